From an optimization exercise on the open Yosys and OpenROAD flow, aimed at small area and a short achievable clock period; shortcuts taken in it are not production practice. At most, simulation tests tie the RTL to the original design; equivalence was not proved. Runs are listed by start time; runs that overlapped did not see each other's results, and the first one shown may already differ from the original design. Some runs may be left out. An edit can pass the tests and still lose a function that they never use. For runs 18 and 19, only the layout was checked, not whether the RTL still works. Power is estimated from default activity; no workload was simulated.

--- flow/design.v ---
module hbm_pair_enc (
  input  wire [83:0] info,
  output wire [7:0]  check
);
  function automatic [6:0] info_pos(input integer j);
    integer p, cnt;
    begin
      info_pos = 7'd0;
      cnt = 0;
      for (p = 3; p <= 91; p = p + 1) begin
        if ((p & (p - 1)) != 0) begin
          if (cnt == j) info_pos = p[6:0];
          cnt = cnt + 1;
        end
      end
    end
  endfunction
  function automatic [83:0] check_mask(input integer k);
    integer j;
    reg [6:0] p;
    begin
      check_mask = 84'd0;
      for (j = 0; j < 84; j = j + 1) begin
        p = info_pos(j);
        check_mask[j] = p[k];
      end
    end
  endfunction
  genvar k;
  generate
    for (k = 0; k < 7; k = k + 1) begin : g_chk
      localparam [83:0] MASK = check_mask(k);
      assign check[k] = ^(info & MASK);
    end
  endgenerate
  assign check[7] = ^info ^ ^check[6:0];
endmodule
module hbm_pair_dec (
  input  wire [83:0] info,        
  input  wire [7:0]  stored,      
  output reg  [73:0] corrected,   
  output reg  [1:0]  outcome      
);
  function automatic [6:0] info_pos(input integer j);
    integer p, cnt;
    begin
      info_pos = 7'd0;
      cnt = 0;
      for (p = 3; p <= 91; p = p + 1) begin
        if ((p & (p - 1)) != 0) begin
          if (cnt == j) info_pos = p[6:0];
          cnt = cnt + 1;
        end
      end
    end
  endfunction
  wire [7:0] recomputed;
  hbm_pair_enc u_enc (.info(info), .check(recomputed));
  wire [6:0] syndrome = recomputed[6:0] ^ stored[6:0];
  wire       parity   = ^info ^ ^stored;
  wire [83:0] hit;
  genvar j;
  generate
    for (j = 0; j < 84; j = j + 1) begin : g_hit
      localparam [6:0] POS = info_pos(j);
      assign hit[j] = (syndrome == POS);
    end
  endgenerate
  always @* begin
    corrected = info[73:0];
    outcome   = 2'd0;
    if (syndrome == 7'd0) begin
      if (parity) outcome = 2'd1;               
    end else if (!parity) begin
      outcome = 2'd2;                            
    end else if (syndrome > 7'd91) begin
      outcome = 2'd2;                            
    end else if (|hit[83:74]) begin
      outcome = 2'd3;                            
    end else begin
      outcome   = 2'd1;                          
      corrected = info[73:0] ^ hit[73:0];
    end
  end
endmodule
module hbm_line_codec (
  input  wire         clk,
  input  wire         rst,            
  input  wire         in_valid,
  input  wire         in_write,       
  input  wire [5:0]   in_mask,        
  input  wire [32:0]  in_addr,        
  input  wire [255:0] in_line,        
  input  wire [215:0] in_wdata,       
  output reg          out_valid,
  output reg  [1:0]   out_class,      
  output reg          out_status,     
  output reg  [5:0]   out_word_err,   
  output reg  [215:0] out_data,       
  output reg          out_wb,         
  output reg  [255:0] out_line        
);
  wire [9:0] fold   = in_addr[9:0] ^ in_addr[19:10] ^ in_addr[29:20] ^ {7'd0, in_addr[32:30]};
  wire [9:0] g      = in_line[255:246];
  wire [9:0] fdiff  = fold ^ g;
  wire [3:0] fdist  = fdiff[0] + fdiff[1] + fdiff[2] + fdiff[3] + fdiff[4]
                    + fdiff[5] + fdiff[6] + fdiff[7] + fdiff[8] + fdiff[9];
  wire [73:0] corr    [0:2];
  wire [1:0]  outcome [0:2];
  genvar p;
  generate
    for (p = 0; p < 3; p = p + 1) begin : g_dec
      hbm_pair_dec u_dec (
        .info      ({fold, in_line[216 + 10*p + 9 : 216 + 10*p + 8], in_line[72*p + 71 : 72*p]}),
        .stored    (in_line[216 + 10*p + 7 : 216 + 10*p]),
        .corrected (corr[p]),
        .outcome   (outcome[p])
      );
    end
  endgenerate
  wire any_addr   = (outcome[0] == 2'd3) || (outcome[1] == 2'd3) || (outcome[2] == 2'd3) || (fdist >= 4'd2);
  wire any_uncorr = (outcome[0] == 2'd2) || (outcome[1] == 2'd2) || (outcome[2] == 2'd2);
  wire any_corr   = (outcome[0] == 2'd1) || (outcome[1] == 2'd1) || (outcome[2] == 2'd1) || (fdist == 4'd1);
  wire full_write = in_write && (in_mask == 6'h3F);
  reg [1:0] line_class;
  always @* begin
    if (full_write)      line_class = 2'd0;    
    else if (any_addr)   line_class = 2'd3;
    else if (any_uncorr) line_class = 2'd2;
    else if (any_corr)   line_class = 2'd1;
    else                 line_class = 2'd0;
  end
  wire line_bad = line_class[1];
  wire [215:0] raw_data  = in_line[215:0];
  wire [215:0] corr_data = {corr[2][71:0], corr[1][71:0], corr[0][71:0]};
  wire [5:0]   corr_pois = {corr[2][73:72], corr[1][73:72], corr[0][73:72]};
  reg [215:0] new_data;
  reg [5:0]   new_pois;
  integer i;
  always @* begin
    for (i = 0; i < 6; i = i + 1) begin
      if (in_write && in_mask[i]) begin
        new_data[36*i +: 36] = in_wdata[36*i +: 36];
        new_pois[i]          = 1'b0;
      end else if (line_bad) begin
        new_data[36*i +: 36] = raw_data[36*i +: 36];
        new_pois[i]          = 1'b1;
      end else begin
        new_data[36*i +: 36] = corr_data[36*i +: 36];
        new_pois[i]          = corr_pois[i];
      end
    end
  end
  wire [7:0] new_check [0:2];
  generate
    for (p = 0; p < 3; p = p + 1) begin : g_enc
      hbm_pair_enc u_enc (
        .info  ({fold, new_pois[2*p + 1 : 2*p], new_data[72*p + 71 : 72*p]}),
        .check (new_check[p])
      );
    end
  endgenerate
  wire [255:0] new_line = {fold,
                           new_pois[5:4], new_check[2],
                           new_pois[3:2], new_check[1],
                           new_pois[1:0], new_check[0],
                           new_data};
  always @(posedge clk) begin
    if (rst) out_valid <= 1'b0;
    else     out_valid <= in_valid;
    out_class    <= line_class;
    out_status   <= in_write && !full_write && line_bad;
    out_word_err <= {6{line_bad}} | corr_pois;
    out_data     <= corr_data;
    out_wb       <= in_write || (line_class == 2'd1);
    out_line     <= new_line;
  end
endmodule
--- flow/run.sh ---
#!/bin/bash
# synth_recipe.tcl (not shown) runs the flow's synth.tcl, then flattens the netlist and writes it again
# the make line also repeats each setting of config.mk as NAME=value (left out here)
make -C /OpenROAD-flow-scripts/flow DESIGN_CONFIG=/design/flow/config.mk WORK_HOME=/design/flow/orfs CLKGATE_MAP_FILE= SYNTH_SCRIPT=/design/flow/synth_recipe.tcl finish
--- flow/config.mk ---
export PLATFORM = sky130hd
export DESIGN_NAME = hbm_line_codec
export DESIGN_NICKNAME = hbm_line_codec
export VERILOG_FILES = /design/flow/design.v
export SDC_FILE = /design/flow/constraint.sdc
export NUM_CORES = 4
export LEC_CHECK = 0
export CAP_MARGIN = 20
export CORE_MARGIN = 2
export CORE_UTILIZATION = 40
export SLEW_MARGIN = 20
--- flow/constraint.sdc ---
create_clock -name core_clock -period 10.0 [get_ports {clk}]
set_input_delay 2.0000 -clock core_clock [delete_from_list [all_inputs] [get_ports {clk}]]
set_output_delay 2.0000 -clock core_clock [all_outputs]
set_load 0.01 [all_outputs]
==> results.tsv, run 1 <==
metric	value	unit
pwr-share-clk	12.1	%
gp_congestion	1.03	
path_class	primary input to flop	
p_leak	0.0200	uW
grt_pass1_wl	239000	um
yosysUniqueCellTypes	74	
hp-start	rst	
syn-cell-area	31500	um2
synth-seq-cells	483	
post-synth-top-area-fraction	30.7	%
final_hold_viol_count	0	
drtIter0Drc	2972	
busiest_layer	met2	
end_kind	flop	
vias	30400	
layout.cells.non_filler	5558	
synthesis.instances	3180	
drc_errors	0	
drive_gt1_share	13.1	%
coreArea	77700	um2
io_pins	998	
port-buffer-count	997	
grt_usage	41.9	%
die_area	81100	um2
layout.nets	4979	
status	no timing/DRC/antenna violations	
syn_avg_cell_area	9.92	um2
ys_top_cells_by_area	dfxtp_1 (31%), xnor2_1 (17%), xnor3_1 (13%)	
switching_power	9030	uW
p_sw_share	49.6	%
cts_tree	done	
p_per_area	387	nW/um2
maxCapViolations	0	
grt_pass1_vias	29900	
rsz0062_at_grt	no	
h-tree-depth	2	
slew_viol_final	0	
rows	102	
syn2layout_area_growth	49.3	%
ir_worst_vdd	0.458	mV
drt_first_pass_iters	6	
whs_path_depth	2	
grt_util_met2	70.4	%
cp-start-kind	primary input	
slew_headroom	29.8	%
power.internal	9190	uW
max_freq	103	MHz
grt_max_degree	71	
grt-ovfl-total	0	
syn-num-nets	3703	
hold_class	primary input to flop	
grtUsageMet3	8.43	%
antenna_left	0	
setup_viol	0	
worst_ep_arrival_time	10.17	ns
period_share	96.7	%
cts_buffers	57	
clk_pin_slew	0.06	ns
synth_edf_count	0	
drt-total-wl	177000	um
synth-main-ff-cell	dfxtp_1	
yosysTopAreaCell	dfxtp_1	
cts_hold_buf	0	
fin_crit	9.67	ns
synthArstFlopShare	0	%
clock-sinks	483	
start_util	40.6	%
clockBufferDepth	3	
worstPathRequired	10.50	ns
sequentialPowerShare	13.6	%
via_per_inst	5.47	
met1_usage	50.6	%
combPwrFrac	74.3	%
post_cts_resize_count	0	
cp_max_fo	70	
yosysWarnings	2	
dp_hpwl	147000	um
cts-root-buf	clkbuf_16	
post_cts_buffers	0	
worst_pin_slew	1.05	ns
antenna_found_initial	28	
dp_cells	5436	
min_to	out_valid	
power.total	18200	uW
die_y	285	um
wl_per_cell	31.8	um
seq_area_frac_synth	30.7	%
die_width	285	um
[logic make-up after synthesis]
| kind of cell | after synthesis | synth area share, % |
|---|---|---|
| AO/OA/AOI/OAI | 361 | 8.39 |
| XOR/XNOR | 1151 | 41.9 |
| adder cells (fa/ha/maj) | 8 | 0.460 |
| buffers and inverters | 343 | 4.53 |
| flip-flops | 483 | 30.7 |
| multiplexers | 45 | 1.43 |
| AND/OR/NAND/NOR | 789 | 12.6 |
[synthesized netlist by cell type, types with 5 or more instances]
| master | number |
|---|---|
| o21ai_0 | 40 |
| nor3_1 | 39 |
| xor3_1 | 21 |
| nor4_1 | 43 |
| nand2b_1 | 55 |
| inv_1 | 171 |
| xor2_1 | 295 |
| clkbuf_1 | 116 |
| a21oi_1 | 17 |
| xnor2_2 | 9 |
| and4_1 | 11 |
| nor3b_1 | 7 |
| and3_1 | 29 |
| fa_1 | 6 |
| o21ai_1 | 10 |
| a21boi_0 | 28 |
| o31a_1 | 15 |
| nand3_1 | 33 |
| xnor3_1 | 187 |
| a31o_2 | 40 |
| or3_1 | 29 |
| a31oi_1 | 60 |
| xnor3_2 | 7 |
| nor2b_1 | 7 |
| buf_1 | 13 |
| buf_6 | 13 |
| dfxtp_1 | 483 |
| or2_2 | 15 |
| and2_1 | 14 |
| or4_1 | 72 |
| nor2_1 | 248 |
| nand2_1 | 164 |
| xnor2_1 | 626 |
| buf_2 | 21 |
| nand4_1 | 9 |
| o21bai_1 | 5 |
| mux2i_1 | 44 |
| o31ai_1 | 114 |
[worst max-delay path by stage]
stage                      from       endpoint  slack [ns]  depth (start not counted)
CTS                 in_addr[19]  out_line[223]        0.38                         27
global placement    in_addr[19]  out_line[223]       -0.29                         27
detailed placement  in_addr[19]  out_line[223]       -0.23                         27
global route        in_addr[19]  out_line[233]        0.06                         28
finish              in_addr[19]  out_line[223]        0.33                         27
floorplan           in_addr[19]  out_line[233]        0.85                         29
[power groups by stage]
stage	sequential, uW	clock (uW)	combinational, uW
floorplan	2650	0	7640
global placement	2510	0	13100
detailed placement	2510	0	13100
CTS	2470	2220	13200
global route	2500	2290	14000
finish	2480	2210	13500
[final cells by class]
type                       count  area [um2]
antenna                       16        40.0
clock inverter                27         314
multi-input combinational   2354       20500
inverter                     173         654
sequential                   483        9670
clock buffer                  78        1640
fill                        6722       30600
tap                         1040        1300
timing repair buffer        1387       13000
[critical path, stage by stage]
cell	delay (ns)
clkdlybuf4s50_1	0.55
xnor3_1	0.47
xnor2_1	0.17
fa_1	0.55
inv_1	0.06
fa_1	0.54
inv_1	0.05
fa_1	0.49
ha_1	0.18
inv_1	0.07
fa_1	0.42
a2111oi_0	0.38
a21o_1	0.21
nand2_1	0.08
a41oi_1	0.27
o211ai_4	0.17
o21ai_4	0.27
inv_6	0.13
buf_12	0.22
or4_1	0.57
a31oi_1	0.34
xnor2_1	0.20
xnor3_1	0.34
xor2_1	0.28
xnor3_1	0.50
xor3_1	0.42
xnor3_1	0.20
[layout by cell type (no fill, tap or decap), types with 21 or more instances in the layout]
| cell | instances |
|---|---|
| a31o_2 | 40 |
| nand2b_1 | 55 |
| a21boi_0 | 28 |
| clkbuf_16 | 57 |
| nand3_1 | 33 |
| or4_1 | 72 |
| mux2i_1 | 44 |
| a31oi_1 | 60 |
| inv_1 | 171 |
| or3_1 | 29 |
| xnor3_1 | 187 |
| clkdlybuf4s50_1 | 997 |
| nand2_1 | 162 |
| nor2_1 | 248 |
| o31ai_1 | 114 |
| xor3_1 | 21 |
| xnor2_1 | 626 |
| buf_4 | 383 |
| o21ai_0 | 39 |
| and3_1 | 29 |
| xor2_1 | 294 |
| nor4_1 | 43 |
| nor3_1 | 38 |
| dfxtp_1 | 483 |
[routing by layer]
layer | share of wire [%] | vias up
met3 | 8.9 | 430
met1 | 38 | 14800
met5 | 0.071 | -
li1 | - | 13200
met4 | 6.0 | 18
met2 | 47 | 1922
[flip-flops by register name, indices dropped and copies added (netlist names)]
name / cells
out_wb: 1
out_line: 256
out_valid: 1
out_word_err: 6
out_class: 2
out_status: 1
out_data: 216
[through the flow]
| step | area (um2) | worst slack [ns] | utilization, % | hold WS [ns] | setup TNS [ns] |
|---|---|---|---|---|---|
| floorplan | 31500 | 0.848 | - | 2.07 | 0 |
| global placement | 45100 | -0.293 | 58.0 | 2.53 | -0.574 |
| detailed placement | 45100 | -0.233 | 58.0 | 2.54 | -0.664 |
| CTS | 47000 | 0.384 | 60.5 | 1.89 | 0 |
| global route | 47100 | 0.0582 | 60.6 | 1.91 | 0 |
| finish | 47100 | 0.327 | 60.6 | 1.91 | 0 |
==> run 2, diff against run 1 <==
==> flow/design.v (replaced) <==
module hbm_pair_enc (
  input  wire [73:0] x,
  output wire [6:0]  hs,
  output wire        px
);
  function automatic [6:0] info_pos(input integer j);
    integer p, cnt;
    begin
      info_pos = 7'd0;
      cnt = 0;
      for (p = 3; p <= 91; p = p + 1) begin
        if ((p & (p - 1)) != 0) begin
          if (cnt == j) info_pos = p[6:0];
          cnt = cnt + 1;
        end
      end
    end
  endfunction
  function automatic [73:0] col_mask(input integer b);
    integer j;
    reg [6:0] p;
    begin
      col_mask = 74'd0;
      for (j = 0; j < 74; j = j + 1) begin
        p = info_pos(j);
        col_mask[j] = (p[2:0] == b);
      end
    end
  endfunction
  function automatic [73:0] row_mask(input integer a);
    integer j;
    reg [6:0] p;
    begin
      row_mask = 74'd0;
      for (j = 0; j < 74; j = j + 1) begin
        p = info_pos(j);
        row_mask[j] = (p[6:3] == a);
      end
    end
  endfunction
  wire [7:0]  col;
  wire [10:0] row;
  genvar k;
  generate
    for (k = 0; k < 8; k = k + 1) begin : g_col
      localparam [73:0] CM = col_mask(k);
      assign col[k] = ^(x & CM);
    end
    for (k = 0; k < 11; k = k + 1) begin : g_row
      localparam [73:0] RM = row_mask(k);
      assign row[k] = ^(x & RM);
    end
  endgenerate
  assign hs[0] = col[1] ^ col[3] ^ col[5] ^ col[7];
  assign hs[1] = col[2] ^ col[3] ^ col[6] ^ col[7];
  assign hs[2] = col[4] ^ col[5] ^ col[6] ^ col[7];
  assign hs[3] = row[1] ^ row[3] ^ row[5] ^ row[7] ^ row[9];
  assign hs[4] = row[2] ^ row[3] ^ row[6] ^ row[7] ^ row[10];
  assign hs[5] = row[4] ^ row[5] ^ row[6] ^ row[7];
  assign hs[6] = row[8] ^ row[9] ^ row[10];
  assign px    = ^col;
endmodule
module hbm_fold_enc (
  input  wire [9:0] f,
  output wire [6:0] hs,
  output wire       px
);
  assign hs[0] = f[1] ^ f[3] ^ f[5] ^ f[7] ^ f[9];
  assign hs[1] = f[0] ^ f[1] ^ f[4] ^ f[5] ^ f[8] ^ f[9];
  assign hs[2] = f[2] ^ f[3] ^ f[4] ^ f[5];
  assign hs[3] = f[6] ^ f[7] ^ f[8] ^ f[9];
  assign hs[4] = ^f;
  assign hs[5] = 1'b0;
  assign hs[6] = ^f;
  assign px    = ^f;
endmodule
module hbm_pair_dec (
  input  wire [6:0]  hs,          
  input  wire        px,          
  input  wire [6:0]  fhs,         
  input  wire        fpx,         
  input  wire [7:0]  stored,      
  input  wire        kill,        
  output wire [73:0] flip,        
  output wire        unc,         
  output wire        afault       
);
  function automatic [6:0] info_pos(input integer j);
    integer p, cnt;
    begin
      info_pos = 7'd0;
      cnt = 0;
      for (p = 3; p <= 91; p = p + 1) begin
        if ((p & (p - 1)) != 0) begin
          if (cnt == j) info_pos = p[6:0];
          cnt = cnt + 1;
        end
      end
    end
  endfunction
  wire [6:0] s = hs ^ fhs ^ stored[6:0];
  wire       p = px ^ fpx ^ (^stored);
  wire zero   = (s == 7'd0);
  wire big    = s[6] & (s[5] | (s[4] & s[3] & s[2]));         
  wire foldp  = s[6] & !s[5] & s[4] & (s[3] ? !s[2] : (s[1] | s[2]));   
  assign unc    = p ? big : !zero;
  assign afault = p & foldp;
  wire [7:0]  lo;
  wire [15:0] hi;
  genvar j;
  generate
    for (j = 0; j < 8; j = j + 1) begin : g_lo
      assign lo[j] = !kill & (s[2:0] == j);
    end
    for (j = 0; j < 16; j = j + 1) begin : g_hi
      assign hi[j] = (s[6:3] == j);
    end
    for (j = 0; j < 74; j = j + 1) begin : g_flip
      localparam [6:0] POS = info_pos(j);
      assign flip[j] = lo[POS[2:0]] & hi[POS[6:3]];
    end
  endgenerate
endmodule
module hbm_line_codec (
  input  wire         clk,
  input  wire         rst,            
  input  wire         in_valid,
  input  wire         in_write,       
  input  wire [5:0]   in_mask,        
  input  wire [32:0]  in_addr,        
  input  wire [255:0] in_line,        
  input  wire [215:0] in_wdata,       
  output reg          out_valid,
  output reg  [1:0]   out_class,      
  output wire         out_status,     
  output wire [5:0]   out_word_err,   
  output wire [215:0] out_data,       
  output reg          out_wb,         
  output wire [255:0] out_line        
);
  wire [9:0] fold  = in_addr[9:0] ^ in_addr[19:10] ^ in_addr[29:20] ^ {7'd0, in_addr[32:30]};
  wire [9:0] fdiff = fold ^ in_line[255:246];
  wire [4:0] a1, a2;
  genvar i;
  generate
    for (i = 0; i < 5; i = i + 1) begin : g_fd
      assign a1[i] = fdiff[2*i] | fdiff[2*i + 1];
      assign a2[i] = fdiff[2*i] & fdiff[2*i + 1];
    end
  endgenerate
  wire b1 = a1[0] | a1[1];
  wire b2 = a2[0] | a2[1] | (a1[0] & a1[1]);
  wire c1 = a1[2] | a1[3] | a1[4];
  wire c2 = a2[2] | a2[3] | a2[4] | (a1[2] & a1[3]) | (a1[4] & (a1[2] | a1[3]));
  wire fd2 = b2 | c2 | (b1 & c1);
  wire fd1 = (b1 | c1) & !fd2;
  wire [6:0] fhs;
  wire       fpx;
  hbm_fold_enc u_fenc (.f(fold), .hs(fhs), .px(fpx));
  wire [6:0]  phs [0:2];
  wire [2:0]  ppx;
  wire [73:0] flip [0:2];
  wire [2:0]  unc, afault;
  wire        bad;
  generate
    for (i = 0; i < 3; i = i + 1) begin : g_dec
      hbm_pair_enc u_enc (
        .x  ({in_line[216 + 10*i + 9 : 216 + 10*i + 8], in_line[72*i + 71 : 72*i]}),
        .hs (phs[i]),
        .px (ppx[i])
      );
      hbm_pair_dec u_dec (
        .hs     (phs[i]),
        .px     (ppx[i]),
        .fhs    (fhs),
        .fpx    (fpx),
        .stored (in_line[216 + 10*i + 7 : 216 + 10*i]),
        .kill   (bad),
        .flip   (flip[i]),
        .unc    (unc[i]),
        .afault (afault[i])
      );
    end
  endgenerate
  wire [2:0] pcorr;
  generate
    for (i = 0; i < 3; i = i + 1) begin : g_pc
      assign pcorr[i] = (^in_line[216 + 10*i + 7 : 216 + 10*i]) ^ ppx[i] ^ fpx;
    end
  endgenerate
  wire any_addr   = (|afault) | fd2;
  wire any_uncorr = |unc;
  wire any_corr   = (|pcorr) | fd1;
  wire full_write = in_write & (&in_mask);
  assign bad      = any_addr | any_uncorr;
  wire [1:0] line_class = full_write ? 2'd0 :
                          any_addr   ? 2'd3 :
                          any_uncorr ? 2'd2 :
                          any_corr   ? 2'd1 : 2'd0;
  reg [215:0] new_data;
  reg [5:0]   new_pois;
  integer w;
  always @* begin
    for (w = 0; w < 6; w = w + 1) begin
      if (in_write && in_mask[w]) begin
        new_data[36*w +: 36] = in_wdata[36*w +: 36];
        new_pois[w]          = 1'b0;
      end else begin
        new_data[36*w +: 36] = in_line[36*w +: 36] ^ flip[w/2][36*(w%2) +: 36];
        new_pois[w]          = bad | (in_line[216 + 10*(w/2) + 8 + (w%2)] ^ flip[w/2][72 + (w%2)]);
      end
    end
  end
  reg [215:0] r_data;
  reg [5:0]   r_pois;
  reg [9:0]   r_fold;
  always @(posedge clk) begin
    if (rst) out_valid <= 1'b0;
    else     out_valid <= in_valid;
    out_class <= line_class;
    out_wb    <= in_write | (line_class == 2'd1);
    r_data    <= new_data;
    r_pois    <= new_pois;
    r_fold    <= fold;
  end
  wire [6:0] rfhs;
  wire       rfpx;
  hbm_fold_enc u_rfenc (.f(r_fold), .hs(rfhs), .px(rfpx));
  wire [7:0] check [0:2];
  generate
    for (i = 0; i < 3; i = i + 1) begin : g_enc
      wire [6:0] hs;
      wire       px;
      hbm_pair_enc u_enc (
        .x  ({r_pois[2*i + 1 : 2*i], r_data[72*i + 71 : 72*i]}),
        .hs (hs),
        .px (px)
      );
      assign check[i][6:0] = hs ^ rfhs;
      assign check[i][7]   = px ^ rfpx ^ (^(hs ^ rfhs));
    end
  endgenerate
  assign out_line = {r_fold,
                     r_pois[5:4], check[2],
                     r_pois[3:2], check[1],
                     r_pois[1:0], check[0],
                     r_data};
  assign out_data     = r_data;
  assign out_word_err = r_pois;
  assign out_status   = out_class[1];
endmodule
==> run 2 against run 1 <==
Compared with the run above: the run now fails in 3_2_place_iop; synthesized cell count decreased by 8.6%; area after synthesis down 23%.
==> results.tsv, run 2 <==
metric	value	unit	change
yosysWarnings	1		-1
syn_avg_cell_area	8.38	um2	-16%
synth-xor-area-share	40.4	%	-1.5 points
error	[ERROR PPL-0024] Number of IO pins (998) exceeds maximum number of available positions (902). Increase the die perimeter from 1002.80um to 1357.28um.		
ys_top_cells_by_count	xnor2_1 (827), nor2_1 (265), dfxtp_1 (236)		
syn-cell-area	24300	um2	-23%
ys_top_cells_by_area	xnor2_1 (30%), dfxtp_1 (19%), buf_4 (6.9%)		
seq_area_frac_synth	19.4	%	-11 points
start_util	40.4	%	-0.18 points
synth_compound_area_share	13.2	%	+4.8 points
die_width	251	um	-12%
yosys.area_share.simple	16.6	%	+4.0 points
synthAdderAreaFrac	0	%	-0.46 points
post-synth-top-count-cell	xnor2_1		
status	aborted with a tool error		
synthesis.instances	2906		-8.6%
rows	90		-12%
die_y	251	um	-12%
post-synth-top-area-fraction	29.8	%	-0.90 points
stop_stage	3_2_place_iop		
synth_comb_area_leader	XOR/XNOR gates		
syn-num-nets	3421		-7.6%
yosysUniqueCellTypes	64		-14%
synth_edf_count	0		unchanged
synth-main-ff-cell	dfxtp_1		
synthArstFlopShare	0	%	unchanged
synth-seq-cells	236		-51%
muxShareOfSynthArea	0.236	%	-1.2 points
yosysTopAreaCell	xnor2_1		
-- run 2: cell types whose count changed after synthesis, sizes merged, moves of 65 or more --
cell	change
or4	+139
xnor2	+198
nand2	+65
inv	-157
xor2	-182
xnor3	-136
dfxtp	-247
buf	+239
a31oi	+153
o31ai	+92
-- run 2: logic make-up after synthesis --
family                    after synthesis
DFF                                   236
AOI/OAI and AO/OA                     464
buffers and inverters                 394
xor gates and xnor gates             1013
and+or+nand+nor                       795
muxes                                   4
==> run 3, diff against run 2 <==
--- a/flow/config.mk
+++ b/flow/config.mk
@@ -6,6 +6,6 @@
 export NUM_CORES = 4
 export LEC_CHECK = 0
 export CAP_MARGIN = 20
-export CORE_MARGIN = 2
-export CORE_UTILIZATION = 40
+export CORE_AREA = 4 4 346 346
+export DIE_AREA = 0 0 350 350
 export SLEW_MARGIN = 20
==> run 3 against run 2 <==
Compared with the run above: the run now finishes clean; synthesized cell count stayed put; area after synthesis stayed put.
==> results.tsv, run 3 <==
metric	value	unit	change
fin_crit	7.09	ns	
dp_hpwl	122000	um	
crit_top_cell	xnor3_1		
worstPathRequired	10.50	ns	
cts_buffers	36		
status	no timing/DRC/antenna violations		
crit_path_end	r_data[53]		
path_class	primary input to flop		
synth_edf_count	0		unchanged
grt_usage	23.2	%	
mostFrequentLayoutCells	clkdlybuf4s50_1 (997), xnor2_1 (821), nor2_1 (260), dfxtp_1 (236), nand2_1 (223)		
hold_class	primary input to flop		
p_leak	0.0117	uW	
syn2layout_area_growth	46.2	%	
maxCapViolations	0		
largest_register	r_data		
cp_max_fo	145		
yosysUniqueCellTypes	64		unchanged
seq_area_frac_synth	19.4	%	unchanged
wl_per_cell	29.1	um	
post_cts_buffers	0		
syn_avg_cell_area	8.38	um2	unchanged
synth-main-ff-cell	dfxtp_1		
drt-total-wl	151000	um	
rows	125		+39%
h-tree-depth	2		
power.total	15000	uW	
gp_congestion	0.935		
cts_hold_buf	0		
die_area	123000	um2	
worst_pin_slew	1.16	ns	
reg_top3	r_data (216), r_fold (10), r_pois (6)		
antenna_found_initial	29		
period_share	70.9	%	
via_per_inst	4.96		
grt_max_degree	146		
ir_worst_vdd	0.748	mV	
io_pins	998		
setup_viol	0		
die_width	350	um	+40%
fin_tns_setup	0	ns	
post-synth-top-count-cell	xnor2_1		
clk_pin_slew	0.06	ns	
syn-cell-area	24300	um2	unchanged
end_kind	flop		
layout.nets	4114		
drtIter0Drc	2753		
rsz0062_at_grt	no		
coreArea	116000	um2	
grt-ovfl-total	0		
post_cts_resize_count	0		
critPathLaunch	in_addr[28]		
worst_ep_arrival_time	7.60	ns	
post-synth-top-area-fraction	29.8	%	unchanged
drive_gt1_share	4.19	%	
grt_pass1_wl	200000	um	
antenna_left	0		
cts-root-buf	clkbuf_16		
slew_viol_final	0		
synth-seq-cells	236		unchanged
grt_pass1_vias	24200		
clockBufferDepth	3		
max_freq	141	MHz	
die_y	350	um	+40%
drc_errors	0		
cp-start-kind	primary input		
final_hold_viol_count	0		
finish.utilization	30.6	%	
clock-sinks	236		
yosysWarnings	1		unchanged
ys_top_cells_by_count	xnor2_1 (827), nor2_1 (265), dfxtp_1 (236)		
syn-num-nets	3421		unchanged
port-buffer-count	997		
synthArstFlopShare	0	%	unchanged
path_cells	clkdlybuf4s50_1 > xnor3_1 > xor2_2 > xnor2_4 > xnor3_1 > xnor2_1 > or2_2 > nor2_1 > a31oi_4 > nand3_4 > buf_12 > or4_1 > a31oi_1		
start_util	20.9	%	-19 points
final_common_cell	clkdlybuf4s50_1		
drt_first_pass_iters	9		
max_stage_delay	0.83	ns	
ys_top_cells_by_area	xnor2_1 (30%), dfxtp_1 (19%), buf_4 (6.9%)		
largest_reg_flops	216		
vias	25600		
synthesis.instances	2906		unchanged
yosysTopAreaCell	xnor2_1		
cp_slowest_cell	xnor2_1		
p_per_area	420	nW/um2	
cts_tree	done		
slew_headroom	22.7	%	
## run 3: cell counts after synthesis
No cell type changed its count.
## run 3: cell type report
| class | count | area, um2 |
|---|---|---|
| clock buffers | 48 | 1050 |
| diodes | 19 | 47.5 |
| inverters | 15 | 56.3 |
| clock inverters | 15 | 213 |
| fillers | 12300 | 80600 |
| flip-flops and latches | 236 | 4720 |
| well taps | 1524 | 1910 |
| multi-input cells | 2276 | 17300 |
| repair buffers | 1034 | 10300 |
## run 3: power by group
group	switching [uW]	internal (uW)
Clock	574	846
Sequential	219	1020
Combinational	7830	4460
Total	8630	6330
## run 3: through the flow
| step | setup WS, ns | cell area (um2) | cells | hold slack, ns |
|---|---|---|---|---|
| CTS | 3.05 | 35500 | 5148 | 1.91 |
| detailed placement | 2.46 | 34300 | 5085 | 2.54 |
| global route | 2.85 | 35600 | 5159 | 1.95 |
| global placement | 2.44 | 34300 | 5084 | 2.55 |
| floorplan | 4.44 | 24300 | 2906 | 2.07 |
| finish | 2.91 | 35600 | 5167 | 1.97 |
## run 3: cell families after synthesis
logic type | count (synthesis) | synth area share, %
AO/OA/AOI/OAI | 464 | 13.2
flip-flops | 236 | 19.4
AND/OR/NAND/NOR | 795 | 16.6
multiplexers | 4 | 0.236
XOR/XNOR | 1013 | 40.4
buffers and inverters | 394 | 10.1
## run 3: worst min-delay path by stage
stage	start	end	depth (start not counted)
finish	rst	out_valid	2
detailed placement	rst	out_valid	2
floorplan	rst	out_valid	1
CTS	rst	out_valid	2
global route	rst	out_valid	2
global placement	rst	out_valid	2
## run 3: worst max-delay path: cells and delay by family
family	cells	cell delay, ns
xor gates and xnor gates	5	2.72
and+or+nand+nor	4	1.35
buffers and inverters	2	0.76
AOI/OAI and AO/OA	2	0.53
## run 3: layer usage
| metal | part of all wire, % | global-route usage [%] | wire (um) | vias to the layer above |
|---|---|---|---|---|
| met3 | 9.7 | 5.20 | 14600 | 296 |
| met4 | 4.8 | 10.5 | 7180 | 14 |
| met2 | 47 | 38.4 | 70100 | 1621 |
| met5 | 0.066 | 0 | 99 | - |
| li1 | - | - | - | 11300 |
| met1 | 39 | 28.7 | 58600 | 12400 |
==> run 4, diff against run 3 <==
==> flow/design.v (replaced) <==
module hbm_pair_enc (
  input  wire [73:0] x,
  output wire [6:0]  hs,
  output wire        px,
  output wire        pe           
);
  function automatic [6:0] info_pos(input integer j);
    integer p, cnt;
    begin
      info_pos = 7'd0;
      cnt = 0;
      for (p = 3; p <= 91; p = p + 1) begin
        if ((p & (p - 1)) != 0) begin
          if (cnt == j) info_pos = p[6:0];
          cnt = cnt + 1;
        end
      end
    end
  endfunction
  function automatic [73:0] col_mask(input integer b);
    integer j;
    reg [6:0] p;
    begin
      col_mask = 74'd0;
      for (j = 0; j < 74; j = j + 1) begin
        p = info_pos(j);
        col_mask[j] = (p[2:0] == b);
      end
    end
  endfunction
  function automatic [73:0] row_mask(input integer a);
    integer j;
    reg [6:0] p;
    begin
      row_mask = 74'd0;
      for (j = 0; j < 74; j = j + 1) begin
        p = info_pos(j);
        row_mask[j] = (p[6:3] == a);
      end
    end
  endfunction
  wire [7:0]  col;
  wire [10:0] row;
  genvar k;
  generate
    for (k = 0; k < 8; k = k + 1) begin : g_col
      localparam [73:0] CM = col_mask(k);
      assign col[k] = ^(x & CM);
    end
    for (k = 0; k < 11; k = k + 1) begin : g_row
      localparam [73:0] RM = row_mask(k);
      assign row[k] = ^(x & RM);
    end
  endgenerate
  assign hs[0] = col[1] ^ col[3] ^ col[5] ^ col[7];
  assign hs[1] = col[2] ^ col[3] ^ col[6] ^ col[7];
  assign hs[2] = col[4] ^ col[5] ^ col[6] ^ col[7];
  assign hs[3] = row[1] ^ row[3] ^ row[5] ^ row[7] ^ row[9];
  assign hs[4] = row[2] ^ row[3] ^ row[6] ^ row[7] ^ row[10];
  assign hs[5] = row[4] ^ row[5] ^ row[6] ^ row[7];
  assign hs[6] = row[8] ^ row[9] ^ row[10];
  assign px    = ^col;
  assign pe    = col[0] ^ col[3] ^ col[5] ^ col[6]
               ^ row[1] ^ row[2] ^ row[4] ^ row[7] ^ row[8];
endmodule
module hbm_fold_enc (
  input  wire [9:0] f,
  output wire [6:0] hs,
  output wire       px,
  output wire       pe
);
  assign hs[0] = f[1] ^ f[3] ^ f[5] ^ f[7] ^ f[9];
  assign hs[1] = f[0] ^ f[1] ^ f[4] ^ f[5] ^ f[8] ^ f[9];
  assign hs[2] = f[2] ^ f[3] ^ f[4] ^ f[5];
  assign hs[3] = f[6] ^ f[7] ^ f[8] ^ f[9];
  assign hs[4] = ^f;
  assign hs[5] = 1'b0;
  assign hs[6] = ^f;
  assign px    = ^f;
  assign pe    = f[1] ^ f[3] ^ f[4] ^ f[7] ^ f[8];
endmodule
module hbm_pair_dec (
  input  wire [6:0]  hs,          
  input  wire        px,          
  input  wire [6:0]  fhs,         
  input  wire        fpx,         
  input  wire [7:0]  stored,      
  input  wire [1:0]  pois,        
  input  wire [1:0]  wr,          
  input  wire        kill,        
  output wire [6:0]  seff,        
  output wire [1:0]  cpois,       
  output wire        p,           
  output wire        unc,         
  output wire        afault       
);
  wire [6:0] s = hs ^ fhs ^ stored[6:0];
  assign p = px ^ fpx ^ (^stored);
  wire zero   = (s == 7'd0);
  wire big    = s[6] & (s[5] | (s[4] & s[3] & s[2]));                     
  wire foldp  = s[6] & !s[5] & s[4] & (s[3] ? !s[2] : (s[1] | s[2]));     
  assign unc    = p ? big : !zero;
  assign afault = p & foldp;
  wire pow2  = (s[6:0] & (s[6:0] - 7'd1)) == 7'd0;
  wire data  = !pow2 && (s <= 7'd79);
  wire word1 = (s >= 7'd43);
  wire en    = !kill && data && (word1 ? !wr[1] : !wr[0]);
  assign seff = s & {7{en}};
  assign cpois[0] = pois[0] ^ (s == 7'd80);
  assign cpois[1] = pois[1] ^ (s == 7'd81);
endmodule
module hbm_line_codec (
  input  wire         clk,
  input  wire         rst,            
  input  wire         in_valid,
  input  wire         in_write,       
  input  wire [5:0]   in_mask,        
  input  wire [32:0]  in_addr,        
  input  wire [255:0] in_line,        
  input  wire [215:0] in_wdata,       
  output reg          out_valid,
  output reg  [1:0]   out_class,      
  output wire         out_status,     
  output wire [5:0]   out_word_err,   
  output wire [215:0] out_data,       
  output reg          out_wb,         
  output wire [255:0] out_line        
);
  function automatic [6:0] info_pos(input integer j);
    integer p, cnt;
    begin
      info_pos = 7'd0;
      cnt = 0;
      for (p = 3; p <= 91; p = p + 1) begin
        if ((p & (p - 1)) != 0) begin
          if (cnt == j) info_pos = p[6:0];
          cnt = cnt + 1;
        end
      end
    end
  endfunction
  wire [9:0] fold  = in_addr[9:0] ^ in_addr[19:10] ^ in_addr[29:20] ^ {7'd0, in_addr[32:30]};
  wire [9:0] fdiff = fold ^ in_line[255:246];
  wire [4:0] a1, a2;
  genvar i, j;
  generate
    for (i = 0; i < 5; i = i + 1) begin : g_fd
      assign a1[i] = fdiff[2*i] | fdiff[2*i + 1];
      assign a2[i] = fdiff[2*i] & fdiff[2*i + 1];
    end
  endgenerate
  wire b1 = a1[0] | a1[1];
  wire b2 = a2[0] | a2[1] | (a1[0] & a1[1]);
  wire c1 = a1[2] | a1[3] | a1[4];
  wire c2 = a2[2] | a2[3] | a2[4] | (a1[2] & a1[3]) | (a1[4] & (a1[2] | a1[3]));
  wire fd2 = b2 | c2 | (b1 & c1);
  wire fd1 = (b1 | c1) & !fd2;
  wire [6:0] fhs;
  wire       fpx, fpe;
  hbm_fold_enc u_fenc (.f(fold), .hs(fhs), .px(fpx), .pe(fpe));
  wire       wr [0:5];
  generate
    for (i = 0; i < 6; i = i + 1) begin : g_wr
      assign wr[i] = in_write & in_mask[i];
    end
  endgenerate
  wire [6:0] seff [0:2];
  wire [5:0] cpois;
  wire [2:0] pp, unc, afault;
  wire       bad;
  generate
    for (i = 0; i < 3; i = i + 1) begin : g_dec
      wire [6:0] hs;
      wire       px, pe;
      hbm_pair_enc u_enc (
        .x  ({in_line[216 + 10*i + 9 : 216 + 10*i + 8], in_line[72*i + 71 : 72*i]}),
        .hs (hs),
        .px (px),
        .pe (pe)
      );
      hbm_pair_dec u_dec (
        .hs     (hs),
        .px     (px),
        .fhs    (fhs),
        .fpx    (fpx),
        .stored (in_line[216 + 10*i + 7 : 216 + 10*i]),
        .pois   (in_line[216 + 10*i + 9 : 216 + 10*i + 8]),
        .wr     ({wr[2*i + 1], wr[2*i]}),
        .kill   (bad),
        .seff   (seff[i]),
        .cpois  (cpois[2*i + 1 : 2*i]),
        .p      (pp[i]),
        .unc    (unc[i]),
        .afault (afault[i])
      );
    end
  endgenerate
  wire any_addr   = (|afault) | fd2;
  wire any_uncorr = |unc;
  wire any_corr   = (|pp) | fd1;
  wire full_write = in_write & (&in_mask);
  assign bad      = any_addr | any_uncorr;
  wire [1:0] line_class = full_write ? 2'd0 :
                          any_addr   ? 2'd3 :
                          any_uncorr ? 2'd2 :
                          any_corr   ? 2'd1 : 2'd0;
  reg [215:0] new_data;
  reg [5:0]   new_pois;
  integer w;
  always @* begin
    for (w = 0; w < 6; w = w + 1) begin
      new_data[36*w +: 36] = wr[w] ? in_wdata[36*w +: 36] : in_line[36*w +: 36];
      new_pois[w]          = !wr[w] & (bad | cpois[w]);
    end
  end
  reg [215:0] r_data;
  reg [5:0]   r_pois;
  reg [9:0]   r_fold;
  reg [6:0]   r_seff [0:2];
  always @(posedge clk) begin
    if (rst) out_valid <= 1'b0;
    else     out_valid <= in_valid;
    out_class <= line_class;
    out_wb    <= in_write | (line_class == 2'd1);
    r_data    <= new_data;
    r_pois    <= new_pois;
    r_fold    <= fold;
    r_seff[0] <= seff[0];
    r_seff[1] <= seff[1];
    r_seff[2] <= seff[2];
  end
  wire [6:0] rfhs;
  wire       rfpx, rfpe;
  hbm_fold_enc u_rfenc (.f(r_fold), .hs(rfhs), .px(rfpx), .pe(rfpe));
  wire [215:0] data;
  wire [7:0]   check [0:2];
  generate
    for (i = 0; i < 3; i = i + 1) begin : g_enc
      wire [6:0] hs;
      wire       px, pe;
      hbm_pair_enc u_enc (
        .x  ({r_pois[2*i + 1 : 2*i], r_data[72*i + 71 : 72*i]}),
        .hs (hs),
        .px (px),
        .pe (pe)
      );
      wire [6:0] s = r_seff[i];
      wire [7:0]  lo;
      wire [15:0] hi;
      for (j = 0; j < 8; j = j + 1) begin : g_lo
        assign lo[j] = (s[2:0] == j);
      end
      for (j = 0; j < 16; j = j + 1) begin : g_hi
        assign hi[j] = (s[6:3] == j);
      end
      for (j = 0; j < 72; j = j + 1) begin : g_fix
        localparam [6:0] POS = info_pos(j);
        assign data[72*i + j] = r_data[72*i + j] ^ (lo[POS[2:0]] & hi[POS[6:3]]);
      end
      wire seven = (s != 7'd0) & !(^s);
      assign check[i][6:0] = hs ^ rfhs ^ s;
      assign check[i][7]   = pe ^ rfpe ^ seven;
    end
  endgenerate
  assign out_line = {r_fold,
                     r_pois[5:4], check[2],
                     r_pois[3:2], check[1],
                     r_pois[1:0], check[0],
                     data};
  assign out_data     = data;
  assign out_word_err = r_pois;
  assign out_status   = out_class[1];
endmodule
==> run 4 against run 3 <==
Compared with the run above: final area increased by 1.1%; largest cell class unchanged; sequential power about the same; non-clock buffer count decreased by 23; sequential share of layout area increased by 1.0 points; worst setup slack improved by 1.1 ns; count of clock-buffer cells in the layout decreased by 1; power decreased by 31%; highest routed layer unchanged; area after synthesis increased by 0.76%; clock power about the same; first-iteration DRC count decreased by 39%; maximum frequency increased by 18%.
==> results.tsv, run 4 <==
metric	value	unit	change
muxShareOfSynthArea	10.0	%	+9.8 points
p_leak	0.0127	uW	+9.0%
synth_edf_count	0		unchanged
syn2layout_area_growth	46.6	%	
period_share	60.2	%	-11 points
ir_worst_vdd	0.211	mV	-72%
drt_first_pass_iters	8		-1
clockBufferDepth	3		unchanged
cts_buffers	38		+5.6%
cts_hold_buf	0		unchanged
port-buffer-count	997		unchanged
setup_viol	0		unchanged
routed.top_layer	met5		
io_pins	998		unchanged
cp_slowest_cell	xnor3_2		
syn-num-nets	3079		-10%
path_cells	clkdlybuf4s50_1 > xnor2_1 > xnor3_2 > xnor2_2 > xnor3_2 > xnor2_1 > or3_1 > a21oi_1 > a22o_1 > o211ai_4 > buf_8 > o31a_1		
yosysUniqueCellTypes	72		+13%
final_hold_viol_count	0		unchanged
slew_viol_final	0		unchanged
register_area	5140	um2	+8.9%
drt-met1-wl	62900	um	+7.3%
clock-sinks	257		+8.9%
grt-ovfl-total	0		unchanged
vias	20800		-19%
synth-xor-area-share	49.3	%	+8.8 points
cp-start-kind	primary input		
fillCellCount	12200		-0.80%
multi_input_area	17400	um2	+0.80%
clk_pin_slew	0.06	ns	about the same
reg_top3	r_data (216), r_seff (21), r_fold (10)		
wl_met2	67100	um	-4.2%
cp_max_fo	18		-88%
cts_tree	done		
synth-main-ff-cell	dfxtp_1		
synth_comb_area_leader	XOR/XNOR gates		
rsz0062_at_grt	no		
die_y	350	um	unchanged
holdWs	1.97	ns	-0.00501 ns
max_freq	166	MHz	+18%
syn_avg_cell_area	9.63	um2	+15%
drive_gt1_share	11.1	%	+6.9 points
start_util	21.1	%	+0.16 points
synthesis.instances	2546		-12%
coreArea	116000	um2	unchanged
grt_pass1_wl	186000	um	-6.8%
synth_compound_area_share	2.03	%	-11 points
rows	125		unchanged
largest_register	r_data		
drtIter0Drc	1672		-39%
ys_top_cells_by_area	xnor2_1 (34%), dfxtp_1 (21%), mux2_2 (9.9%)		
dr_wl_met3	9620	um	-34%
via_per_inst	4.27		-14%
slew_headroom	28.4	%	+5.8 points
grt_max_degree	40		-73%
h-tree-depth	2		unchanged
wl_per_cell	29.4	um	+0.75%
worst_pin_slew	1.07	ns	-0.0842 ns
worstPathRequired	10.46	ns	-0.04 ns
maxCapViolations	0		unchanged
worst_ep_arrival_time	6.48	ns	-1.12 ns
largest_reg_flops	216		unchanged
fin_crit	6.02	ns	-1.08 ns
grt_pass1_vias	21400		-11%
dp_hpwl	125000	um	+2.4%
die_area	123000	um2	unchanged
mostFrequentLayoutCells	clkdlybuf4s50_1 (997), xnor2_1 (946), dfxtp_1 (257), xor2_1 (225), mux2_2 (216)		
hold_class	primary input to flop		
seq_area_frac_synth	21.0	%	+1.6 points
fin_tns_setup	0	ns	unchanged
status	no timing/DRC/antenna violations		
cts-root-buf	clkbuf_16		
post-synth-top-area-fraction	34.0	%	+4.3 points
post_cts_buffers	0		unchanged
final_common_cell	clkdlybuf4s50_1		
antenna_found_initial	29		unchanged
grt_usage	22.2	%	-1.0 points
yosysTopAreaCell	xnor2_1		
layout.nets	3847		-6.5%
synthAdderAreaFrac	1.12	%	+1.1 points
max_stage_delay	0.66	ns	-0.17 ns
post-synth-top-count-cell	xnor2_1		
yosysWarnings	3		+2
path_class	primary input to flop		
gp_congestion	0.963		+3.0%
ys_top_cells_by_count	xnor2_1 (953), dfxtp_1 (257), buf_4 (229)		
synth-seq-cells	257		+8.9%
p_per_area	289	nW/um2	-31%
die_width	350	um	unchanged
yosys.area_share.simple	8.21	%	-8.4 points
antenna_left	0		unchanged
syn-cell-area	24500	um2	+0.76%
synthArstFlopShare	0	%	unchanged
drt-total-wl	143000	um	-4.9%
drc_errors	0		unchanged
end_kind	flop		
post_cts_resize_count	0		unchanged
## run 4: power breakdown
group          leakage [uW]  internal [uW]  switching (uW)  total [uW]
clock              0.000622            841             578        1420
combinational       0.00992           3610            4110        7720
sequential          0.00216           1110             146        1250
## run 4: logic make-up after synthesis
logic type	count (synthesis)
compound gates	60
mux	218
simple gates	418
fa+ha+maj	23
buf+inv	313
flops	257
xor+xnor	1257
## run 4: metal layers
metal  up-vias  track usage (%)
li1       9501                -
met4        12             5.48
met1     10200             29.5
met5         -                0
met3       130             4.38
met2       934             36.9
## run 4: path summary, 6_finish.rpt
kind / start / endpoint / slack [ns] / cells after the start
min: rst / out_valid / 1.97 / 2
max: in_addr[22] / r_pois[1] / 3.98 / 12
## run 4: layout make-up
type	instances	area share [%]
Inverter	30	0.313
Sequential cell	257	14.3
Clock inverter	20	0.633
Multi-Input combinational cell	1976	48.4
Clock buffer	47	2.88
Timing Repair Buffer	1011	28.1
Antenna cell	10	0.0696
Tap cell	1524	5.30
## run 4: critical path: cells and delay by family
kind	cells	cell delay [ns]
xor+xnor	5	2.37
compound gates	4	1.04
buf+inv	2	0.69
simple gates	1	0.34
## run 4: metrics by stage
step	worst slack, ns	power [uW]	area, um2	util, %	std cells
5_1_grt	3.79	10900	35900	30.9	4868
4_1_cts	3.73	10600	35900	30.9	4865
2_1_floorplan	4.88	6150	24500	-	2546
3_3_place_gp	3.16	9050	34600	29.8	4796
6_report	3.98	10400	36000	30.9	4875
3_5_place_dp	3.37	9080	34700	29.8	4798
==> run 5, diff against run 4 <==
==> flow/flow/run.sh (new file) <==
#!/bin/bash
# Layout flow: the standard flow, with the smallest buffer on the ports.
# Each ORFS step writes its full log under orfs/logs/; make's own output goes
# to standard.log.
set -euo pipefail
bash standard.sh BUFFER_PORTS_ARGS="-buffer_cell sky130_fd_sc_hd__buf_1" finish > standard.log 2>&1
==> flow/standard.sh (new file) <==
#!/bin/bash
# synth_recipe.tcl (not shown) runs the flow's synth.tcl, then flattens the netlist and writes it again
# the make line also repeats each setting of config.mk as NAME=value (left out here)
make -C /OpenROAD-flow-scripts/flow DESIGN_CONFIG=/design/flow/config.mk WORK_HOME=/design/flow/orfs CLKGATE_MAP_FILE= SYNTH_SCRIPT=/design/flow/synth_recipe.tcl "${@:-finish}"
removed: flow/run.sh
==> run 5 against run 4 <==
Compared with the run above: clock power grew 3%; routed wire length decreased by 2.0%; count of clock-buffer cells in the layout is 3 higher; sequential cell count stayed put; critical endpoint is now out_line[230].
==> results.tsv, run 5 <==
metric	value	unit	change
status	no timing/DRC/antenna violations		
fin_tns_setup	0	ns	unchanged
grt_max_degree	41		+2.5%
ir_worst_vdd	0.330	mV	+57%
end_kind	output port		
maxCapViolations	0		unchanged
grt_pass1_vias	20700		-3.5%
rows	125		unchanged
synth-main-ff-cell	dfxtp_1		
rsz0062_at_grt	no		
gp_congestion	1.01		+4.5%
worstPathRequired	8.00	ns	-2.46 ns
power.total	9670	uW	-7.0%
design_area	29800	um2	-17%
drt_first_pass_iters	5		-3
grt-ovfl-total	0		unchanged
antenna_found_initial	38		+31%
mostFrequentLayoutCells	buf_1 (997), xnor2_1 (946), dfxtp_1 (257), xor2_1 (225), mux2_2 (216)		
max_freq	175	MHz	+5.4%
period_share	57.1	%	-3.1 points
cts-root-buf	clkbuf_16		
seq_area_frac_synth	21.0	%	unchanged
final_hold_viol_count	0		unchanged
coreArea	116000	um2	unchanged
die_area	123000	um2	unchanged
ys_top_cells_by_count	xnor2_1 (953), dfxtp_1 (257), buf_4 (229)		
worst_pin_slew	1.07	ns	+0.0000360 ns
ys_top_cells_by_area	xnor2_1 (34%), dfxtp_1 (21%), mux2_2 (9.9%)		
drt-total-wl	140000	um	-2.0%
synth-seq-cells	257		unchanged
path_class	flop to output port		
largest_register	r_data		
reg_top3	r_data (216), r_seff (21), r_fold (10)		
yosysTopAreaCell	xnor2_1		
p_per_area	324	nW/um2	+12%
hold_class	primary input to flop		
die_y	350	um	unchanged
clock-sinks	257		unchanged
grt_pass1_wl	180000	um	-3.2%
post_cts_buffers	0		unchanged
post_cts_resize_count	0		unchanged
die_width	350	um	unchanged
synthesis.instances	2546		unchanged
yosysWarnings	3		unchanged
port-buffer-count	997		unchanged
syn2layout_area_growth	21.5	%	
syn-num-nets	3079		unchanged
p_leak	0.00999	uW	-21%
largest_reg_flops	216		unchanged
worst_ep_arrival_time	3.71	ns	-2.77 ns
syn_avg_cell_area	9.63	um2	unchanged
synth_edf_count	0		unchanged
cts_hold_buf	0		unchanged
antenna_left	0		unchanged
slew_viol_final	0		unchanged
slew_headroom	28.4	%	about the same
drive_gt1_share	11.1	%	+0.073 points
vias	21300		+2.5%
grt_usage	21.6	%	-0.57 points
cp_max_fo	4		-14
io_pins	998		unchanged
clk_pin_slew	0.06	ns	about the same
drtIter0Drc	1772		+6.0%
clockBufferDepth	3		unchanged
syn-cell-area	24500	um2	unchanged
fin_crit	5.71	ns	-0.306 ns
finish.utilization	25.6	%	-5.3 points
wl_per_cell	28.7	um	-2.2%
post_dp_cell_area	28500	um2	-18%
final_common_cell	buf_1		
drc_errors	0		unchanged
post-synth-top-count-cell	xnor2_1		
synthArstFlopShare	0	%	unchanged
layout.nets	3850		+0.078%
cp-start-kind	flop		
setup_viol	0		unchanged
via_per_inst	4.37		+2.3%
yosysUniqueCellTypes	72		unchanged
h-tree-depth	2		unchanged
start_util	21.1	%	unchanged
cts_tree	done		
cts_buffers	39		+2.6%
dp_hpwl	122000	um	-2.4%
post-synth-top-area-fraction	34.0	%	unchanged
run 5: logic make-up after synthesis:
| group | count (synthesis) | share of synthesized area (%) |
|---|---|---|
| compound gates | 60 | 2.03 |
| xor+xnor | 1257 | 49.3 |
| fa+ha+maj | 23 | 1.12 |
| buf+inv | 313 | 8.41 |
| flops | 257 | 21.0 |
| mux | 218 | 10.0 |
| simple gates | 418 | 8.21 |
run 5: final timing paths:
check | slack [ns] | cells after the start | end | startpoint
max | 4.29 | 9 | out_line[230] | r_fold[8]
min | 1.60 | 2 | out_valid | rst
run 5: final cells by class:
| class | instances | area, um2 |
|---|---|---|
| repair buffers | 1013 | 3900 |
| multi-input cells | 1976 | 17400 |
| fillers | 12700 | 86400 |
| clock inverters | 20 | 243 |
| flip-flops and latches | 257 | 5140 |
| diodes | 13 | 32.5 |
| inverters | 30 | 113 |
| clock buffers | 50 | 1070 |
| well taps | 1524 | 1910 |
run 5: stage by stage:
stage	cells	hold slack (ns)	worst slack, ns
floorplan	2546	2.07	4.88
global placement	4798	2.16	3.29
detailed placement	4800	2.17	3.57
CTS	4870	1.53	3.96
global route	4873	1.56	3.90
finish	4883	1.60	4.29
run 5: routing by layer:
| metal | up-vias | GRT usage [%] | share of wire [%] |
|---|---|---|---|
| met1 | 10600 | 28.5 | 43 |
| li1 | 9518 | - | - |
| met3 | 184 | 5.44 | 8.7 |
| met5 | - | 0 | 0.12 |
| met2 | 1043 | 35.0 | 46 |
| met4 | 26 | 5.93 | 2.8 |
run 5: worst max-delay path, stage by stage, from the launching register on:
cell	delay, ns
dfxtp_1	0.43
xor2_1	0.41
xnor2_2	0.16
buf_4	0.28
xnor2_1	0.16
xnor2_2	0.71
xnor2_1	0.31
xnor2_1	0.26
xnor2_1	0.17
buf_1	0.22
run 5: power by group:
group | switching [uW] | internal [uW] | total, uW | leakage, uW
registers | 147 | 1110 | 1250 | 0.00216
clock network | 597 | 864 | 1460 | 0.000628
logic | 4100 | 2860 | 6960 | 0.00720
==> run 6, diff against run 5 <==
--- a/flow/config.mk
+++ b/flow/config.mk
@@ -8,4 +8,5 @@
 export CAP_MARGIN = 20
 export CORE_AREA = 4 4 346 346
 export DIE_AREA = 0 0 350 350
+export SETUP_SLACK_MARGIN = 5
 export SLEW_MARGIN = 20
==> run 6 against run 5 <==
Compared with the run above: still clean; first-iteration DRC count rose by 8.4%; cell count is 1.5% higher; final area rose by 6.4%; synthesized cell count unchanged; sequential power barely moved; utilization is 1.6 points higher; routed wire length grew 3.2%; non-clock buffer count rose by 72; die area unchanged; maximum frequency is 14% higher; hold slack worse by 0.025 ns; critical path type unchanged; critical endpoint is now out_data[12]; highest routed layer unchanged.
==> results.tsv, run 6 <==
metric	value	unit	change
dp_hpwl	126000	um	+3.2%
layout.nets	3921		+1.8%
syn-num-nets	3079		unchanged
drtIter0Drc	1921		+8.4%
port-buffer-count	997		unchanged
whs_path_depth	2		unchanged
slew_viol_final	0		unchanged
sequentialPowerShare	11.3	%	-1.7 points
hold_class	primary input to flop		
slew_headroom	32.7	%	+4.3 points
antenna_found_initial	44		+16%
drc_errors	0		unchanged
post-synth-top-area-fraction	34.0	%	unchanged
drive_gt1_share	18.2	%	+7.0 points
p_per_area	352	nW/um2	+8.5%
ys_top_cells_by_area	xnor2_1 (34%), dfxtp_1 (21%), mux2_2 (9.9%)		
reg_top3	r_data (216), r_seff (21), r_fold (10)		
worst_ep_arrival_time	3.02	ns	-0.69 ns
die_width	350	um	unchanged
vias	21700		+1.8%
antenna_left	0		unchanged
synthesis.instances	2546		unchanged
clock-sinks	257		unchanged
end_kind	output port		
yosysWarnings	3		unchanged
grt_pass1_wl	186000	um	+3.1%
coreArea	116000	um2	unchanged
critPathLaunch	r_seff[0][0]		
max_stage_delay	0.73	ns	+0.02 ns
setup_viol	0		unchanged
start_util	21.1	%	unchanged
synth-seq-cells	257		unchanged
pwr-share-clk	13.3	%	-1.8 points
cts_buffers	38		-2.6%
cp_slowest_cell	nor2b_1		
ys_top_cells_by_count	xnor2_1 (953), dfxtp_1 (257), buf_4 (229)		
drt-total-wl	145000	um	+3.2%
cp_max_fo	9		+5
die_y	350	um	unchanged
synthArstFlopShare	0	%	unchanged
post-route-worst-setup-slack	4.98	ns	+0.687 ns
crit_path_end	out_data[12]		
grt-ovfl-total	0		unchanged
h-tree-depth	2		unchanged
power.internal	5810	uW	+20%
grt_pass1_vias	21300		+3.2%
combPwrFrac	75.3	%	+3.4 points
gp_congestion	0.980		-2.7%
io_pins	998		unchanged
yosysTopAreaCell	xnor2_1		
synth-main-ff-cell	dfxtp_1		
die_area	123000	um2	unchanged
period_share	50.2	%	-6.9 points
path_cells	inv_1 > ha_1 > nor2b_1 > nand2_1 > xnor2_1 > buf_1		
post-synth-top-count-cell	xnor2_1		
largest_register	r_data		
max_freq	199	MHz	+14%
p_leak	0.0110	uW	+10%
cts-root-buf	clkbuf_16		
cp.depth	6		-3
grt_usage	22.3	%	+0.72 points
rows	125		unchanged
synth_edf_count	0		unchanged
switching_power	5350	uW	+10%
clk_pin_slew	0.06	ns	about the same
largest_reg_flops	216		unchanged
worst_pin_slew	1.01	ns	-0.0642 ns
cts_tree	done		
wl_per_cell	29.2	um	+1.7%
final_hold_viol_count	0		unchanged
ir_worst_vdd	0.191	mV	-42%
cp_num_buf_inv	2		unchanged
mostFrequentLayoutCells	buf_1 (979), xnor2_1 (866), dfxtp_1 (224), xor2_1 (219), mux2_2 (216)		
clockBufferDepth	3		unchanged
yosysUniqueCellTypes	72		unchanged
grt_max_degree	39		-4.9%
fin_crit	5.02	ns	-0.687 ns
rsz0062_at_grt	yes		
cts_hold_buf	0		unchanged
final_common_cell	buf_1		
p_sw_share	47.9	%	-2.1 points
critPathTopFamily	simple AND/OR/NAND/NOR gates		
via_per_inst	4.38		+0.25%
worstPathRequired	8.00	ns	about the same
place_ws	3.70	ns	+0.126 ns
drt_first_pass_iters	5		unchanged
syn-cell-area	24500	um2	unchanged
maxCapViolations	0		unchanged
status	no timing/DRC/antenna violations		
path_class	flop to output port		
fin_tns_setup	0	ns	unchanged
cp-start-kind	flop		
seq_area_frac_synth	21.0	%	unchanged
syn2layout_area_growth	29.2	%	
syn_avg_cell_area	9.63	um2	unchanged
==> run 6: cell counts after synthesis <==
No cell type changed its count.
==> run 6: how the worst min path moves through the flow <==
stage,startpoint,endpoint,slack (ns)
6_report,rst,out_valid,1.58
5_1_grt,rst,out_valid,1.53
4_1_cts,rst,out_valid,1.50
3_5_place_dp,rst,out_valid,2.16
3_3_place_gp,rst,out_valid,2.16
2_1_floorplan,rst,out_valid,2.07
==> run 6: cell families after synthesis <==
logic type      count (synthesis)  share of synthesized area, %
compound gates                 60                          2.03
xor+xnor                     1257                          49.3
fa+ha+maj                      23                          1.12
buf+inv                       313                          8.41
flops                         257                          21.0
mux                           218                          10.0
simple gates                  418                          8.21
==> run 6: stage by stage <==
stage	instances	area (um2)	hold WS, ns	utilization (%)	power [uW]
final	4958	31700	1.58	27.3	11200
after detailed placement	4806	28600	2.16	24.6	8460
after floorplan	2546	24600	2.07	-	6180
after global routing	4939	31600	1.53	27.2	11700
after CTS	4912	31000	1.50	26.6	10700
after global placement	4803	28500	2.16	24.5	8330
==> run 6: cell type report <==
class	instances	area, um2
fill	12600	84500
multi-input combinational	1976	18400
sequential	257	5220
timing repair buffer	1085	4640
tap	1524	1910
clock buffer	46	1040
clock inverter	21	283
inverter	30	124
antenna	19	47.5
==> run 6: per-layer routing <==
layer | vias up | part of all wire (%) | track usage (%)
li1 | 9682 | - | -
met1 | 10600 | 41 | 28.7
met2 | 1168 | 46 | 36.6
met3 | 193 | 8.9 | 6.00
met4 | 30 | 3.2 | 6.77
met5 | - | 0.15 | 0
==> run 6: power by group through the flow <==
| stage | clock, uW | combinational (uW) | sequential [uW] |
|---|---|---|---|
| after floorplan | 0 | 4970 | 1210 |
| after global placement | 0 | 7050 | 1280 |
| after detailed placement | 0 | 7180 | 1280 |
| after CTS | 1540 | 7920 | 1260 |
| after global routing | 1570 | 8880 | 1270 |
| final | 1490 | 8400 | 1260 |
==> run 6: timing repair <==
item | CTS | global route
setup buffers | 39 | 27
pin swaps | 54 | 30
gates cloned | 0 | 0
gates resized for setup | 142 | 81
endpoints found under the setup margin | 122 | 50
endpoints found under the hold margin | 0 | 0
==> run 7, diff against run 6 <==
--- a/flow/design.v
+++ b/flow/design.v
@@ -78,6 +78,26 @@
   assign hs[6] = ^f;
   assign px    = ^f;
   assign pe    = f[1] ^ f[3] ^ f[4] ^ f[7] ^ f[8];
+endmodule
+module hbm_addr_enc (
+  input  wire [32:0] l,
+  output wire [6:0]  hs,
+  output wire        pe
+);
+  function automatic [32:0] lmask(input [9:0] fm);
+    integer i;
+    begin
+      for (i = 0; i < 33; i = i + 1) lmask[i] = fm[i % 10];
+    end
+  endfunction
+  assign hs[0] = ^(l & lmask(10'b1010101010));
+  assign hs[1] = ^(l & lmask(10'b1100110011));
+  assign hs[2] = ^(l & lmask(10'b0000111100));
+  assign hs[3] = ^(l & lmask(10'b1111000000));
+  assign hs[4] = ^l;
+  assign hs[5] = 1'b0;
+  assign hs[6] = ^l;
+  assign pe    = ^(l & lmask(10'b0110011010));
 endmodule
 module hbm_pair_dec (
   input  wire [6:0]  hs,          
@@ -156,8 +176,9 @@
   wire fd2 = b2 | c2 | (b1 & c1);
   wire fd1 = (b1 | c1) & !fd2;
   wire [6:0] fhs;
-  wire       fpx, fpe;
-  hbm_fold_enc u_fenc (.f(fold), .hs(fhs), .px(fpx), .pe(fpe));
+  wire       fpe;
+  hbm_addr_enc u_aenc (.l(in_addr), .hs(fhs), .pe(fpe));
+  wire       fpx = fhs[4];    
   wire       wr [0:5];
   generate
     for (i = 0; i < 6; i = i + 1) begin : g_wr
@@ -217,6 +238,8 @@
   reg [5:0]   r_pois;
   reg [9:0]   r_fold;
   reg [6:0]   r_seff [0:2];
+  reg [6:0]   r_fhs;
+  reg         r_fpe;
   always @(posedge clk) begin
     if (rst) out_valid <= 1'b0;
     else     out_valid <= in_valid;
@@ -225,13 +248,12 @@
     r_data    <= new_data;
     r_pois    <= new_pois;
     r_fold    <= fold;
+    r_fhs     <= fhs;
+    r_fpe     <= fpe;
     r_seff[0] <= seff[0];
     r_seff[1] <= seff[1];
     r_seff[2] <= seff[2];
   end
-  wire [6:0] rfhs;
-  wire       rfpx, rfpe;
-  hbm_fold_enc u_rfenc (.f(r_fold), .hs(rfhs), .px(rfpx), .pe(rfpe));
   wire [215:0] data;
   wire [7:0]   check [0:2];
   generate
@@ -258,8 +280,8 @@
         assign data[72*i + j] = r_data[72*i + j] ^ (lo[POS[2:0]] & hi[POS[6:3]]);
       end
       wire seven = (s != 7'd0) & !(^s);
-      assign check[i][6:0] = hs ^ rfhs ^ s;
-      assign check[i][7]   = pe ^ rfpe ^ seven;
+      assign check[i][6:0] = hs ^ r_fhs ^ s;
+      assign check[i][7]   = pe ^ r_fpe ^ seven;
     end
   endgenerate
   assign out_line = {r_fold,
--- a/flow/config.mk
+++ b/flow/config.mk
@@ -8,5 +8,4 @@
 export CAP_MARGIN = 20
 export CORE_AREA = 4 4 346 346
 export DIE_AREA = 0 0 350 350
-export SETUP_SLACK_MARGIN = 5
 export SLEW_MARGIN = 20
==> run 7 against run 6 <==
Compared with the run above: largest power group unchanged; critical endpoint is now r_seff[1][1]; first-iteration DRC count shrank 15%; clock power is essentially flat; sequential cell count grew 6; power shrank 21%; synthesized cell count shrank 0.43%; sequential share of layout area grew 1.4 points; cell count shrank 1.7%.
==> results.tsv, run 7 <==
metric	value	unit	change
fin_crit	5.73	ns	+0.709 ns
final_common_cell	buf_1		
p_leak	0.00992	uW	-9.9%
antenna_found_initial	30		-32%
layout.nets	3838		-2.1%
post-synth-top-area-fraction	33.6	%	-0.42 points
cp-start-kind	primary input		
die_area	123000	um2	unchanged
hold_class	primary input to flop		
drtIter0Drc	1626		-15%
min_to	out_valid		
syn2layout_area_growth	21.6	%	
end_kind	flop		
coreArea	116000	um2	unchanged
layout.cells.non_filler	4874		-1.7%
grt_max_degree	40		+2.6%
slew_viol_final	0		unchanged
worst_ep_arrival_time	6.21	ns	+3.19 ns
drive_gt1_share	10.1	%	-8.1 points
ys_top_cells_by_area	xnor2_1 (34%), dfxtp_1 (22%), mux2_2 (10%)		
setup_viol	0		unchanged
die_y	350	um	unchanged
p_per_area	301	nW/um2	-14%
post_cts_resize_count	0		-100%
max_freq	174	MHz	-12%
synthArstFlopShare	0	%	unchanged
grt_usage	20.8	%	-1.6 points
syn_avg_cell_area	9.53	um2	-1.1%
ir_worst_vdd	0.229	mV	+20%
finish.utilization	25.3	%	-2.0 points
mostFrequentLayoutCells	buf_1 (997), xnor2_1 (927), dfxtp_1 (263), xor2_1 (246), mux2_2 (217)		
reg_top3	r_data (216), r_seff (21), r_fold (10)		
grt_pass1_vias	20700		-2.8%
gp_congestion	0.964		-1.6%
dp_cells	4788		-0.37%
cts_tree	done		
largest_register	r_data		
cts_buffers	39		+2.6%
start_util	20.8	%	-0.32 points
grt_pass1_wl	174000	um	-6.0%
io_pins	998		unchanged
drc_errors	0		unchanged
clockBufferDepth	3		unchanged
drt-total-wl	134000	um	-7.3%
yosysTopAreaCell	xnor2_1		
hp-start	rst		
cts_hold_buf	0		unchanged
synth_edf_count	0		unchanged
status	no timing/DRC/antenna violations		
synth-seq-cells	263		+2.3%
power.total	8850	uW	-21%
seq_area_frac_synth	21.8	%	+0.82 points
fin_tns_setup	0	ns	unchanged
largest_reg_flops	216		unchanged
h-tree-depth	2		unchanged
grt-ovfl-total	0		unchanged
path_class	primary input to flop		
rsz0062_at_grt	no		
maxCapViolations	0		unchanged
whs_path_depth	2		unchanged
yosysWarnings	3		unchanged
cp_max_fo	22		+13
dp_hpwl	117000	um	-7.7%
vias	20900		-3.8%
via_per_inst	4.28		-2.1%
period_share	57.3	%	+7.1 points
syn-num-nets	3068		-0.36%
slew_headroom	23.7	%	-9.0 points
ys_top_cells_by_count	xnor2_1 (927), dfxtp_1 (263), xor2_1 (246)		
clk_pin_slew	0.06	ns	about the same
cts-root-buf	clkbuf_16		
port-buffer-count	997		unchanged
worst_pin_slew	1.14	ns	+0.135 ns
final_hold_viol_count	0		unchanged
rows	125		unchanged
wl_per_cell	27.5	um	-5.7%
post-synth-top-count-cell	xnor2_1		
post_cts_buffers	0		-100%
clock-sinks	263		+2.3%
syn-cell-area	24200	um2	-1.5%
worstPathRequired	10.48	ns	+2.48 ns
drt_first_pass_iters	5		unchanged
synthesis.instances	2535		-0.43%
antenna_left	0		unchanged
holdWs	1.58	ns	-0.00171 ns
yosysUniqueCellTypes	57		-21%
synth-main-ff-cell	dfxtp_1		
die_width	350	um	unchanged
==> run 7: cell types whose count changed after synthesis, sizes merged, moves of 5 or more <==
cell / change
nor4b: -5
xor2: +19
xnor2: -31
or2: +7
nand2: +10
dfxtp: +6
nor3: +7
clkbuf: +5
o21ai: +6
o21a: +6
buf: -8
nor4: -9
==> run 7: cell type report <==
| cell class | instances | area, um2 |
|---|---|---|
| diodes | 18 | 45.0 |
| clock buffers | 53 | 1120 |
| clock inverters | 15 | 216 |
| fillers | 12700 | 86800 |
| inverters | 30 | 113 |
| multi-input cells | 1962 | 16900 |
| flip-flops and latches | 263 | 5270 |
| well taps | 1524 | 1910 |
| repair buffers | 1009 | 3830 |
==> run 7: logic make-up after synthesis <==
logic type | share of synthesized area, %
fa+ha+maj | 1.14
mux | 10.4
flops | 21.8
xor+xnor | 48.7
simple gates | 7.90
buf+inv | 8.42
compound gates | 1.66
==> run 7: through the flow <==
step | setup WS (ns) | instance area [um2]
2_1_floorplan | 4.60 | 24200
3_5_place_dp | 3.55 | 28000
4_1_cts | 4.17 | 29300
5_1_grt | 3.95 | 29300
3_3_place_gp | 3.69 | 28000
6_report | 4.27 | 29400
==> run 7: routing by layer <==
metal | wire, um | global-route usage, %
met1 | 57900 | 27.1
met3 | 10100 | 4.97
met4 | 4410 | 6.62
met5 | 105 | 0
met2 | 61800 | 33.8
==> run 7: how the worst max path moves through the flow <==
stage                 from            to  slack [ns]  depth (start not counted)
4_1_cts        in_addr[29]  r_seff[1][1]        4.17                         12
3_3_place_gp   in_addr[29]  r_seff[1][1]        3.69                         12
5_1_grt        in_addr[29]  r_seff[1][1]        3.95                         12
2_1_floorplan   in_addr[5]     r_pois[1]        4.60                         12
3_5_place_dp   in_addr[29]  r_seff[1][1]        3.55                         12
6_report       in_addr[21]  r_seff[1][1]        4.27                         12
==> run 7: critical path: stages <==
cell and delay, ns:
buf_1 0.10, xnor2_2 0.27, xnor3_2 0.54, xor3_2 0.51, xnor2_4 0.43, xnor3_1 0.56
xnor2_2 0.20, nand3_1 0.20, o22ai_1 0.16, a311oi_4 0.40, nand3_4 0.39, nor4b_1 0.44
==> run 7: power breakdown <==
group | total, uW | switching [uW] | internal [uW]
Combinational | 6020 | 3600 | 2430
Sequential | 1330 | 185 | 1140
Clock | 1500 | 590 | 913
Total | 8850 | 4370 | 4480
==> run 8, diff against run 7 <==
--- a/flow/design.v
+++ b/flow/design.v
@@ -108,13 +108,14 @@
   input  wire [1:0]  pois,        
   input  wire [1:0]  wr,          
   input  wire        kill,        
-  output wire [6:0]  seff,        
+  output wire [6:0]  s,           
+  output wire        en,          
   output wire [1:0]  cpois,       
   output wire        p,           
   output wire        unc,         
   output wire        afault       
 );
-  wire [6:0] s = hs ^ fhs ^ stored[6:0];
+  assign s = hs ^ fhs ^ stored[6:0];
   assign p = px ^ fpx ^ (^stored);
   wire zero   = (s == 7'd0);
   wire big    = s[6] & (s[5] | (s[4] & s[3] & s[2]));                     
@@ -124,8 +125,7 @@
   wire pow2  = (s[6:0] & (s[6:0] - 7'd1)) == 7'd0;
   wire data  = !pow2 && (s <= 7'd79);
   wire word1 = (s >= 7'd43);
-  wire en    = !kill && data && (word1 ? !wr[1] : !wr[0]);
-  assign seff = s & {7{en}};
+  assign en = !kill && data && (word1 ? !wr[1] : !wr[0]);
   assign cpois[0] = pois[0] ^ (s == 7'd80);
   assign cpois[1] = pois[1] ^ (s == 7'd81);
 endmodule
@@ -185,7 +185,8 @@
       assign wr[i] = in_write & in_mask[i];
     end
   endgenerate
-  wire [6:0] seff [0:2];
+  wire [6:0] syn [0:2];
+  wire [2:0] en;
   wire [5:0] cpois;
   wire [2:0] pp, unc, afault;
   wire       bad;
@@ -208,7 +209,8 @@
         .pois   (in_line[216 + 10*i + 9 : 216 + 10*i + 8]),
         .wr     ({wr[2*i + 1], wr[2*i]}),
         .kill   (bad),
-        .seff   (seff[i]),
+        .s      (syn[i]),
+        .en     (en[i]),
         .cpois  (cpois[2*i + 1 : 2*i]),
         .p      (pp[i]),
         .unc    (unc[i]),
@@ -234,10 +236,12 @@
       new_pois[w]          = !wr[w] & (bad | cpois[w]);
     end
   end
-  reg [215:0] r_data;
+  reg [215:0] r_ndata;    
+  wire [215:0] r_data = ~r_ndata;
   reg [5:0]   r_pois;
   reg [9:0]   r_fold;
-  reg [6:0]   r_seff [0:2];
+  reg [6:0]   r_syn [0:2];
+  reg [2:0]   r_en;
   reg [6:0]   r_fhs;
   reg         r_fpe;
   always @(posedge clk) begin
@@ -245,14 +249,15 @@
     else     out_valid <= in_valid;
     out_class <= line_class;
     out_wb    <= in_write | (line_class == 2'd1);
-    r_data    <= new_data;
+    r_ndata   <= ~new_data;
     r_pois    <= new_pois;
     r_fold    <= fold;
     r_fhs     <= fhs;
     r_fpe     <= fpe;
-    r_seff[0] <= seff[0];
-    r_seff[1] <= seff[1];
-    r_seff[2] <= seff[2];
+    r_syn[0]  <= syn[0];
+    r_syn[1]  <= syn[1];
+    r_syn[2]  <= syn[2];
+    r_en      <= en;
   end
   wire [215:0] data;
   wire [7:0]   check [0:2];
@@ -266,11 +271,12 @@
         .px (px),
         .pe (pe)
       );
-      wire [6:0] s = r_seff[i];
+      wire [6:0] s = r_syn[i];
+      wire       e = r_en[i];
       wire [7:0]  lo;
       wire [15:0] hi;
       for (j = 0; j < 8; j = j + 1) begin : g_lo
-        assign lo[j] = (s[2:0] == j);
+        assign lo[j] = e & (s[2:0] == j);
       end
       for (j = 0; j < 16; j = j + 1) begin : g_hi
         assign hi[j] = (s[6:3] == j);
@@ -279,8 +285,8 @@
         localparam [6:0] POS = info_pos(j);
         assign data[72*i + j] = r_data[72*i + j] ^ (lo[POS[2:0]] & hi[POS[6:3]]);
       end
-      wire seven = (s != 7'd0) & !(^s);
-      assign check[i][6:0] = hs ^ r_fhs ^ s;
+      wire seven = e & !(^s);
+      assign check[i][6:0] = hs ^ r_fhs ^ (s & {7{e}});
       assign check[i][7]   = pe ^ r_fpe ^ seven;
     end
   endgenerate
--- a/flow/config.mk
+++ b/flow/config.mk
@@ -8,4 +8,5 @@
 export CAP_MARGIN = 20
 export CORE_AREA = 4 4 346 346
 export DIE_AREA = 0 0 350 350
+export SETUP_SLACK_MARGIN = 5
 export SLEW_MARGIN = 20
==> run 8 against run 7 <==
Compared with the run above: first-iteration DRC count increased by 9.8%; cell count about the same; utilization increased by 0.31 points; clock power about the same; still clean; critical path depth unchanged; worst setup slack improved by 0.72 ns; global-route usage increased by 1.9 points; sequential cell count increased by 3; final area increased by 1.2%; sequential power increased by 17%; critical path type unchanged; count of clock-buffer cells in the layout decreased by 4; die area unchanged.
==> results.tsv, run 8 <==
metric	value	unit	change
start_util	20.3	%	-0.53 points
fin_crit	5.01	ns	-0.717 ns
antenna_left	0		unchanged
grt_usage	22.7	%	+1.9 points
clock-sinks	266		+1.1%
antenna_found_initial	38		+27%
syn-num-nets	3044		-0.78%
synth-seq-cells	266		+1.1%
dp_cells	4775		-0.27%
syn2layout_area_growth	26.3	%	
yosysTopAreaCell	xnor2_1		
setup_viol	0		unchanged
die_y	350	um	unchanged
ys_top_cells_by_area	xnor2_1 (32%), dfxtp_1 (23%), xor2_1 (12%)		
fin_tns_setup	0	ns	unchanged
period_share	50.1	%	-7.2 points
dr_wl_met3	11800	um	+16%
layout.cells.non_filler	4877		+0.062%
syn_avg_cell_area	9.36	um2	-1.8%
clockBufferDepth	3		unchanged
wl_per_cell	30.1	um	+9.1%
cp_slowest_cell	xnor3_1		
drc_errors	0		unchanged
drt-total-wl	147000	um	+9.2%
path_cells	buf_1 > xnor2_1 > xnor3_1 > xnor2_1 > xnor2_2 > xnor3_1 > nor3_4 > and3b_1 > a2bb2oi_1 > nand4_2 > nor2_4 > a21boi_1		
die_width	350	um	unchanged
reg_top3	r_ndata (216), r_syn (21), r_fold (10)		
io_pins	998		unchanged
routed.top_layer	met5		
max_freq	199	MHz	+14%
cp_max_fo	6		-73%
syn-cell-area	23500	um2	-2.5%
maxCapViolations	0		unchanged
synth-main-ff-cell	dfxtp_1		
design_area	29700	um2	+1.2%
yosysWarnings	3		unchanged
seq_area_frac_synth	22.6	%	+0.82 points
multi_input_area	16800	um2	-0.29%
synthesis.instances	2517		-0.71%
h-tree-depth	2		unchanged
cts_hold_buf	0		unchanged
drtIter0Drc	1786		+9.8%
clk_pin_slew	0.06	ns	about the same
synthArstFlopShare	0	%	unchanged
max_stage_delay	0.58	ns	+0.02 ns
die_area	123000	um2	unchanged
via_per_inst	4.28		about the same
drt-met1-wl	63600	um	+9.8%
dp_hpwl	130000	um	+11%
path_class	primary input to flop		
post-synth-top-count-cell	xnor2_1		
grt_pass1_wl	187000	um	+7.0%
post-synth-top-area-fraction	32.0	%	-1.7 points
register_area	5350	um2	+1.5%
layout.nets	3840		+0.052%
port-buffer-count	997		unchanged
status	no timing/DRC/antenna violations		
grt-ovfl-total	0		unchanged
grt_max_degree	40		unchanged
final_hold_viol_count	0		unchanged
yosysUniqueCellTypes	57		unchanged
wl_met2	66000	um	+6.9%
cts_tree	done		
synth_edf_count	0		unchanged
post_dp_cell_area	27500	um2	-1.8%
cts-root-buf	clkbuf_16		
drt_first_pass_iters	7		+2
rsz0062_at_grt	yes		
final_common_cell	buf_1		
slew_viol_final	0		unchanged
grt_pass1_vias	20600		-0.48%
worst_pin_slew	1.07	ns	-0.0697 ns
end_kind	flop		
ys_top_cells_by_count	xnor2_1 (859), xor2_1 (328), dfxtp_1 (266)		
coreArea	116000	um2	unchanged
cts_buffers	38		-2.6%
mostFrequentLayoutCells	buf_1 (990), xnor2_1 (819), xor2_1 (314), dfxtp_1 (252), nand2_1 (245)		
worstPathRequired	10.48	ns	about the same
worst_ep_arrival_time	5.49	ns	-0.72 ns
vias	20900		-0.0096%
drive_gt1_share	7.00	%	-3.1 points
holdWs	1.56	ns	-0.0203 ns
p_per_area	324	nW/um2	+7.4%
largest_register	r_ndata		
slew_headroom	27.8	%	+4.1 points
rows	125		unchanged
cp-start-kind	primary input		
fillCellCount	12700		+0.23%
gp_congestion	0.973		+0.89%
largest_reg_flops	216		unchanged
p_leak	0.0109	uW	+9.5%
hold_class	primary input to flop		
ir_worst_vdd	0.195	mV	-15%
run 8: changes by cell type in the layout (fill, tap and decap cells not counted), moves of 12 or more:
cell	change
mux2_2	-216
mux2i_1	+215
nor2_1	-109
xnor2_1	-108
nand2_1	+104
xor2_1	+68
xnor2_2	+33
buf_4	+21
xor2_2	+14
dfxtp_2	+13
nand4_1	-13
nand3_1	-12
run 8: metal layers:
metal	up-vias	global-route usage [%]
li1	9353	-
met1	10200	30.1
met2	1087	36.3
met3	209	5.81
met4	26	6.89
met5	-	0
run 8: area by class of cell:
type	count	area share (%)
repair buffers	1037	13.9
diodes	12	0.101
clock buffers	49	3.44
well taps	1524	6.41
flip-flops and latches	266	18.0
multi-input cells	1931	56.6
clock inverters	19	1.07
inverters	39	0.492
run 8: cells by family after synthesis:
group | share of synthesized area [%]
XOR/XNOR | 49.7
buffers and inverters | 8.67
multiplexers | 9.50
flip-flops | 22.6
adder cells (fa/ha/maj) | 0.723
AO/OA/AOI/OAI | 1.40
AND/OR/NAND/NOR | 7.38
run 8: repair_timing:
item,in CTS,in global routing
pin swaps,10,12
cloned,1,0
setup buffers,12,9
endpoints found under the setup margin,101,58
resized for setup,61,51
run 8: power by group:
part | switching, uW | total, uW | internal (uW)
logic | 3860 | 6580 | 2720
clock network | 606 | 1500 | 890
registers | 327 | 1550 | 1230
run 8: path summary, 6_finish.rpt:
kind                     start           to  depth (start not counted)
hold / removal    in_wdata[69]  r_ndata[69]                          2
setup / recovery  in_line[161]    r_pois[4]                         12
run 8: stage by stage:
stage	total power, uW	util (%)	worst slack [ns]
detailed placement	7740	23.7	3.60
CTS	9570	25.3	4.93
global route	10100	25.6	4.89
floorplan	5460	-	5.02
global placement	7720	23.7	3.50
finish	9630	25.6	4.99
run 8: worst max-delay path, delay by kind of cell:
family	cells	cell delay, ns
and+or+nand+nor	4	1.10
xor gates and xnor gates	5	1.76
buffers and inverters	1	0.29
AOI/OAI and AO/OA	2	0.31
==> run 9, diff against run 8 <==
--- a/flow/config.mk
+++ b/flow/config.mk
@@ -7,6 +7,8 @@
 export LEC_CHECK = 0
 export CAP_MARGIN = 20
 export CORE_AREA = 4 4 346 346
+export CTS_BUF_LIST = sky130_fd_sc_hd__clkbuf_8
+export CTS_CLUSTER_SIZE = 24
 export DIE_AREA = 0 0 350 350
 export SETUP_SLACK_MARGIN = 5
 export SLEW_MARGIN = 20
==> run 9 against run 8 <==
Compared with the run above: worst setup slack got worse by 0.053 ns; count of clock-buffer cells in the layout rose by 18; sequential share of layout area rose by 0.12 points; synthesized cell count did not move; utilization barely moved; hold slack got worse by 0.11 ns; combinational power barely moved; die area did not move; maximum frequency fell by 1.0%; global-route usage barely moved; routed wire length barely moved; critical path type unchanged; largest power group unchanged; highest routed layer unchanged.
==> results.tsv, run 9 <==
metric	value	unit	change
antenna_left	0		unchanged
max_stage_delay	0.73	ns	+0.15 ns
clk_pin_slew	0.07	ns	about the same
hold_class	primary input to flop		
wl_per_cell	29.9	um	-0.58%
slew_viol_final	0		unchanged
clock-sinks	266		unchanged
post-synth-top-area-fraction	32.0	%	unchanged
critPathTopFamily	XOR/XNOR gates		
die_area	123000	um2	unchanged
start_util	20.3	%	unchanged
synth-seq-cells	266		unchanged
port-buffer-count	997		unchanged
clockBufferDepth	3		unchanged
met1_usage	29.7	%	-0.33 points
grt-ovfl-total	0		unchanged
grt_max_degree	40		unchanged
post-synth-top-count-cell	xnor2_1		
path_cells	buf_1 > xnor2_1 > xnor2_1 > xnor2_1 > xnor3_1 > xor2_1 > or3_1 > nand2_1 > o32a_1 > o211ai_2 > nor2_4 > a31o_1		
rows	125		unchanged
grtUsageMet3	6.23	%	+0.41 points
busiest_layer	met2		
holdWs	1.44	ns	-0.114 ns
crit_path_end	out_wb		
dp_hpwl	130000	um	unchanged
worstPathRequired	10.61	ns	+0.13 ns
final_common_cell	buf_1		
synthesis.instances	2517		unchanged
cts_buffers	55		+45%
whs_path_depth	2		unchanged
reg_top3	r_ndata (216), r_syn (21), r_fold (10)		
worst_ep_arrival_time	5.67	ns	+0.18 ns
period_share	50.7	%	+0.53 points
ys_top_cells_by_count	xnor2_1 (859), xor2_1 (328), dfxtp_1 (266)		
p_leak	0.0109	uW	+0.59%
slew_headroom	21.6	%	-6.2 points
coreArea	116000	um2	unchanged
cts-root-buf	clkbuf_8		
cp.depth	12		unchanged
seq_area_frac_synth	22.6	%	unchanged
cts_hold_buf	0		unchanged
cp-start-kind	primary input		
setup_viol	0		unchanged
cp_num_buf_inv	1		unchanged
path_class	primary input to flop		
grt_util_met2	36.1	%	-0.19 points
grt_pass1_wl	187000	um	about the same
fin_crit	5.07	ns	+0.0526 ns
syn_avg_cell_area	9.36	um2	unchanged
io_pins	998		unchanged
syn-num-nets	3044		unchanged
vias	20900		+0.019%
gp_congestion	0.973		unchanged
p_per_area	320	nW/um2	-1.3%
yosysTopAreaCell	xnor2_1		
via_per_inst	4.26		-0.59%
cp_slowest_cell	xor2_1		
fin_tns_setup	0	ns	unchanged
status	no timing/DRC/antenna violations		
max_freq	197	MHz	-1.0%
layout.nets	3853		+0.34%
mostFrequentLayoutCells	buf_1 (995), xnor2_1 (809), xor2_1 (314), nand2_1 (245), dfxtp_1 (232)		
drtIter0Drc	1595		-11%
largest_reg_flops	216		unchanged
place_ws	3.60	ns	unchanged
post-route-worst-setup-slack	4.93	ns	-0.0526 ns
h-tree-depth	2		unchanged
drc_errors	0		unchanged
worst_pin_slew	1.14	ns	+0.0707 ns
synth-main-ff-cell	dfxtp_1		
finish.utilization	25.6	%	about the same
ys_top_cells_by_area	xnor2_1 (32%), dfxtp_1 (23%), xor2_1 (12%)		
end_kind	flop		
synth_edf_count	0		unchanged
die_y	350	um	unchanged
drt_first_pass_iters	5		-2
fillCellCount	12800		+0.39%
maxCapViolations	0		unchanged
die_width	350	um	unchanged
drt-total-wl	147000	um	about the same
drive_gt1_share	8.54	%	+1.5 points
yosysWarnings	3		unchanged
yosysUniqueCellTypes	57		unchanged
largest_register	r_ndata		
synthArstFlopShare	0	%	unchanged
crit_top_cell	xnor2_1		
syn2layout_area_growth	26.2	%	about the same
critPathLaunch	in_line[110]		
grt_usage	22.7	%	-0.028 points
ir_worst_vdd	0.210	mV	+7.6%
cts_tree	done		
rsz0062_at_grt	yes		
final_hold_viol_count	0		unchanged
grt_pass1_vias	20800		+0.99%
antenna_found_initial	42		+11%
syn-cell-area	23500	um2	unchanged
cp_max_fo	6		unchanged
==> run 9: cell counts after synthesis <==
Identical to the previous run, type by type.
==> run 9: per-layer routing <==
metal | part of all wire (%) | up-vias
met1 | 43 | 10200
met2 | 45 | 1045
li1 | - | 9394
met4 | 3.4 | 34
met3 | 8.4 | 207
met5 | 0.17 | -
==> run 9: per-stage QoR <==
stage / instance area (um2) / power (uW) / instances
3_3_place_gp: 27500 / 7720 / 4775
5_1_grt: 29700 / 9970 / 4899
4_1_cts: 29300 / 9450 / 4886
6_report: 29700 / 9490 / 4907
3_5_place_dp: 27500 / 7740 / 4775
2_1_floorplan: 23500 / 5460 / 2517
==> run 9: where the power goes <==
group | switching, uW | internal [uW] | leakage, uW
Sequential | 333 | 1240 | 0.00224
Combinational | 3840 | 2720 | 0.00799
Clock | 610 | 753 | 0.000686
Total | 4780 | 4710 | 0.0109
==> run 9: cell families after synthesis <==
| group | count (synthesis) | synth area share [%] |
|---|---|---|
| simple gates | 396 | 7.38 |
| flops | 266 | 22.6 |
| buf+inv | 321 | 8.67 |
| compound gates | 50 | 1.40 |
| fa+ha+maj | 14 | 0.723 |
| xor+xnor | 1247 | 49.7 |
| mux | 223 | 9.50 |
==> run 9: worst min path at each step <==
stage,startpoint,end
3_5_place_dp,rst,out_valid
6_report,in_wdata[203],r_ndata[203]
4_1_cts,in_wdata[103],r_ndata[103]
2_1_floorplan,rst,out_valid
3_3_place_gp,rst,out_valid
5_1_grt,in_wdata[69],r_ndata[69]
==> run 9: layout make-up <==
class                   instances  area (um2)  share of cell area (%)
multi-input cells            1931       16900                    56.9
flip-flops and latches        266        5380                    18.1
inverters                      39         146                   0.493
clock inverters                35         347                    1.17
clock buffers                  67         922                    3.10
repair buffers               1033        4090                    13.8
well taps                    1524        1910                    6.42
diodes                         12        30.0                   0.101
==> run 9: repair_timing <==
action                     4_1_cts  5_1_grt
setup endpoints to repair      192       69
pin swaps                       10       10
gates cloned                     0        1
setup buffers                    9        8
gates resized for setup         94       49
==> run 10, diff against run 9 <==
--- a/flow/design.v
+++ b/flow/design.v
@@ -107,7 +107,6 @@
   input  wire [7:0]  stored,      
   input  wire [1:0]  pois,        
   input  wire [1:0]  wr,          
-  input  wire        kill,        
   output wire [6:0]  s,           
   output wire        en,          
   output wire [1:0]  cpois,       
@@ -125,7 +124,7 @@
   wire pow2  = (s[6:0] & (s[6:0] - 7'd1)) == 7'd0;
   wire data  = !pow2 && (s <= 7'd79);
   wire word1 = (s >= 7'd43);
-  assign en = !kill && data && (word1 ? !wr[1] : !wr[0]);
+  assign en = data && (word1 ? !wr[1] : !wr[0]);
   assign cpois[0] = pois[0] ^ (s == 7'd80);
   assign cpois[1] = pois[1] ^ (s == 7'd81);
 endmodule
@@ -189,7 +188,6 @@
   wire [2:0] en;
   wire [5:0] cpois;
   wire [2:0] pp, unc, afault;
-  wire       bad;
   generate
     for (i = 0; i < 3; i = i + 1) begin : g_dec
       wire [6:0] hs;
@@ -208,7 +206,6 @@
         .stored (in_line[216 + 10*i + 7 : 216 + 10*i]),
         .pois   (in_line[216 + 10*i + 9 : 216 + 10*i + 8]),
         .wr     ({wr[2*i + 1], wr[2*i]}),
-        .kill   (bad),
         .s      (syn[i]),
         .en     (en[i]),
         .cpois  (cpois[2*i + 1 : 2*i]),
@@ -222,57 +219,72 @@
   wire any_uncorr = |unc;
   wire any_corr   = (|pp) | fd1;
   wire full_write = in_write & (&in_mask);
-  assign bad      = any_addr | any_uncorr;
-  wire [1:0] line_class = full_write ? 2'd0 :
-                          any_addr   ? 2'd3 :
-                          any_uncorr ? 2'd2 :
-                          any_corr   ? 2'd1 : 2'd0;
-  reg [215:0] new_data;
-  reg [5:0]   new_pois;
-  integer w;
-  always @* begin
-    for (w = 0; w < 6; w = w + 1) begin
-      new_data[36*w +: 36] = wr[w] ? in_wdata[36*w +: 36] : in_line[36*w +: 36];
-      new_pois[w]          = !wr[w] & (bad | cpois[w]);
+  wire [215:0] new_data;
+  wire [7:0]   chk [0:2];
+  generate
+    for (i = 0; i < 6; i = i + 1) begin : g_mrg
+      assign new_data[36*i +: 36] = wr[i] ? in_wdata[36*i +: 36] : in_line[36*i +: 36];
     end
-  end
+    for (i = 0; i < 3; i = i + 1) begin : g_chk
+      wire [6:0] hs;
+      wire       px, pe;
+      hbm_pair_enc u_enc (
+        .x  ({2'b00, new_data[72*i + 71 : 72*i]}),
+        .hs (hs),
+        .px (px),
+        .pe (pe)
+      );
+      assign chk[i] = {pe ^ fpe, hs ^ fhs};
+    end
+  endgenerate
   reg [215:0] r_ndata;    
   wire [215:0] r_data = ~r_ndata;
-  reg [5:0]   r_pois;
   reg [9:0]   r_fold;
+  reg [7:0]   r_chk [0:2];
   reg [6:0]   r_syn [0:2];
   reg [2:0]   r_en;
-  reg [6:0]   r_fhs;
-  reg         r_fpe;
+  reg [5:0]   r_cpois;    
+  reg [5:0]   r_nwr;      
+  reg         r_addr, r_unc, r_corr, r_full, r_write;
+  integer w;
   always @(posedge clk) begin
     if (rst) out_valid <= 1'b0;
     else     out_valid <= in_valid;
-    out_class <= line_class;
-    out_wb    <= in_write | (line_class == 2'd1);
     r_ndata   <= ~new_data;
-    r_pois    <= new_pois;
     r_fold    <= fold;
-    r_fhs     <= fhs;
-    r_fpe     <= fpe;
+    r_chk[0]  <= chk[0];
+    r_chk[1]  <= chk[1];
+    r_chk[2]  <= chk[2];
     r_syn[0]  <= syn[0];
     r_syn[1]  <= syn[1];
     r_syn[2]  <= syn[2];
     r_en      <= en;
+    for (w = 0; w < 6; w = w + 1) begin
+      r_cpois[w] <= !wr[w] & cpois[w];
+      r_nwr[w]   <= !wr[w];
+    end
+    r_addr    <= any_addr;
+    r_unc     <= any_uncorr;
+    r_corr    <= any_corr;
+    r_full    <= full_write;
+    r_write   <= in_write;
   end
+  wire bad = r_addr | r_unc;
+  always @* begin
+    if (r_full)      out_class = 2'd0;    
+    else if (r_addr) out_class = 2'd3;
+    else if (r_unc)  out_class = 2'd2;
+    else if (r_corr) out_class = 2'd1;
+    else             out_class = 2'd0;
+    out_wb = r_write | (out_class == 2'd1);
+  end
+  wire [5:0] pois = r_cpois | ({6{bad}} & r_nwr);
   wire [215:0] data;
   wire [7:0]   check [0:2];
   generate
-    for (i = 0; i < 3; i = i + 1) begin : g_enc
-      wire [6:0] hs;
-      wire       px, pe;
-      hbm_pair_enc u_enc (
-        .x  ({r_pois[2*i + 1 : 2*i], r_data[72*i + 71 : 72*i]}),
-        .hs (hs),
-        .px (px),
-        .pe (pe)
-      );
+    for (i = 0; i < 3; i = i + 1) begin : g_fix
       wire [6:0] s = r_syn[i];
-      wire       e = r_en[i];
+      wire       e = r_en[i] & !bad;
       wire [7:0]  lo;
       wire [15:0] hi;
       for (j = 0; j < 8; j = j + 1) begin : g_lo
@@ -281,21 +293,24 @@
       for (j = 0; j < 16; j = j + 1) begin : g_hi
         assign hi[j] = (s[6:3] == j);
       end
-      for (j = 0; j < 72; j = j + 1) begin : g_fix
+      for (j = 0; j < 72; j = j + 1) begin : g_bit
         localparam [6:0] POS = info_pos(j);
         assign data[72*i + j] = r_data[72*i + j] ^ (lo[POS[2:0]] & hi[POS[6:3]]);
       end
+      wire p0 = pois[2*i];
+      wire p1 = pois[2*i + 1];
       wire seven = e & !(^s);
-      assign check[i][6:0] = hs ^ r_fhs ^ (s & {7{e}});
-      assign check[i][7]   = pe ^ r_fpe ^ seven;
+      assign check[i][6:0] = r_chk[i][6:0] ^ (s & {7{e}})
+                           ^ {p0 ^ p1, 1'b0, p0 ^ p1, 3'b000, p1};
+      assign check[i][7]   = r_chk[i][7] ^ seven ^ p0;
     end
   endgenerate
   assign out_line = {r_fold,
-                     r_pois[5:4], check[2],
-                     r_pois[3:2], check[1],
-                     r_pois[1:0], check[0],
+                     pois[5:4], check[2],
+                     pois[3:2], check[1],
+                     pois[1:0], check[0],
                      data};
   assign out_data     = data;
-  assign out_word_err = r_pois;
+  assign out_word_err = pois;
   assign out_status   = out_class[1];
 endmodule
--- a/flow/config.mk
+++ b/flow/config.mk
@@ -7,8 +7,6 @@
 export LEC_CHECK = 0
 export CAP_MARGIN = 20
 export CORE_AREA = 4 4 346 346
-export CTS_BUF_LIST = sky130_fd_sc_hd__clkbuf_8
-export CTS_CLUSTER_SIZE = 24
 export DIE_AREA = 0 0 350 350
 export SETUP_SLACK_MARGIN = 5
 export SLEW_MARGIN = 20
==> run 10 against run 9 <==
Compared with the run above: non-clock buffer count shrank 1; final area grew 0.28%; maximum frequency up 1.4%; routed wire length decreased by 9.7%; still clean on timing, DRC and antenna; synthesized cell count grew 0.56%.
==> results.tsv, run 10 <==
metric	value	unit	change
p_per_area	300	nW/um2	-6.1%
wl_per_cell	27.1	um	-9.2%
synthArstFlopShare	0	%	unchanged
p_leak	0.0107	uW	-1.6%
end_kind	flop		
fin_crit	4.99	ns	-0.0724 ns
cp_max_fo	38		+32
grt_max_degree	40		unchanged
syn-cell-area	24000	um2	+2.0%
worst_ep_arrival_time	5.53	ns	-0.14 ns
drt-total-wl	132000	um	-9.7%
synth-main-ff-cell	dfxtp_1		
largest_reg_flops	216		unchanged
io_pins	998		unchanged
rsz0062_at_grt	yes		
worstPathRequired	10.54	ns	-0.07 ns
mostFrequentLayoutCells	buf_1 (994), xnor2_1 (864), dfxtp_1 (292), xor2_1 (283), nand2_1 (257)		
cts_hold_buf	0		unchanged
reg_top3	r_ndata (216), r_chk (24), r_syn (21)		
drtIter0Drc	1743		+9.3%
cts-root-buf	clkbuf_16		
coreArea	116000	um2	unchanged
fin_tns_setup	0	ns	unchanged
largest_register	r_ndata		
hold_class	primary input to flop		
slew_viol_final	0		unchanged
ys_top_cells_by_count	xnor2_1 (869), xor2_1 (309), dfxtp_1 (292)		
final_hold_viol_count	0		unchanged
busiest_layer	met2		
drive_gt1_share	6.21	%	-2.3 points
drt_first_pass_iters	5		unchanged
post-synth-top-area-fraction	31.7	%	-0.26 points
grt_usage	20.5	%	-2.2 points
path_class	primary input to flop		
die_y	350	um	unchanged
hp-start	rst		
critPathLaunch	in_write		
cp-start-kind	primary input		
worst_pin_slew	1.14	ns	-0.00102 ns
dp_hpwl	114000	um	-12%
via_per_inst	4.25		-0.27%
maxCapViolations	0		unchanged
grt-ovfl-total	0		unchanged
synth_edf_count	0		unchanged
power.total	8940	uW	-5.8%
met1_usage	27.7	%	-2.0 points
layout.nets	3848		-0.13%
clockBufferDepth	3		unchanged
post_dp_cell_area	27900	um2	+1.5%
whs_path_depth	2		unchanged
drc_errors	0		unchanged
grt_pass1_vias	20300		-2.7%
grt_util_met2	33.8	%	-2.3 points
vias	20700		-0.81%
synthesis.instances	2531		+0.56%
syn-num-nets	3058		+0.46%
antenna_found_initial	27		-36%
final_common_cell	buf_1		
port-buffer-count	997		unchanged
die_area	123000	um2	unchanged
synth-seq-cells	292		+9.8%
setup_viol	0		unchanged
holdWs	1.56	ns	+0.118 ns
ys_top_cells_by_area	xnor2_1 (32%), dfxtp_1 (24%), xor2_1 (11%)		
post-synth-top-count-cell	xnor2_1		
clk_pin_slew	0.06	ns	about the same
seq_area_frac_synth	24.3	%	+1.7 points
cts_tree	done		
period_share	49.9	%	-0.72 points
clock-sinks	292		+9.8%
antenna_left	0		unchanged
syn_avg_cell_area	9.49	um2	+1.4%
ir_worst_vdd	0.186	mV	-11%
h-tree-depth	2		unchanged
yosysWarnings	5		+2
syn2layout_area_growth	24.1	%	
slew_headroom	23.5	%	+1.9 points
yosysUniqueCellTypes	53		-7.0%
rows	125		unchanged
die_width	350	um	unchanged
grt_pass1_wl	172000	um	-7.7%
start_util	20.7	%	+0.41 points
max_freq	200	MHz	+1.4%
yosysTopAreaCell	xnor2_1		
design_area	29800	um2	+0.28%
grtUsageMet3	4.15	%	-2.1 points
status	no timing/DRC/antenna violations		
gp_congestion	0.954		-1.9%
cts_buffers	42		-24%
[run 10: cell count changes after synthesis, sizes merged, moves of 12 or more]
| cell | change |
|---|---|
| and2 | +12 |
| xor2 | -18 |
| a21oi | +12 |
| nand2 | +12 |
| nor2 | -17 |
| dfxtp | +26 |
[run 10: timing repair]
action	in CTS	in global routing
gates cloned	0	0
setup buffers	16	1
gates resized for setup	42	36
endpoints found under the hold margin	0	0
endpoints found under the setup margin	447	128
pin swaps	4	1
[run 10: per-layer routing]
layer  routed length, um  vias to the layer above
met1               58300                    10200
met4                2590                       20
li1                    -                     9342
met3                9590                      143
met2               61900                      980
met5                 124                        -
[run 10: area by class of cell]
cell class	instances	area, um2
Antenna cell	5	12.5
Fill cell	12700	86400
Clock buffer	53	1150
Timing Repair Buffer	1032	4050
Clock inverter	21	215
Sequential cell	292	5850
Tap cell	1524	1910
Multi-Input combinational cell	1924	16500
Inverter	29	109
[run 10: power by group]
part           total [uW]  internal [uW]  switching [uW]  leakage [uW]
registers            1590           1430             161       0.00246
clock network        1510            856             659      0.000658
logic                5840           2460            3380       0.00762
total                8940           4740            4200        0.0107
[run 10: cell families (layout without fill, tap and decap cells)]
logic type      after synthesis  after routing  share of synthesized area [%]
xor+xnor                   1239           1239                           48.7
compound gates               58             58                           1.51
mux                         219            219                           9.13
fa+ha+maj                    15             15                          0.750
buf+inv                     315           1135                           8.50
simple gates                393            393                           7.09
flops                       292            292                           24.3
other cells                   0              5                              0
[run 10: worst max-delay path, cell delays in order]
cell and delay, ns:
clkbuf_2 0.08, buf_4 0.22, nand2_2 0.12, buf_4 0.62, mux2i_1 0.78, xnor2_1 0.23, xnor2_1 0.18, xnor2_1 0.28
xnor2_1 0.19, xnor2_1 0.39, xnor2_1 0.14, xnor2_1 0.19
[run 10: path summary, 6_finish.rpt]
kind           to  slack, ns
min     out_valid       1.56
max   r_chk[1][7]       5.01
[run 10: stage by stage]
| stage | util, % | instances | setup slack [ns] |
|---|---|---|---|
| finish | 25.6 | 4880 | 5.01 |
| global placement | 24.0 | 4784 | 3.94 |
| floorplan | - | 2531 | 5.03 |
| detailed placement | 24.0 | 4784 | 3.94 |
| global route | 25.6 | 4876 | 4.91 |
| CTS | 25.5 | 4874 | 5.00 |
==> run 11, diff against run 10 <==
==> flow/flow/run.sh (replaced) <==
#!/bin/bash
# Layout flow: the standard flow, with the smallest buffer on the ports
# and timing repair aimed at a setup slack of 6.5 ns.
# Each ORFS step writes its full log under orfs/logs/; make's own output goes
# to standard.log.
set -euo pipefail
bash standard.sh BUFFER_PORTS_ARGS="-buffer_cell sky130_fd_sc_hd__buf_1" \
  SETUP_SLACK_MARGIN=6.5 finish > standard.log 2>&1
==> run 11 against run 10 <==
Compared with the run above: count of clock-buffer cells in the layout grew 3; routed wire length grew 14%; worst setup slack gained 0.39 ns; power grew 46%; first-iteration DRC count shrank 8.1%.
==> results.tsv, run 11 <==
metric	value	unit	change
status	no timing/DRC/antenna violations		
grt_pass1_wl	193000	um	+12%
grt_max_degree	16		-60%
die_y	350	um	unchanged
power.total	13000	uW	+46%
h-tree-depth	2		unchanged
hold_class	primary input to flop		
whs_path_depth	2		unchanged
p_per_area	275	nW/um2	-8.3%
antenna_left	0		unchanged
ys_top_cells_by_count	xnor2_1 (869), xor2_1 (309), dfxtp_1 (292)		
clk_pin_slew	0.06	ns	about the same
place_ws	3.95	ns	+0.00917 ns
port-buffer-count	997		unchanged
synth-seq-cells	292		unchanged
maxCapViolations	0		unchanged
yosysWarnings	5		unchanged
grt_pass1_vias	23300		+15%
end_kind	output port		
synthesis.instances	2531		unchanged
drc_errors	0		unchanged
synthAdderAreaFrac	0.750	%	unchanged
via_per_inst	4.39		+3.5%
cts_tree	done		
yosysUniqueCellTypes	53		unchanged
layout.cells.non_filler	5318		+9.0%
cts_buffers	41		-2.4%
io_pins	998		unchanged
path_class	flop to output port		
holdWs	1.60	ns	+0.0391 ns
drt-total-wl	152000	um	+14%
ir_worst_vdd	0.339	mV	+82%
post-synth-top-count-cell	xnor2_1		
rsz0062_at_grt	yes		
vias	23400		+13%
fin_crit	4.61	ns	-0.388 ns
cp_max_fo	8		-79%
clockBufferDepth	3		unchanged
cp-start-kind	flop		
synth_compound_area_share	1.51	%	unchanged
dp_hpwl	115000	um	+0.73%
die_area	123000	um2	unchanged
drt_first_pass_iters	8		+3
muxShareOfSynthArea	9.13	%	unchanged
final_common_cell	xnor2_1		
start_util	20.7	%	unchanged
yosys.area_share.simple	7.09	%	unchanged
layout.nets	4285		+11%
fillCellCount	10600		-17%
cts-root-buf	clkbuf_16		
fin_tns_setup	0	ns	unchanged
dp_cells	4773		-0.23%
slew_viol_final	0		unchanged
max_freq	217	MHz	+8.4%
synth_edf_count	0		unchanged
rows	125		unchanged
synthArstFlopShare	0	%	unchanged
clock-sinks	292		unchanged
period_share	46.1	%	-3.9 points
post-route-worst-setup-slack	5.39	ns	+0.388 ns
syn2layout_area_growth	96.8	%	
largest_register	r_ndata		
worst_pin_slew	0.937	ns	-0.205 ns
cts_hold_buf	0		unchanged
worstPathRequired	8.00	ns	-2.54 ns
wl_per_cell	28.5	um	+5.0%
ys_top_cells_by_area	xnor2_1 (32%), dfxtp_1 (24%), xor2_1 (11%)		
grt-ovfl-total	0		unchanged
drtIter0Drc	1602		-8.1%
worst_ep_arrival_time	2.61	ns	-2.92 ns
synth-main-ff-cell	dfxtp_1		
yosysTopAreaCell	xnor2_1		
synth_comb_area_leader	XOR/XNOR gates		
setup_viol	0		unchanged
syn-cell-area	24000	um2	unchanged
grt_usage	22.9	%	+2.3 points
slew_headroom	37.0	%	+14 points
reg_top3	r_ndata (216), r_chk (24), r_syn (21)		
synth-xor-area-share	48.7	%	unchanged
die_width	350	um	unchanged
syn-num-nets	3058		unchanged
largest_reg_flops	216		unchanged
p_leak	0.0192	uW	+79%
syn_avg_cell_area	9.49	um2	unchanged
post-synth-top-area-fraction	31.7	%	unchanged
drive_gt1_share	55.6	%	+49 points
mostFrequentLayoutCells	xnor2_1 (607), buf_1 (510), buf_6 (319), dfxtp_1 (276), xnor2_2 (244)		
seq_area_frac_synth	24.3	%	unchanged
gp_congestion	0.960		+0.61%
final_hold_viol_count	0		unchanged
antenna_found_initial	9		-67%
coreArea	116000	um2	unchanged
[run 11: changes by cell type in the layout (fill, tap and decap cells not counted), sizes merged, moves of 3 or more]
cell	delta
and2	+3
and3	+5
buf	+373
bufinv	+3
clkinv	-4
clkbuf	+46
diode	+3
nand2	+13
inv	-4
[run 11: worst paths after layout]
check | start | end | slack (ns)
worst min-delay path | rst | out_valid | 1.60
worst max-delay path | r_syn[0][5] | out_line[67] | 5.39
[run 11: cell families (layout without fill, tap and decap cells)]
| group | count (synthesis) | in the layout |
|---|---|---|
| simple gates | 393 | 414 |
| xor+xnor | 1239 | 1239 |
| fa+ha+maj | 15 | 15 |
| flops | 292 | 292 |
| buf+inv | 315 | 1549 |
| mux | 219 | 219 |
| compound gates | 58 | 58 |
| other cells | 0 | 8 |
[run 11: layer usage]
layer / track usage [%] / part of all wire (%) / vias to the layer above
li1: - / - / 10200
met5: 0 / 0.0059 / -
met4: 6.50 / 3.7 / 2
met1: 28.6 / 40 / 11800
met3: 4.89 / 7.3 / 248
met2: 39.6 / 49 / 1199
[run 11: per-stage QoR]
step                      utilization (%)  area, um2
after global placement               26.8      31100
after floorplan                         -      28000
after global routing                 40.7      47300
after CTS                            36.1      41900
after detailed placement             26.8      31100
final                                40.7      47300
[run 11: worst max-delay path: stages (launching register included)]
cell and delay, ns:
dfxtp_2 0.38, nand2b_2 0.28, nor2_4 0.60, nand2_1 0.25, xor2_4 0.28, buf_4 0.20
[run 11: area by class of cell]
cell class / instances / area (um2) / share of cell area, %
inverter: 29 / 114 / 0.241
clock inverter: 15 / 204 / 0.431
multi-input combinational: 1945 / 26800 / 56.6
antenna: 8 / 20.0 / 0.0423
tap: 1524 / 1910 / 4.03
clock buffer: 56 / 1160 / 2.46
sequential: 292 / 5870 / 12.4
timing repair buffer: 1449 / 11200 / 23.8
[run 11: repair_timing]
item | in CTS | in global routing
hold endpoints to repair | 0 | 0
gates cloned | 28 | 3
pin swaps | 291 | 352
endpoints found under the setup margin | 527 | 526
resized for setup | 1362 | 770
setup buffers | 276 | 159
[run 11: power breakdown]
group	switching, uW	internal, uW	total (uW)
Combinational	4800	4920	9720
Sequential	309	1430	1740
Clock	635	918	1550
==> run 12, diff against run 11 <==
==> flow/flow/run.sh (replaced) <==
#!/bin/bash
# Layout flow: the standard flow, with the smallest buffer on the ports
# and the pins one routing track apart.
# Each ORFS step writes its full log under orfs/logs/; make's own output goes
# to standard.log.
set -euo pipefail
bash standard.sh BUFFER_PORTS_ARGS="-buffer_cell sky130_fd_sc_hd__buf_1" \
  PLACE_PINS_ARGS="-min_distance 1 -min_distance_in_tracks" finish > standard.log 2>&1
--- a/flow/config.mk
+++ b/flow/config.mk
@@ -6,7 +6,7 @@
 export NUM_CORES = 4
 export LEC_CHECK = 0
 export CAP_MARGIN = 20
-export CORE_AREA = 4 4 346 346
-export DIE_AREA = 0 0 350 350
+export CORE_AREA = 4 4 246 246
+export DIE_AREA = 0 0 250 250
 export SETUP_SLACK_MARGIN = 5
 export SLEW_MARGIN = 20
==> run 12 against run 11 <==
Compared with the run above: sequential share of layout area is 8.2 points higher; first-iteration DRC count is 12% lower; maximum frequency is 5.9% lower; clock power is 14% lower; routed wire length is 37% lower; hold slack better by 0.0096 ns; still clean; via count is 14% lower; sequential cell count stayed put; count of clock-buffer cells in the layout is 9 lower; final area is 40% lower; critical path depth is 1 higher.
==> results.tsv, run 12 <==
metric	value	unit	change
fin_crit	4.90	ns	+0.288 ns
synthesis.instances	2531		unchanged
p_leak	0.0105	uW	-45%
synth_comb_area_leader	XOR/XNOR gates		
yosysUniqueCellTypes	53		unchanged
grt_pass1_vias	20000		-14%
max_freq	204	MHz	-5.9%
path_class	flop to output port		
synth-main-ff-cell	dfxtp_1		
syn_avg_cell_area	9.49	um2	unchanged
final_common_cell	buf_1		
pwr-share-clk	16.0	%	+4.1 points
end_kind	output port		
coreArea	57800	um2	-50%
final_hold_viol_count	0		unchanged
mostFrequentLayoutCells	buf_1 (996), xnor2_1 (867), xor2_1 (304), dfxtp_1 (292), nand2_1 (257)		
clockBufferDepth	3		unchanged
yosys.area_share.simple	7.09	%	unchanged
synth-xor-area-share	48.7	%	unchanged
layout.nets	3830		-11%
grt_max_degree	40		+24
grt_usage	28.8	%	+5.9 points
antenna_found_initial	25		+16
rsz0062_at_grt	yes		
wl_per_cell	23.3	um	-18%
drive_gt1_share	4.21	%	-51 points
synth_edf_count	0		unchanged
clk_pin_slew	0.06	ns	about the same
power.internal	4620	uW	-36%
io_pins	998		unchanged
die_y	250	um	-29%
syn2layout_area_growth	17.9	%	
ys_top_cells_by_area	xnor2_1 (32%), dfxtp_1 (24%), xor2_1 (11%)		
cts-root-buf	clkbuf_16		
yosysWarnings	5		unchanged
post_dp_cell_area	26900	um2	-14%
muxShareOfSynthArea	9.13	%	unchanged
hold_class	primary input to flop		
grt_pass1_wl	134000	um	-31%
vias	20200		-14%
slew_viol_final	0		unchanged
cp_max_fo	13		+5
synthAdderAreaFrac	0.750	%	unchanged
largest_register	r_ndata		
dp_hpwl	81500	um	-29%
multi_input_area	16200	um2	-39%
via_per_inst	4.90		+12%
drtIter0Drc	1406		-12%
switching_power	3700	uW	-36%
cts_tree	done		
ys_top_cells_by_count	xnor2_1 (869), xor2_1 (309), dfxtp_1 (292)		
whs_path_depth	2		unchanged
yosysTopAreaCell	xnor2_1		
post-synth-top-area-fraction	31.7	%	unchanged
rows	88		-30%
cp-start-kind	flop		
drc_errors	0		unchanged
post-synth-top-count-cell	xnor2_1		
period_share	49.0	%	+2.9 points
start_util	41.6	%	+21 points
syn-cell-area	24000	um2	unchanged
combPwrFrac	65.1	%	-9.6 points
port-buffer-count	997		unchanged
antenna_left	0		unchanged
drt-total-wl	95900	um	-37%
die_area	62500	um2	-49%
clock-sinks	292		unchanged
synthArstFlopShare	0	%	unchanged
cts_buffers	36		-12%
p_per_area	294	nW/um2	+6.8%
gp_congestion	1.04		+7.8%
seq_area_frac_synth	24.3	%	unchanged
grt-ovfl-total	0		unchanged
worst_ep_arrival_time	2.90	ns	+0.29 ns
p_sw_share	44.5	%	+0.30 points
die_width	250	um	-29%
h-tree-depth	2		unchanged
synth-seq-cells	292		unchanged
worstPathRequired	8.00	ns	about the same
fin_tns_setup	0	ns	unchanged
largest_reg_flops	216		unchanged
ir_worst_vdd	0.216	mV	-36%
slew_headroom	31.5	%	-5.5 points
status	no timing/DRC/antenna violations		
synth_compound_area_share	1.51	%	unchanged
worst_pin_slew	1.02	ns	+0.0830 ns
design_area	28300	um2	-40%
maxCapViolations	0		unchanged
reg_top3	r_ndata (216), r_chk (24), r_syn (21)		
sequentialPowerShare	19.0	%	+5.6 points
register_area	5850	um2	-0.38%
drt_first_pass_iters	5		-3
syn-num-nets	3058		unchanged
fillCellCount	5731		-46%
setup_viol	0		unchanged
run 12: worst paths after layout:
check	slack, ns	start	endpoint
min	1.61	rst	out_valid
max	5.10	r_unc	out_line[3]
run 12: per-layer routing:
metal | GRT usage (%) | vias to the layer above | part of all wire [%]
met1 | 37.0 | 9395 | 41
met3 | 6.11 | 237 | 8.6
met2 | 46.0 | 1178 | 45
met4 | 14.1 | 6 | 5.6
met5 | 0 | - | 0.043
li1 | - | 9345 | -
run 12: per-stage QoR:
step	util [%]	total power, uW	std cells	hold WS [ns]	setup slack, ns
global route	49.0	8820	4113	1.60	4.97
finish	49.0	8330	4115	1.61	5.10
detailed placement	46.5	6880	4019	2.16	4.44
global placement	46.5	6850	4019	2.15	4.50
CTS	48.6	8240	4081	1.58	5.02
floorplan	-	5600	2531	2.03	5.03
run 12: area by class of cell:
type / count / share of cell area [%]
Antenna cell: 23 / 0.203
Clock buffer: 47 / 3.54
Clock inverter: 15 / 0.619
Inverter: 29 / 0.385
Multi-Input combinational cell: 1924 / 57.4
Sequential cell: 292 / 20.7
Tap cell: 765 / 3.38
Timing Repair Buffer: 1020 / 13.8
run 12: cells by family (layout without fill, tap and decap cells):
kind of cell    count (synthesis)  count (layout)
flops                         292             292
mux                           219             219
xor+xnor                     1239            1239
compound gates                 58              58
other cells                     0              23
fa+ha+maj                      15              15
buf+inv                       315            1111
simple gates                  393             393
run 12: critical path, stage by stage, from the launching register on:
cell and delay (ns):
dfxtp_1 0.32, nor2_2 0.24, and2_2 0.34, and3_1 0.63, nand2_1 0.15, xor2_1 0.44
buf_1 0.21
run 12: power groups by stage:
stage                     Clock, uW  Sequential (uW)  Combinational [uW]
after global routing           1400             1600                5830
after floorplan                   0             1540                4060
after CTS                      1350             1570                5310
final                          1330             1580                5420
after detailed placement          0             1600                5280
after global placement            0             1600                5250
run 12: repair_timing:
action                     in CTS  in global routing
pin swaps                       0                  1
hold buffers                    0                  0
setup buffers                   0                 10
gates resized for setup        13                 15
setup endpoints to repair     194                137
==> run 13, diff against run 12 <==
==> flow/flow/run.sh (replaced) <==
#!/bin/bash
# Layout flow: the standard flow, with the smallest buffer on the ports.
# Each ORFS step writes its full log under orfs/logs/; make's own output goes
# to standard.log.
set -euo pipefail
bash standard.sh BUFFER_PORTS_ARGS="-buffer_cell sky130_fd_sc_hd__buf_1" finish > standard.log 2>&1
--- a/flow/config.mk
+++ b/flow/config.mk
@@ -6,7 +6,8 @@
 export NUM_CORES = 4
 export LEC_CHECK = 0
 export CAP_MARGIN = 20
-export CORE_AREA = 4 4 246 246
-export DIE_AREA = 0 0 250 250
+export CORE_AREA = 4 4 346 346
+export DIE_AREA = 0 0 350 350
+export PLACE_DENSITY = 0.35
 export SETUP_SLACK_MARGIN = 5
 export SLEW_MARGIN = 20
==> run 13 against run 12 <==
Compared with the run above: clock power rose by 23%; global-route usage down 8.3 points; final area increased by 6.0%; maximum frequency decreased by 1.4%; die area grew 96%; worst setup slack worse by 0.067 ns; largest power group unchanged; critical endpoint is now r_chk[0][7]; highest routed layer unchanged; largest cell class unchanged; synthesized cell count unchanged; sequential power about the same; count of clock-buffer cells in the layout grew 14.
==> results.tsv, run 13 <==
metric	value	unit	change
status	no timing/DRC/antenna violations		
cp_max_fo	36		+23
largest_register	r_ndata		
post-synth-top-count-cell	xnor2_1		
synthArstFlopShare	0	%	unchanged
clockBufferDepth	3		unchanged
yosys.area_share.simple	7.09	%	unchanged
grt_pass1_wl	171000	um	+28%
dp_hpwl	113000	um	+38%
mostFrequentLayoutCells	buf_1 (996), xnor2_1 (861), dfxtp_1 (292), xor2_1 (285), nand2_1 (257)		
antenna_left	0		unchanged
syn_avg_cell_area	9.49	um2	unchanged
min_to	out_valid		
die_width	350	um	+40%
cts_tree	done		
grt_max_degree	40		unchanged
final_hold_viol_count	0		unchanged
drt-total-wl	132000	um	+38%
end_kind	flop		
fin_crit	4.96	ns	+0.0675 ns
path_class	primary input to flop		
grt-ovfl-total	0		unchanged
busiest_layer	met2		
slew_viol_final	0		unchanged
ys_top_cells_by_area	xnor2_1 (32%), dfxtp_1 (24%), xor2_1 (11%)		
drive_gt1_share	6.54	%	+2.3 points
grtUsageMet3	3.93	%	-2.2 points
worst_ep_arrival_time	5.44	ns	+2.54 ns
layout.nets	3855		+0.65%
period_share	49.6	%	+0.67 points
p_leak	0.0108	uW	+3.2%
rsz0062_at_grt	yes		
slew_headroom	35.0	%	+3.5 points
start_util	20.7	%	-21 points
io_pins	998		unchanged
cts-root-buf	clkbuf_16		
synthesis.instances	2531		unchanged
hold_class	primary input to flop		
yosysWarnings	5		unchanged
final_common_cell	buf_1		
coreArea	116000	um2	+100%
drt_first_pass_iters	4		-1
rows	125		+42%
met1_usage	25.4	%	-12 points
ys_top_cells_by_count	xnor2_1 (869), xor2_1 (309), dfxtp_1 (292)		
fin_tns_setup	0	ns	unchanged
wl_per_cell	27.0	um	+16%
grt_util_met2	36.1	%	-9.9 points
worst_pin_slew	0.968	ns	-0.0526 ns
die_y	350	um	+40%
synth-main-ff-cell	dfxtp_1		
muxShareOfSynthArea	9.13	%	unchanged
synth_comb_area_leader	XOR/XNOR gates		
die_area	123000	um2	+96%
yosysUniqueCellTypes	53		unchanged
cts_hold_buf	0		unchanged
whs_path_depth	2		unchanged
syn-num-nets	3058		unchanged
clk_pin_slew	0.06	ns	about the same
synth_compound_area_share	1.51	%	unchanged
holdWs	1.56	ns	-0.0513 ns
port-buffer-count	997		unchanged
maxCapViolations	0		unchanged
post-synth-top-area-fraction	31.7	%	unchanged
synth-xor-area-share	48.7	%	unchanged
worstPathRequired	10.48	ns	+2.48 ns
syn-cell-area	24000	um2	unchanged
max_freq	201	MHz	-1.4%
ir_worst_vdd	0.216	mV	+0.23%
drc_errors	0		unchanged
vias	19500		-3.1%
grt_pass1_vias	20300		+1.7%
largest_reg_flops	216		unchanged
clock-sinks	292		unchanged
grt_usage	20.4	%	-8.3 points
drtIter0Drc	927		-34%
yosysTopAreaCell	xnor2_1		
cts_buffers	44		+22%
hp-start	rst		
h-tree-depth	2		unchanged
syn2layout_area_growth	25.0	%	
antenna_found_initial	14		-44%
synth_edf_count	0		unchanged
reg_top3	r_ndata (216), r_chk (24), r_syn (21)		
via_per_inst	3.99		-19%
gp_congestion	0.858		-17%
cp-start-kind	primary input		
p_per_area	305	nW/um2	+3.8%
synthAdderAreaFrac	0.750	%	unchanged
setup_viol	0		unchanged
seq_area_frac_synth	24.3	%	unchanged
synth-seq-cells	292		unchanged
## run 13: worst max-delay path by stage
stage               start       endpoint  cells after the start
4_1_cts             r_unc  out_line[220]                      5
5_1_grt            r_addr   out_line[42]                      7
3_5_place_dp   in_addr[8]          r_unc                     10
6_report         in_write    r_chk[0][7]                     10
2_1_floorplan  in_addr[5]          r_unc                     10
3_3_place_gp   in_addr[9]          r_unc                     10
## run 13: layout make-up
type | count | area (um2)
Tap cell | 1524 | 1910
Clock buffer | 61 | 1240
Multi-Input combinational cell | 1925 | 16600
Fill cell | 12900 | 86200
Antenna cell | 7 | 17.5
Timing Repair Buffer | 1036 | 4100
Clock inverter | 20 | 231
Inverter | 29 | 109
Sequential cell | 292 | 5850
## run 13: power by group
part           internal, uW  total, uW  leakage (uW)  switching (uW)
clock network           956       1630      0.000707             671
registers              1430       1590       0.00246             166
logic                  2510       5940       0.00766            3430
total                  4890       9160        0.0108            4270
## run 13: cells by family after synthesis
| logic type | Yosys count |
|---|---|
| buffers and inverters | 315 |
| multiplexers | 219 |
| AO/OA/AOI/OAI | 58 |
| XOR/XNOR | 1239 |
| AND/OR/NAND/NOR | 393 |
| adder cells (fa/ha/maj) | 15 |
| flip-flops | 292 |
## run 13: critical path: stages
cell      delay [ns]
clkbuf_2        0.33
nand2_2         0.21
buf_4           0.57
mux2i_1         0.75
xnor2_1         0.16
xnor2_1         0.17
xnor2_1         0.48
xnor2_1         0.30
xnor2_1         0.22
xnor2_1         0.15
## run 13: layer usage
| metal | up-vias | wire (um) |
|---|---|---|
| met1 | 9294 | 56100 |
| li1 | 9362 | - |
| met5 | - | 13 |
| met3 | 127 | 7510 |
| met2 | 756 | 65000 |
| met4 | 2 | 3320 |
## run 13: timing repair
| item | CTS | global route |
|---|---|---|
| resized for setup | 51 | 33 |
| endpoints found under the setup margin | 463 | 101 |
| pin swaps | 4 | 6 |
| gates cloned | 0 | 1 |
| setup buffers | 13 | 2 |
## run 13: through the flow
step	power, uW	util [%]	instances	instance area [um2]	setup slack (ns)
after floorplan	5600	-	2531	24000	5.03
after global placement	7440	24.1	4789	28000	3.94
after detailed placement	7420	24.1	4790	28000	3.85
after CTS	9270	25.6	4884	29800	4.88
after global routing	9760	25.8	4888	30000	4.98
final	9160	25.8	4894	30000	5.04
==> run 14, diff against run 13 <==
==> flow/flow/run.sh (replaced) <==
#!/bin/bash
# Layout flow: the standard flow, with the smallest buffer on the ports
# and the pins one routing track apart.
# Each ORFS step writes its full log under orfs/logs/; make's own output goes
# to standard.log.
set -euo pipefail
bash standard.sh BUFFER_PORTS_ARGS="-buffer_cell sky130_fd_sc_hd__buf_1" \
  PLACE_PINS_ARGS="-min_distance 1 -min_distance_in_tracks" finish > standard.log 2>&1
--- a/flow/config.mk
+++ b/flow/config.mk
@@ -6,8 +6,8 @@
 export NUM_CORES = 4
 export LEC_CHECK = 0
 export CAP_MARGIN = 20
-export CORE_AREA = 4 4 346 346
-export DIE_AREA = 0 0 350 350
-export PLACE_DENSITY = 0.35
+export CORE_AREA = 4 4 216 216
+export DIE_AREA = 0 0 220 220
+export PLACE_DENSITY = 0.7
 export SETUP_SLACK_MARGIN = 5
 export SLEW_MARGIN = 20
==> run 14 against run 13 <==
Compared with the run above: critical endpoint is now out_line[138]; area after synthesis is the same; sequential power is essentially flat; first-iteration DRC count grew 90%; global-route usage grew 19 points; still clean on timing, DRC and antenna; final area shrank 5.8%; synthesized cell count is the same; combinational power shrank 6.6%; sequential share of layout area grew 1.2 points; cell count shrank 19%; critical path depth shrank 3.
==> results.tsv, run 14 <==
metric	value	unit	change
drt-total-wl	101000	um	-23%
slew_headroom	23.4	%	-12 points
synth-seq-cells	292		unchanged
syn2layout_area_growth	17.7	%	
post-synth-top-count-cell	xnor2_1		
cp-start-kind	flop		
io_pins	998		unchanged
grt_pass1_wl	139000	um	-19%
ir_worst_vdd	0.241	mV	+11%
critPathLaunch	r_unc		
period_share	49.6	%	about the same
reg_top3	r_ndata (216), r_chk (24), r_syn (21)		
h-tree-depth	2		unchanged
mostFrequentLayoutCells	buf_1 (996), xnor2_1 (867), xor2_1 (307), dfxtp_1 (292), nand2_1 (257)		
ys_top_cells_by_area	xnor2_1 (32%), dfxtp_1 (24%), xor2_1 (11%)		
synth_edf_count	0		unchanged
seq_area_frac_synth	24.3	%	unchanged
drtIter0Drc	1758		+90%
gp_congestion	1.09		+28%
synthArstFlopShare	0	%	unchanged
fin_crit	4.96	ns	-0.000960 ns
die_y	220	um	-37%
grt_max_degree	40		unchanged
whs_path_depth	2		unchanged
largest_register	r_ndata		
p_per_area	305	nW/um2	-0.23%
yosysTopAreaCell	xnor2_1		
post-synth-top-area-fraction	31.7	%	unchanged
via_per_inst	5.41		+36%
ys_top_cells_by_count	xnor2_1 (869), xor2_1 (309), dfxtp_1 (292)		
worstPathRequired	8.00	ns	-2.48 ns
fin_tns_setup	0	ns	unchanged
maxCapViolations	0		unchanged
crit_top_cell	and2_2		
grt-ovfl-total	0		unchanged
synth-main-ff-cell	dfxtp_1		
syn-num-nets	3058		unchanged
max_freq	202	MHz	about the same
status	no timing/DRC/antenna violations		
port-buffer-count	997		unchanged
wl_per_cell	25.7	um	-4.8%
rsz0062_at_grt	no		
drive_gt1_share	4.59	%	-1.9 points
yosysWarnings	5		unchanged
clockBufferDepth	3		unchanged
cts_buffers	35		-20%
cp_slowest_cell	xor2_1		
start_util	54.2	%	+34 points
antenna_left	0		unchanged
p_leak	0.0106	uW	-2.4%
clk_pin_slew	0.06	ns	about the same
synthesis.instances	2531		unchanged
hp-start	rst		
layout.nets	3832		-0.60%
cts-root-buf	clkbuf_16		
path_class	flop to output port		
coreArea	44300	um2	-62%
end_kind	output port		
drt_first_pass_iters	7		+3
worst_ep_arrival_time	2.96	ns	-2.48 ns
worst_pin_slew	1.15	ns	+0.177 ns
cts_hold_buf	0		unchanged
yosysUniqueCellTypes	53		unchanged
syn-cell-area	24000	um2	unchanged
max_stage_delay	0.49	ns	-0.26 ns
syn_avg_cell_area	9.49	um2	unchanged
largest_reg_flops	216		unchanged
holdWs	1.60	ns	+0.0471 ns
path_cells	nor2_2 > and2_2 > nor2b_1 > and2_2 > nand2_1 > xor2_1 > buf_1		
setup_viol	0		unchanged
antenna_found_initial	19		+5
grt_pass1_vias	21200		+4.3%
rows	77		-38%
final_hold_viol_count	0		unchanged
vias	21300		+9.2%
dp_hpwl	85200	um	-24%
cp_max_fo	13		-64%
die_area	48400	um2	-60%
clock-sinks	292		unchanged
grt_usage	39.4	%	+19 points
drc_errors	0		unchanged
min_to	out_valid		
slew_viol_final	0		unchanged
final_common_cell	buf_1		
hold_class	primary input to flop		
die_width	220	um	-37%
cts_tree	done		
power.total	8610	uW	-6.0%
run 14: worst max path at each step:
stage | end | slack [ns] | depth (start not counted)
finish | out_line[138] | 5.04 | 7
global route | out_line[21] | 5.01 | 7
CTS | r_unc | 5.00 | 11
detailed placement | r_unc | 4.34 | 10
global placement | r_unc | 4.39 | 10
floorplan | r_unc | 5.03 | 10
run 14: per-stage QoR:
stage | setup WS [ns] | instances | utilization (%) | instance area (um2)
5_1_grt | 5.01 | 3942 | 63.8 | 28300
4_1_cts | 5.00 | 3912 | 63.3 | 28000
3_3_place_gp | 4.39 | 3845 | 60.2 | 26700
3_5_place_dp | 4.34 | 3846 | 60.2 | 26700
2_1_floorplan | 5.03 | 2531 | - | 24000
6_report | 5.04 | 3943 | 63.8 | 28300
run 14: kinds of logic (layout without fill, tap and decap cells):
family                   count (synthesis)  in the layout  synth area share, %
XOR/XNOR                              1239           1239                 48.7
AND/OR/NAND/NOR                        393            393                 7.09
buffers and inverters                  315           1115                 8.50
flip-flops                             292            292                 24.3
multiplexers                           219            219                 9.13
AO/OA/AOI/OAI                           58             58                 1.51
adder cells (fa/ha/maj)                 15             15                0.750
other                                    0             20                    0
run 14: worst max-delay path, delay by kind of cell, from the launching register on:
family	cells	cell delay, ns
xor gates and xnor gates	1	0.49
DFF	1	0.33
and+or+nand+nor	5	1.38
buffers and inverters	1	0.21
run 14: layout make-up:
class | instances | area [um2]
sequential | 292 | 5850
inverter | 29 | 109
timing repair buffer | 1023 | 3950
clock buffer | 44 | 1000
tap | 592 | 741
antenna | 20 | 50.0
fill | 3912 | 16100
multi-input combinational | 1924 | 16300
clock inverter | 19 | 295
run 14: report_power, final:
| group | switching [uW] | internal (uW) |
|---|---|---|
| logic | 3110 | 2440 |
| clock network | 557 | 897 |
| registers | 176 | 1430 |
| total | 3840 | 4760 |
run 14: what timing repair did:
| item | 4_1_cts | 5_1_grt |
|---|---|---|
| gates resized for setup | 13 | 19 |
| setup buffers | 3 | 10 |
| pin swaps | 1 | 2 |
| setup endpoints to repair | 204 | 209 |
| hold endpoints to repair | 0 | 0 |
run 14: routing by layer:
| metal | up-vias | GRT usage, % | part of all wire (%) |
|---|---|---|---|
| met5 | - | 0 | 0 |
| met1 | 10000 | 47.5 | 37 |
| li1 | 9352 | - | - |
| met3 | 427 | 6.07 | 8.7 |
| met2 | 1541 | 64.0 | 46 |
| met4 | 0 | 28.5 | 8.5 |
==> run 15, diff against run 14 <==
--- a/flow/flow/run.sh
+++ b/flow/flow/run.sh
@@ -5,4 +5,4 @@
 # to standard.log.
 set -euo pipefail
 bash standard.sh BUFFER_PORTS_ARGS="-buffer_cell sky130_fd_sc_hd__buf_1" \
-  PLACE_PINS_ARGS="-min_distance 1 -min_distance_in_tracks" finish > standard.log 2>&1
+  SETUP_SLACK_MARGIN=5.3 PLACE_PINS_ARGS="-min_distance 1 -min_distance_in_tracks" finish > standard.log 2>&1
--- a/flow/config.mk
+++ b/flow/config.mk
@@ -6,8 +6,7 @@
 export NUM_CORES = 4
 export LEC_CHECK = 0
 export CAP_MARGIN = 20
-export CORE_AREA = 4 4 216 216
-export DIE_AREA = 0 0 220 220
-export PLACE_DENSITY = 0.7
+export CORE_AREA = 4 4 246 246
+export DIE_AREA = 0 0 250 250
 export SETUP_SLACK_MARGIN = 5
 export SLEW_MARGIN = 20
==> run 15 against run 14 <==
Compared with the run above: still clean on timing, DRC and antenna; die area increased by 29%; sequential share of layout area decreased by 0.41 points; routed wire length down 5.7%; via count down 5.4%; critical path type unchanged; highest routed layer is now met5.
==> results.tsv, run 15 <==
metric	value	unit	change
period_share	47.1	%	-2.5 points
end_kind	output port		
drt-total-wl	95400	um	-5.7%
syn_avg_cell_area	9.49	um2	unchanged
path_class	flop to output port		
largest_register	r_ndata		
drtIter0Drc	1512		-14%
maxCapViolations	0		unchanged
die_width	250	um	+14%
mostFrequentLayoutCells	buf_1 (996), xnor2_1 (859), xor2_1 (294), dfxtp_1 (292), nand2_1 (257)		
fillCellCount	5688		+45%
dp_hpwl	79700	um	-6.4%
cp_num_buf_inv	1		unchanged
drc_errors	0		unchanged
layout.cells.non_filler	4109		+4.2%
sequentialPowerShare	18.3	%	-0.3 points
switching_power	3800	uW	-1.0%
clock-sinks	292		unchanged
reg_top3	r_ndata (216), r_chk (24), r_syn (21)		
antenna_left	0		unchanged
cts_tree	done		
die_area	62500	um2	+29%
yosysUniqueCellTypes	53		unchanged
layout.nets	3842		+0.26%
synthArstFlopShare	0	%	unchanged
largest_reg_flops	216		unchanged
post-synth-top-count-cell	xnor2_1		
pwr-share-clk	16.1	%	-0.8 points
yosysTopAreaCell	xnor2_1		
status	no timing/DRC/antenna violations		
cts-root-buf	clkbuf_16		
power.internal	4890	uW	+2.6%
wl_per_cell	23.2	um	-9.5%
synth_edf_count	0		unchanged
p_leak	0.0107	uW	+1.3%
io_pins	998		unchanged
grt_pass1_wl	134000	um	-4.1%
cts_buffers	37		+5.7%
p_per_area	301	nW/um2	-0.99%
worstPathRequired	8.00	ns	about the same
dp_cells	4019		+4.5%
hold_class	primary input to flop		
antenna_found_initial	6		-13
ys_top_cells_by_count	xnor2_1 (869), xor2_1 (309), dfxtp_1 (292)		
coreArea	57800	um2	+30%
yosysWarnings	5		unchanged
rsz0062_at_grt	yes		
grt_pass1_vias	19900		-5.9%
rows	88		+14%
final_common_cell	buf_1		
holdWs	1.63	ns	+0.0219 ns
cp_slowest_cell	nor3_2		
finish.utilization	49.9	%	-14 points
max_freq	212	MHz	+5.4%
cp-start-kind	flop		
synth-main-ff-cell	dfxtp_1		
syn-cell-area	24000	um2	unchanged
p_sw_share	43.8	%	-0.90 points
post-synth-top-area-fraction	31.7	%	unchanged
synth-seq-cells	292		unchanged
fin_crit	4.71	ns	-0.254 ns
drive_gt1_share	6.26	%	+1.7 points
synthesis.instances	2531		unchanged
setup_viol	0		unchanged
clk_pin_slew	0.06	ns	about the same
vias	20200		-5.4%
via_per_inst	4.91		-9.3%
gp_congestion	0.995		-9.2%
slew_headroom	43.2	%	+20 points
seq_area_frac_synth	24.3	%	unchanged
grt_usage	28.6	%	-11 points
worst_pin_slew	0.829	ns	-0.316 ns
h-tree-depth	2		unchanged
fin_tns_setup	0	ns	unchanged
syn2layout_area_growth	20.0	%	
syn-num-nets	3058		unchanged
critPathTopFamily	simple AND/OR/NAND/NOR gates		
cp_max_fo	7		-6
clockBufferDepth	3		unchanged
slew_viol_final	0		unchanged
port-buffer-count	997		unchanged
ir_worst_vdd	0.252	mV	+4.4%
final_hold_viol_count	0		unchanged
start_util	41.6	%	-13 points
drt_first_pass_iters	5		-2
ys_top_cells_by_area	xnor2_1 (32%), dfxtp_1 (24%), xor2_1 (11%)		
max_stage_delay	0.62	ns	+0.13 ns
grt_max_degree	40		unchanged
grt-ovfl-total	0		unchanged
path_cells	nand2b_1 > nor3_2 > nand2_1 > xor2_1 > buf_1		
combPwrFrac	65.6	%	+1.1 points
die_y	250	um	+14%
worst_ep_arrival_time	2.71	ns	-0.25 ns
## run 15: changes by cell type in the layout (fill, tap and decap cells not counted), sizes merged
cell / before / now
buf: 1021 / 1030
clkbuf: 46 / 53
clkinvlp: 4 / 1
clkdlybuf4s15: 0 / 1
inv: 31 / 29
diode: 20 / 4
bufinv: 7 / 4
## run 15: cell type report
class | instances | area (um2) | area share [%]
multi-input cells | 1924 | 16600 | 57.5
diodes | 4 | 10.0 | 0.0347
repair buffers | 1031 | 4080 | 14.1
well taps | 765 | 957 | 3.32
inverters | 29 | 109 | 0.378
clock buffers | 53 | 1100 | 3.81
clock inverters | 11 | 169 | 0.586
flip-flops and latches | 292 | 5850 | 20.3
## run 15: path summary, 6_finish.rpt
kind                  cells past startpoint         from           end
worst max-delay path                      5  r_syn[1][3]  out_data[79]
worst min-delay path                      2          rst     out_valid
## run 15: cell families after synthesis
family                     after synthesis  synth area share, %
and+or+nand+nor                        393                 7.09
DFF                                    292                 24.3
adders and majority gates               15                0.750
buffers and inverters                  315                 8.50
AOI/OAI and AO/OA                       58                 1.51
muxes                                  219                 9.13
xor gates and xnor gates              1239                 48.7
## run 15: power by group through the flow
stage | logic, uW | clock network, uW | registers (uW)
finish | 5700 | 1400 | 1590
global route | 6130 | 1470 | 1610
CTS | 5480 | 1430 | 1580
detailed placement | 5280 | 0 | 1600
global placement | 5260 | 0 | 1600
floorplan | 4060 | 0 | 1540
## run 15: repair_timing
| item | CTS | global route |
|---|---|---|
| hold buffers | 0 | 0 |
| pin swaps | 4 | 7 |
| gates resized for setup | 51 | 53 |
| endpoints found under the hold margin | 0 | 0 |
| setup endpoints to repair | 453 | 223 |
| setup buffers | 12 | 10 |
## run 15: stage by stage
step,setup slack [ns],power (uW),cell area (um2)
2_1_floorplan,5.21,5600,24000
3_3_place_gp,4.47,6850,26900
3_5_place_dp,4.42,6880,26900
4_1_cts,5.30,8490,28500
5_1_grt,5.21,9220,28800
6_report,5.29,8690,28800
## run 15: per-layer routing
metal	GRT usage (%)	vias up	share of wire, %
met3	6.57	195	9.6
met4	10.6	4	4.1
met1	38.4	9444	42
met2	45.0	1200	44
met5	0	-	0.036
li1	-	9333	-
==> run 16, diff against run 15 <==
--- a/flow/flow/run.sh
+++ b/flow/flow/run.sh
@@ -5,4 +5,4 @@
 # to standard.log.
 set -euo pipefail
 bash standard.sh BUFFER_PORTS_ARGS="-buffer_cell sky130_fd_sc_hd__buf_1" \
-  SETUP_SLACK_MARGIN=5.3 PLACE_PINS_ARGS="-min_distance 1 -min_distance_in_tracks" finish > standard.log 2>&1
+  SETUP_SLACK_MARGIN=5.6 PLACE_PINS_ARGS="-min_distance 1 -min_distance_in_tracks" finish > standard.log 2>&1
==> run 16 against run 15 <==
Compared with the run above: still clean; final area grew 5.9%; non-clock buffer count grew 46; clock power about the same; first-iteration DRC count up 2.9%; worst setup slack improved by 0.17 ns; global-route usage increased by 0.36 points; routed wire length is 2.2% higher; sequential cell count unchanged; maximum frequency is 3.7% higher; cell count increased by 1.4%; critical endpoint is now r_cpois[3]; largest cell class unchanged.
==> results.tsv, run 16 <==
metric	value	unit	change
via_per_inst	4.93		+0.37%
die_area	62500	um2	unchanged
max_freq	220	MHz	+3.7%
cts_hold_buf	0		unchanged
start_util	41.6	%	unchanged
drt-total-wl	97500	um	+2.2%
grt_pass1_vias	20500		+2.8%
cp_max_fo	6		-1
coreArea	57800	um2	unchanged
dp_hpwl	79300	um	-0.54%
post-synth-top-count-cell	xnor2_1		
drive_gt1_share	13.5	%	+7.3 points
vias	20500		+1.8%
cp-start-kind	primary input		
seq_area_frac_synth	24.3	%	unchanged
ys_top_cells_by_area	xnor2_1 (32%), dfxtp_1 (24%), xor2_1 (11%)		
rsz0062_at_grt	yes		
syn_avg_cell_area	9.49	um2	unchanged
drc_errors	0		unchanged
maxCapViolations	0		unchanged
cp_slowest_cell	xnor3_2		
h-tree-depth	2		unchanged
ir_worst_vdd	0.281	mV	+12%
rows	88		unchanged
clk_pin_slew	0.06	ns	about the same
p_leak	0.0114	uW	+6.3%
cts_buffers	37		unchanged
crit_top_cell	xnor2_1		
grt_pass1_wl	135000	um	+1.2%
worstPathRequired	10.43	ns	+2.43 ns
antenna_left	0		unchanged
worst_ep_arrival_time	4.97	ns	+2.26 ns
synthesis.instances	2531		unchanged
cts_tree	done		
largest_reg_flops	216		unchanged
grt_max_degree	40		unchanged
gp_congestion	0.988		-0.69%
max_stage_delay	0.57	ns	-0.05 ns
final_common_cell	buf_1		
grt_usage	28.9	%	+0.36 points
yosysTopAreaCell	xnor2_1		
synthArstFlopShare	0	%	unchanged
path_cells	buf_1 > xnor2_1 > xnor2_1 > xnor2_1 > xnor2_2 > xnor3_2 > or3_4 > inv_2 > nand4_1 > xor2_2 > a21oi_1		
drtIter0Drc	1556		+2.9%
slew_headroom	46.5	%	+3.3 points
fin_crit	4.54	ns	-0.169 ns
antenna_found_initial	17		+11
final_hold_viol_count	0		unchanged
syn2layout_area_growth	27.1	%	
syn-num-nets	3058		unchanged
end_kind	flop		
clock-sinks	292		unchanged
synth-main-ff-cell	dfxtp_1		
fin_tns_setup	0	ns	unchanged
wl_per_cell	23.4	um	+0.73%
drt_first_pass_iters	7		+2
hp-start	rst		
die_y	250	um	unchanged
largest_register	r_ndata		
layout.cells.non_filler	4167		+1.4%
setup_viol	0		unchanged
yosysUniqueCellTypes	53		unchanged
die_width	250	um	unchanged
hold_class	primary input to flop		
slew_viol_final	0		unchanged
clockBufferDepth	3		unchanged
synth_edf_count	0		unchanged
critPathLaunch	in_line[105]		
status	no timing/DRC/antenna violations		
worst_pin_slew	0.780	ns	-0.0488 ns
yosysWarnings	5		unchanged
reg_top3	r_ndata (216), r_chk (24), r_syn (21)		
path_class	primary input to flop		
syn-cell-area	24000	um2	unchanged
synth-seq-cells	292		unchanged
dp_cells	4021		+0.050%
ys_top_cells_by_count	xnor2_1 (869), xor2_1 (309), dfxtp_1 (292)		
layout.nets	3894		+1.4%
io_pins	998		unchanged
mostFrequentLayoutCells	buf_1 (960), xnor2_1 (834), dfxtp_1 (282), nand2_1 (241), xor2_1 (239)		
grt-ovfl-total	0		unchanged
post-synth-top-area-fraction	31.7	%	unchanged
p_per_area	312	nW/um2	+3.4%
port-buffer-count	997		unchanged
period_share	45.4	%	-1.7 points
cts-root-buf	clkbuf_16		
-- run 16: worst paths after layout --
path | endpoint | slack (ns) | cells after the start
worst min-delay path | out_valid | 1.61 | 2
worst max-delay path | r_cpois[3] | 5.46 | 11
-- run 16: per-layer routing --
layer,global-route usage (%),vias to the layer above,part of all wire [%]
met5,0,-,0.048
met4,11.5,8,4.6
met3,7.15,211,10
met2,45.8,1296,44
met1,38.0,9613,41
li1,-,9408,-
-- run 16: power by group --
part	internal [uW]	leakage (uW)	switching (uW)
sequential	1430	0.00246	198
clock	844	0.000605	541
combinational	3030	0.00832	3470
total	5310	0.0114	4210
-- run 16: kinds of logic (layout without fill, tap and decap cells) --
| logic type | count (synthesis) | in the layout | synth area share [%] |
|---|---|---|---|
| other | 0 | 13 | 0 |
| XOR/XNOR | 1239 | 1239 | 48.7 |
| AO/OA/AOI/OAI | 58 | 58 | 1.51 |
| AND/OR/NAND/NOR | 393 | 399 | 7.09 |
| adder cells (fa/ha/maj) | 15 | 15 | 0.750 |
| multiplexers | 219 | 219 | 9.13 |
| buffers and inverters | 315 | 1167 | 8.50 |
| flip-flops | 292 | 292 | 24.3 |
-- run 16: cell type report --
type                    instances  area [um2]
diodes                         13        32.5
clock buffers                  54        1110
clock inverters                 7         128
fillers                      5520       27300
inverters                      29         109
multi-input cells            1930       17800
flip-flops and latches        292        5860
well taps                     765         957
repair buffers               1077        4540
-- run 16: worst max-delay path: cells and delay by family --
kind                      cells  cell delay [ns]
AOI/OAI and AO/OA             1             0.06
xor gates and xnor gates      6             1.82
buffers and inverters         2             0.37
and+or+nand+nor               2             0.70
-- run 16: timing repair --
item,CTS,global route
gates resized for setup,153,233
pin swaps,31,56
setup buffers,31,35
gates cloned,3,3
endpoints found under the setup margin,459,351
endpoints found under the hold margin,0,0
-- run 16: metrics by stage --
stage / util [%] / hold WS [ns] / instance area [um2] / total power [uW] / setup WS, ns
after floorplan: - / 2.03 / 24100 / 5700 / 5.21
after global placement: 46.7 / 2.16 / 27000 / 6960 / 4.43
after detailed placement: 46.7 / 2.16 / 27000 / 6990 / 4.42
after CTS: 50.6 / 1.57 / 29200 / 8910 / 5.53
after global routing: 52.8 / 1.61 / 30500 / 10000 / 5.39
final: 52.8 / 1.61 / 30500 / 9520 / 5.46
==> run 17, diff against run 16 <==
==> flow/flow/run.sh (replaced) <==
#!/bin/bash
# Layout flow: the standard flow, with the smallest buffer on the ports,
# the pins one routing track apart, a lighter clock tree, and timing repair
# aimed at a setup slack of 5.3 ns.
# Each ORFS step writes its full log under orfs/logs/; make's own output goes
# to standard.log.
set -euo pipefail
bash standard.sh BUFFER_PORTS_ARGS="-buffer_cell sky130_fd_sc_hd__buf_1" \
  SETUP_SLACK_MARGIN=5.3 PLACE_PINS_ARGS="-min_distance 1 -min_distance_in_tracks" \
  CTS_ARGS="-sink_clustering_enable -repair_clock_nets -dont_use_dummy_load -buf_list {sky130_fd_sc_hd__clkbuf_8} -sink_clustering_size 16 -sink_clustering_max_diameter 60" \
  finish > standard.log 2>&1
==> run 17 against run 16 <==
Compared with the run above: critical path depth is 6 lower; utilization shrank 4.2 points; first-iteration DRC count grew 3.3%; routed wire length down 2.1%; non-clock buffer count fell by 46; hold slack got worse by 0.051 ns; count of clock-buffer cells in the layout down 18; largest power group unchanged; highest routed layer unchanged.
==> results.tsv, run 17 <==
metric	value	unit	change
final_hold_viol_count	0		unchanged
wl_per_cell	23.4	um	-0.19%
port-buffer-count	997		unchanged
coreArea	57800	um2	unchanged
grt_pass1_vias	19900		-2.9%
gp_congestion	0.995		+0.70%
drive_gt1_share	5.68	%	-7.9 points
grt_usage	28.5	%	-0.39 points
cp-start-kind	flop		
p_leak	0.0104	uW	-9.1%
seq_area_frac_synth	24.3	%	unchanged
grt_pass1_wl	133000	um	-1.5%
synth_comb_area_leader	XOR/XNOR gates		
synthesis.instances	2531		unchanged
rsz0062_at_grt	yes		
maxCapViolations	0		unchanged
synth_edf_count	0		unchanged
drtIter0Drc	1607		+3.3%
yosysUniqueCellTypes	53		unchanged
hold_class	primary input to flop		
layout.nets	3841		-1.4%
worstPathRequired	8.00	ns	-2.43 ns
worst_pin_slew	0.833	ns	+0.0530 ns
setup_viol	0		unchanged
status	no timing/DRC/antenna violations		
period_share	46.7	%	+1.3 points
post-synth-top-area-fraction	31.7	%	unchanged
p_per_area	284	nW/um2	-8.9%
drt_first_pass_iters	5		-2
largest_register	r_ndata		
via_per_inst	4.94		+0.21%
clk_pin_slew	0.10	ns	+0.04 ns
cts_buffers	36		-2.7%
antenna_left	0		unchanged
slew_viol_final	0		unchanged
ys_top_cells_by_area	xnor2_1 (32%), dfxtp_1 (24%), xor2_1 (11%)		
h-tree-depth	2		unchanged
synthAdderAreaFrac	0.750	%	unchanged
start_util	41.6	%	unchanged
synthArstFlopShare	0	%	unchanged
grt-ovfl-total	0		unchanged
cts_tree	done		
cts-root-buf	clkbuf_8		
dp_hpwl	79700	um	+0.54%
vias	20200		-1.7%
rows	88		unchanged
layout.cells.non_filler	4086		-1.9%
yosys.area_share.simple	7.09	%	unchanged
io_pins	998		unchanged
die_area	62500	um2	unchanged
antenna_found_initial	9		-8
reg_top3	r_ndata (216), r_chk (24), r_syn (21)		
final_common_cell	buf_1		
max_freq	214	MHz	-2.7%
path_class	flop to output port		
fin_tns_setup	0	ns	unchanged
syn2layout_area_growth	16.9	%	
drt-total-wl	95400	um	-2.1%
yosysTopAreaCell	xnor2_1		
clockBufferDepth	3		unchanged
cts_hold_buf	0		unchanged
slew_headroom	42.9	%	-3.6 points
syn-num-nets	3058		unchanged
largest_reg_flops	216		unchanged
synth-main-ff-cell	dfxtp_1		
clock-sinks	292		unchanged
die_width	250	um	unchanged
fin_crit	4.67	ns	+0.128 ns
drc_errors	0		unchanged
holdWs	1.56	ns	-0.0511 ns
muxShareOfSynthArea	9.13	%	unchanged
syn-cell-area	24000	um2	unchanged
synth-xor-area-share	48.7	%	unchanged
ir_worst_vdd	0.242	mV	-14%
ys_top_cells_by_count	xnor2_1 (869), xor2_1 (309), dfxtp_1 (292)		
dp_cells	4019		-0.050%
synth_compound_area_share	1.51	%	unchanged
yosysWarnings	5		unchanged
mostFrequentLayoutCells	buf_1 (996), xnor2_1 (860), xor2_1 (292), dfxtp_1 (291), nand2_1 (257)		
synth-seq-cells	292		unchanged
cp_max_fo	7		+1
syn_avg_cell_area	9.49	um2	unchanged
worst_ep_arrival_time	2.67	ns	-2.30 ns
die_y	250	um	unchanged
post-synth-top-count-cell	xnor2_1		
end_kind	output port		
grt_max_degree	40		unchanged
[run 17: worst paths after layout]
check | start | to | depth (start not counted)
setup / recovery | r_syn[1][3] | out_data[79] | 5
hold / removal | rst | out_valid | 2
[run 17: metrics by stage]
step / instance area (um2) / utilization (%) / total power, uW / worst slack, ns
floorplan: 24000 / - / 5600 / 5.21
global placement: 26900 / 46.6 / 6850 / 4.47
detailed placement: 26900 / 46.6 / 6880 / 4.42
CTS: 27700 / 48.0 / 7830 / 5.27
global route: 28100 / 48.6 / 8470 / 5.20
finish: 28100 / 48.6 / 7970 / 5.33
[run 17: metal layers]
metal	global-route usage (%)	vias up	wire length, um
met4	11.0	4	4150
li1	-	9303	-
met1	38.1	9510	40000
met5	0	-	34
met2	44.8	1185	41800
met3	6.73	177	9410
[run 17: area by class of cell]
| class | count | area, um2 |
|---|---|---|
| Antenna cell | 9 | 22.5 |
| Clock buffer | 36 | 495 |
| Fill cell | 5759 | 29700 |
| Inverter | 29 | 109 |
| Multi-Input combinational cell | 1924 | 16600 |
| Sequential cell | 292 | 5850 |
| Tap cell | 765 | 957 |
| Timing Repair Buffer | 1031 | 4060 |
[run 17: timing repair]
| item | 4_1_cts | 5_1_grt |
|---|---|---|
| endpoints found under the setup margin | 446 | 259 |
| pin swaps | 4 | 7 |
| setup buffers | 14 | 8 |
| gates resized for setup | 59 | 48 |
[run 17: logic make-up (layout without fill, tap and decap cells)]
logic type      count (synthesis)  in the layout
simple gates                  393            393
xor+xnor                     1239           1239
flops                         292            292
compound gates                 58             58
buf+inv                       315           1096
fa+ha+maj                      15             15
mux                           219            219
other cells                     0              9
[run 17: worst max-delay path, cell delays in order, from the launching register on]
cell and delay, ns:
dfxtp_1 0.54, nand2b_1 0.30, nor3_4 0.47, nand2_1 0.12
xor2_1 0.41, buf_1 0.21
[run 17: report_power, final]
group          internal [uW]  switching, uW
clock network            320            448
registers               1430            173
logic                   2520           3090
==> run 18, diff against run 17 <==
--- a/flow/design.v
+++ b/flow/design.v
@@ -237,12 +237,20 @@
       assign chk[i] = {pe ^ fpe, hs ^ fhs};
     end
   endgenerate
+  wire [7:0] lo_pre [0:2];
+  generate
+    for (i = 0; i < 3; i = i + 1) begin : g_lo
+      for (j = 0; j < 8; j = j + 1) begin : g_b
+        assign lo_pre[i][j] = en[i] & (syn[i][2:0] == j);
+      end
+    end
+  endgenerate
   reg [215:0] r_ndata;    
   wire [215:0] r_data = ~r_ndata;
   reg [9:0]   r_fold;
   reg [7:0]   r_chk [0:2];
-  reg [6:0]   r_syn [0:2];
-  reg [2:0]   r_en;
+  reg [7:0]   r_lo [0:2];     
+  reg [3:0]   r_hi [0:2];     
   reg [5:0]   r_cpois;    
   reg [5:0]   r_nwr;      
   reg         r_addr, r_unc, r_corr, r_full, r_write;
@@ -255,10 +263,12 @@
     r_chk[0]  <= chk[0];
     r_chk[1]  <= chk[1];
     r_chk[2]  <= chk[2];
-    r_syn[0]  <= syn[0];
-    r_syn[1]  <= syn[1];
-    r_syn[2]  <= syn[2];
-    r_en      <= en;
+    r_lo[0]   <= lo_pre[0];
+    r_lo[1]   <= lo_pre[1];
+    r_lo[2]   <= lo_pre[2];
+    r_hi[0]   <= syn[0][6:3] & {4{en[0]}};
+    r_hi[1]   <= syn[1][6:3] & {4{en[1]}};
+    r_hi[2]   <= syn[2][6:3] & {4{en[2]}};
     for (w = 0; w < 6; w = w + 1) begin
       r_cpois[w] <= !wr[w] & cpois[w];
       r_nwr[w]   <= !wr[w];
@@ -269,7 +279,8 @@
     r_full    <= full_write;
     r_write   <= in_write;
   end
-  wire bad = r_addr | r_unc;
+  wire bad  = r_addr | r_unc;
+  wire nbad = !bad;
   always @* begin
     if (r_full)      out_class = 2'd0;    
     else if (r_addr) out_class = 2'd3;
@@ -283,16 +294,16 @@
   wire [7:0]   check [0:2];
   generate
     for (i = 0; i < 3; i = i + 1) begin : g_fix
-      wire [6:0] s = r_syn[i];
-      wire       e = r_en[i] & !bad;
-      wire [7:0]  lo;
+      wire [7:0]  lo = r_lo[i];
       wire [15:0] hi;
-      for (j = 0; j < 8; j = j + 1) begin : g_lo
-        assign lo[j] = e & (s[2:0] == j);
-      end
       for (j = 0; j < 16; j = j + 1) begin : g_hi
-        assign hi[j] = (s[6:3] == j);
+        assign hi[j] = nbad & (r_hi[i] == j);
       end
+      wire [2:0] slo = {lo[4] | lo[5] | lo[6] | lo[7],
+                        lo[2] | lo[3] | lo[6] | lo[7],
+                        lo[1] | lo[3] | lo[5] | lo[7]};
+      wire [6:0] s = {r_hi[i], slo} & {7{nbad}};
+      wire       e = nbad & (|lo);
       for (j = 0; j < 72; j = j + 1) begin : g_bit
         localparam [6:0] POS = info_pos(j);
         assign data[72*i + j] = r_data[72*i + j] ^ (lo[POS[2:0]] & hi[POS[6:3]]);
==> run 18 against run 17 <==
Compared with the run above: still clean; global-route usage shrank 0.46 points; die area is the same; hold slack worse by 0.026 ns; utilization up 1.8 points; final area up 3.6%; critical path depth grew 6; routed wire length down 0.88%; sequential share of layout area increased by 0.22 points; power up 14%; critical endpoint is now r_lo[1][1]; highest routed layer unchanged.
==> results.tsv, run 18 <==
metric	value	unit	change
largest_register	r_ndata		
fillCellCount	5635		-2.2%
h-tree-depth	2		unchanged
multi_input_area	17200	um2	+3.9%
rsz0062_at_grt	yes		
vias	20500		+1.4%
largest_reg_flops	216		unchanged
layout.nets	3895		+1.4%
start_util	42.3	%	+0.77 points
post-route-worst-setup-slack	5.25	ns	-0.0814 ns
io_pins	998		unchanged
worst_pin_slew	0.827	ns	-0.00600 ns
ys_top_cells_by_area	xnor2_1 (31%), dfxtp_1 (25%), xor2_1 (11%)		
reg_top3	r_ndata (216), r_chk (24), r_lo (24)		
wl_per_cell	22.8	um	-2.5%
worstPathRequired	10.46	ns	+2.46 ns
synthesis.instances	2585		+2.1%
slew_viol_final	0		unchanged
antenna_left	0		unchanged
drt-met1-wl	39000	um	-2.5%
via_per_inst	4.93		-0.18%
die_area	62500	um2	unchanged
wl_met2	42700	um	+2.2%
grt_pass1_vias	20100		+0.82%
syn2layout_area_growth	18.9	%	
syn_avg_cell_area	9.46	um2	-0.27%
fin_tns_setup	0	ns	unchanged
min_to	out_valid		
max_freq	211	MHz	-1.7%
worst_ep_arrival_time	5.20	ns	+2.53 ns
ir_worst_vdd	0.272	mV	+13%
hp-start	rst		
setup_viol	0		unchanged
final_common_cell	buf_1		
power.total	9090	uW	+14%
cp-start-kind	primary input		
slew_headroom	44.5	%	+1.6 points
gp_congestion	0.986		-0.86%
port-buffer-count	997		unchanged
drive_gt1_share	7.90	%	+2.2 points
post-synth-top-count-cell	xnor2_1		
cp_max_fo	7		unchanged
dr_wl_met3	8560	um	-9.0%
register_area	6120	um2	+4.7%
routed.top_layer	met5		
clockBufferDepth	3		unchanged
clk_pin_slew	0.08	ns	-0.02 ns
p_per_area	313	nW/um2	+10%
grt-ovfl-total	0		unchanged
dp_hpwl	77400	um	-2.9%
synth-main-ff-cell	dfxtp_1		
grt_usage	28.1	%	-0.46 points
final_hold_viol_count	0		unchanged
seq_area_frac_synth	24.9	%	+0.54 points
yosysUniqueCellTypes	59		+11%
grt_max_degree	42		+5.0%
drtIter0Drc	1538		-4.3%
post-synth-top-area-fraction	31.1	%	-0.61 points
antenna_found_initial	10		+1
hold_class	primary input to flop		
place_ws	4.03	ns	-0.387 ns
coreArea	57800	um2	unchanged
path_class	primary input to flop		
whs_path_depth	2		unchanged
end_kind	flop		
yosysWarnings	7		+2
clock-sinks	304		+4.1%
cts_buffers	38		+5.6%
maxCapViolations	0		unchanged
synthArstFlopShare	0	%	unchanged
status	no timing/DRC/antenna violations		
fin_crit	4.75	ns	+0.0814 ns
synth-seq-cells	304		+4.1%
grt_pass1_wl	132000	um	-1.2%
die_width	250	um	unchanged
drc_errors	0		unchanged
mostFrequentLayoutCells	buf_1 (990), xnor2_1 (848), xor2_1 (299), dfxtp_1 (278), nand2_1 (258)		
synth_edf_count	0		unchanged
cts-root-buf	clkbuf_8		
cts_tree	done		
syn-num-nets	3100		+1.4%
ys_top_cells_by_count	xnor2_1 (868), xor2_1 (320), dfxtp_1 (304)		
drt-total-wl	94600	um	-0.88%
period_share	47.5	%	+0.81 points
p_leak	0.0103	uW	-0.22%
die_y	250	um	unchanged
drt_first_pass_iters	5		unchanged
rows	88		unchanged
yosysTopAreaCell	xnor2_1		
syn-cell-area	24500	um2	+1.9%
run 18: cell types whose count changed in the layout (fill, tap and decap cells not counted), moves of 13 or more:
| cell | before | now |
|---|---|---|
| buf_4 | 27 | 42 |
| nor2_1 | 19 | 47 |
| dfxtp_2 | 1 | 25 |
| and2_4 | 13 | 0 |
| dfxtp_1 | 291 | 278 |
run 18: worst max-delay path, stage by stage:
cell      delay, ns
buf_1          0.08
xnor3_2        0.52
xnor2_4        0.29
xnor2_4        0.18
xnor3_4        0.66
xnor2_4        0.22
xnor2_4        0.19
or4_1          0.41
o211a_1        0.26
o221ai_4       0.31
nor4_2         0.06
run 18: how the worst max path moves through the flow:
stage,from,slack (ns),to,cells past startpoint
6_report,in_addr[5],5.25,r_lo[1][1],11
5_1_grt,in_addr[5],5.16,r_lo[1][1],11
4_1_cts,r_addr,5.21,out_data[83],7
3_5_place_dp,in_addr[8],4.03,r_lo[2][0],11
3_3_place_gp,in_addr[8],4.13,r_lo[2][0],11
2_1_floorplan,in_addr[23],5.16,r_lo[2][0],11
run 18: stage by stage:
step	cell area (um2)	hold slack (ns)	utilization, %	instances
detailed placement	27400	2.16	47.5	4067
finish	29100	1.53	50.3	4152
global placement	27400	2.16	47.5	4067
CTS	28500	1.48	49.3	4121
floorplan	24600	2.03	-	2585
global route	29100	1.52	50.3	4151
run 18: cell families after synthesis:
logic type / Yosys count / synth area share, %
mux: 219 / 8.96
fa+ha+maj: 4 / 0.164
xor+xnor: 1252 / 48.4
flops: 304 / 24.9
simple gates: 427 / 7.43
buf+inv: 314 / 8.37
compound gates: 65 / 1.84
run 18: final cells by class:
class,count,share of cell area (%)
Sequential cell,304,21.0
Timing Repair Buffer,1043,14.2
Clock buffer,38,1.80
Multi-Input combinational cell,1969,59.3
Inverter,24,0.310
Tap cell,765,3.29
Antenna cell,9,0.0774
run 18: timing repair:
action | in CTS | in global routing
hold buffers | 0 | 0
gates cloned | 2 | 0
gates resized for setup | 94 | 85
setup endpoints to repair | 483 | 252
setup buffers | 14 | 22
hold endpoints to repair | 0 | 0
pin swaps | 16 | 21
run 18: layer usage:
metal | vias to the layer above | track usage, %
met3 | 214 | 5.40
met2 | 1207 | 45.4
met1 | 9486 | 36.9
li1 | 9557 | -
met5 | - | 0
met4 | 4 | 11.6
run 18: where the power goes:
part,internal (uW),switching [uW]
clock,337,458
sequential,1450,182
combinational,2960,3700
==> run 19, diff against run 18 <==
--- a/flow/design.v
+++ b/flow/design.v
@@ -69,36 +69,21 @@
   output wire       px,
   output wire       pe
 );
+  wire t01 = f[0] ^ f[1];
+  wire t23 = f[2] ^ f[3];
+  wire t45 = f[4] ^ f[5];
+  wire t67 = f[6] ^ f[7];
+  wire t89 = f[8] ^ f[9];
   assign hs[0] = f[1] ^ f[3] ^ f[5] ^ f[7] ^ f[9];
-  assign hs[1] = f[0] ^ f[1] ^ f[4] ^ f[5] ^ f[8] ^ f[9];
-  assign hs[2] = f[2] ^ f[3] ^ f[4] ^ f[5];
-  assign hs[3] = f[6] ^ f[7] ^ f[8] ^ f[9];
-  assign hs[4] = ^f;
+  assign hs[1] = t01 ^ t45 ^ t89;
+  assign hs[2] = t23 ^ t45;
+  assign hs[3] = t67 ^ t89;
+  assign hs[4] = t01 ^ hs[2] ^ hs[3];
   assign hs[5] = 1'b0;
-  assign hs[6] = ^f;
-  assign px    = ^f;
+  assign hs[6] = hs[4];
+  assign px    = hs[4];
   assign pe    = f[1] ^ f[3] ^ f[4] ^ f[7] ^ f[8];
 endmodule
-module hbm_addr_enc (
-  input  wire [32:0] l,
-  output wire [6:0]  hs,
-  output wire        pe
-);
-  function automatic [32:0] lmask(input [9:0] fm);
-    integer i;
-    begin
-      for (i = 0; i < 33; i = i + 1) lmask[i] = fm[i % 10];
-    end
-  endfunction
-  assign hs[0] = ^(l & lmask(10'b1010101010));
-  assign hs[1] = ^(l & lmask(10'b1100110011));
-  assign hs[2] = ^(l & lmask(10'b0000111100));
-  assign hs[3] = ^(l & lmask(10'b1111000000));
-  assign hs[4] = ^l;
-  assign hs[5] = 1'b0;
-  assign hs[6] = ^l;
-  assign pe    = ^(l & lmask(10'b0110011010));
-endmodule
 module hbm_pair_dec (
   input  wire [6:0]  hs,          
   input  wire        px,          
@@ -175,9 +160,8 @@
   wire fd2 = b2 | c2 | (b1 & c1);
   wire fd1 = (b1 | c1) & !fd2;
   wire [6:0] fhs;
-  wire       fpe;
-  hbm_addr_enc u_aenc (.l(in_addr), .hs(fhs), .pe(fpe));
-  wire       fpx = fhs[4];    
+  wire       fpx, fpe;
+  hbm_fold_enc u_fenc (.f(fold), .hs(fhs), .px(fpx), .pe(fpe));
   wire       wr [0:5];
   generate
     for (i = 0; i < 6; i = i + 1) begin : g_wr
@@ -237,20 +221,12 @@
       assign chk[i] = {pe ^ fpe, hs ^ fhs};
     end
   endgenerate
-  wire [7:0] lo_pre [0:2];
-  generate
-    for (i = 0; i < 3; i = i + 1) begin : g_lo
-      for (j = 0; j < 8; j = j + 1) begin : g_b
-        assign lo_pre[i][j] = en[i] & (syn[i][2:0] == j);
-      end
-    end
-  endgenerate
   reg [215:0] r_ndata;    
   wire [215:0] r_data = ~r_ndata;
   reg [9:0]   r_fold;
   reg [7:0]   r_chk [0:2];
-  reg [7:0]   r_lo [0:2];     
-  reg [3:0]   r_hi [0:2];     
+  reg [6:0]   r_syn [0:2];
+  reg [2:0]   r_en;
   reg [5:0]   r_cpois;    
   reg [5:0]   r_nwr;      
   reg         r_addr, r_unc, r_corr, r_full, r_write;
@@ -263,12 +239,10 @@
     r_chk[0]  <= chk[0];
     r_chk[1]  <= chk[1];
     r_chk[2]  <= chk[2];
-    r_lo[0]   <= lo_pre[0];
-    r_lo[1]   <= lo_pre[1];
-    r_lo[2]   <= lo_pre[2];
-    r_hi[0]   <= syn[0][6:3] & {4{en[0]}};
-    r_hi[1]   <= syn[1][6:3] & {4{en[1]}};
-    r_hi[2]   <= syn[2][6:3] & {4{en[2]}};
+    r_syn[0]  <= syn[0];
+    r_syn[1]  <= syn[1];
+    r_syn[2]  <= syn[2];
+    r_en      <= en;
     for (w = 0; w < 6; w = w + 1) begin
       r_cpois[w] <= !wr[w] & cpois[w];
       r_nwr[w]   <= !wr[w];
@@ -279,8 +253,7 @@
     r_full    <= full_write;
     r_write   <= in_write;
   end
-  wire bad  = r_addr | r_unc;
-  wire nbad = !bad;
+  wire bad = r_addr | r_unc;
   always @* begin
     if (r_full)      out_class = 2'd0;    
     else if (r_addr) out_class = 2'd3;
@@ -294,16 +267,16 @@
   wire [7:0]   check [0:2];
   generate
     for (i = 0; i < 3; i = i + 1) begin : g_fix
-      wire [7:0]  lo = r_lo[i];
+      wire [6:0] s = r_syn[i];
+      wire       e = r_en[i] & !bad;
+      wire [7:0]  lo;
       wire [15:0] hi;
+      for (j = 0; j < 8; j = j + 1) begin : g_lo
+        assign lo[j] = e & (s[2:0] == j);
+      end
       for (j = 0; j < 16; j = j + 1) begin : g_hi
-        assign hi[j] = nbad & (r_hi[i] == j);
+        assign hi[j] = (s[6:3] == j);
       end
-      wire [2:0] slo = {lo[4] | lo[5] | lo[6] | lo[7],
-                        lo[2] | lo[3] | lo[6] | lo[7],
-                        lo[1] | lo[3] | lo[5] | lo[7]};
-      wire [6:0] s = {r_hi[i], slo} & {7{nbad}};
-      wire       e = nbad & (|lo);
       for (j = 0; j < 72; j = j + 1) begin : g_bit
         localparam [6:0] POS = info_pos(j);
         assign data[72*i + j] = r_data[72*i + j] ^ (lo[POS[2:0]] & hi[POS[6:3]]);
==> run 19 against run 18 <==
Compared with the run above: critical path type is now flop to output port; still clean on timing, DRC and antenna; via count is 2.0% lower; first-iteration DRC count is 3.3% higher; die area stayed put; sequential share of layout area is 0.38 points lower.
==> results.tsv, run 19 <==
metric	value	unit	change
layout.nets	3831		-1.6%
fin_tns_setup	0	ns	unchanged
gp_congestion	0.973		-1.3%
coreArea	57800	um2	unchanged
maxCapViolations	0		unchanged
synth-seq-cells	292		-3.9%
cts-root-buf	clkbuf_8		
grt-ovfl-total	0		unchanged
max_freq	215	MHz	+1.9%
syn-cell-area	24000	um2	-2.0%
clk_pin_slew	0.10	ns	+0.02 ns
status	no timing/DRC/antenna violations		
rsz0062_at_grt	yes		
cts_tree	done		
slew_headroom	36.2	%	-8.3 points
seq_area_frac_synth	24.4	%	-0.49 points
dp_hpwl	79800	um	+3.1%
post-synth-top-count-cell	xnor2_1		
yosysUniqueCellTypes	53		-10%
drtIter0Drc	1588		+3.3%
cts_hold_buf	0		unchanged
yosysWarnings	5		-2
clockBufferDepth	3		unchanged
grt_pass1_vias	19800		-1.5%
syn2layout_area_growth	18.0	%	
post-synth-top-area-fraction	31.4	%	+0.31 points
synthesis.instances	2516		-2.7%
die_area	62500	um2	unchanged
whs_path_depth	2		unchanged
cp_slowest_cell	dfxtp_1		
p_leak	0.0105	uW	+1.2%
die_y	250	um	unchanged
cp_max_fo	8		+1
clock-sinks	292		-3.9%
vias	20100		-2.0%
yosysTopAreaCell	xnor2_1		
ys_top_cells_by_area	xnor2_1 (31%), dfxtp_1 (24%), xor2_1 (12%)		
ir_worst_vdd	0.190	mV	-30%
drt_first_pass_iters	7		+2
end_kind	output port		
final_hold_viol_count	0		unchanged
mostFrequentLayoutCells	buf_1 (992), xnor2_1 (849), dfxtp_1 (291), xor2_1 (286), nand2_1 (251)		
grt_max_degree	40		-4.8%
setup_viol	0		unchanged
drc_errors	0		unchanged
slew_viol_final	0		unchanged
period_share	46.6	%	-0.87 points
drive_gt1_share	6.42	%	-1.5 points
grt_usage	28.5	%	+0.42 points
syn_avg_cell_area	9.53	um2	+0.68%
path_cells	nand2b_1 > nor2_2 > nand2_1 > xor2_1 > buf_1		
synthArstFlopShare	0	%	unchanged
hold_class	primary input to flop		
p_per_area	280	nW/um2	-11%
worstPathRequired	8.00	ns	-2.46 ns
grt_pass1_wl	132000	um	+0.51%
antenna_left	0		unchanged
via_per_inst	4.90		-0.52%
wl_per_cell	23.3	um	+2.1%
fin_crit	4.66	ns	-0.0872 ns
worst_ep_arrival_time	2.66	ns	-2.54 ns
start_util	41.5	%	-0.85 points
reg_top3	r_ndata (216), r_chk (24), r_syn (21)		
largest_register	r_ndata		
syn-num-nets	3043		-1.8%
io_pins	998		unchanged
die_width	250	um	unchanged
cts_buffers	37		-2.6%
fillCellCount	5673		+0.67%
largest_reg_flops	216		unchanged
worst_pin_slew	0.949	ns	+0.122 ns
power.total	7910	uW	-13%
cp-start-kind	flop		
port-buffer-count	997		unchanged
max_stage_delay	0.58	ns	-0.08 ns
h-tree-depth	2		unchanged
rows	88		unchanged
ys_top_cells_by_count	xnor2_1 (859), xor2_1 (319), dfxtp_1 (292)		
synth-main-ff-cell	dfxtp_1		
path_class	flop to output port		
synth_edf_count	0		unchanged
drt-total-wl	95100	um	+0.59%
antenna_found_initial	21		+11
final_common_cell	buf_1		
==> run 19: worst paths after layout <==
| path | startpoint | to | slack [ns] |
|---|---|---|---|
| max | r_syn[2][3] | out_line[212] | 5.34 |
| min | rst | out_valid | 1.56 |
==> run 19: timing repair <==
item / CTS / global route
endpoints found under the setup margin: 444 / 285
gates cloned: 2 / 2
gates resized for setup: 69 / 57
hold endpoints to repair: 0 / 0
pin swaps: 7 / 12
setup buffers: 16 / 7
==> run 19: kinds of logic after synthesis <==
logic type      share of synthesized area [%]
buf+inv                                  8.44
simple gates                             6.83
mux                                      9.14
xor+xnor                                 48.8
flops                                    24.4
fa+ha+maj                               0.887
compound gates                           1.54
==> run 19: cell type report <==
class / count / area, um2 / area share (%)
multi-input cells: 1918 / 16800 / 59.3
flip-flops and latches: 292 / 5850 / 20.7
repair buffers: 1031 / 4050 / 14.3
well taps: 765 / 957 / 3.38
clock buffers: 37 / 509 / 1.80
inverters: 24 / 90.1 / 0.318
diodes: 23 / 57.6 / 0.203
==> run 19: where the power goes <==
group          internal (uW)  switching [uW]  total (uW)
registers               1430             180        1600
clock network            329             446         775
logic                   2540            2990        5530
total                   4300            3610        7910
==> run 19: critical path: cells and delay by family, from the launching register on <==
kind / cells / cell delay [ns]
buf+inv: 1 / 0.21
flops: 1 / 0.58
simple gates: 3 / 0.81
xor+xnor: 1 / 0.44
==> run 19: stage by stage <==
| stage | cell area (um2) | setup slack [ns] | std cells | hold WS (ns) | util, % |
|---|---|---|---|---|---|
| final | 28300 | 5.34 | 4090 | 1.56 | 49.0 |
| after global routing | 28300 | 5.23 | 4088 | 1.57 | 49.0 |
| after CTS | 27900 | 5.22 | 4058 | 1.53 | 48.3 |
| after detailed placement | 26900 | 4.44 | 4003 | 2.16 | 46.6 |
| after global placement | 26900 | 4.55 | 4003 | 2.15 | 46.6 |
| after floorplan | 24100 | 5.11 | 2516 | 2.03 | - |
==> run 19: metal layers <==
metal	vias up	part of all wire (%)	track usage, %	wire length [um]
li1	9270	-	-	-
met1	9311	40	36.5	38500
met2	1228	46	46.0	43400
met3	247	8.7	5.70	8290
met4	2	5.2	13.9	4970
met5	-	0.060	0.695	57
==> run 20, diff against run 19 <==
==> flow/design.v: back to that of run 8 <==
==> run 20 against run 19 <==
Compared with the run above: clock power shrank 7.6%; global-route usage is 0.49 points higher; critical path depth up 7; routed wire length grew 2.2%; non-clock buffer count increased by 13; combinational power increased by 19%; hold slack lost 0.011 ns; sequential power down 4%; die area is the same; utilization about the same; maximum frequency decreased by 1.3%; sequential share of layout area decreased by 1.7 points; largest power group unchanged.
==> results.tsv, run 20 <==
metric	value	unit	change
power.total	8860	uW	+12%
io_pins	998		unchanged
p_sw_share	47.6	%	+1.9 points
fin_crit	4.72	ns	+0.0613 ns
dp_hpwl	83300	um	+4.3%
synthesis.instances	2517		+0.040%
largest_register	r_ndata		
via_per_inst	4.85		-1.0%
wl_met2	43700	um	+0.81%
die_area	62500	um2	unchanged
rows	88		unchanged
cp_max_fo	6		-2
hold_class	primary input to flop		
grt_usage	29.0	%	+0.49 points
cts_tree	done		
switching_power	4210	uW	+17%
worst_pin_slew	0.938	ns	-0.0110 ns
drt-met1-wl	38900	um	+1.2%
syn-num-nets	3044		+0.033%
hp-start	rst		
final_common_cell	buf_1		
gp_congestion	1.03		+5.8%
yosysWarnings	3		-2
drt_first_pass_iters	5		-2
synthArstFlopShare	0	%	unchanged
worst_ep_arrival_time	5.16	ns	+2.50 ns
antenna_left	0		unchanged
ys_top_cells_by_count	xnor2_1 (859), xor2_1 (328), dfxtp_1 (266)		
power.internal	4640	uW	+8.0%
clk_pin_slew	0.08	ns	-0.02 ns
drive_gt1_share	8.00	%	+1.6 points
yosysTopAreaCell	xnor2_1		
cp-start-kind	primary input		
synth_edf_count	0		unchanged
max_freq	212	MHz	-1.3%
ys_top_cells_by_area	xnor2_1 (32%), dfxtp_1 (23%), xor2_1 (12%)		
pwr-share-clk	8.1	%	-1.7 points
coreArea	57800	um2	unchanged
fin_tns_setup	0	ns	unchanged
period_share	47.2	%	+0.61 points
mostFrequentLayoutCells	buf_1 (987), xnor2_1 (796), xor2_1 (324), nand2_1 (245), dfxtp_1 (237)		
layout.nets	3843		+0.31%
clock-sinks	266		-8.9%
ir_worst_vdd	0.462	mV	+140%
drt-total-wl	97200	um	+2.2%
wl_per_cell	23.6	um	+1.4%
syn-cell-area	23500	um2	-1.8%
post-route-worst-setup-slack	5.28	ns	-0.0613 ns
clockBufferDepth	3		unchanged
port-buffer-count	997		unchanged
routed.top_layer	met5		
reg_top3	r_ndata (216), r_syn (21), r_fold (10)		
slew_viol_final	0		unchanged
p_leak	0.0106	uW	+1.7%
syn2layout_area_growth	20.1	%	
die_width	250	um	unchanged
synth-seq-cells	266		-8.9%
status	no timing/DRC/antenna violations		
largest_reg_flops	216		unchanged
antenna_found_initial	41		+95%
cts_buffers	34		-8.1%
worstPathRequired	10.44	ns	+2.44 ns
sequentialPowerShare	17.4	%	-2.9 points
slew_headroom	37.0	%	+0.84 points
drtIter0Drc	1382		-13%
post-synth-top-area-fraction	32.0	%	+0.57 points
dr_wl_met3	8190	um	-1.2%
end_kind	flop		
grt-ovfl-total	0		unchanged
setup_viol	0		unchanged
maxCapViolations	0		unchanged
cts-root-buf	clkbuf_8		
start_util	40.7	%	-0.74 points
post-synth-top-count-cell	xnor2_1		
final_hold_viol_count	0		unchanged
grt_pass1_vias	20000		+0.99%
h-tree-depth	2		unchanged
syn_avg_cell_area	9.36	um2	-1.8%
critPathLaunch	in_line[56]		
path_class	primary input to flop		
rsz0062_at_grt	yes		
synth-main-ff-cell	dfxtp_1		
grt_pass1_wl	134000	um	+1.3%
vias	20000		-0.28%
yosysUniqueCellTypes	57		+7.5%
grt_max_degree	41		+2.5%
drc_errors	0		unchanged
die_y	250	um	unchanged
p_per_area	313	nW/um2	+12%
combPwrFrac	74.5	%	+4.6 points
place_ws	4.40	ns	-0.0323 ns
seq_area_frac_synth	22.6	%	-1.8 points
## run 20: cell types whose count changed in the layout (fill, tap and decap cells not counted), moves of 27 or more
cell / change
dfxtp_1: -54
xnor2_1: -53
xnor2_2: +52
xor2_1: +38
xor2_2: -29
dfxtp_2: +27
nor2_1: +27
## run 20: layout make-up
class | count | area, um2
clock buffers | 34 | 468
repair buffers | 1044 | 4160
fillers | 5713 | 29500
diodes | 42 | 105
flip-flops and latches | 266 | 5360
inverters | 39 | 146
well taps | 765 | 957
multi-input cells | 1931 | 17100
## run 20: logic make-up (layout without fill, tap and decap cells)
kind of cell             count (synthesis)  count (layout)  share of synthesized area [%]
XOR/XNOR                              1247            1247                           49.7
AND/OR/NAND/NOR                        396             397                           7.38
buffers and inverters                  321            1117                           8.67
flip-flops                             266             266                           22.6
multiplexers                           223             223                           9.50
AO/OA/AOI/OAI                           50              50                           1.40
adder cells (fa/ha/maj)                 14              14                          0.723
other                                    0              42                              0
## run 20: stage by stage
stage | cells | cell area, um2 | hold WS [ns] | utilization, %
2_1_floorplan | 2517 | 23600 | 2.07 | -
3_3_place_gp | 4006 | 26500 | 2.16 | 45.9
3_5_place_dp | 4006 | 26500 | 2.16 | 45.9
4_1_cts | 4045 | 27400 | 1.50 | 47.3
5_1_grt | 4115 | 28300 | 1.54 | 48.9
6_report | 4121 | 28300 | 1.55 | 48.9
## run 20: power by group through the flow
stage	sequential (uW)	combinational (uW)	clock, uW
floorplan	1380	4130	0
global placement	1520	5490	0
CTS	1520	5710	740
finish	1540	6600	716
global route	1560	7000	769
detailed placement	1520	5500	0
## run 20: critical path, stage by stage
cell	delay, ns
buf_1	0.22
xnor2_1	0.13
xnor2_1	0.43
xnor2_2	0.18
xnor2_1	0.34
xnor3_2	0.46
or4_4	0.57
nor2b_4	0.16
a2bb2oi_4	0.17
nand4_4	0.16
nor2_4	0.25
a21boi_1	0.10
## run 20: path summary, 6_finish.rpt
path	endpoint	slack (ns)	cells after the start
setup / recovery	r_pois[0]	5.28	12
hold / removal	out_valid	1.55	2
## run 20: what timing repair did
action | CTS | global route
gates resized for setup | 63 | 99
pin swaps | 7 | 36
hold endpoints to repair | 0 | 0
hold buffers | 0 | 0
setup endpoints to repair | 155 | 149
setup buffers | 4 | 34
gates cloned | 1 | 0
## run 20: per-layer routing
layer | track usage (%) | vias up
met1 | 36.9 | 9197
met4 | 17.3 | 4
met5 | 0 | -
li1 | - | 9357
met3 | 5.08 | 278
met2 | 46.0 | 1165
==> run 21, diff against run 20 <==
==> flow/design.v: back to that of run 10 <==
--- a/flow/config.mk
+++ b/flow/config.mk
@@ -6,7 +6,7 @@
 export NUM_CORES = 4
 export LEC_CHECK = 0
 export CAP_MARGIN = 20
-export CORE_AREA = 4 4 246 246
-export DIE_AREA = 0 0 250 250
+export CORE_AREA = 4 4 226 226
+export DIE_AREA = 0 0 230 230
 export SETUP_SLACK_MARGIN = 5
 export SLEW_MARGIN = 20
==> run 21 against run 20 <==
Compared with the run above: first-iteration DRC count is 4.2% lower; count of clock-buffer cells in the layout rose by 1; final area fell by 1.1%; worst setup slack improved by 0.043 ns; cell count fell by 3.0%; sequential power up 4%; critical path type is now flop to output port; largest cell class unchanged; largest power group unchanged.
==> results.tsv, run 21 <==
metric	value	unit	change
power.internal	4260	uW	-8.2%
antenna_found_initial	26		-37%
crit_top_cell	nand2_1		
p_leak	0.0103	uW	-2.9%
slew_viol_final	0		unchanged
cts_buffers	35		+2.9%
layout.nets	3840		-0.078%
worst_ep_arrival_time	2.68	ns	-2.48 ns
synthArstFlopShare	0	%	unchanged
antenna_left	0		unchanged
rsz0062_at_grt	yes		
clock-sinks	292		+9.8%
end_kind	output port		
clockBufferDepth	3		unchanged
drtIter0Drc	1324		-4.2%
syn2layout_area_growth	16.5	%	
ir_worst_vdd	0.262	mV	-43%
die_width	230	um	-8.0%
slew_headroom	35.9	%	-1.1 points
worst_pin_slew	0.953	ns	+0.0153 ns
drive_gt1_share	5.62	%	-2.4 points
finish.utilization	57.3	%	+8.3 points
ys_top_cells_by_area	xnor2_1 (32%), dfxtp_1 (24%), xor2_1 (11%)		
start_util	49.2	%	+8.4 points
dp_hpwl	79900	um	-4.1%
p_per_area	284	nW/um2	-9.5%
io_pins	998		unchanged
ys_top_cells_by_count	xnor2_1 (869), xor2_1 (309), dfxtp_1 (292)		
sequentialPowerShare	20.1	%	+2.7 points
rows	81		-8.0%
grt_pass1_wl	134000	um	+0.40%
place_ws	4.59	ns	+0.189 ns
path_class	flop to output port		
final_common_cell	buf_1		
fin_crit	4.68	ns	-0.0428 ns
grt_usage	34.1	%	+5.1 points
syn_avg_cell_area	9.49	um2	+1.4%
drc_errors	0		unchanged
yosysTopAreaCell	xnor2_1		
post-synth-top-area-fraction	31.7	%	-0.26 points
pwr-share-clk	9.5	%	+1.4 points
grt_pass1_vias	20500		+2.5%
status	no timing/DRC/antenna violations		
cp_slowest_cell	nor3_2		
drt-total-wl	95700	um	-1.6%
h-tree-depth	2		unchanged
final_hold_viol_count	0		unchanged
max_stage_delay	0.66	ns	+0.09 ns
post_dp_cell_area	26800	um2	+1.0%
via_per_inst	5.11		+5.2%
post-route-worst-setup-slack	5.32	ns	+0.0428 ns
wl_per_cell	23.9	um	+1.5%
cts_tree	done		
yosysUniqueCellTypes	53		-7.0%
max_freq	214	MHz	+0.91%
period_share	46.8	%	-0.43 points
largest_reg_flops	216		unchanged
combPwrFrac	70.4	%	-4.1 points
drt_first_pass_iters	5		unchanged
gp_congestion	1.05		+2.4%
coreArea	48800	um2	-15%
multi_input_area	16600	um2	-2.9%
p_sw_share	46.2	%	-1.3 points
synth_edf_count	0		unchanged
die_y	230	um	-8.0%
cp-start-kind	flop		
cp_max_fo	8		+2
setup_viol	0		unchanged
dp_cells	3920		-2.1%
clk_pin_slew	0.10	ns	+0.02 ns
fillCellCount	4604		-19%
yosysWarnings	5		+2
register_area	5850	um2	+9.0%
syn-cell-area	24000	um2	+2.0%
worstPathRequired	8.00	ns	-2.44 ns
fin_tns_setup	0	ns	unchanged
switching_power	3670	uW	-13%
reg_top3	r_ndata (216), r_chk (24), r_syn (21)		
vias	20400		+2.0%
path_cells	nand2_1 > nor3_2 > nand2_1 > xor2_1 > buf_1		
layout.cells.non_filler	3996		-3.0%
synth-main-ff-cell	dfxtp_1		
hold_class	primary input to flop		
die_area	52900	um2	-15%
seq_area_frac_synth	24.3	%	+1.7 points
grt_max_degree	40		-2.4%
synthesis.instances	2531		+0.56%
mostFrequentLayoutCells	buf_1 (994), xnor2_1 (864), dfxtp_1 (292), xor2_1 (287), nand2_1 (257)		
synth-seq-cells	292		+9.8%
design_area	28000	um2	-1.1%
syn-num-nets	3058		+0.46%
port-buffer-count	997		unchanged
largest_register	r_ndata		
grt-ovfl-total	0		unchanged
post-synth-top-count-cell	xnor2_1		
maxCapViolations	0		unchanged
cts-root-buf	clkbuf_8		
## run 21: cell types whose count changed after synthesis, moves of 8 or more
cell     change
dfxtp_1     +26
xor2_1      -19
nor2_1      -16
a21oi_1     +12
nand2_1     +12
and2_1      +11
inv_1       -10
xnor2_1     +10
xnor3_1      -8
## run 21: final cells by class
class	instances	area share, %
sequential	292	20.9
inverter	29	0.389
antenna	21	0.188
tap	664	2.97
clock buffer	35	1.72
multi-input combinational	1925	59.3
timing repair buffer	1030	14.6
## run 21: final timing paths
check,from,endpoint,cells after the start,slack [ns]
worst min-delay path,rst,out_valid,2,1.55
worst max-delay path,r_syn[0][5],out_data[39],5,5.32
## run 21: critical path, delay by kind of cell, from the launching register on
| family | cells | cell delay (ns) |
|---|---|---|
| XOR/XNOR | 1 | 0.38 |
| buffers and inverters | 1 | 0.21 |
| flip-flops | 1 | 0.52 |
| AND/OR/NAND/NOR | 3 | 0.95 |
## run 21: cell families (layout without fill, tap and decap cells)
group                    Yosys count  count (layout)  synth area share (%)
XOR/XNOR                        1239            1239                  48.7
AND/OR/NAND/NOR                  393             394                  7.09
buffers and inverters            315            1094                  8.50
flip-flops                       292             292                  24.3
multiplexers                     219             219                  9.13
AO/OA/AOI/OAI                     58              58                  1.51
adder cells (fa/ha/maj)           15              15                 0.750
other                              0              21                     0
## run 21: through the flow
stage / total power [uW] / hold WS [ns]
2_1_floorplan: 5600 / 2.03
3_3_place_gp: 6780 / 2.15
3_5_place_dp: 6840 / 2.16
4_1_cts: 7680 / 1.50
5_1_grt: 8420 / 1.52
6_report: 7930 / 1.55
## run 21: routing by layer
layer | track usage, % | routed length (um)
met4 | 15.3 | 4820
met1 | 43.9 | 39200
met3 | 7.28 | 8130
met5 | 0 | 83
met2 | 55.1 | 43500
## run 21: power groups by stage
stage	combinational (uW)	clock [uW]	sequential (uW)
floorplan	4060	0	1540
global placement	5180	0	1600
detailed placement	5230	0	1610
CTS	5320	768	1590
global route	5990	815	1620
finish	5580	752	1600
## run 21: repair_timing
| action | CTS | global route |
|---|---|---|
| pin swaps | 2 | 6 |
| setup endpoints to repair | 439 | 268 |
| endpoints found under the hold margin | 0 | 0 |
| setup buffers | 4 | 15 |
| gates cloned | 1 | 0 |
| hold buffers | 0 | 0 |
| resized for setup | 63 | 43 |
==> run 22, diff against run 21 <==
--- a/flow/flow/run.sh
+++ b/flow/flow/run.sh
@@ -7,5 +7,5 @@
 set -euo pipefail
 bash standard.sh BUFFER_PORTS_ARGS="-buffer_cell sky130_fd_sc_hd__buf_1" \
   SETUP_SLACK_MARGIN=5.3 PLACE_PINS_ARGS="-min_distance 1 -min_distance_in_tracks" \
-  CTS_ARGS="-sink_clustering_enable -repair_clock_nets -dont_use_dummy_load -buf_list {sky130_fd_sc_hd__clkbuf_8} -sink_clustering_size 16 -sink_clustering_max_diameter 60" \
+  CTS_ARGS="-sink_clustering_enable -repair_clock_nets -dont_use_dummy_load -buf_list {sky130_fd_sc_hd__clkbuf_4} -sink_clustering_size 10 -sink_clustering_max_diameter 40" \
   finish > standard.log 2>&1
--- a/flow/config.mk
+++ b/flow/config.mk
@@ -6,7 +6,7 @@
 export NUM_CORES = 4
 export LEC_CHECK = 0
 export CAP_MARGIN = 20
-export CORE_AREA = 4 4 226 226
-export DIE_AREA = 0 0 230 230
+export CORE_AREA = 4 4 246 246
+export DIE_AREA = 0 0 250 250
 export SETUP_SLACK_MARGIN = 5
 export SLEW_MARGIN = 20
==> run 22 against run 21 <==
Compared with the run above: sequential cell count is the same; first-iteration DRC count is 22% higher; worst setup slack improved by 0.048 ns; synthesized cell count did not move; hold slack got worse by 0.21 ns; combinational power barely moved; non-clock buffer count rose by 18; die area is 18% higher; power fell by 0.53%; largest power group unchanged.
==> results.tsv, run 22 <==
metric	value	unit	change
status	no timing/DRC/antenna violations		
hp-start	rst		
path_class	flop to output port		
syn2layout_area_growth	19.6	%	
fin_tns_setup	0	ns	unchanged
io_pins	998		unchanged
start_util	41.6	%	-7.6 points
synth-seq-cells	292		unchanged
cp-start-kind	flop		
ys_top_cells_by_area	xnor2_1 (32%), dfxtp_1 (24%), xor2_1 (11%)		
p_sw_share	47.2	%	+0.98 points
clk_pin_slew	0.10	ns	about the same
via_per_inst	4.96		-3.0%
cp_num_buf_inv	2		+1
antenna_found_initial	10		-62%
power.internal	4160	uW	-2.3%
slew_headroom	42.8	%	+6.9 points
syn-num-nets	3058		unchanged
clockBufferDepth	3		unchanged
drc_errors	0		unchanged
h-tree-depth	2		unchanged
seq_area_frac_synth	24.3	%	unchanged
fin_crit	4.63	ns	-0.0479 ns
ir_worst_vdd	0.226	mV	-14%
syn-cell-area	24000	um2	unchanged
synth_edf_count	0		unchanged
cp.depth	7		+2
cts_buffers	56		+60%
synth-main-ff-cell	dfxtp_1		
p_per_area	275	nW/um2	-3.2%
grt_usage	28.9	%	-5.2 points
cp_max_fo	10		+2
worstPathRequired	8.00	ns	about the same
layout.nets	3888		+1.3%
end_kind	output port		
dp_hpwl	79700	um	-0.21%
port-buffer-count	997		unchanged
post-synth-top-area-fraction	31.7	%	unchanged
max_stage_delay	0.38	ns	-0.28 ns
worst_ep_arrival_time	2.63	ns	-0.05 ns
drt-total-wl	97400	um	+1.8%
drive_gt1_share	9.38	%	+3.8 points
hold_class	primary input to flop		
largest_reg_flops	216		unchanged
drt_first_pass_iters	5		unchanged
critPathTopFamily	simple AND/OR/NAND/NOR gates		
antenna_left	0		unchanged
rows	88		+8.6%
drtIter0Drc	1609		+22%
post-synth-top-count-cell	xnor2_1		
combPwrFrac	70.5	%	about the same
grt_pass1_vias	20300		-0.85%
cts-root-buf	clkbuf_4		
cts_tree	done		
worst_pin_slew	0.834	ns	-0.119 ns
setup_viol	0		unchanged
p_leak	0.0106	uW	+2.9%
maxCapViolations	0		unchanged
yosysTopAreaCell	xnor2_1		
largest_register	r_ndata		
sequentialPowerShare	20.7	%	+0.6 points
holdWs	1.34	ns	-0.210 ns
grt-ovfl-total	0		unchanged
wl_per_cell	23.6	um	-1.5%
pwr-share-clk	8.8	%	-0.7 points
cp_slowest_cell	xor2_1		
grt_max_degree	40		unchanged
power.total	7890	uW	-0.53%
max_freq	216	MHz	+1.0%
ys_top_cells_by_count	xnor2_1 (869), xor2_1 (309), dfxtp_1 (292)		
period_share	46.3	%	-0.48 points
yosysWarnings	5		unchanged
die_y	250	um	+8.7%
finish.utilization	49.7	%	-7.5 points
mostFrequentLayoutCells	buf_1 (983), xnor2_1 (865), dfxtp_1 (282), nand2_1 (254), xor2_1 (243)		
synthArstFlopShare	0	%	unchanged
whs_path_depth	2		unchanged
syn_avg_cell_area	9.49	um2	unchanged
coreArea	57800	um2	+18%
reg_top3	r_ndata (216), r_chk (24), r_syn (21)		
slew_viol_final	0		unchanged
grt_pass1_wl	135000	um	+0.50%
yosysUniqueCellTypes	53		unchanged
final_common_cell	buf_1		
switching_power	3720	uW	+1.6%
clock-sinks	292		unchanged
final_hold_viol_count	0		unchanged
cts_hold_buf	0		unchanged
path_cells	nor2_4 > and2_4 > buf_4 > and3_4 > nand2_1 > xor2_1 > buf_1		
die_area	62500	um2	+18%
gp_congestion	0.995		-5.6%
min_to	out_valid		
vias	20500		+0.32%
rsz0062_at_grt	yes		
synthesis.instances	2531		unchanged
die_width	250	um	+8.7%
run 22: final cells by class:
type	instances	area [um2]
fill	5678	29100
multi-input combinational	1934	17100
sequential	292	5860
inverter	29	109
timing repair buffer	1048	4240
clock buffer	56	420
antenna	8	20.0
tap	765	957
run 22: power groups by stage:
stage	Sequential, uW	Combinational [uW]	Clock (uW)
after floorplan	1540	4060	0
after global placement	1600	5260	0
after detailed placement	1600	5280	0
after CTS	1610	5400	716
after global routing	1650	5980	761
final	1630	5560	696
run 22: per-stage QoR:
| stage | setup WS (ns) | cell area (um2) | std cells |
|---|---|---|---|
| finish | 5.37 | 28700 | 4132 |
| floorplan | 5.21 | 24000 | 2531 |
| detailed placement | 4.42 | 26900 | 4019 |
| global placement | 4.47 | 26900 | 4019 |
| CTS | 5.13 | 28000 | 4093 |
| global route | 5.23 | 28700 | 4132 |
run 22: what timing repair did:
item / in CTS / in global routing
setup buffers: 12 / 27
endpoints found under the setup margin: 443 / 276
resized for setup: 131 / 86
pin swaps: 13 / 23
gates cloned: 6 / 4
run 22: worst max path at each step:
| stage | end | startpoint | slack, ns |
|---|---|---|---|
| final | out_data[110] | r_unc | 5.37 |
| after global routing | out_line[144] | r_unc | 5.23 |
| after CTS | out_data[42] | r_syn[0][4] | 5.13 |
| after detailed placement | r_unc | in_addr[20] | 4.42 |
| after global placement | r_unc | in_addr[20] | 4.47 |
| after floorplan | r_unc | in_addr[5] | 5.21 |
run 22: cells by family after synthesis:
family / share of synthesized area [%]
xor gates and xnor gates: 48.7
and+or+nand+nor: 7.09
buffers and inverters: 8.50
DFF: 24.3
muxes: 9.13
AOI/OAI and AO/OA: 1.51
adders and majority gates: 0.750
run 22: routing by layer:
metal | routed length, um | global-route usage, % | vias to the layer above
li1 | - | - | 9375
met1 | 40100 | 38.7 | 9585
met2 | 42700 | 45.4 | 1299
met3 | 10300 | 6.59 | 212
met4 | 4260 | 11.7 | 4
met5 | 22 | 0 | -
==> run 23, diff against run 22 <==
==> flow/flow/run.sh (replaced) <==
#!/bin/bash
# Layout flow: the standard flow, with the smallest buffer on the ports,
# the pins one routing track apart, a lighter clock tree, and timing repair
# aimed at a setup slack of 5.3 ns.
# Each ORFS step writes its full log under orfs/logs/; make's own output goes
# to standard.log.
set -euo pipefail
bash standard.sh BUFFER_PORTS_ARGS="-buffer_cell sky130_fd_sc_hd__buf_1" \
  SETUP_SLACK_MARGIN=5.45 PLACE_PINS_ARGS="-min_distance 1 -min_distance_in_tracks" \
  CTS_ARGS="-sink_clustering_enable -repair_clock_nets -dont_use_dummy_load -buf_list {sky130_fd_sc_hd__clkbuf_8} -sink_clustering_size 16 -sink_clustering_max_diameter 60" \
  finish > standard.log 2>&1
==> run 23 against run 22 <==
Compared with the run above: die area unchanged; final area is 1.1% higher; via count decreased by 0.27%.
==> results.tsv, run 23 <==
metric	value	unit	change
synth-seq-cells	292		unchanged
cts_hold_buf	0		unchanged
yosysTopAreaCell	xnor2_1		
fin_tns_setup	0	ns	unchanged
p_per_area	287	nW/um2	+4.4%
layout.nets	3873		-0.39%
antenna_left	0		unchanged
post-synth-top-area-fraction	31.7	%	unchanged
syn_avg_cell_area	9.49	um2	unchanged
antenna_found_initial	13		+3
drc_errors	0		unchanged
post-route-worst-setup-slack	5.42	ns	+0.0544 ns
die_y	250	um	unchanged
grt_usage	29.7	%	+0.72 points
syn-num-nets	3058		unchanged
grt_max_degree	40		unchanged
end_kind	output port		
synthesis.instances	2531		unchanged
io_pins	998		unchanged
post-synth-top-count-cell	xnor2_1		
hold_class	primary input to flop		
vias	20400		-0.27%
grt_pass1_wl	138000	um	+2.0%
seq_area_frac_synth	24.3	%	unchanged
cp-start-kind	flop		
ys_top_cells_by_count	xnor2_1 (869), xor2_1 (309), dfxtp_1 (292)		
largest_reg_flops	216		unchanged
drtIter0Drc	1718		+6.8%
period_share	45.8	%	-0.54 points
synth_edf_count	0		unchanged
drt_first_pass_iters	7		+2
slew_headroom	44.5	%	+1.7 points
cts_tree	done		
yosysWarnings	5		unchanged
cp_max_fo	7		-3
worst_pin_slew	0.809	ns	-0.0243 ns
cts-root-buf	clkbuf_8		
clockBufferDepth	3		unchanged
synthArstFlopShare	0	%	unchanged
syn2layout_area_growth	21.0	%	
final_common_cell	buf_1		
largest_register	r_ndata		
clock-sinks	292		unchanged
syn-cell-area	24000	um2	unchanged
start_util	41.6	%	unchanged
reg_top3	r_ndata (216), r_chk (24), r_syn (21)		
worstPathRequired	8.00	ns	about the same
fin_crit	4.58	ns	-0.0544 ns
drt-total-wl	99800	um	+2.5%
die_area	62500	um2	unchanged
die_width	250	um	unchanged
h-tree-depth	2		unchanged
drive_gt1_share	10.0	%	+0.67 points
slew_viol_final	0		unchanged
clk_pin_slew	0.08	ns	-0.02 ns
setup_viol	0		unchanged
place_ws	4.60	ns	+0.184 ns
final_hold_viol_count	0		unchanged
maxCapViolations	0		unchanged
max_freq	218	MHz	+1.2%
p_leak	0.0108	uW	+1.5%
grt_pass1_vias	20200		-0.58%
dp_hpwl	82200	um	+3.1%
path_class	flop to output port		
gp_congestion	1.01		+1.9%
yosysUniqueCellTypes	53		unchanged
rows	88		unchanged
port-buffer-count	997		unchanged
synth-main-ff-cell	dfxtp_1		
mostFrequentLayoutCells	buf_1 (972), xnor2_1 (854), dfxtp_1 (287), xor2_1 (248), nand2_1 (244)		
ys_top_cells_by_area	xnor2_1 (32%), dfxtp_1 (24%), xor2_1 (11%)		
power.total	8330	uW	+5.6%
coreArea	57800	um2	unchanged
grt-ovfl-total	0		unchanged
worst_ep_arrival_time	2.58	ns	-0.05 ns
via_per_inst	4.95		about the same
wl_per_cell	24.2	um	+2.7%
cts_buffers	34		-39%
ir_worst_vdd	0.212	mV	-6.3%
status	no timing/DRC/antenna violations		
rsz0062_at_grt	yes		
## run 23: cell types whose count changed in the layout (fill, tap and decap cells not counted), moves of 8 or more
cell / change
clkbuf_8: +34
xnor2_1: -11
xnor2_2: +8
buf_6: +9
buf_2: +11
buf_1: -11
clkbuf_4: -56
nand2_1: -10
## run 23: cells by family (layout without fill, tap and decap cells)
family	Yosys count	count (layout)	share of synthesized area, %
xor gates and xnor gates	1239	1239	48.7
AOI/OAI and AO/OA	58	58	1.51
buffers and inverters	315	1119	8.50
other	0	14	0
DFF	292	292	24.3
and+or+nand+nor	393	402	7.09
muxes	219	219	9.13
adders and majority gates	15	15	0.750
## run 23: final timing paths
check | startpoint | endpoint | cells past startpoint
setup / recovery | r_unc | out_line[5] | 8
hold / removal | rst | out_valid | 2
## run 23: power by group
part	total (uW)	switching [uW]	leakage, uW	internal (uW)
Sequential	1620	188	0.00246	1430
Clock	743	440	0.000245	303
Combinational	5970	3300	0.00807	2670
## run 23: critical path: stages (launching register included)
cell and delay, ns:
dfxtp_2 0.34, nor2_4 0.23, and2_4 0.24, nor2b_4 0.26
and2_4 0.24, buf_12 0.14, nand2_4 0.05, xor2_2 0.27
buf_1 0.19
## run 23: layer usage
| layer | vias up | global-route usage (%) | wire (um) |
|---|---|---|---|
| met1 | 9585 | 39.5 | 41200 |
| li1 | 9345 | - | - |
| met4 | 2 | 10.9 | 4040 |
| met3 | 199 | 7.08 | 10000 |
| met2 | 1289 | 46.9 | 44600 |
| met5 | - | 0 | 12 |
## run 23: metrics by stage
stage | cells | instance area, um2 | util, % | hold WS (ns)
6_report | 4123 | 29100 | 50.3 | 1.60
4_1_cts | 4073 | 28000 | 48.5 | 1.54
3_5_place_dp | 4022 | 27000 | 46.7 | 2.16
3_3_place_gp | 4022 | 27000 | 46.7 | 2.16
2_1_floorplan | 2531 | 24100 | - | 2.03
5_1_grt | 4120 | 29000 | 50.2 | 1.57
## run 23: final cells by class
| class | instances | area [um2] |
|---|---|---|
| clock buffer | 34 | 468 |
| antenna | 14 | 35.0 |
| tap | 765 | 957 |
| timing repair buffer | 1056 | 4350 |
| multi-input combinational | 1933 | 17300 |
| sequential | 292 | 5850 |
| inverter | 29 | 109 |
| fill | 5641 | 28800 |
## run 23: what timing repair did
action	in CTS	in global routing
hold endpoints to repair	0	0
gates resized for setup	96	171
setup endpoints to repair	448	314
setup buffers	14	30
pin swaps	13	39
gates cloned	3	6
==> run 24, diff against run 23 <==
--- a/flow/flow/run.sh
+++ b/flow/flow/run.sh
@@ -6,6 +6,6 @@
 # to standard.log.
 set -euo pipefail
 bash standard.sh BUFFER_PORTS_ARGS="-buffer_cell sky130_fd_sc_hd__buf_1" \
-  SETUP_SLACK_MARGIN=5.45 PLACE_PINS_ARGS="-min_distance 1 -min_distance_in_tracks" \
+  SETUP_SLACK_MARGIN=5.3 PLACE_PINS_ARGS="-min_distance 1 -min_distance_in_tracks" \
   CTS_ARGS="-sink_clustering_enable -repair_clock_nets -dont_use_dummy_load -buf_list {sky130_fd_sc_hd__clkbuf_8} -sink_clustering_size 16 -sink_clustering_max_diameter 60" \
   finish > standard.log 2>&1
--- a/flow/config.mk
+++ b/flow/config.mk
@@ -8,5 +8,6 @@
 export CAP_MARGIN = 20
 export CORE_AREA = 4 4 246 246
 export DIE_AREA = 0 0 250 250
+export PLACE_DENSITY = 0.8
 export SETUP_SLACK_MARGIN = 5
 export SLEW_MARGIN = 20
==> run 24 against run 23 <==
Compared with the run above: still clean on timing, DRC and antenna; clock power increased by 2.8%; hold slack got worse by 0.034 ns; count of clock-buffer cells in the layout increased by 2; via count increased by 4.2%; cell count decreased by 0.92%; sequential power about the same; first-iteration DRC count increased by 25%; combinational power decreased by 6.0%; non-clock buffer count decreased by 39; critical path type unchanged; largest power group unchanged.
==> results.tsv, run 24 <==
metric	value	unit	change
status	no timing/DRC/antenna violations		
finish.utilization	48.4	%	-1.9 points
largest_reg_flops	216		unchanged
drive_gt1_share	4.94	%	-5.1 points
cts_buffers	36		+5.9%
gp_congestion	1.03		+1.7%
yosysUniqueCellTypes	53		unchanged
drt-total-wl	98600	um	-1.3%
io_pins	998		unchanged
slew_headroom	27.5	%	-17 points
coreArea	57800	um2	unchanged
synth-seq-cells	292		unchanged
die_area	62500	um2	unchanged
worst_ep_arrival_time	2.80	ns	+0.22 ns
wl_per_cell	24.1	um	-0.37%
whs_path_depth	2		unchanged
cts_tree	done		
hold_class	primary input to flop		
path_class	flop to output port		
cp-start-kind	flop		
ys_top_cells_by_area	xnor2_1 (32%), dfxtp_1 (24%), xor2_1 (11%)		
yosysWarnings	5		unchanged
p_leak	0.0103	uW	-4.7%
slew_viol_final	0		unchanged
clock-sinks	292		unchanged
cts-root-buf	clkbuf_8		
drc_errors	0		unchanged
port-buffer-count	997		unchanged
dp_hpwl	82700	um	+0.67%
power.total	7960	uW	-4.4%
p_per_area	285	nW/um2	-0.64%
fin_tns_setup	0	ns	unchanged
post_dp_cell_area	26900	um2	-0.28%
cts_hold_buf	0		unchanged
worstPathRequired	8.00	ns	about the same
reg_top3	r_ndata (216), r_chk (24), r_syn (21)		
end_kind	output port		
seq_area_frac_synth	24.3	%	unchanged
ir_worst_vdd	0.186	mV	-12%
grt-ovfl-total	0		unchanged
min_to	out_valid		
design_area	28000	um2	-3.8%
post-synth-top-area-fraction	31.7	%	unchanged
synth_edf_count	0		unchanged
grt_usage	29.2	%	-0.50 points
hp-start	rst		
rows	88		unchanged
fin_crit	4.80	ns	+0.223 ns
antenna_found_initial	19		+6
cp_max_fo	8		+1
grt_pass1_vias	20900		+3.6%
final_common_cell	buf_1		
clk_pin_slew	0.08	ns	about the same
grt_pass1_wl	137000	um	-0.98%
mostFrequentLayoutCells	buf_1 (996), xnor2_1 (863), xor2_1 (291), dfxtp_1 (291), nand2_1 (257)		
syn-num-nets	3058		unchanged
drtIter0Drc	2149		+25%
die_y	250	um	unchanged
synth-main-ff-cell	dfxtp_1		
synthesis.instances	2531		unchanged
h-tree-depth	2		unchanged
grt_max_degree	40		unchanged
final_hold_viol_count	0		unchanged
layout.nets	3827		-1.2%
rsz0062_at_grt	yes		
die_width	250	um	unchanged
via_per_inst	5.21		+5.2%
place_ws	4.46	ns	-0.139 ns
clockBufferDepth	3		unchanged
largest_register	r_ndata		
antenna_left	0		unchanged
post-route-worst-setup-slack	5.20	ns	-0.223 ns
vias	21300		+4.2%
ys_top_cells_by_count	xnor2_1 (869), xor2_1 (309), dfxtp_1 (292)		
drt_first_pass_iters	5		-2
max_freq	208	MHz	-4.6%
synthArstFlopShare	0	%	unchanged
yosysTopAreaCell	xnor2_1		
setup_viol	0		unchanged
worst_pin_slew	1.08	ns	+0.267 ns
post-synth-top-count-cell	xnor2_1		
period_share	48.0	%	+2.2 points
start_util	41.6	%	unchanged
syn2layout_area_growth	16.4	%	
maxCapViolations	0		unchanged
syn_avg_cell_area	9.49	um2	unchanged
syn-cell-area	24000	um2	unchanged
==> run 24: cell count changes in the layout (fill, tap and decap cells not counted), sizes merged <==
| cell | previous run | this run |
|---|---|---|
| diode | 14 | 22 |
| and2 | 25 | 16 |
| buf | 1051 | 1016 |
| clkbuf | 39 | 37 |
==> run 24: how the worst max path moves through the flow <==
stage	cells after the start	endpoint	slack (ns)	startpoint
after floorplan	10	r_unc	5.21	in_addr[5]
after global placement	9	r_en[1]	4.54	in_addr[3]
after detailed placement	10	r_unc	4.46	in_addr[22]
after CTS	5	out_line[125]	5.30	r_syn[1][4]
after global routing	5	out_line[177]	5.20	r_syn[2][3]
final	5	out_line[177]	5.20	r_syn[2][3]
==> run 24: cell type report <==
class	count	area (um2)
inverters	29	109
fillers	5536	29900
clock buffers	36	495
diodes	22	55.1
repair buffers	1017	3960
well taps	765	957
multi-input cells	1924	16500
flip-flops and latches	292	5850
==> run 24: kinds of logic (layout without fill, tap and decap cells) <==
group	count (synthesis)	in the layout	share of synthesized area, %
XOR/XNOR	1239	1239	48.7
AND/OR/NAND/NOR	393	393	7.09
adder cells (fa/ha/maj)	15	15	0.750
buffers and inverters	315	1082	8.50
flip-flops	292	292	24.3
multiplexers	219	219	9.13
AO/OA/AOI/OAI	58	58	1.51
other	0	22	0
==> run 24: metrics by stage <==
step	std cells	hold slack, ns
finish	4085	1.56
global route	4081	1.52
CTS	4063	1.50
global placement	4020	2.15
floorplan	2531	2.03
detailed placement	4020	2.17
==> run 24: what timing repair did <==
action	in CTS	in global routing
resized for setup	50	42
pin swaps	3	0
setup buffers	7	0
cloned	0	0
endpoints found under the setup margin	445	245
==> run 24: worst max-delay path: stages, from the launching register on <==
cell and delay, ns:
dfxtp_1 0.50, nand2_1 0.13, nor3_2 0.78, nand2_1 0.16, xor2_1 0.41, buf_1 0.23
==> run 24: per-layer routing <==
metal	track usage, %	up-vias	share of wire [%]
met3	6.12	379	11
met1	37.2	9947	39
met2	44.7	1663	43
met4	19.1	2	7.6
met5	0	-	0.011
li1	-	9292	-
==> run 24: report_power, final <==
part	leakage (uW)	total (uW)	switching, uW	internal (uW)
clock	0.000259	764	444	320
combinational	0.00755	5610	3150	2460
sequential	0.00246	1590	163	1430
total	0.0103	7960	3760	4200
==> run 25, diff against run 24 <==
--- a/flow/config.mk
+++ b/flow/config.mk
@@ -8,6 +8,6 @@
 export CAP_MARGIN = 20
 export CORE_AREA = 4 4 246 246
 export DIE_AREA = 0 0 250 250
-export PLACE_DENSITY = 0.8
+export PLACE_DENSITY = 0.45
 export SETUP_SLACK_MARGIN = 5
 export SLEW_MARGIN = 20
==> run 25 against run 24 <==
Compared with the run above: still clean on timing, DRC and antenna; first-iteration DRC count is 49% lower; non-clock buffer count is 20 higher; utilization increased by 0.42 points; synthesized cell count unchanged; routed wire length is 1.0% higher; sequential power about the same; power rose by 3.1%; maximum frequency grew 2.5%; final area up 0.86%; area after synthesis unchanged; highest routed layer unchanged.
==> results.tsv, run 25 <==
metric	value	unit	change
status	no timing/DRC/antenna violations		
antenna_left	0		unchanged
cts_tree	done		
max_freq	214	MHz	+2.5%
path_cells	nand2b_1 > nor3_2 > nand2_1 > xor2_1 > buf_1		
dr_wl_met3	6570	um	-38%
wl_met2	46200	um	+9.5%
fin_tns_setup	0	ns	unchanged
synth-seq-cells	292		unchanged
drc_errors	0		unchanged
grt_pass1_vias	20400		-2.5%
yosysTopAreaCell	xnor2_1		
synth_edf_count	0		unchanged
reg_top3	r_ndata (216), r_chk (24), r_syn (21)		
worst_ep_arrival_time	2.68	ns	-0.12 ns
h-tree-depth	2		unchanged
syn_avg_cell_area	9.49	um2	unchanged
ys_top_cells_by_area	xnor2_1 (32%), dfxtp_1 (24%), xor2_1 (11%)		
synthArstFlopShare	0	%	unchanged
finish.utilization	48.8	%	+0.42 points
fin_crit	4.68	ns	-0.117 ns
synth-main-ff-cell	dfxtp_1		
syn-cell-area	24000	um2	unchanged
die_y	250	um	unchanged
via_per_inst	4.84		-7.1%
drt-total-wl	99600	um	+1.0%
port-buffer-count	997		unchanged
slew_headroom	41.5	%	+14 points
seq_area_frac_synth	24.3	%	unchanged
grt_max_degree	40		unchanged
drive_gt1_share	5.99	%	+1.1 points
clk_pin_slew	0.08	ns	about the same
ys_top_cells_by_count	xnor2_1 (869), xor2_1 (309), dfxtp_1 (292)		
drtIter0Drc	1089		-49%
layout.nets	3849		+0.57%
antenna_found_initial	17		-2
setup_viol	0		unchanged
fillCellCount	5805		+4.9%
p_leak	0.0104	uW	+1.2%
die_area	62500	um2	unchanged
final_hold_viol_count	0		unchanged
design_area	28200	um2	+0.86%
grt_usage	29.9	%	+0.78 points
crit_path_end	out_data[101]		
synthesis.instances	2531		unchanged
yosysUniqueCellTypes	53		unchanged
hold_class	primary input to flop		
dp_hpwl	83500	um	+1.0%
gp_congestion	0.958		-7.1%
period_share	46.8	%	-1.2 points
critPathLaunch	r_syn[1][5]		
path_class	flop to output port		
die_width	250	um	unchanged
final_common_cell	buf_1		
p_per_area	291	nW/um2	+2.3%
largest_register	r_ndata		
slew_viol_final	0		unchanged
io_pins	998		unchanged
yosysWarnings	5		unchanged
wl_per_cell	24.3	um	+0.70%
grt-ovfl-total	0		unchanged
cp_max_fo	7		-1
end_kind	output port		
max_stage_delay	0.69	ns	-0.09 ns
worstPathRequired	8.00	ns	about the same
clock-sinks	292		unchanged
post_dp_cell_area	27000	um2	about the same
syn2layout_area_growth	17.4	%	
cts-root-buf	clkbuf_8		
vias	19800		-6.8%
largest_reg_flops	216		unchanged
drt_first_pass_iters	5		unchanged
grt_pass1_wl	138000	um	+1.2%
post-synth-top-area-fraction	31.7	%	unchanged
cp_slowest_cell	nor3_2		
worst_pin_slew	0.872	ns	-0.205 ns
cts_buffers	38		+5.6%
clockBufferDepth	3		unchanged
start_util	41.6	%	unchanged
drt-met1-wl	42200	um	+10%
rsz0062_at_grt	yes		
syn-num-nets	3058		unchanged
ir_worst_vdd	0.220	mV	+18%
coreArea	57800	um2	unchanged
post-synth-top-count-cell	xnor2_1		
rows	88		unchanged
cp-start-kind	flop		
maxCapViolations	0		unchanged
routed.top_layer	met5		
holdWs	1.54	ns	-0.0204 ns
mostFrequentLayoutCells	buf_1 (996), xnor2_1 (864), dfxtp_1 (292), xor2_1 (283), nand2_1 (257)		
run 25: cell counts after synthesis:
Identical to the previous run, type by type.
run 25: kinds of logic after synthesis:
group | after synthesis | synth area share (%)
AND/OR/NAND/NOR | 393 | 7.09
buffers and inverters | 315 | 8.50
AO/OA/AOI/OAI | 58 | 1.51
adder cells (fa/ha/maj) | 15 | 0.750
flip-flops | 292 | 24.3
multiplexers | 219 | 9.13
XOR/XNOR | 1239 | 48.7
run 25: report_power, final:
group / internal [uW] / switching, uW
sequential: 1430 / 182
clock: 338 / 464
combinational: 2610 / 3200
run 25: layer usage:
| metal | GRT usage, % | vias to the layer above |
|---|---|---|
| met2 | 49.8 | 953 |
| met5 | 0 | - |
| met4 | 12.0 | 8 |
| li1 | - | 9313 |
| met1 | 38.8 | 9381 |
| met3 | 5.16 | 185 |
run 25: critical path, delay by kind of cell (launching register included):
| kind | cells | cell delay, ns |
|---|---|---|
| simple gates | 3 | 1.04 |
| buf+inv | 1 | 0.19 |
| flops | 1 | 0.54 |
| xor+xnor | 1 | 0.29 |
run 25: worst min path at each step:
stage	start	endpoint	slack [ns]	cells past startpoint
after floorplan	in_write	r_write	2.03	0
after global placement	rst	out_valid	2.15	2
after detailed placement	rst	out_valid	2.16	2
after CTS	rst	out_valid	1.49	2
after global routing	rst	out_valid	1.51	2
final	rst	out_valid	1.54	2
run 25: layout make-up:
type	count	area, um2	share of cell area (%)
clock buffers	38	523	1.86
flip-flops and latches	292	5850	20.7
repair buffers	1037	4110	14.6
multi-input cells	1924	16600	58.9
well taps	765	957	3.40
inverters	29	109	0.386
diodes	14	35.0	0.124
run 25: through the flow:
step	worst slack, ns	std cells	total power [uW]
after floorplan	5.21	2531	5600
after global placement	4.42	4023	6960
after detailed placement	4.45	4023	7000
after CTS	5.18	4075	8030
after global routing	5.14	4097	8730
final	5.32	4099	8210
run 25: repair_timing:
| action | in CTS | in global routing |
|---|---|---|
| pin swaps | 4 | 8 |
| hold buffers | 0 | 0 |
| gates resized for setup | 74 | 34 |
| endpoints found under the setup margin | 444 | 277 |
| setup buffers | 14 | 10 |
| endpoints found under the hold margin | 0 | 0 |
==> run 26, diff against run 25 <==
--- a/flow/flow/run.sh
+++ b/flow/flow/run.sh
@@ -6,6 +6,6 @@
 # to standard.log.
 set -euo pipefail
 bash standard.sh BUFFER_PORTS_ARGS="-buffer_cell sky130_fd_sc_hd__buf_1" \
-  SETUP_SLACK_MARGIN=5.3 PLACE_PINS_ARGS="-min_distance 1 -min_distance_in_tracks" \
+  SETUP_SLACK_MARGIN=5.2 PLACE_PINS_ARGS="-min_distance 1 -min_distance_in_tracks" \
   CTS_ARGS="-sink_clustering_enable -repair_clock_nets -dont_use_dummy_load -buf_list {sky130_fd_sc_hd__clkbuf_8} -sink_clustering_size 16 -sink_clustering_max_diameter 60" \
   finish > standard.log 2>&1
--- a/flow/config.mk
+++ b/flow/config.mk
@@ -8,6 +8,5 @@
 export CAP_MARGIN = 20
 export CORE_AREA = 4 4 246 246
 export DIE_AREA = 0 0 250 250
-export PLACE_DENSITY = 0.45
 export SETUP_SLACK_MARGIN = 5
 export SLEW_MARGIN = 20
==> run 26 against run 25 <==
Compared with the run above: highest routed layer unchanged; maximum frequency shrank 1.8%; sequential cell count is the same; sequential share of layout area grew 0.19 points; still clean; critical path type unchanged; hold slack gained 0.029 ns.
==> results.tsv, run 26 <==
metric	value	unit	change
rsz0062_at_grt	yes		
coreArea	57800	um2	unchanged
cp-start-kind	flop		
clk_pin_slew	0.08	ns	about the same
drt_first_pass_iters	5		unchanged
worst_ep_arrival_time	2.77	ns	+0.09 ns
whs_path_depth	2		unchanged
mostFrequentLayoutCells	buf_1 (997), xnor2_1 (867), dfxtp_1 (292), xor2_1 (281), nand2_1 (257)		
grt_pass1_vias	19700		-3.1%
power.total	7810	uW	-4.9%
critPathTopFamily	simple AND/OR/NAND/NOR gates		
syn-cell-area	24000	um2	unchanged
yosysTopAreaCell	xnor2_1		
max_freq	210	MHz	-1.8%
port-buffer-count	997		unchanged
post-synth-top-area-fraction	31.7	%	unchanged
max_stage_delay	0.85	ns	+0.16 ns
path_class	flop to output port		
die_y	250	um	unchanged
wl_per_cell	23.2	um	-4.7%
ys_top_cells_by_area	xnor2_1 (32%), dfxtp_1 (24%), xor2_1 (11%)		
critPathLaunch	r_syn[2][5]		
largest_reg_flops	216		unchanged
via_per_inst	4.89		+1.0%
p_leak	0.0103	uW	-1.1%
post-route-worst-setup-slack	5.23	ns	-0.0878 ns
hp-start	rst		
drt-total-wl	94500	um	-5.1%
gp_congestion	0.973		+1.6%
syn2layout_area_growth	16.3	%	
setup_viol	0		unchanged
grt_max_degree	40		unchanged
start_util	41.6	%	unchanged
h-tree-depth	2		unchanged
cts_buffers	35		-7.9%
maxCapViolations	0		unchanged
rows	88		unchanged
synth-seq-cells	292		unchanged
slew_viol_final	0		unchanged
end_kind	output port		
ys_top_cells_by_count	xnor2_1 (869), xor2_1 (309), dfxtp_1 (292)		
hold_class	primary input to flop		
synth_edf_count	0		unchanged
largest_register	r_ndata		
antenna_left	0		unchanged
ir_worst_vdd	0.192	mV	-13%
drc_errors	0		unchanged
final_hold_viol_count	0		unchanged
synth-main-ff-cell	dfxtp_1		
path_cells	nand2b_1 > nor3_1 > nand2_1 > xor2_1 > buf_1		
synthArstFlopShare	0	%	unchanged
dp_hpwl	80000	um	-4.3%
yosysUniqueCellTypes	53		unchanged
reg_top3	r_ndata (216), r_chk (24), r_syn (21)		
min_to	out_valid		
grt_pass1_wl	132000	um	-4.4%
synthesis.instances	2531		unchanged
layout.cells.non_filler	4081		-0.44%
seq_area_frac_synth	24.3	%	unchanged
clockBufferDepth	3		unchanged
period_share	47.7	%	+0.88 points
fillCellCount	5735		-1.2%
syn_avg_cell_area	9.49	um2	unchanged
clock-sinks	292		unchanged
io_pins	998		unchanged
grt-ovfl-total	0		unchanged
antenna_found_initial	15		-2
cts-root-buf	clkbuf_8		
dp_cells	4019		-0.099%
grt_usage	28.3	%	-1.7 points
post-synth-top-count-cell	xnor2_1		
syn-num-nets	3058		unchanged
drive_gt1_share	5.12	%	-0.88 points
cp_max_fo	7		unchanged
fin_crit	4.77	ns	+0.0878 ns
cp_num_buf_inv	1		unchanged
drtIter0Drc	1444		+33%
fin_tns_setup	0	ns	unchanged
worst_pin_slew	1.07	ns	+0.198 ns
vias	20000		+0.57%
die_area	62500	um2	unchanged
place_ws	4.60	ns	+0.150 ns
p_per_area	279	nW/um2	-4.1%
cts_tree	done		
die_width	250	um	unchanged
final_common_cell	buf_1		
status	no timing/DRC/antenna violations		
slew_headroom	28.1	%	-13 points
cp_slowest_cell	nor3_1		
layout.nets	3833		-0.42%
yosysWarnings	5		unchanged
worstPathRequired	8.00	ns	about the same
-- run 26: worst max-delay path by stage --
stage                          endpoint  slack (ns)  depth (start not counted)
after floorplan                   r_unc        5.14                          9
after global placement          r_en[1]        4.63                          9
after detailed placement          r_unc        4.60                         10
after CTS                 out_data[100]        5.19                          7
after global routing      out_line[207]        5.14                          5
final                     out_line[171]        5.23                          5
-- run 26: timing repair --
item / CTS / global route
pin swaps: 0 / 3
hold endpoints to repair: 0 / 0
gates cloned: 0 / 0
setup buffers: 0 / 15
gates resized for setup: 51 / 33
setup endpoints to repair: 433 / 241
hold buffers: 0 / 0
-- run 26: cell type report --
class	instances	area [um2]	area share [%]
clock buffer	35	482	1.72
sequential	292	5850	20.9
timing repair buffer	1024	3980	14.3
multi-input combinational	1924	16500	59.2
antenna	12	30.0	0.107
inverter	29	109	0.390
tap	765	957	3.43
-- run 26: routing by layer --
metal / GRT usage, % / wire length [um] / vias up / share of wire [%]
li1: - / - / 9280 / -
met1: 37.0 / 39100 / 9264 / 41
met2: 44.5 / 41500 / 1196 / 44
met3: 6.43 / 8910 / 205 / 9.4
met4: 13.1 / 4880 / 8 / 5.2
met5: 0 / 68 / - / 0.072
-- run 26: cell families (layout without fill, tap and decap cells) --
group           Yosys count  after routing  share of synthesized area [%]
mux                     219            219                           9.13
compound gates           58             58                           1.51
fa+ha+maj                15             15                          0.750
buf+inv                 315           1088                           8.50
xor+xnor               1239           1239                           48.7
flops                   292            292                           24.3
simple gates            393            393                           7.09
other cells               0             12                              0
-- run 26: through the flow --
| stage | util [%] | hold WS (ns) | instance area (um2) |
|---|---|---|---|
| after floorplan | - | 2.03 | 24000 |
| after global placement | 46.5 | 2.16 | 26900 |
| after detailed placement | 46.6 | 2.17 | 26900 |
| after CTS | 47.7 | 1.50 | 27600 |
| after global routing | 48.3 | 1.54 | 27900 |
| final | 48.3 | 1.57 | 27900 |
-- run 26: report_power, final --
| group | leakage, uW | internal, uW | switching (uW) |
|---|---|---|---|
| clock | 0.000252 | 312 | 436 |
| combinational | 0.00756 | 2450 | 3020 |
| sequential | 0.00246 | 1430 | 164 |
==> run 27, diff against run 26 <==
==> flow/flow/run.sh (replaced) <==
#!/bin/bash
# Layout flow: the standard flow, with the smallest buffer on the ports,
# the pins one routing track apart and a lighter clock tree. Timing repair
# uses SETUP_SLACK_MARGIN from config.mk.
# Each ORFS step writes its full log under orfs/logs/; make's own output goes
# to standard.log.
set -euo pipefail
bash standard.sh BUFFER_PORTS_ARGS="-buffer_cell sky130_fd_sc_hd__buf_1" \
  PLACE_PINS_ARGS="-min_distance 1 -min_distance_in_tracks" \
  CTS_ARGS="-sink_clustering_enable -repair_clock_nets -dont_use_dummy_load -buf_list {sky130_fd_sc_hd__clkbuf_8} -sink_clustering_size 16 -sink_clustering_max_diameter 60" \
  finish > standard.log 2>&1
==> run 27 against run 26 <==
Compared with the run above: global-route usage up 0.44 points; synthesized cell count did not move; clock power fell by 3%; first-iteration DRC count grew 3.1%; count of clock-buffer cells in the layout fell by 1.
==> results.tsv, run 27 <==
metric	value	unit	change
hold_class	primary input to flop		
io_pins	998		unchanged
syn-num-nets	3058		unchanged
yosysUniqueCellTypes	53		unchanged
grt-ovfl-total	0		unchanged
ys_top_cells_by_count	xnor2_1 (869), xor2_1 (309), dfxtp_1 (292)		
rows	88		unchanged
cts_buffers	34		-2.9%
fin_crit	4.88	ns	+0.109 ns
final_hold_viol_count	0		unchanged
layout.nets	3825		-0.21%
fin_tns_setup	0	ns	unchanged
multi_input_area	16300	um2	-1.3%
die_area	62500	um2	unchanged
yosysTopAreaCell	xnor2_1		
syn_avg_cell_area	9.49	um2	unchanged
wl_per_cell	23.4	um	+1.1%
clockBufferDepth	3		unchanged
drive_gt1_share	3.85	%	-1.3 points
path_class	flop to output port		
syn2layout_area_growth	15.1	%	
syn-cell-area	24000	um2	unchanged
status	no timing/DRC/antenna violations		
cts_tree	done		
p_per_area	278	nW/um2	-0.36%
fillCellCount	5793		+1.0%
drt_first_pass_iters	5		unchanged
antenna_left	0		unchanged
post-synth-top-area-fraction	31.7	%	unchanged
holdWs	1.61	ns	+0.0414 ns
cts-root-buf	clkbuf_8		
worst_ep_arrival_time	2.88	ns	+0.11 ns
maxCapViolations	0		unchanged
slew_viol_final	0		unchanged
final_common_cell	buf_1		
gp_congestion	1.04		+6.5%
dp_hpwl	81500	um	+1.9%
grt_pass1_wl	134000	um	+1.2%
synthesis.instances	2531		unchanged
cp_max_fo	13		+6
drtIter0Drc	1489		+3.1%
start_util	41.6	%	unchanged
ys_top_cells_by_area	xnor2_1 (32%), dfxtp_1 (24%), xor2_1 (11%)		
h-tree-depth	2		unchanged
coreArea	57800	um2	unchanged
largest_reg_flops	216		unchanged
crit_path_end	out_line[85]		
grt_usage	28.7	%	+0.44 points
reg_top3	r_ndata (216), r_chk (24), r_syn (21)		
largest_register	r_ndata		
via_per_inst	4.92		+0.53%
rsz0062_at_grt	yes		
synth-main-ff-cell	dfxtp_1		
drt-total-wl	95600	um	+1.2%
die_y	250	um	unchanged
die_width	250	um	unchanged
max_freq	205	MHz	-2.2%
mostFrequentLayoutCells	buf_1 (996), xnor2_1 (867), xor2_1 (295), dfxtp_1 (292), nand2_1 (257)		
clock-sinks	292		unchanged
synthArstFlopShare	0	%	unchanged
grt_max_degree	40		unchanged
worst_pin_slew	1.00	ns	-0.0675 ns
p_leak	0.0102	uW	-0.95%
synth-seq-cells	292		unchanged
register_area	5850	um2	unchanged
end_kind	output port		
vias	20100		+0.58%
dp_cells	4019		unchanged
antenna_found_initial	26		+11
layout.cells.non_filler	4083		+0.049%
synth_edf_count	0		unchanged
post-synth-top-count-cell	xnor2_1		
slew_headroom	32.6	%	+4.5 points
yosysWarnings	5		unchanged
critPathLaunch	r_addr		
cp-start-kind	flop		
clk_pin_slew	0.08	ns	about the same
port-buffer-count	997		unchanged
grt_pass1_vias	19900		+0.82%
ir_worst_vdd	0.219	mV	+15%
worstPathRequired	8.00	ns	about the same
drc_errors	0		unchanged
setup_viol	0		unchanged
seq_area_frac_synth	24.3	%	unchanged
period_share	48.8	%	+1.1 points
==> run 27: cell counts after synthesis <==
Identical to the previous run, type by type.
==> run 27: critical path, stage by stage (launching register included) <==
cell     delay [ns]
dfxtp_1        0.33
nor2_2         0.22
and2_2         0.34
nor2b_1        0.26
and2_2         0.39
nand2_1        0.11
xor2_1         0.41
buf_1          0.21
==> run 27: final cells by class <==
type / instances / area share [%]
clock buffer: 34 / 1.69
tap: 765 / 3.46
inverter: 29 / 0.394
antenna: 22 / 0.199
sequential: 292 / 21.1
multi-input combinational: 1924 / 59.0
timing repair buffer: 1017 / 14.1
==> run 27: through the flow <==
| step | total power, uW | instance area [um2] | setup slack (ns) | utilization, % |
|---|---|---|---|---|
| 6_report | 7700 | 27600 | 5.12 | 47.8 |
| 5_1_grt | 8200 | 27600 | 4.92 | 47.8 |
| 4_1_cts | 7640 | 27400 | 5.00 | 47.5 |
| 3_5_place_dp | 6880 | 26900 | 4.44 | 46.5 |
| 3_3_place_gp | 6850 | 26900 | 4.50 | 46.5 |
| 2_1_floorplan | 5600 | 24000 | 5.03 | - |
==> run 27: worst min-delay path by stage <==
stage / startpoint / end / slack, ns / cells past startpoint
final: in_wdata[75] / r_ndata[75] / 1.61 / 2
after global routing: in_wdata[75] / r_ndata[75] / 1.58 / 2
after CTS: rst / out_valid / 1.55 / 2
after detailed placement: rst / out_valid / 2.16 / 2
after global placement: rst / out_valid / 2.15 / 2
after floorplan: in_write / r_write / 2.03 / 0
==> run 27: logic make-up after synthesis <==
kind of cell | share of synthesized area, %
AOI/OAI and AO/OA | 1.51
adders and majority gates | 0.750
and+or+nand+nor | 7.09
DFF | 24.3
xor gates and xnor gates | 48.7
muxes | 9.13
buffers and inverters | 8.50
==> run 27: what timing repair did <==
action | CTS | global route
setup buffers | 0 | 7
hold buffers | 0 | 0
resized for setup | 23 | 16
pin swaps | 0 | 1
endpoints found under the setup margin | 290 | 191
==> run 27: routing by layer <==
layer	GRT usage, %	wire length [um]	vias to the layer above
li1	-	-	9287
met1	36.9	39200	9343
met2	46.1	42800	1188
met3	6.12	8260	244
met4	13.9	5290	6
met5	0	35	-
==> run 27: where the power goes <==
part / switching, uW / internal [uW] / total [uW] / leakage [uW]
Combinational: 3000 / 2390 / 5390 / 0.00747
Clock: 427 / 303 / 730 / 0.000245
Sequential: 152 / 1430 / 1580 / 0.00246

## what the ideal ports hide
In the flow no input, the clock included, has a driving cell. The finished layouts below were timed again as built, in two steps.
Step 1 assumes that a clkbuf_16 drives the clock port and a buf_2 every other input.
Step 2 times the ports against the registers' clock, not the clock port: input delays grow and output delays shrink by t, the midpoint of the rising clock arrivals with the driver on.
Three values: no drivers, after step 1, after step 2; two values: the first two.
run | shift t [ns] | setup slack, ns | worst hold slack (ns) | clock arrival spread, ns | slew at the worst register clock pin (ns)
run 1 | 0.708 | 0.327 / 0.372 / -0.336 | 1.909 / 1.853 / 2.561 | 0.037 / 0.037 | 0.08 / 0.08
run 3 | 0.625 | 2.905 / 2.942 / 2.317 | 1.973 / 1.942 / 2.567 | 0.039 / 0.040 | 0.07 / 0.07
run 4 | 0.637 | 3.984 / 3.987 / 3.373 | 1.968 / 1.952 / 2.590 | 0.021 / 0.021 | 0.07 / 0.07
run 5 | 0.642 | 4.289 / 4.223 / 3.681 | 1.603 / 1.578 / 2.220 | 0.034 / 0.034 | 0.06 / 0.06
run 6 | 0.650 | 4.977 / 4.904 / 4.254 | 1.578 / 1.542 / 2.192 | 0.052 / 0.052 | 0.07 / 0.07
run 7 | 0.645 | 4.268 / 4.303 / 3.659 | 1.577 / 1.535 / 2.180 | 0.032 / 0.031 | 0.06 / 0.06
run 8 | 0.660 | 4.986 / 5.009 / 4.349 | 1.556 / 1.518 / 2.178 | 0.045 / 0.044 | 0.07 / 0.07
run 9 | 0.767 | 4.933 / 4.974 / 4.207 | 1.442 / 1.404 / 2.171 | 0.074 / 0.074 | 0.07 / 0.07
run 10 | 0.671 | 5.005 / 4.960 / 4.376 | 1.560 / 1.547 / 2.218 | 0.030 / 0.030 | 0.07 / 0.07
run 11 | 0.651 | 5.393 / 5.323 / 4.794 | 1.599 / 1.581 / 2.231 | 0.026 / 0.025 | 0.06 / 0.06
run 12 | 0.605 | 5.105 / 5.046 / 4.684 | 1.609 / 1.574 / 2.179 | 0.026 / 0.026 | 0.07 / 0.07
run 13 | 0.670 | 5.037 / 5.056 / 4.410 | 1.558 / 1.516 / 2.186 | 0.044 / 0.044 | 0.06 / 0.06
run 14 | 0.594 | 5.038 / 4.983 / 4.566 | 1.605 / 1.577 / 2.171 | 0.028 / 0.028 | 0.07 / 0.07
run 15 | 0.605 | 5.292 / 5.231 / 4.755 | 1.627 / 1.606 / 2.211 | 0.033 / 0.033 | 0.06 / 0.06
run 16 | 0.609 | 5.462 / 5.484 / 4.875 | 1.608 / 1.577 / 2.186 | 0.034 / 0.033 | 0.06 / 0.06
run 17 | 0.645 | 5.334 / 5.276 / 4.776 | 1.557 / 1.542 / 2.186 | 0.083 / 0.083 | 0.10 / 0.10
run 18 | 0.649 | 5.252 / 5.269 / 4.620 | 1.530 / 1.505 / 2.155 | 0.105 / 0.105 | 0.10 / 0.10
run 19 | 0.651 | 5.339 / 5.284 / 4.739 | 1.564 / 1.532 / 2.183 | 0.081 / 0.082 | 0.10 / 0.10
run 20 | 0.630 | 5.278 / 5.306 / 4.676 | 1.553 / 1.534 / 2.164 | 0.073 / 0.072 | 0.11 / 0.11
run 21 | 0.641 | 5.321 / 5.267 / 4.812 | 1.546 / 1.520 / 2.161 | 0.073 / 0.073 | 0.10 / 0.10
run 22 | 0.858 | 5.369 / 5.309 / 4.630 | 1.336 / 1.318 / 2.176 | 0.091 / 0.090 | 0.11 / 0.11
run 23 | 0.627 | 5.423 / 5.366 / 4.897 | 1.595 / 1.565 / 2.193 | 0.108 / 0.108 | 0.11 / 0.11
run 24 | 0.631 | 5.200 / 5.144 / 4.749 | 1.561 / 1.529 / 2.160 | 0.079 / 0.079 | 0.11 / 0.11
run 25 | 0.661 | 5.317 / 5.258 / 4.739 | 1.541 / 1.505 / 2.166 | 0.058 / 0.058 | 0.10 / 0.10
run 26 | 0.642 | 5.229 / 5.171 / 4.717 | 1.569 / 1.535 / 2.177 | 0.096 / 0.097 | 0.11 / 0.11
run 27 | 0.631 | 5.121 / 5.061 / 4.674 | 1.611 / 1.579 / 2.210 | 0.100 / 0.100 | 0.10 / 0.10
Met with ideal ports but missed after step 2: setup timing in run 1. For run 22, which loses most, drivers alone change the setup slack by -0.060 ns; drivers and shift together by -0.739 ns.
